From an optimization exercise on the open Yosys and OpenROAD flow, aimed at small area and a short achievable clock period; shortcuts taken in it are not production practice. RTL that was checked went through simulation tests only; none was proved equivalent to the original. Runs are listed by start time; runs that overlapped did not see each other's results, and the first one shown may already differ from the original design. The series may have gaps, and a smaller design here may also do less where the tests do not look. No functional check of the RTL was part of runs 1 to 4 and 9. No activity file was given, so power comes from the tool's default toggle rates.

### flow/config.mk
export PLATFORM = sky130hd
export DESIGN_NAME = d72_burst_check
export DESIGN_NICKNAME = d72_burst_check
export VERILOG_FILES = /design/flow/design.v
export SDC_FILE = /design/flow/constraint.sdc
export NUM_CORES = 4
export LEC_CHECK = 0
export CAP_MARGIN = 20
export CORE_MARGIN = 2
export CORE_UTILIZATION = 40
export SLEW_MARGIN = 20
### flow/constraint.sdc
create_clock -name core_clock -period 40.0 [get_ports {clk}]
set_input_delay 8.0000 -clock core_clock [delete_from_list [all_inputs] [get_ports {clk}]]
set_output_delay 8.0000 -clock core_clock [all_outputs]
set_load 0.01 [all_outputs]
### flow/design.v
module d72_burst_check (
    input  wire         clk,
    input  wire         rst,
    input  wire         beat_valid,
    input  wire [31:0]  beat_dq,
    input  wire [7:0]   beat_cb,
    input  wire [1:0]   exp_channel,
    input  wire [29:0]  exp_burst,
    input  wire [15:0]  exp_epoch,
    output reg          res_valid,
    output reg  [1:0]   res_status,
    output reg  [7:0]   res_corrected,
    output reg  [511:0] res_data
);
    localparam [1:0] ST_OK = 2'd0, ST_UNCORR = 2'd1, ST_CRC = 2'd2, ST_TAG = 2'd3;
    localparam [511:0] DCOL = 512'h574f3e3d3b372f1fe0d0c8c4c2c1b0a8a4a2a1989492918c8a898685837068646261585452514c4a49464543383432312c2a292625231c1a191615130e0d0b07;
    localparam [319:0] FCOL = 320'h504e4d4b48474442413f3c3a39363533302e2d2b28272422211e1d1b18171412110f0c0a09060503;
    reg [3:0]   beat_idx;
    reg [39:0]  beats [0:14];       
    reg [1:0]   ctx_channel;
    reg [29:0]  ctx_burst;
    reg [15:0]  ctx_epoch;
    always @(posedge clk) begin
        if (rst) begin
            beat_idx <= 4'd0;
        end else if (beat_valid) begin
            beat_idx <= beat_idx + 4'd1;
            if (beat_idx != 4'd15)
                beats[beat_idx] <= {beat_cb, beat_dq};
            if (beat_idx == 4'd0) begin
                ctx_channel <= exp_channel;
                ctx_burst   <= exp_burst;
                ctx_epoch   <= exp_epoch;
            end
        end
    end
    wire [39:0] beat_all [0:15];
    genvar gb;
    generate
        for (gb = 0; gb < 15; gb = gb + 1) begin : g_beats
            assign beat_all[gb] = beats[gb];
        end
    endgenerate
    assign beat_all[15] = {beat_cb, beat_dq};
    reg [511:0] data_raw, data_fix;
    reg [63:0]  check_raw, check_fix;
    reg [63:0]  tag;
    reg [7:0]   corrected, uncorrectable;
    reg [39:0]  fold;
    reg [7:0]   syn;
    integer w, i;
    always @* begin
        for (w = 0; w < 8; w = w + 1) begin
            data_raw[64*w +: 32]      = beat_all[2*w][31:0];
            data_raw[64*w + 32 +: 32] = beat_all[2*w+1][31:0];
            check_raw[8*w +: 8]       = beat_all[2*w][39:32];
            tag[8*w +: 8]             = beat_all[2*w+1][39:32];
        end
        data_fix      = data_raw;
        check_fix     = check_raw;
        corrected     = 8'd0;
        uncorrectable = 8'd0;
        for (w = 0; w < 8; w = w + 1) begin
            fold = ({38'd0, ctx_channel} << 33) + ({10'd0, ctx_burst} << 3) + w;
            syn  = check_raw[8*w +: 8];
            for (i = 0; i < 64; i = i + 1)
                if (data_raw[64*w + i]) syn = syn ^ DCOL[8*i +: 8];
            for (i = 0; i < 40; i = i + 1)
                if (fold[i]) syn = syn ^ FCOL[8*i +: 8];
            if (syn != 8'd0) begin
                uncorrectable[w] = 1'b1;
                for (i = 0; i < 64; i = i + 1)
                    if (syn == DCOL[8*i +: 8]) begin
                        data_fix[64*w + i] = ~data_raw[64*w + i];
                        corrected[w]       = 1'b1;
                        uncorrectable[w]   = 1'b0;
                    end
                for (i = 0; i < 8; i = i + 1)
                    if (syn == (8'd1 << i)) begin
                        check_fix[8*w + i] = ~check_raw[8*w + i];
                        corrected[w]       = 1'b1;
                        uncorrectable[w]   = 1'b0;
                    end
            end
        end
    end
    function [15:0] crc_byte;
        input [15:0] crc;
        input [7:0]  b;
        integer k;
        reg [15:0] c;
        begin
            c = crc ^ {b, 8'd0};
            for (k = 0; k < 8; k = k + 1)
                c = c[15] ? ((c << 1) ^ 16'h1021) : (c << 1);
            crc_byte = c;
        end
    endfunction
    reg [15:0] crc;
    integer n;
    always @* begin
        crc = 16'hFFFF;
        for (n = 0; n < 64; n = n + 1)
            crc = crc_byte(crc, data_fix[8*n +: 8]);
        for (n = 0; n < 8; n = n + 1)
            crc = crc_byte(crc, check_fix[8*n +: 8]);
        for (n = 5; n >= 0; n = n - 1)
            crc = crc_byte(crc, tag[8*n +: 8]);
    end
    wire tag_ok = (tag[47:32] == ctx_epoch) && (tag[31:30] == ctx_channel) &&
                  (tag[29:0] == ctx_burst);
    always @(posedge clk) begin
        if (rst) begin
            res_valid <= 1'b0;
        end else begin
            res_valid <= beat_valid && (beat_idx == 4'd15);
            if (beat_valid && (beat_idx == 4'd15)) begin
                res_data      <= data_fix;
                res_corrected <= corrected;
                if (uncorrectable != 8'd0)
                    res_status <= ST_UNCORR;
                else if (crc != tag[63:48])
                    res_status <= ST_CRC;
                else if (!tag_ok)
                    res_status <= ST_TAG;
                else
                    res_status <= ST_OK;
            end
        end
    end
endmodule
### flow/run.sh
#!/bin/bash
# synth_recipe.tcl (not shown) runs the flow's synth.tcl, then flattens the netlist and writes it again
# the make line also repeats each setting of config.mk as NAME=value (left out here)
make -C /OpenROAD-flow-scripts/flow DESIGN_CONFIG=/design/flow/config.mk WORK_HOME=/design/flow/orfs CLKGATE_MAP_FILE= SYNTH_SCRIPT=/design/flow/synth_recipe.tcl finish
==> metrics.md, run 1 <==
| Metric | Value |
|---|---|
| Router iterations before antenna repair | 7 |
| Skew-Pair Late Insertion Delay | 0.84 ns |
| First-pass GRT wire length | between 500000 and 600000 um |
| Core area | 0.2455 mm2 |
| Filler Cell Count | 21930 |
| Share of layout cells above drive strength 1 | under 10% |
| Die extent in x | 500.6 um |
| Startpoint Class | flip-flop |
| Fmax | 26.40 MHz |
| Main flop type after synthesis | edfxtp_1 |
| Worst min path class | reg2reg |
| CTS Sinks | 1175 |
| RSZ-0062 raised after global routing | false |
| Max Cap Violations | 0 |
| H-tree depth | 4 |
| Clock transition at path regs | about 0.060 ns |
| Area of the multi-input gates | 0.06223 mm2 |
| Yosys warns | 1 |
| Total setup buffers inserted after CTS | 0 |
| Critical path type | reg2reg |
| Top Family by Delay on Critical Path | XOR/XNOR gates |
| Final setup skew | 0.05624 ns |
| Hold Path Sink | res_valid |
| NumNets Final | 8249 |
| # port buffers | roughly 610 |
| Remaining antenna violation count after routing | 0 |
| Cell Rows | 182 |
| Layout area overhead | 15.55% |
| Post-cts resize count | 0 |
| Most frequent CP cell | xnor3_1 |
| Least-Margin Pin Slew | 1.188 ns |
| Crit share post-route | between 90% and 100% |
| Share of the synthesized area in the top cell type | 35.61% |
| CTS Buf Count | 137 |
| Top cells by area, synth | edfxtp_1 36%, xnor2_1 21%, xnor3_1 19% |
| Clk buf depth | 3 |
| Ports | 614 |
| Fin crit period | 37.88 ns |
| TritonCTS clock tree | done |
| Vias in the first global route | 61250 |
| Syn Inst Count | 7388 |
| CP Buf/Inv Count | 0 |
| Library cells used by synthesis | just over 80 |
| Flop2flop setup slack | 2.12 ns |
| Largest area contributor in the netlist | edfxtp_1 |
| Routed len/inst | roughly 33 um |
| Mapped Avg Cell Area | between 10 and 15 um2 |
| Max Slew Vio Count | 0 |
| Worst rel slew slack | between 20% and 30% |
| FF-to-FF Start | ctx_burst[27] |
| Mapped Area | between 0.09 and 0.1 mm2 |
| Syn_nets | 7483 |
| Die area | 0.2506 mm2 |
| Sequential Area | about 0.035 mm2 |
| Number of synthesized flops with an enable pin | around 1200 |
| Synthesized flop and latch total | 1175 |
| TNS Setup | 0 ns |
| Starting Density | 40.19% |
| WP data required | about 41 ns |
| Crit path arrival time | 38.42 ns |
| Clk root buf | clkbuf_16 |
| Min-delay src | beat_idx[3] |
| Worst Reg-to-Reg Cells | 75 |
| DRT Wirelength | 381100 um |
| Drt drc | 0 |
| Crit. End Element | flip-flop |
| DP Wirelength | 302100 um |
| DRT iter0 DRCs | ~8000 |
| Worst Path Max Fanout | 17 |
| Largest net degree at the start of global routing | 88 |
| Die height | 500.6 um |
| Status | complete, no violations |
| Vias per inst | 5.401 |
| Worst hold slack | 0.5827 ns |
| PnR worst setup slack | 2.115 ns |
| Hold Path Stages | 1 |
| Final setup fails | 0 |
| Overflow after GRT | 0 |
| Sequential share of the synthesized area | 35.72% |
| Initial antenna violation count | 40 |
| Hold_buf cts | 0 |
| Crit path largest cell delay | a little under 0.8 ns |
| Ys async rst share | 0% |
| Via Count | 62140 |
| Slowest CP cell | xnor3_1 |
| GRT Total Usage | 29.83% |
| Final Hold Vio Count | 0 |
| GP Congestion | 0.9911 |
| R2R Path End | res_status[1] |
| Post-Place Setup Slack | approximately 2.6 ns |
## layer usage
metal  wire, um  global-route usage, %  share of wire (%)
met2     174800                  47.15                 46
met4      15150                  11.00                4.0
met5         41                      0              0.011
met3      31720                  4.141                8.3
met1     159400                  41.79                 42
## logic make-up after synthesis
family | Yosys count | share of synthesized area, %
flops | 1175 | 35.72
mux | 13 | 0.1344
buf+inv | 328 | 1.281
compound gates | 260 | 1.727
simple gates | 1262 | 5.839
xor+xnor | 4346 | 55.25
fa+ha+maj | 4 | 0.05074
## metrics by stage
| step | utilization, % | std cells | cell area [um2] |
|---|---|---|---|
| CTS | 46.41 | 11480 | 113900 |
| global route | 46.42 | 11490 | 113900 |
| finish | 46.43 | 11500 | 114000 |
| floorplan | - | 7388 | 98650 |
| detailed placement | 44.55 | 11230 | 109400 |
| global placement | 44.54 | 11230 | 109300 |
## registers in the layout, summed over array words and instances, names as in the netlist
signal,cells
beat_idx,4
res_status,2
res_corrected,8
ctx_channel,2
res_valid,1
beats,600
ctx_burst,30
res_data,512
ctx_epoch,16
## cell type report
class | count | area share [%]
Timing Repair Buffer | 738 | 6.215
Sequential cell | 1175 | 30.91
Multi-Input combinational cell | 5885 | 54.59
Antenna cell | 19 | 0.04171
Clock inverter | 83 | 0.8858
Clock buffer | 167 | 3.106
Tap cell | 3220 | 3.535
Inverter | 217 | 0.7146
## how the worst max path moves through the flow
stage,startpoint,to,slack [ns],cells past startpoint
2_1_floorplan,ctx_burst[7],res_status[1],9.10,77
3_3_place_gp,ctx_burst[27],res_status[1],2.65,75
3_5_place_dp,ctx_burst[27],res_status[1],2.55,75
4_1_cts,ctx_burst[27],res_status[1],2.38,75
5_1_grt,ctx_burst[27],res_status[1],1.21,75
6_report,ctx_burst[27],res_status[1],2.12,75
## layout by cell type, fill, tap and decap left out, types with 25 or more instances in the layout
master	Yosys	layout
nand2_1	424	424
a21oi_1	71	71
buf_4	3	123
inv_1	213	213
nand2b_1	43	43
or2_2	35	35
clkdlybuf4s50_1	0	610
xor2_2	27	27
edfxtp_1	1170	1170
o22ai_1	29	29
xor3_1	151	151
xnor3_2	82	82
nor2b_1	27	27
xnor2_1	2316	2311
xnor2_2	78	82
xnor3_1	837	837
nor2_1	387	387
clkbuf_1	93	30
o21ai_0	55	55
clkinv_1	2	25
nand4_1	28	28
xor2_1	818	818
nand3_1	70	70
nor3_1	104	104
clkbuf_16	0	137
and2_1	53	38
## worst register-to-register path, delay by kind of cell (launching register included)
kind | cells | cell delay, ns
flip-flops | 1 | 0.57
AO/OA/AOI/OAI | 4 | 1.33
AND/OR/NAND/NOR | 2 | 0.99
XOR/XNOR | 69 | 34.67
## synthesized netlist by cell type, types with 53 or more instances
cell type / instances
xnor2_2: 78
nor3_1: 104
edfxtp_1: 1170
nor2_1: 387
xnor3_1: 837
nand2_1: 424
clkbuf_1: 93
inv_1: 213
xnor2_1: 2316
xor2_1: 818
and2_1: 53
xnor3_2: 82
a21oi_1: 71
nand3_1: 70
xor3_1: 151
o21ai_0: 55
Power of run 1 is left out: the tool's default activity adds up to more than one toggle a clock period on the data nets, which glitch-free logic cannot reach.
==> run 2, diff against run 1 <==
==> flow/design.v (replaced) <==
module d72_burst_check (
    input  wire         clk,
    input  wire         rst,
    input  wire         beat_valid,
    input  wire [31:0]  beat_dq,
    input  wire [7:0]   beat_cb,
    input  wire [1:0]   exp_channel,
    input  wire [29:0]  exp_burst,
    input  wire [15:0]  exp_epoch,
    output reg          res_valid,
    output reg  [1:0]   res_status,
    output reg  [7:0]   res_corrected,
    output wire [511:0] res_data
);
    reg        v;
    reg [31:0] dq;
    reg [7:0]  cb;
    always @(posedge clk) begin
        v  <= beat_valid & ~rst;
        dq <= beat_dq;
        cb <= beat_cb;
    end
    reg [3:0] cnt;
    always @(posedge clk)
        if (rst) cnt <= 4'd0;
        else if (v) cnt <= cnt + 4'd1;
    wire odd   = cnt[0];
    wire first = (cnt == 4'd0);
    wire c1    = (cnt == 4'd1);
    wire last  = (cnt == 4'd15);
    reg [47:0] E;
    wire e_load = v ? last : first;
    always @(posedge clk)
        if (e_load) E <= {exp_epoch, exp_channel, exp_burst};
    wire [7:0] fc;
    assign fc[0] = E[0] ^ E[3] ^ E[4] ^ E[7] ^ E[9] ^ E[10] ^ E[12] ^ E[15] ^ E[17] ^ E[18] ^ E[21] ^ E[22] ^ E[24] ^ E[27] ^ E[28] ^ E[31] ^ cnt[1] ^ cnt[2];
    assign fc[1] = E[1] ^ E[3] ^ E[5] ^ E[7] ^ E[9] ^ E[11] ^ E[13] ^ E[15] ^ E[17] ^ E[19] ^ E[21] ^ E[23] ^ E[25] ^ E[27] ^ E[29] ^ E[31] ^ cnt[1] ^ cnt[3];
    assign fc[2] = E[2] ^ E[3] ^ E[6] ^ E[7] ^ E[10] ^ E[11] ^ E[14] ^ E[15] ^ E[18] ^ E[19] ^ E[22] ^ E[23] ^ E[26] ^ E[27] ^ E[30] ^ E[31] ^ cnt[2] ^ cnt[3];
    assign fc[3] = E[0] ^ E[1] ^ E[2] ^ E[3] ^ E[8] ^ E[9] ^ E[10] ^ E[11] ^ E[16] ^ E[17] ^ E[18] ^ E[19] ^ E[24] ^ E[25] ^ E[26] ^ E[27];
    assign fc[4] = E[4] ^ E[5] ^ E[6] ^ E[7] ^ E[8] ^ E[9] ^ E[10] ^ E[11] ^ E[20] ^ E[21] ^ E[22] ^ E[23] ^ E[24] ^ E[25] ^ E[26] ^ E[27];
    assign fc[5] = E[12] ^ E[13] ^ E[14] ^ E[15] ^ E[16] ^ E[17] ^ E[18] ^ E[19] ^ E[20] ^ E[21] ^ E[22] ^ E[23] ^ E[24] ^ E[25] ^ E[26] ^ E[27];
    assign fc[6] = E[28] ^ E[29] ^ E[30] ^ E[31];
    assign fc[7] = 1'b0;
    wire [7:0] hlo, hhi;
    assign hlo[0] = dq[0] ^ dq[1] ^ dq[2] ^ dq[4] ^ dq[5] ^ dq[7] ^ dq[10] ^ dq[11] ^ dq[13] ^ dq[16] ^ dq[20] ^ dq[21] ^ dq[23] ^ dq[26] ^ dq[30];
    assign hlo[1] = dq[0] ^ dq[1] ^ dq[3] ^ dq[4] ^ dq[6] ^ dq[8] ^ dq[10] ^ dq[12] ^ dq[14] ^ dq[17] ^ dq[20] ^ dq[22] ^ dq[24] ^ dq[27] ^ dq[31];
    assign hlo[2] = dq[0] ^ dq[2] ^ dq[3] ^ dq[5] ^ dq[6] ^ dq[9] ^ dq[11] ^ dq[12] ^ dq[15] ^ dq[18] ^ dq[21] ^ dq[22] ^ dq[25] ^ dq[28];
    assign hlo[3] = dq[1] ^ dq[2] ^ dq[3] ^ dq[7] ^ dq[8] ^ dq[9] ^ dq[13] ^ dq[14] ^ dq[15] ^ dq[19] ^ dq[23] ^ dq[24] ^ dq[25] ^ dq[29];
    assign hlo[4] = dq[4] ^ dq[5] ^ dq[6] ^ dq[7] ^ dq[8] ^ dq[9] ^ dq[16] ^ dq[17] ^ dq[18] ^ dq[19] ^ dq[26] ^ dq[27] ^ dq[28] ^ dq[29];
    assign hlo[5] = dq[10] ^ dq[11] ^ dq[12] ^ dq[13] ^ dq[14] ^ dq[15] ^ dq[16] ^ dq[17] ^ dq[18] ^ dq[19] ^ dq[30] ^ dq[31];
    assign hlo[6] = dq[20] ^ dq[21] ^ dq[22] ^ dq[23] ^ dq[24] ^ dq[25] ^ dq[26] ^ dq[27] ^ dq[28] ^ dq[29] ^ dq[30] ^ dq[31];
    assign hlo[7] = 1'b0;
    assign hhi[0] = dq[3] ^ dq[4] ^ dq[6] ^ dq[9] ^ dq[13] ^ dq[18] ^ dq[24] ^ dq[25] ^ dq[26] ^ dq[27] ^ dq[28] ^ dq[30] ^ dq[31];
    assign hhi[1] = dq[3] ^ dq[5] ^ dq[7] ^ dq[10] ^ dq[14] ^ dq[19] ^ dq[24] ^ dq[25] ^ dq[26] ^ dq[27] ^ dq[29] ^ dq[30] ^ dq[31];
    assign hhi[2] = dq[0] ^ dq[4] ^ dq[5] ^ dq[8] ^ dq[11] ^ dq[15] ^ dq[20] ^ dq[24] ^ dq[25] ^ dq[26] ^ dq[28] ^ dq[29] ^ dq[30] ^ dq[31];
    assign hhi[3] = dq[1] ^ dq[6] ^ dq[7] ^ dq[8] ^ dq[12] ^ dq[16] ^ dq[21] ^ dq[24] ^ dq[25] ^ dq[27] ^ dq[28] ^ dq[29] ^ dq[30];
    assign hhi[4] = dq[2] ^ dq[9] ^ dq[10] ^ dq[11] ^ dq[12] ^ dq[17] ^ dq[22] ^ dq[24] ^ dq[26] ^ dq[27] ^ dq[28] ^ dq[29] ^ dq[31];
    assign hhi[5] = dq[0] ^ dq[1] ^ dq[2] ^ dq[13] ^ dq[14] ^ dq[15] ^ dq[16] ^ dq[17] ^ dq[23] ^ dq[25] ^ dq[26] ^ dq[27] ^ dq[28] ^ dq[29];
    assign hhi[6] = dq[0] ^ dq[1] ^ dq[2] ^ dq[18] ^ dq[19] ^ dq[20] ^ dq[21] ^ dq[22] ^ dq[23] ^ dq[30] ^ dq[31];
    assign hhi[7] = dq[3] ^ dq[4] ^ dq[5] ^ dq[6] ^ dq[7] ^ dq[8] ^ dq[9] ^ dq[10] ^ dq[11] ^ dq[12] ^ dq[13] ^ dq[14] ^ dq[15] ^ dq[16] ^ dq[17] ^ dq[18] ^ dq[19] ^ dq[20] ^ dq[21] ^ dq[22] ^ dq[23];
    reg [7:0] synp;
    always @(posedge clk)
        if (v & ~odd) synp <= cb ^ hlo ^ fc;
    wire [7:0] syn = synp ^ hhi;
    localparam [511:0] DCOLS = 512'h574f3e3d3b372f1fe0d0c8c4c2c1b0a8a4a2a1989492918c8a898685837068646261585452514c4a49464543383432312c2a292625231c1a191615130e0d0b07;
    wire [63:0] flip;
    wire [7:0]  ecb;
    genvar gi;
    generate
        for (gi = 0; gi < 64; gi = gi + 1) begin : g_dec
            localparam [7:0] COL = DCOLS[8*gi +: 8];
            assign flip[gi] = odd & (syn == COL);
        end
        for (gi = 0; gi < 8; gi = gi + 1) begin : g_decc
            assign ecb[gi] = odd & (syn == (8'd1 << gi));
        end
    endgenerate
    wire cw_corr = |flip | |ecb;
    wire cw_unc  = (syn != 8'd0) & ~cw_corr;
    reg  [31:0] st [0:15];
    wire [31:0] hi_fix = dq ^ flip[63:32];
    integer k;
    always @(posedge clk)
        if (v) begin
            st[0] <= hi_fix;
            st[1] <= st[0] ^ flip[31:0];
            for (k = 2; k < 16; k = k + 1) st[k] <= st[k-1];
        end
    generate
        for (gi = 0; gi < 16; gi = gi + 1) begin : g_out
            assign res_data[32*gi +: 32] = st[15-gi];
        end
    endgenerate
    reg  [15:0] S;
    wire [15:0] s_base = first ? 16'hFFFF : S;
    wire [15:0] s_next;
    assign s_next[0] = s_base[3] ^ s_base[4] ^ s_base[6] ^ s_base[10] ^ s_base[11] ^ s_base[12] ^ hi_fix[2] ^ hi_fix[3] ^ hi_fix[4] ^ hi_fix[11] ^ hi_fix[12] ^ hi_fix[14] ^ hi_fix[16] ^ hi_fix[19] ^ hi_fix[20] ^ hi_fix[24] ^ hi_fix[28] ^ flip[0] ^ flip[2] ^ flip[7] ^ flip[8] ^ flip[9] ^ flip[11] ^ flip[12] ^ flip[15] ^ flip[18] ^ flip[24] ^ flip[25] ^ flip[27];
    assign s_next[1] = s_base[4] ^ s_base[5] ^ s_base[7] ^ s_base[11] ^ s_base[12] ^ s_base[13] ^ hi_fix[3] ^ hi_fix[4] ^ hi_fix[5] ^ hi_fix[12] ^ hi_fix[13] ^ hi_fix[15] ^ hi_fix[17] ^ hi_fix[20] ^ hi_fix[21] ^ hi_fix[25] ^ hi_fix[29] ^ flip[0] ^ flip[1] ^ flip[3] ^ flip[9] ^ flip[10] ^ flip[12] ^ flip[13] ^ flip[19] ^ flip[25] ^ flip[26] ^ flip[28];
    assign s_next[2] = s_base[5] ^ s_base[6] ^ s_base[8] ^ s_base[12] ^ s_base[13] ^ s_base[14] ^ hi_fix[0] ^ hi_fix[4] ^ hi_fix[5] ^ hi_fix[6] ^ hi_fix[13] ^ hi_fix[14] ^ hi_fix[18] ^ hi_fix[21] ^ hi_fix[22] ^ hi_fix[26] ^ hi_fix[30] ^ flip[1] ^ flip[2] ^ flip[4] ^ flip[10] ^ flip[11] ^ flip[13] ^ flip[14] ^ flip[20] ^ flip[26] ^ flip[27] ^ flip[29];
    assign s_next[3] = s_base[6] ^ s_base[7] ^ s_base[9] ^ s_base[13] ^ s_base[14] ^ s_base[15] ^ hi_fix[1] ^ hi_fix[5] ^ hi_fix[6] ^ hi_fix[7] ^ hi_fix[14] ^ hi_fix[15] ^ hi_fix[19] ^ hi_fix[22] ^ hi_fix[23] ^ hi_fix[27] ^ hi_fix[31] ^ flip[2] ^ flip[3] ^ flip[5] ^ flip[11] ^ flip[12] ^ flip[14] ^ flip[15] ^ flip[21] ^ flip[27] ^ flip[28] ^ flip[30];
    assign s_next[4] = s_base[0] ^ s_base[7] ^ s_base[8] ^ s_base[10] ^ s_base[14] ^ s_base[15] ^ hi_fix[0] ^ hi_fix[2] ^ hi_fix[6] ^ hi_fix[7] ^ hi_fix[8] ^ hi_fix[15] ^ hi_fix[16] ^ hi_fix[20] ^ hi_fix[23] ^ hi_fix[28] ^ flip[0] ^ flip[3] ^ flip[4] ^ flip[6] ^ flip[12] ^ flip[13] ^ flip[15] ^ flip[22] ^ flip[24] ^ flip[28] ^ flip[29] ^ flip[31];
    assign s_next[5] = s_base[0] ^ s_base[1] ^ s_base[3] ^ s_base[4] ^ s_base[6] ^ s_base[8] ^ s_base[9] ^ s_base[10] ^ s_base[12] ^ s_base[15] ^ hi_fix[0] ^ hi_fix[1] ^ hi_fix[2] ^ hi_fix[4] ^ hi_fix[7] ^ hi_fix[8] ^ hi_fix[9] ^ hi_fix[11] ^ hi_fix[12] ^ hi_fix[14] ^ hi_fix[16] ^ hi_fix[17] ^ hi_fix[19] ^ hi_fix[20] ^ hi_fix[21] ^ hi_fix[24] ^ hi_fix[28] ^ hi_fix[29] ^ flip[1] ^ flip[2] ^ flip[4] ^ flip[5] ^ flip[8] ^ flip[9] ^ flip[11] ^ flip[12] ^ flip[13] ^ flip[14] ^ flip[15] ^ flip[16] ^ flip[18] ^ flip[23] ^ flip[27] ^ flip[29] ^ flip[30];
    assign s_next[6] = s_base[1] ^ s_base[2] ^ s_base[4] ^ s_base[5] ^ s_base[7] ^ s_base[9] ^ s_base[10] ^ s_base[11] ^ s_base[13] ^ hi_fix[1] ^ hi_fix[2] ^ hi_fix[3] ^ hi_fix[5] ^ hi_fix[9] ^ hi_fix[10] ^ hi_fix[12] ^ hi_fix[13] ^ hi_fix[15] ^ hi_fix[17] ^ hi_fix[18] ^ hi_fix[20] ^ hi_fix[21] ^ hi_fix[22] ^ hi_fix[25] ^ hi_fix[29] ^ hi_fix[30] ^ flip[0] ^ flip[2] ^ flip[3] ^ flip[5] ^ flip[6] ^ flip[8] ^ flip[9] ^ flip[10] ^ flip[12] ^ flip[13] ^ flip[14] ^ flip[15] ^ flip[17] ^ flip[19] ^ flip[24] ^ flip[28] ^ flip[30] ^ flip[31];
    assign s_next[7] = s_base[2] ^ s_base[3] ^ s_base[5] ^ s_base[6] ^ s_base[8] ^ s_base[10] ^ s_base[11] ^ s_base[12] ^ s_base[14] ^ hi_fix[0] ^ hi_fix[2] ^ hi_fix[3] ^ hi_fix[4] ^ hi_fix[6] ^ hi_fix[10] ^ hi_fix[11] ^ hi_fix[13] ^ hi_fix[14] ^ hi_fix[18] ^ hi_fix[19] ^ hi_fix[21] ^ hi_fix[22] ^ hi_fix[23] ^ hi_fix[26] ^ hi_fix[30] ^ hi_fix[31] ^ flip[0] ^ flip[1] ^ flip[3] ^ flip[4] ^ flip[6] ^ flip[7] ^ flip[9] ^ flip[10] ^ flip[11] ^ flip[13] ^ flip[14] ^ flip[15] ^ flip[16] ^ flip[18] ^ flip[20] ^ flip[25] ^ flip[29] ^ flip[31];
    assign s_next[8] = s_base[0] ^ s_base[3] ^ s_base[4] ^ s_base[6] ^ s_base[7] ^ s_base[9] ^ s_base[11] ^ s_base[12] ^ s_base[13] ^ s_base[15] ^ hi_fix[1] ^ hi_fix[3] ^ hi_fix[4] ^ hi_fix[5] ^ hi_fix[7] ^ hi_fix[8] ^ hi_fix[11] ^ hi_fix[12] ^ hi_fix[14] ^ hi_fix[15] ^ hi_fix[16] ^ hi_fix[19] ^ hi_fix[20] ^ hi_fix[22] ^ hi_fix[23] ^ hi_fix[27] ^ hi_fix[31] ^ flip[0] ^ flip[1] ^ flip[2] ^ flip[4] ^ flip[5] ^ flip[7] ^ flip[10] ^ flip[11] ^ flip[12] ^ flip[14] ^ flip[15] ^ flip[16] ^ flip[17] ^ flip[19] ^ flip[21] ^ flip[26] ^ flip[30];
    assign s_next[9] = s_base[0] ^ s_base[1] ^ s_base[4] ^ s_base[5] ^ s_base[7] ^ s_base[8] ^ s_base[10] ^ s_base[12] ^ s_base[13] ^ s_base[14] ^ hi_fix[0] ^ hi_fix[2] ^ hi_fix[4] ^ hi_fix[5] ^ hi_fix[6] ^ hi_fix[8] ^ hi_fix[9] ^ hi_fix[12] ^ hi_fix[13] ^ hi_fix[15] ^ hi_fix[16] ^ hi_fix[17] ^ hi_fix[20] ^ hi_fix[21] ^ hi_fix[23] ^ hi_fix[28] ^ flip[0] ^ flip[1] ^ flip[2] ^ flip[3] ^ flip[5] ^ flip[6] ^ flip[11] ^ flip[12] ^ flip[13] ^ flip[15] ^ flip[17] ^ flip[18] ^ flip[20] ^ flip[22] ^ flip[24] ^ flip[27] ^ flip[31];
    assign s_next[10] = s_base[0] ^ s_base[1] ^ s_base[2] ^ s_base[5] ^ s_base[6] ^ s_base[8] ^ s_base[9] ^ s_base[11] ^ s_base[13] ^ s_base[14] ^ s_base[15] ^ hi_fix[0] ^ hi_fix[1] ^ hi_fix[3] ^ hi_fix[5] ^ hi_fix[6] ^ hi_fix[7] ^ hi_fix[8] ^ hi_fix[9] ^ hi_fix[10] ^ hi_fix[13] ^ hi_fix[14] ^ hi_fix[17] ^ hi_fix[18] ^ hi_fix[21] ^ hi_fix[22] ^ hi_fix[29] ^ flip[0] ^ flip[1] ^ flip[2] ^ flip[3] ^ flip[4] ^ flip[6] ^ flip[7] ^ flip[12] ^ flip[13] ^ flip[14] ^ flip[16] ^ flip[18] ^ flip[19] ^ flip[21] ^ flip[23] ^ flip[25] ^ flip[28];
    assign s_next[11] = s_base[1] ^ s_base[2] ^ s_base[3] ^ s_base[6] ^ s_base[7] ^ s_base[9] ^ s_base[10] ^ s_base[12] ^ s_base[14] ^ s_base[15] ^ hi_fix[1] ^ hi_fix[2] ^ hi_fix[4] ^ hi_fix[6] ^ hi_fix[7] ^ hi_fix[9] ^ hi_fix[10] ^ hi_fix[11] ^ hi_fix[14] ^ hi_fix[15] ^ hi_fix[18] ^ hi_fix[19] ^ hi_fix[22] ^ hi_fix[23] ^ hi_fix[30] ^ flip[1] ^ flip[2] ^ flip[3] ^ flip[4] ^ flip[5] ^ flip[7] ^ flip[8] ^ flip[13] ^ flip[14] ^ flip[15] ^ flip[17] ^ flip[19] ^ flip[20] ^ flip[22] ^ flip[24] ^ flip[26] ^ flip[29];
    assign s_next[12] = s_base[0] ^ s_base[2] ^ s_base[6] ^ s_base[7] ^ s_base[8] ^ s_base[12] ^ s_base[13] ^ s_base[15] ^ hi_fix[0] ^ hi_fix[4] ^ hi_fix[5] ^ hi_fix[7] ^ hi_fix[8] ^ hi_fix[10] ^ hi_fix[14] ^ hi_fix[15] ^ hi_fix[16] ^ hi_fix[23] ^ hi_fix[24] ^ hi_fix[28] ^ hi_fix[31] ^ flip[3] ^ flip[4] ^ flip[5] ^ flip[6] ^ flip[7] ^ flip[8] ^ flip[11] ^ flip[12] ^ flip[14] ^ flip[20] ^ flip[21] ^ flip[23] ^ flip[30];
    assign s_next[13] = s_base[0] ^ s_base[1] ^ s_base[3] ^ s_base[7] ^ s_base[8] ^ s_base[9] ^ s_base[13] ^ s_base[14] ^ hi_fix[0] ^ hi_fix[1] ^ hi_fix[5] ^ hi_fix[6] ^ hi_fix[8] ^ hi_fix[9] ^ hi_fix[11] ^ hi_fix[15] ^ hi_fix[16] ^ hi_fix[17] ^ hi_fix[25] ^ hi_fix[29] ^ flip[4] ^ flip[5] ^ flip[6] ^ flip[7] ^ flip[8] ^ flip[9] ^ flip[12] ^ flip[13] ^ flip[15] ^ flip[21] ^ flip[22] ^ flip[24] ^ flip[31];
    assign s_next[14] = s_base[1] ^ s_base[2] ^ s_base[4] ^ s_base[8] ^ s_base[9] ^ s_base[10] ^ s_base[14] ^ s_base[15] ^ hi_fix[0] ^ hi_fix[1] ^ hi_fix[2] ^ hi_fix[6] ^ hi_fix[7] ^ hi_fix[9] ^ hi_fix[10] ^ hi_fix[12] ^ hi_fix[17] ^ hi_fix[18] ^ hi_fix[26] ^ hi_fix[30] ^ flip[0] ^ flip[5] ^ flip[6] ^ flip[7] ^ flip[9] ^ flip[10] ^ flip[13] ^ flip[14] ^ flip[16] ^ flip[22] ^ flip[23] ^ flip[25];
    assign s_next[15] = s_base[2] ^ s_base[3] ^ s_base[5] ^ s_base[9] ^ s_base[10] ^ s_base[11] ^ s_base[15] ^ hi_fix[1] ^ hi_fix[2] ^ hi_fix[3] ^ hi_fix[7] ^ hi_fix[10] ^ hi_fix[11] ^ hi_fix[13] ^ hi_fix[18] ^ hi_fix[19] ^ hi_fix[27] ^ hi_fix[31] ^ flip[1] ^ flip[6] ^ flip[7] ^ flip[8] ^ flip[10] ^ flip[11] ^ flip[14] ^ flip[15] ^ flip[17] ^ flip[23] ^ flip[24] ^ flip[26];
    always @(posedge clk) if (v) S <= s_next;
    reg  [15:0] V;
    wire [15:0] v_base = first ? 16'h0000 : V;
    wire [15:0] v_next;
    wire [7:0]  cbe = odd ? 8'h00 : cb;
    assign v_next[0] = v_base[12] ^ cbe[4] ^ ecb[0];
    assign v_next[1] = v_base[13] ^ cbe[0] ^ cbe[5] ^ ecb[1];
    assign v_next[2] = v_base[14] ^ cbe[1] ^ cbe[6] ^ ecb[2];
    assign v_next[3] = v_base[15] ^ cbe[2] ^ cbe[7] ^ ecb[3];
    assign v_next[4] = v_base[0] ^ cbe[3] ^ ecb[4];
    assign v_next[5] = v_base[1] ^ v_base[12] ^ ecb[5];
    assign v_next[6] = v_base[2] ^ v_base[13] ^ ecb[6];
    assign v_next[7] = v_base[3] ^ v_base[14] ^ ecb[7];
    assign v_next[8] = v_base[4] ^ v_base[15] ^ cbe[0];
    assign v_next[9] = v_base[5] ^ cbe[1];
    assign v_next[10] = v_base[6] ^ cbe[2];
    assign v_next[11] = v_base[7] ^ cbe[3];
    assign v_next[12] = v_base[8] ^ v_base[12] ^ cbe[0];
    assign v_next[13] = v_base[9] ^ v_base[13] ^ cbe[1];
    assign v_next[14] = v_base[10] ^ v_base[14] ^ cbe[2];
    assign v_next[15] = v_base[11] ^ v_base[15] ^ cbe[3];
    always @(posedge clk) if (v) V <= v_next;
    reg  [15:0] R;
    wire [15:0] r_base = first ? 16'h0000 : R;
    wire [15:0] r_next;
    wire        t_lo = odd & ~(cnt[3] & cnt[2]);
    wire        t_hi = odd & cnt[3] & cnt[2];
    wire [7:0]  tlo = t_lo ? cb : 8'h00;
    wire [7:0]  thi = t_hi ? cb : 8'h00;
    assign r_next[0] = r_base[4] ^ thi[1] ^ thi[3] ^ thi[6] ^ thi[7];
    assign r_next[1] = r_base[0] ^ r_base[5] ^ thi[0] ^ thi[2] ^ thi[4] ^ thi[7];
    assign r_next[2] = r_base[1] ^ r_base[6] ^ thi[0] ^ thi[1] ^ thi[3] ^ thi[5];
    assign r_next[3] = r_base[2] ^ r_base[7] ^ thi[1] ^ thi[2] ^ thi[4] ^ thi[6];
    assign r_next[4] = r_base[3] ^ r_base[8] ^ thi[0] ^ thi[2] ^ thi[3] ^ thi[5] ^ thi[7];
    assign r_next[5] = r_base[9] ^ thi[4] ^ thi[7];
    assign r_next[6] = r_base[10] ^ thi[5];
    assign r_next[7] = r_base[11] ^ thi[6];
    assign r_next[8] = r_base[0] ^ r_base[12] ^ tlo[0] ^ thi[7];
    assign r_next[9] = r_base[1] ^ r_base[13] ^ tlo[1];
    assign r_next[10] = r_base[2] ^ r_base[14] ^ tlo[2] ^ thi[0];
    assign r_next[11] = r_base[3] ^ r_base[15] ^ tlo[3] ^ thi[0] ^ thi[1];
    assign r_next[12] = r_base[0] ^ tlo[4] ^ thi[2] ^ thi[3] ^ thi[6] ^ thi[7];
    assign r_next[13] = r_base[1] ^ tlo[5] ^ thi[0] ^ thi[3] ^ thi[4] ^ thi[7];
    assign r_next[14] = r_base[2] ^ tlo[6] ^ thi[1] ^ thi[4] ^ thi[5];
    assign r_next[15] = r_base[3] ^ tlo[7] ^ thi[0] ^ thi[2] ^ thi[5] ^ thi[6];
    always @(posedge clk) if (v) R <= r_next;
    wire [15:0] chk;
    assign chk[0] = s_next[0] ^ s_next[1] ^ s_next[3] ^ s_next[10] ^ v_next[0] ^ r_next[0];
    assign chk[1] = s_next[1] ^ s_next[2] ^ s_next[4] ^ s_next[11] ^ v_next[1] ^ r_next[1];
    assign chk[2] = s_next[2] ^ s_next[3] ^ s_next[5] ^ s_next[12] ^ v_next[2] ^ r_next[2];
    assign chk[3] = s_next[3] ^ s_next[4] ^ s_next[6] ^ s_next[13] ^ v_next[3] ^ r_next[3];
    assign chk[4] = s_next[0] ^ s_next[4] ^ s_next[5] ^ s_next[7] ^ s_next[14] ^ v_next[4] ^ r_next[4];
    assign chk[5] = s_next[3] ^ s_next[5] ^ s_next[6] ^ s_next[8] ^ s_next[10] ^ s_next[15] ^ v_next[5] ^ r_next[5];
    assign chk[6] = s_next[0] ^ s_next[4] ^ s_next[6] ^ s_next[7] ^ s_next[9] ^ s_next[11] ^ v_next[6] ^ r_next[6];
    assign chk[7] = s_next[1] ^ s_next[5] ^ s_next[7] ^ s_next[8] ^ s_next[10] ^ s_next[12] ^ v_next[7] ^ r_next[7];
    assign chk[8] = s_next[2] ^ s_next[6] ^ s_next[8] ^ s_next[9] ^ s_next[11] ^ s_next[13] ^ v_next[8] ^ r_next[8];
    assign chk[9] = s_next[0] ^ s_next[3] ^ s_next[7] ^ s_next[9] ^ s_next[10] ^ s_next[12] ^ s_next[14] ^ v_next[9] ^ r_next[9];
    assign chk[10] = s_next[1] ^ s_next[4] ^ s_next[8] ^ s_next[10] ^ s_next[11] ^ s_next[13] ^ s_next[15] ^ v_next[10] ^ r_next[10];
    assign chk[11] = s_next[0] ^ s_next[2] ^ s_next[5] ^ s_next[9] ^ s_next[11] ^ s_next[12] ^ s_next[14] ^ v_next[11] ^ r_next[11];
    assign chk[12] = s_next[6] ^ s_next[12] ^ s_next[13] ^ s_next[15] ^ v_next[12] ^ r_next[12];
    assign chk[13] = s_next[0] ^ s_next[7] ^ s_next[13] ^ s_next[14] ^ v_next[13] ^ r_next[13];
    assign chk[14] = s_next[1] ^ s_next[8] ^ s_next[14] ^ s_next[15] ^ v_next[14] ^ r_next[14];
    assign chk[15] = s_next[0] ^ s_next[2] ^ s_next[9] ^ s_next[15] ^ v_next[15] ^ r_next[15];
    wire crc_ok = (chk == 16'h0000);
    reg unc, mm;
    reg [7:0] ebyte;
    always @* begin
        case (cnt[3:1])
            3'd0: ebyte = E[7:0];
            3'd1: ebyte = E[15:8];
            3'd2: ebyte = E[23:16];
            3'd3: ebyte = E[31:24];
            3'd4: ebyte = E[39:32];
            3'd5: ebyte = E[47:40];
            default: ebyte = 8'h00;
        endcase
    end
    wire unc_all = (unc & ~c1) | cw_unc;
    always @(posedge clk)
        if (v & odd) begin
            unc <= unc_all;
            res_corrected <= {cw_corr, res_corrected[7:1]};
            if (~(cnt[3] & cnt[2])) mm <= (mm & ~c1) | (cb != ebyte);
        end
    always @(posedge clk) begin
        res_valid <= v & last & ~rst;
        if (v & last) begin
            if (unc_all)      res_status <= 2'd1;
            else if (!crc_ok) res_status <= 2'd2;
            else if (mm)      res_status <= 2'd3;
            else              res_status <= 2'd0;
        end
    end
endmodule
==> metrics.md, run 2 <==
| Metric | Value |
|---|---|
| Status | complete, no violations |
| Met1 GRT Util | 31.93% |
| Diode count | 0 |
| DP Wirelength | 83760 um |
| Hold_buf cts | 0 |
| Router iterations before antenna repair | 6 |
| Worst Reg-to-Reg Cells | 16 |
| Slowest CP cell | edfxtp_1 |
| Mapped Avg Cell Area | 15.50 um2 |
| Library cells used by synthesis | 80 |
| GP Congestion | 1.005 |
| Cell Rows | 100 |
| Hold Path Stages | 0 |
| Worst Path Max Fanout | 2 |
| Skew-Pair Late Insertion Delay | 0.65 ns |
| First-pass GRT wire length | 148300 um |
| Crit. End Element | output port |
| Die area | 0.07760 mm2 |
| DRT iter0 DRCs | approximately 1800 |
| TritonCTS clock tree | done |
| Largest area contributor in the netlist | edfxtp_1 |
| Via Count | 18990 |
| WP data required | approximately 32 ns |
| Die height | between 200 and 300 um |
| Commonest non-fill, non-tap cell in the layout | edfxtp_1 |
| H-tree depth | 3 |
| # port buffers | 613 |
| Crit share post-route | 24.86% |
| Worst VDD drop | between 60 and 70 uV |
| Worst min path class | reg2reg |
| Syn_nets | 2040 |
| Largest register FFs | 512 |
| Worst rel slew slack | roughly 19% |
| Die extent in x | 278.6 um |
| Crit. path cell count | 1 |
| Vias in the first global route | 19030 |
| Post-cts resize count | 0 |
| Ports | 614 |
| PnR Total Power | 2.875 mW |
| Max Slew Vio Count | 0 |
| Remaining antenna violation count after routing | 0 |
| CTS Buf Count | between 70 and 80 |
| Sequential share of the synthesized area | 65.59% |
| CTS Sinks | 674 |
| Met2 GRT Util | 47.10% |
| Fmax | 100.6 MHz |
| TNS Setup | 0 ns |
| GR peak layer | met2 |
| Power Density | 71.98 mW/mm2 |
| Main flop type after synthesis | edfxtp_1 |
| Starting Density | around two fifths |
| Top cells by area, synth | edfxtp_1 63%, xnor2_1 11%, xnor3_1 4.3% |
| Largest registers | st x512, E x48, dq x32 |
| CP cell instances | clkdlybuf4s50_1 |
| Mapped Area | 0.03016 mm2 |
| Lkg Pwr | 13.96 nW |
| Layout area overhead | 32.47% |
| Share of layout cells above drive strength 1 | 8.582% |
| Overflow after GRT | 0 |
| Startpoint Class | flip-flop |
| CP Buf/Inv Count | 1 |
| Initial antenna violation count | 2 |
| Clock transition at path regs | 0.06 ns |
| Max Cap Violations | 0 |
| Met3 usage | 6.766% |
| Fin crit period | between 9 and 10 ns |
| Yosys warns | 2 |
| Drt drc | 0 |
| Final setup fails | 0 |
| Final setup skew | 0.04756 ns |
| Synthesized flop and latch total | ~670 |
| Critical path type | reg2out |
| Total setup buffers inserted after CTS | 0 |
| Core area | 0.07457 mm2 |
| Clk buf depth | 3 |
| Number of synthesized flops with an enable pin | 628 |
| Final Hold Vio Count | 0 |
| Post-synth top cells | 628 x edfxtp_1, 375 x xnor2_1, 117 x nor2_1, 117 x xor2_1, 77 x nand2_1 |
| Clk root buf | clkbuf_16 |
| RSZ-0062 raised after global routing | false |
| GRT Total Usage | a little over a quarter |
| Routed len/inst | just under 30 um |
| NumNets Final | ~2700 |
| Most common cell in the netlist | edfxtp_1 |
| Share of the synthesized area in the top cell type | between 60% and 70% |
| Largest net degree at the start of global routing | 197 |
| DRT Wirelength | roughly 110000 um |
| Vias per inst | 5.256 |
| Ys async rst share | 0% |
| Crit path arrival time | 1.94 ns |
| Syn Inst Count | 1946 |
| Least-Margin Pin Slew | 1.217 ns |
| Top Family by Delay on Critical Path | flip-flops |
| Crit path largest cell delay | 0.66 ns |
| Most frequent cells in the layout | 628 x edfxtp_1, 613 x clkdlybuf4s50_1, 372 x xnor2_1 |
| Most flops, register | st |
==> run 2: layout make-up <==
| cell class | instances | area (um2) |
|---|---|---|
| Fill cell | 6203 | 34620 |
| Clock buffer | 88 | 1978 |
| Multi-Input combinational cell | 1158 | 9940 |
| Inverter | 35 | 131.4 |
| Clock inverter | 51 | 543.0 |
| Timing Repair Buffer | 639 | 6360 |
| Tap cell | 969 | 1212 |
| Sequential cell | 674 | 19780 |
==> run 2: metrics by stage <==
step / instances / util, % / hold slack [ns] / worst slack (ns) / instance area (um2)
CTS: 3614 / 53.54 / 0.4233 / 30.05 / 39930
global route: 3614 / 53.57 / 0.4353 / 30.09 / 39950
detailed placement: 3475 / 50.16 / 0.4326 / 30.76 / 37410
global placement: 3475 / 50.16 / 0.4287 / 30.74 / 37410
finish: 3614 / 53.57 / 0.4240 / 30.06 / 39950
floorplan: 1946 / - / 0.4064 / 24.51 / 30160
==> run 2: cells by family after synthesis <==
group	count (synthesis)	synth area share (%)
AOI/OAI and AO/OA	161	3.801
DFF	674	65.59
buffers and inverters	114	1.589
and+or+nand+nor	365	6.000
muxes	32	1.182
xor gates and xnor gates	597	21.72
adders and majority gates	3	0.1245
==> run 2: worst paths after layout <==
kind,slack (ns),endpoint,start
worst max-delay path,30.06,res_data[68],st[13][4]
worst min-delay path,0.42,st[4][23],st[3][23]
worst min register to register,0.42,st[4][23],st[3][23]
worst max register to register,32.14,res_status[1],dq[25]
==> run 2: power by group <==
| part | switching, mW | internal, mW |
|---|---|---|
| sequential | 0.0433 | 0.834 |
| clock | 0.294 | 0.406 |
| combinational | 0.711 | 0.587 |
==> run 2: routing by layer <==
layer / vias to the layer above / wire [um]
met2: 863 / 53690
met4: 0 / 5352
met1: 9584 / 40270
li1: 8337 / -
met3: 210 / 7977
met5: - / 0
==> run 3, diff against run 2 <==
==> flow/flow/run.sh (new file) <==
#!/bin/bash
set -euo pipefail
export BUFFER_PORTS_ARGS="-buffer_cell sky130_fd_sc_hd__buf_2"
bash standard.sh > standard.log 2>&1
==> flow/standard.sh (new file) <==
#!/bin/bash
# synth_recipe.tcl (not shown) runs the flow's synth.tcl, then flattens the netlist and writes it again
# the make line also repeats each setting of config.mk as NAME=value (left out here)
make -C /OpenROAD-flow-scripts/flow DESIGN_CONFIG=/design/flow/config.mk WORK_HOME=/design/flow/orfs CLKGATE_MAP_FILE= SYNTH_SCRIPT=/design/flow/synth_recipe.tcl "${@:-finish}"
--- a/flow/config.mk
+++ b/flow/config.mk
@@ -7,5 +7,5 @@
 export LEC_CHECK = 0
 export CAP_MARGIN = 20
 export CORE_MARGIN = 2
-export CORE_UTILIZATION = 40
+export CORE_UTILIZATION = 65
 export SLEW_MARGIN = 20
removed: flow/run.sh
==> metrics.md, run 3 <==
| Metric | Value |
|---|---|
| Status | complete, no violations |
| Clk buf depth | 3 |
| Final core occ | 79.19% |
| Remaining antenna violation count after routing | 0 |
| Worst rel slew slack | between 20% and 30% |
| Crit path arrival time | 1.48 ns |
| Final setup skew | about 0.032 ns |
| Final Hold Vio Count | 0 |
| # port buffers | ~610 |
| Routed len/inst | 32.08 um |
| Mapped Area | 0.03016 mm2 |
| First-pass GRT wire length | between 100000 and 150000 um |
| Largest net degree at the start of global routing | 100 |
| Router iterations before antenna repair | 8 |
| Post-Place Setup Slack | 31.25 ns |
| GP Congestion | 1.025 |
| Syn_nets | 2040 |
| Startpoint Class | flip-flop |
| Fin crit period | between 9 and 10 ns |
| Top Family by Delay on Critical Path | flip-flops |
| RSZ-0062 raised after global routing | false |
| Worst min path class | reg2reg |
| Most flops, register | st |
| Sequential Area | 0.01978 mm2 |
| CP Buf/Inv Count | 1 |
| Skew-Pair Late Insertion Delay | 0.64 ns |
| Die area | 0.04813 mm2 |
| PnR worst setup slack | 30.52 ns |
| Clk root buf | clkbuf_16 |
| Crit path largest cell delay | 0.62 ns |
| DRT Wirelength | 103700 um |
| Vias in the first global route | 19880 |
| Diode count | 0 |
| Max Slew Vio Count | 0 |
| Share of layout cells above drive strength 1 | 31.40% |
| Core area | 0.04558 mm2 |
| Largest area contributor in the netlist | edfxtp_1 |
| Critical path type | reg2out |
| Power Density | 78.40 mW/mm2 |
| Largest registers | st x512, E x48, dq x32 |
| NumNets Final | about 2700 |
| Die height | 219.4 um |
| Ports | 614 |
| Sequential share of the synthesized area | 65.59% |
| Drt drc | 0 |
| Die extent in x | 219.4 um |
| Syn Inst Count | between 1500 and 2000 |
| Number of synthesized flops with an enable pin | ~630 |
| Layout area overhead | 19.67% |
| Share of the synthesized area in the top cell type | between 60 and 70% |
| Hold_buf cts | 0 |
| Starting Density | between 60% and 70% |
| Worst Path Max Fanout | 2 |
| Cell Rows | 78 |
| Most common cell in the netlist | edfxtp_1 |
| WP data required | approximately 32 ns |
| Area of the multi-input gates | between 0.009 and 0.01 mm2 |
| CTS Buf Count | 68 |
| Top cells by area, synth | edfxtp_1 63%, xnor2_1 11%, xnor3_1 4.3% |
| Initial antenna violation count | 3 |
| Slowest CP cell | edfxtp_1 |
| GRT Total Usage | 42.66% |
| Lkg Pwr | roughly 14 nW |
| Main flop type after synthesis | edfxtp_1 |
| Final setup fails | 0 |
| CTS Sinks | 674 |
| Commonest non-fill, non-tap cell in the layout | edfxtp_1 |
| Least-Margin Pin Slew | 1.105 ns |
| Via Count | 20890 |
| DP Wirelength | around 76000 um |
| CP cell instances | buf_2 |
| Worst Reg-to-Reg Cells | 16 |
| Hold Path Stages | 0 |
| Total setup buffers inserted after CTS | 0 |
| Synthesized flop and latch total | roughly 670 |
| Max Cap Violations | 0 |
| Yosys warns | 2 |
| Vias per inst | 6.459 |
| TNS Setup | 0 ns |
| H-tree depth | 3 |
| Post-synth top cells | 628 x edfxtp_1, 375 x xnor2_1, 117 x nor2_1, 117 x xor2_1, 77 x nand2_1 |
| Clock transition at path regs | around 0.06 ns |
| Fmax | 105.5 MHz |
| Largest register FFs | 512 |
| Crit. End Element | output port |
| TritonCTS clock tree | done |
| Crit. path cell count | 1 |
| Most frequent cells in the layout | 628 x edfxtp_1, 613 x buf_2, 373 x xnor2_1 |
| Crit share post-route | 23.70% |
| DRT iter0 DRCs | 3249 |
| Library cells used by synthesis | 80 |
| Overflow after GRT | 0 |
| Ys async rst share | 0% |
| Mapped Avg Cell Area | 15.50 um2 |
| Worst VDD drop | 227.2 uV |
| Filler Cell Count | around 2500 |
| Post-cts resize count | 0 |
-- run 3: cell counts after synthesis --
No cell type changed its count.
-- run 3: final cells by class --
cell class | instances | area share, %
multi-input combinational | 1158 | 27.53
tap | 600 | 2.080
inverter | 35 | 0.3640
clock inverter | 38 | 1.012
clock buffer | 83 | 4.927
sequential | 674 | 54.82
timing repair buffer | 646 | 9.274
-- run 3: power breakdown --
group | total, mW | internal (mW) | switching, mW
sequential | 0.881 | 0.834 | 0.0465
clock | 0.628 | 0.347 | 0.280
combinational | 1.32 | 0.569 | 0.752
-- run 3: per-layer routing --
metal  vias up  global-route usage [%]  wire length, um
met5         -                       0               11
met4         2                   18.69             5949
met3       398                   10.21            12590
met2      1962                   68.55            49090
li1       8308                       -                -
met1     10220                   55.88            36110
-- run 3: worst paths after layout --
check | startpoint | to | slack (ns)
worst max-delay path | st[3][12] | res_data[396] | 30.52
worst max register to register | dq[26] | res_status[1] | 32.09
worst min-delay path | st[1][5] | st[2][5] | 0.42
worst min register to register | st[1][5] | st[2][5] | 0.42
-- run 3: cells by family after synthesis --
family                     Yosys count  share of synthesized area, %
buffers and inverters              114                         1.589
AOI/OAI and AO/OA                  161                         3.801
adders and majority gates            3                        0.1245
and+or+nand+nor                    365                         6.000
muxes                               32                         1.182
DFF                                674                         65.59
xor gates and xnor gates           597                         21.72
-- run 3: stage by stage --
| stage | instance area, um2 | hold WS [ns] | instances | total power [mW] |
|---|---|---|---|---|
| after floorplan | 30160 | 0.4064 | 1946 | 1.862 |
| after global placement | 33900 | 0.4227 | 3112 | 2.105 |
| after detailed placement | 33900 | 0.4256 | 3112 | 2.147 |
| after CTS | 36050 | 0.4261 | 3233 | 2.791 |
| after global routing | 36090 | 0.4403 | 3234 | 2.910 |
| final | 36090 | 0.4237 | 3234 | 2.830 |
==> run 4, diff against run 3 <==
==> flow/flow/run.sh (replaced) <==
#!/bin/bash
set -euo pipefail
export BUFFER_PORTS_ARGS="-buffer_cell sky130_fd_sc_hd__buf_1"
bash standard.sh > standard.log 2>&1
--- a/flow/config.mk
+++ b/flow/config.mk
@@ -7,5 +7,5 @@
 export LEC_CHECK = 0
 export CAP_MARGIN = 20
 export CORE_MARGIN = 2
-export CORE_UTILIZATION = 65
+export CORE_UTILIZATION = 40
 export SLEW_MARGIN = 20
==> metrics.md, run 4 <==
| Metric | Value |
|---|---|
| Adder-cell area share of the yosys netlist | less than 1% |
| Largest family of logic cells by synthesized area | XOR/XNOR gates |
| Drt drc | 0 |
| Die area | about 0.078 mm2 |
| Worst Path Max Fanout | 2 |
| Largest net degree at the start of global routing | ~210 |
| Post-cts resize count | 0 |
| TritonCTS clock tree | done |
| Largest registers | st x512, E x48, dq x32 |
| Vias in the first global route | 19280 |
| Least-Margin Pin Slew | 1.265 ns |
| Commonest non-fill, non-tap cell in the layout | edfxtp_1 |
| Initial antenna violation count | 3 |
| Synthesized flop and latch total | 674 |
| GRT Total Usage | 26.76% |
| PnR worst setup slack | between 30 and 40 ns |
| TNS Setup | 0 ns |
| Overflow after GRT | 0 |
| Hold_buf cts | 0 |
| CP cell instances | buf_1 |
| NumNets Final | 2683 |
| Remaining antenna violation count after routing | 0 |
| H-tree depth | 3 |
| Routed len/inst | 29.38 um |
| Main flop type after synthesis | edfxtp_1 |
| Area post-placement | 0.03360 mm2 |
| Top cells by area, synth | edfxtp_1 63%, xnor2_1 11%, xnor3_1 4.3% |
| Most common cell in the netlist | edfxtp_1 |
| DRT Wirelength | 106400 um |
| Cell Rows | 100 |
| Max Slew Vio Count | 0 |
| Worst VDD drop | 66.20 uV |
| Ys async rst share | 0% |
| Clock transition at path regs | 0.06 ns |
| CP Buf/Inv Count | 1 |
| Total setup buffers inserted after CTS | 0 |
| Fin crit period | around 9.5 ns |
| Startpoint Class | flip-flop |
| Final core occ | 48.58% |
| # port buffers | 613 |
| Slowest CP cell | edfxtp_1 |
| RSZ-0062 raised after global routing | false |
| Post-Place Setup Slack | 31.19 ns |
| Yosys warns | 2 |
| GP Congestion | between 1 and 1.5 |
| Skew-Pair Late Insertion Delay | 0.66 ns |
| DRT iter0 DRCs | 1972 |
| Via Count | 19320 |
| Layout area overhead | 20.14% |
| Post-synth top cells | 628 x edfxtp_1, 375 x xnor2_1, 117 x nor2_1, 117 x xor2_1, 77 x nand2_1 |
| Crit. End Element | output port |
| Crit path largest cell delay | 0.65 ns |
| Fmax | 105.1 MHz |
| CTS Sinks | 674 |
| Most frequent cells in the layout | 628 x edfxtp_1, 613 x buf_1, 373 x xnor2_1 |
| Share of layout cells above drive strength 1 | under 10% |
| Critical path type | reg2out |
| Die height | 278.6 um |
| Most flops, register | st |
| Clk root buf | clkbuf_16 |
| Mapped Area | 0.03016 mm2 |
| Router iterations before antenna repair | 9 |
| DP Wirelength | 82820 um |
| Lkg Pwr | 12.33 nW |
| Post-synthesis mux area share | under 10% |
| Number of synthesized flops with an enable pin | 628 |
| Ports | approximately 610 |
| Final Hold Vio Count | 0 |
| Crit share post-route | 23.79% |
| Sequential share of the synthesized area | 65.59% |
| CTS Buf Count | 74 |
| Largest area contributor in the netlist | edfxtp_1 |
| Post-Layout Inst Area | 0.03623 mm2 |
| Worst rel slew slack | 15.12% |
| WP data required | ~32 ns |
| Final setup fails | 0 |
| Syn Inst Count | a little under 2000 |
| Complex-gate fraction of the synthesized area | around 3.8% |
| Crit path arrival time | roughly 1.5 ns |
| Max Cap Violations | 0 |
| Die extent in x | 278.6 um |
| Status | complete, no violations |
| Clk buf depth | 3 |
| Library cells used by synthesis | 80 |
| XOR/XNOR Fraction of Synth Area | 21.72% |
| Starting Density | between 40% and 50% |
| Worst min path class | reg2reg |
| Top Family by Delay on Critical Path | flip-flops |
| Core area | 0.07457 mm2 |
| Mapped Avg Cell Area | 15.50 um2 |
| Final setup skew | 0.04452 ns |
| Vias per inst | 5.335 |
| First-pass GRT wire length | 147300 um |
| Largest register FFs | 512 |
| Simple-gate share of the synthesized area | under 10% |
| Power Density | 78.65 mW/mm2 |
| Syn_nets | 2040 |
| Share of the synthesized area in the top cell type | a little over three fifths |
[run 4: cell counts after synthesis]
No cell type changed its count.
[run 4: metal layers]
metal / GRT usage [%] / share of wire, %
met5: 0 / 0
met1: 31.46 / 37
met3: 5.465 / 6.8
met2: 46.37 / 50
met4: 13.88 / 6.0
[run 4: layout make-up]
| class | instances | area (um2) |
|---|---|---|
| antenna | 3 | 7.507 |
| clock buffer | 84 | 1913 |
| clock inverter | 53 | 664.4 |
| fill | 6625 | 38340 |
| inverter | 35 | 131.4 |
| multi-input combinational | 1158 | 9930 |
| sequential | 674 | 19780 |
| tap | 969 | 1212 |
| timing repair buffer | 646 | 2589 |
[run 4: per-stage QoR]
step	total power, mW	hold WS (ns)	std cells
final	2.849	0.4234	3622
after global routing	2.974	0.4378	3619
after global placement	2.128	0.4266	3481
after floorplan	1.862	0.4064	1946
after CTS	2.856	0.4221	3618
after detailed placement	2.140	0.4324	3481
[run 4: kinds of logic (layout without fill, tap and decap cells)]
kind of cell,after synthesis,in the layout
simple gates,365,365
xor+xnor,597,597
mux,32,32
flops,674,674
compound gates,161,161
buf+inv,114,818
fa+ha+maj,3,3
other cells,0,3
[run 4: worst paths after layout]
check | startpoint | endpoint | slack [ns] | cells past startpoint
max | st[13][11] | res_data[75] | 30.48 | 1
min | st[1][31] | st[2][31] | 0.42 | 0
max reg2reg | dq[26] | res_status[1] | 32.46 | 16
min reg2reg | st[1][31] | st[2][31] | 0.42 | 0
[run 4: power by group]
part | internal, mW | switching [mW] | leakage, nW
Sequential | 0.834 | 0.0447 | 6.30
Combinational | 0.561 | 0.698 | 4.78
Clock | 0.411 | 0.300 | 1.25
[run 4: worst register-to-register path: stages, from the launching register on]
cell      delay (ns)
dfxtp_1         0.51
xor3_2          0.56
xnor3_2         0.46
xnor3_2         0.72
nand3_1         0.27
a21oi_2         0.68
nand3_1         0.25
xor2_2          0.50
xnor3_1         0.47
xnor2_2         0.29
xnor3_1         0.52
xnor2_2         0.44
xnor3_1         0.51
nor3_1          0.14
o221ai_1        0.17
nor4_2          0.60
a31oi_1         0.21
==> run 5, diff against run 4 <==
==> flow/design.v (replaced) <==
module d72_burst_check (
    input  wire         clk,
    input  wire         rst,
    input  wire         beat_valid,
    input  wire [31:0]  beat_dq,
    input  wire [7:0]   beat_cb,
    input  wire [1:0]   exp_channel,
    input  wire [29:0]  exp_burst,
    input  wire [15:0]  exp_epoch,
    output reg          res_valid,
    output reg  [1:0]   res_status,
    output reg  [7:0]   res_corrected,
    output wire [511:0] res_data
);
    reg        v;
    reg [31:0] dq;
    reg [7:0]  cb;
    always @(posedge clk) begin
        v  <= beat_valid & ~rst;
        dq <= beat_dq;
        cb <= beat_cb;
    end
    reg [3:0] cnt;
    always @(posedge clk)
        if (rst) cnt <= 4'd0;
        else if (v) cnt <= cnt + 4'd1;
    wire odd   = cnt[0];
    wire first = (cnt == 4'd0);
    wire c1    = (cnt == 4'd1);
    wire last  = (cnt == 4'd15);
    reg [47:0] E;
    wire e_load = v ? last : first;
    always @(posedge clk)
        if (e_load) E <= {exp_epoch, exp_channel, exp_burst};
    wire [7:0] fc;
    wire fc_x35 = E[3] ^ E[27];
    wire fc_x36 = E[7] ^ E[9];
    wire fc_x37 = E[10] ^ E[11];
    wire fc_x38 = E[15] ^ E[17];
    wire fc_x39 = E[18] ^ E[19];
    wire fc_x40 = E[21] ^ E[22];
    wire fc_x41 = E[23] ^ E[25];
    wire fc_x42 = E[24] ^ E[26];
    wire fc_x43 = E[31] ^ fc_x35;
    wire fc_x44 = E[2] ^ fc_x37;
    wire fc_x45 = E[4] ^ fc_x36;
    wire fc_x46 = E[5] ^ fc_x41;
    wire fc_x47 = E[8] ^ fc_x42;
    wire fc_x48 = E[12] ^ fc_x38;
    wire fc_x49 = E[14] ^ fc_x39;
    wire fc_x50 = E[20] ^ E[27];
    wire fc_x51 = cnt[1] ^ fc_x43;
    wire fc_x52 = fc_x40 ^ fc_x45;
    assign fc[0] = E[0] ^ E[10] ^ E[18] ^ E[24] ^ E[28] ^ cnt[2] ^ fc_x48 ^ fc_x51 ^ fc_x52;
    assign fc[1] = E[1] ^ E[11] ^ E[13] ^ E[19] ^ E[21] ^ E[29] ^ cnt[3] ^ fc_x36 ^ fc_x38 ^ fc_x46 ^ fc_x51;
    assign fc[2] = E[6] ^ E[7] ^ E[15] ^ E[22] ^ E[23] ^ E[26] ^ E[30] ^ cnt[2] ^ cnt[3] ^ fc_x43 ^ fc_x44 ^ fc_x49;
    assign fc[3] = E[0] ^ E[1] ^ E[9] ^ E[16] ^ E[17] ^ E[25] ^ fc_x35 ^ fc_x39 ^ fc_x44 ^ fc_x47;
    assign fc[4] = E[6] ^ fc_x37 ^ fc_x46 ^ fc_x47 ^ fc_x50 ^ fc_x52;
    assign fc[5] = E[13] ^ E[16] ^ fc_x40 ^ fc_x41 ^ fc_x42 ^ fc_x48 ^ fc_x49 ^ fc_x50;
    assign fc[6] = E[28] ^ E[29] ^ E[30] ^ E[31];
    assign fc[7] = 1'b0;
    wire [7:0] hlo, hhi;
    wire hlo_x32 = dq[0] ^ dq[1];
    wire hlo_x33 = dq[2] ^ dq[3];
    wire hlo_x34 = dq[4] ^ dq[5];
    wire hlo_x35 = dq[6] ^ dq[8];
    wire hlo_x36 = dq[7] ^ dq[9];
    wire hlo_x37 = dq[10] ^ dq[11];
    wire hlo_x38 = dq[12] ^ dq[14];
    wire hlo_x39 = dq[13] ^ dq[15];
    wire hlo_x40 = dq[16] ^ dq[17];
    wire hlo_x41 = dq[18] ^ dq[19];
    wire hlo_x42 = dq[20] ^ dq[21];
    wire hlo_x43 = dq[22] ^ dq[24];
    wire hlo_x44 = dq[23] ^ dq[25];
    wire hlo_x45 = dq[26] ^ dq[27];
    wire hlo_x46 = dq[28] ^ dq[29];
    wire hlo_x47 = dq[30] ^ dq[31];
    wire hlo_x48 = hlo_x40 ^ hlo_x41;
    wire hlo_x49 = hlo_x45 ^ hlo_x46;
    assign hlo[0] = dq[2] ^ dq[7] ^ dq[13] ^ dq[16] ^ dq[23] ^ dq[26] ^ dq[30] ^ hlo_x32 ^ hlo_x34 ^ hlo_x37 ^ hlo_x42;
    assign hlo[1] = dq[3] ^ dq[4] ^ dq[10] ^ dq[17] ^ dq[20] ^ dq[27] ^ dq[31] ^ hlo_x32 ^ hlo_x35 ^ hlo_x38 ^ hlo_x43;
    assign hlo[2] = dq[0] ^ dq[5] ^ dq[6] ^ dq[9] ^ dq[11] ^ dq[12] ^ dq[15] ^ dq[18] ^ dq[21] ^ dq[22] ^ dq[25] ^ dq[28] ^ hlo_x33;
    assign hlo[3] = dq[1] ^ dq[8] ^ dq[14] ^ dq[19] ^ dq[24] ^ dq[29] ^ hlo_x33 ^ hlo_x36 ^ hlo_x39 ^ hlo_x44;
    assign hlo[4] = hlo_x34 ^ hlo_x35 ^ hlo_x36 ^ hlo_x48 ^ hlo_x49;
    assign hlo[5] = hlo_x37 ^ hlo_x38 ^ hlo_x39 ^ hlo_x47 ^ hlo_x48;
    assign hlo[6] = hlo_x42 ^ hlo_x43 ^ hlo_x44 ^ hlo_x47 ^ hlo_x49;
    assign hlo[7] = 1'b0;
    wire hhi_x32 = dq[24] ^ dq[25];
    wire hhi_x33 = dq[26] ^ dq[27];
    wire hhi_x34 = dq[28] ^ dq[29];
    wire hhi_x35 = dq[30] ^ dq[31];
    wire hhi_x36 = hhi_x32 ^ hhi_x35;
    wire hhi_x37 = dq[0] ^ dq[1];
    wire hhi_x38 = dq[2] ^ dq[17];
    wire hhi_x39 = dq[3] ^ dq[4];
    wire hhi_x40 = dq[5] ^ dq[7];
    wire hhi_x41 = dq[6] ^ dq[8];
    wire hhi_x42 = dq[9] ^ dq[10];
    wire hhi_x43 = dq[11] ^ dq[12];
    wire hhi_x44 = dq[13] ^ dq[14];
    wire hhi_x45 = dq[15] ^ dq[16];
    wire hhi_x46 = dq[18] ^ dq[19];
    wire hhi_x47 = dq[20] ^ dq[21];
    wire hhi_x48 = dq[22] ^ dq[23];
    wire hhi_x49 = hhi_x33 ^ hhi_x34;
    wire hhi_x50 = hhi_x33 ^ hhi_x36;
    wire hhi_x51 = hhi_x38 ^ hhi_x49;
    wire hhi_x52 = hhi_x42 ^ hhi_x43;
    wire hhi_x53 = hhi_x44 ^ hhi_x45;
    wire hhi_x54 = hhi_x46 ^ hhi_x47;
    wire hhi_x55 = hhi_x48 ^ hhi_x54;
    assign hhi[0] = dq[6] ^ dq[9] ^ dq[13] ^ dq[18] ^ dq[28] ^ hhi_x39 ^ hhi_x50;
    assign hhi[1] = dq[3] ^ dq[10] ^ dq[14] ^ dq[19] ^ dq[29] ^ hhi_x40 ^ hhi_x50;
    assign hhi[2] = dq[0] ^ dq[4] ^ dq[5] ^ dq[8] ^ dq[11] ^ dq[15] ^ dq[20] ^ dq[26] ^ hhi_x34 ^ hhi_x36;
    assign hhi[3] = dq[1] ^ dq[7] ^ dq[12] ^ dq[16] ^ dq[21] ^ dq[27] ^ dq[30] ^ hhi_x32 ^ hhi_x34 ^ hhi_x41;
    assign hhi[4] = dq[22] ^ dq[24] ^ dq[31] ^ hhi_x51 ^ hhi_x52;
    assign hhi[5] = dq[23] ^ dq[25] ^ hhi_x37 ^ hhi_x51 ^ hhi_x53;
    assign hhi[6] = dq[2] ^ hhi_x35 ^ hhi_x37 ^ hhi_x55;
    assign hhi[7] = dq[17] ^ hhi_x39 ^ hhi_x40 ^ hhi_x41 ^ hhi_x52 ^ hhi_x53 ^ hhi_x55;
    reg [7:0] synp;
    always @(posedge clk)
        if (v & ~odd) synp <= cb ^ hlo ^ fc;
    wire [7:0] syn = synp ^ hhi;
    localparam [511:0] DCOLS = 512'h574f3e3d3b372f1fe0d0c8c4c2c1b0a8a4a2a1989492918c8a898685837068646261585452514c4a49464543383432312c2a292625231c1a191615130e0d0b07;
    wire [63:0] flip;
    wire [7:0]  ecb;
    genvar gi;
    generate
        for (gi = 0; gi < 64; gi = gi + 1) begin : g_dec
            localparam [7:0] COL = DCOLS[8*gi +: 8];
            assign flip[gi] = odd & (syn == COL);
        end
        for (gi = 0; gi < 8; gi = gi + 1) begin : g_decc
            assign ecb[gi] = odd & (syn == (8'd1 << gi));
        end
    endgenerate
    wire cw_corr = |flip | |ecb;
    wire cw_unc  = (syn != 8'd0) & ~cw_corr;
    reg  [31:0] st [0:15];
    wire [31:0] hi_fix = dq ^ flip[63:32];
    integer k;
    always @(posedge clk)
        if (v) begin
            st[0] <= hi_fix;
            st[1] <= st[0] ^ flip[31:0];
            for (k = 2; k < 16; k = k + 1) st[k] <= st[k-1];
        end
    generate
        for (gi = 0; gi < 16; gi = gi + 1) begin : g_out
            assign res_data[32*gi +: 32] = st[15-gi];
        end
    endgenerate
    reg  [15:0] S;
    wire [15:0] s_base = first ? 16'hFFFF : S;
    wire [15:0] s_next;
    wire [15:0] s_dl;
    assign s_dl[0] = flip[0] | flip[2] | flip[7] | flip[8] | flip[9] | flip[11] | flip[12] | flip[15] | flip[18] | flip[24] | flip[25] | flip[27];
    assign s_dl[1] = flip[0] | flip[1] | flip[3] | flip[9] | flip[10] | flip[12] | flip[13] | flip[19] | flip[25] | flip[26] | flip[28];
    assign s_dl[2] = flip[1] | flip[2] | flip[4] | flip[10] | flip[11] | flip[13] | flip[14] | flip[20] | flip[26] | flip[27] | flip[29];
    assign s_dl[3] = flip[2] | flip[3] | flip[5] | flip[11] | flip[12] | flip[14] | flip[15] | flip[21] | flip[27] | flip[28] | flip[30];
    assign s_dl[4] = flip[0] | flip[3] | flip[4] | flip[6] | flip[12] | flip[13] | flip[15] | flip[22] | flip[24] | flip[28] | flip[29] | flip[31];
    assign s_dl[5] = flip[1] | flip[2] | flip[4] | flip[5] | flip[8] | flip[9] | flip[11] | flip[12] | flip[13] | flip[14] | flip[15] | flip[16] | flip[18] | flip[23] | flip[27] | flip[29] | flip[30];
    assign s_dl[6] = flip[0] | flip[2] | flip[3] | flip[5] | flip[6] | flip[8] | flip[9] | flip[10] | flip[12] | flip[13] | flip[14] | flip[15] | flip[17] | flip[19] | flip[24] | flip[28] | flip[30] | flip[31];
    assign s_dl[7] = flip[0] | flip[1] | flip[3] | flip[4] | flip[6] | flip[7] | flip[9] | flip[10] | flip[11] | flip[13] | flip[14] | flip[15] | flip[16] | flip[18] | flip[20] | flip[25] | flip[29] | flip[31];
    assign s_dl[8] = flip[0] | flip[1] | flip[2] | flip[4] | flip[5] | flip[7] | flip[10] | flip[11] | flip[12] | flip[14] | flip[15] | flip[16] | flip[17] | flip[19] | flip[21] | flip[26] | flip[30];
    assign s_dl[9] = flip[0] | flip[1] | flip[2] | flip[3] | flip[5] | flip[6] | flip[11] | flip[12] | flip[13] | flip[15] | flip[17] | flip[18] | flip[20] | flip[22] | flip[24] | flip[27] | flip[31];
    assign s_dl[10] = flip[0] | flip[1] | flip[2] | flip[3] | flip[4] | flip[6] | flip[7] | flip[12] | flip[13] | flip[14] | flip[16] | flip[18] | flip[19] | flip[21] | flip[23] | flip[25] | flip[28];
    assign s_dl[11] = flip[1] | flip[2] | flip[3] | flip[4] | flip[5] | flip[7] | flip[8] | flip[13] | flip[14] | flip[15] | flip[17] | flip[19] | flip[20] | flip[22] | flip[24] | flip[26] | flip[29];
    assign s_dl[12] = flip[3] | flip[4] | flip[5] | flip[6] | flip[7] | flip[8] | flip[11] | flip[12] | flip[14] | flip[20] | flip[21] | flip[23] | flip[30];
    assign s_dl[13] = flip[4] | flip[5] | flip[6] | flip[7] | flip[8] | flip[9] | flip[12] | flip[13] | flip[15] | flip[21] | flip[22] | flip[24] | flip[31];
    assign s_dl[14] = flip[0] | flip[5] | flip[6] | flip[7] | flip[9] | flip[10] | flip[13] | flip[14] | flip[16] | flip[22] | flip[23] | flip[25];
    assign s_dl[15] = flip[1] | flip[6] | flip[7] | flip[8] | flip[10] | flip[11] | flip[14] | flip[15] | flip[17] | flip[23] | flip[24] | flip[26];
    function [15:0] crc32;
        input [15:0] c;
        input [31:0] d;
        integer n, b;
        reg [15:0] x;
        begin
            x = c;
            for (n = 0; n < 4; n = n + 1) begin
                x = x ^ {d[8*n +: 8], 8'd0};
                for (b = 0; b < 8; b = b + 1)
                    x = x[15] ? ((x << 1) ^ 16'h1021) : (x << 1);
            end
            crc32 = x;
        end
    endfunction
    wire [15:0] s_lin = crc32(s_base, hi_fix);
    assign s_next = s_lin ^ s_dl;
    always @(posedge clk) if (v) S <= s_next;
    reg  [15:0] V;
    wire [15:0] v_base = first ? 16'h0000 : V;
    wire [15:0] v_next;
    wire [7:0]  cbe = odd ? 8'h00 : cb;
    assign v_next[0] = v_base[12] ^ cbe[4] ^ ecb[0];
    assign v_next[1] = v_base[13] ^ cbe[0] ^ cbe[5] ^ ecb[1];
    assign v_next[2] = v_base[14] ^ cbe[1] ^ cbe[6] ^ ecb[2];
    assign v_next[3] = v_base[15] ^ cbe[2] ^ cbe[7] ^ ecb[3];
    assign v_next[4] = v_base[0] ^ cbe[3] ^ ecb[4];
    assign v_next[5] = v_base[1] ^ v_base[12] ^ ecb[5];
    assign v_next[6] = v_base[2] ^ v_base[13] ^ ecb[6];
    assign v_next[7] = v_base[3] ^ v_base[14] ^ ecb[7];
    assign v_next[8] = v_base[4] ^ v_base[15] ^ cbe[0];
    assign v_next[9] = v_base[5] ^ cbe[1];
    assign v_next[10] = v_base[6] ^ cbe[2];
    assign v_next[11] = v_base[7] ^ cbe[3];
    assign v_next[12] = v_base[8] ^ v_base[12] ^ cbe[0];
    assign v_next[13] = v_base[9] ^ v_base[13] ^ cbe[1];
    assign v_next[14] = v_base[10] ^ v_base[14] ^ cbe[2];
    assign v_next[15] = v_base[11] ^ v_base[15] ^ cbe[3];
    always @(posedge clk) if (v) V <= v_next;
    reg  [15:0] R;
    wire [15:0] r_base = first ? 16'h0000 : R;
    wire [15:0] r_next;
    wire        t_lo = odd & ~(cnt[3] & cnt[2]);
    wire        t_hi = odd & cnt[3] & cnt[2];
    wire [7:0]  tlo = t_lo ? cb : 8'h00;
    wire [7:0]  thi = t_hi ? cb : 8'h00;
    wire r_next_x32 = thi[3] ^ thi[7];
    wire r_next_x33 = r_base[3] ^ thi[0];
    wire r_next_x34 = thi[2] ^ thi[6];
    wire r_next_x35 = r_base[0] ^ thi[7];
    wire r_next_x36 = r_base[1] ^ thi[0];
    wire r_next_x37 = r_base[2] ^ thi[1];
    wire r_next_x38 = thi[4] ^ r_next_x37;
    wire r_next_x39 = thi[5] ^ r_next_x33;
    assign r_next[0] = r_base[4] ^ thi[1] ^ thi[6] ^ r_next_x32;
    assign r_next[1] = r_base[5] ^ thi[0] ^ thi[2] ^ thi[4] ^ r_next_x35;
    assign r_next[2] = r_base[6] ^ thi[1] ^ thi[3] ^ thi[5] ^ r_next_x36;
    assign r_next[3] = r_base[7] ^ r_next_x34 ^ r_next_x38;
    assign r_next[4] = r_base[8] ^ thi[2] ^ r_next_x32 ^ r_next_x39;
    assign r_next[5] = r_base[9] ^ thi[4] ^ thi[7];
    assign r_next[6] = r_base[10] ^ thi[5];
    assign r_next[7] = r_base[11] ^ thi[6];
    assign r_next[8] = r_base[12] ^ tlo[0] ^ r_next_x35;
    assign r_next[9] = r_base[1] ^ r_base[13] ^ tlo[1];
    assign r_next[10] = r_base[2] ^ r_base[14] ^ tlo[2] ^ thi[0];
    assign r_next[11] = r_base[15] ^ tlo[3] ^ thi[1] ^ r_next_x33;
    assign r_next[12] = r_base[0] ^ tlo[4] ^ r_next_x32 ^ r_next_x34;
    assign r_next[13] = tlo[5] ^ thi[4] ^ r_next_x32 ^ r_next_x36;
    assign r_next[14] = tlo[6] ^ thi[5] ^ r_next_x38;
    assign r_next[15] = tlo[7] ^ r_next_x34 ^ r_next_x39;
    always @(posedge clk) if (v) R <= r_next;
    wire [15:0] chk;
    wire chk_x48 = s_next[0] ^ s_next[7];
    wire chk_x49 = s_next[1] ^ s_next[8];
    wire chk_x50 = s_next[2] ^ s_next[9];
    wire chk_x51 = s_next[3] ^ s_next[10];
    wire chk_x52 = s_next[4] ^ s_next[11];
    wire chk_x53 = s_next[5] ^ s_next[12];
    wire chk_x54 = s_next[6] ^ s_next[13];
    wire chk_x55 = s_next[14] ^ chk_x48;
    wire chk_x56 = s_next[0] ^ chk_x50;
    wire chk_x57 = s_next[10] ^ chk_x49;
    assign chk[0] = s_next[0] ^ s_next[1] ^ v_next[0] ^ r_next[0] ^ chk_x51;
    assign chk[1] = s_next[1] ^ s_next[2] ^ v_next[1] ^ r_next[1] ^ chk_x52;
    assign chk[2] = s_next[2] ^ s_next[3] ^ v_next[2] ^ r_next[2] ^ chk_x53;
    assign chk[3] = s_next[3] ^ s_next[4] ^ v_next[3] ^ r_next[3] ^ chk_x54;
    assign chk[4] = s_next[4] ^ s_next[5] ^ v_next[4] ^ r_next[4] ^ chk_x55;
    assign chk[5] = s_next[5] ^ s_next[6] ^ s_next[8] ^ s_next[15] ^ v_next[5] ^ r_next[5] ^ chk_x51;
    assign chk[6] = s_next[6] ^ s_next[9] ^ v_next[6] ^ r_next[6] ^ chk_x48 ^ chk_x52;
    assign chk[7] = s_next[7] ^ v_next[7] ^ r_next[7] ^ chk_x53 ^ chk_x57;
    assign chk[8] = s_next[8] ^ s_next[11] ^ v_next[8] ^ r_next[8] ^ chk_x50 ^ chk_x54;
    assign chk[9] = s_next[9] ^ s_next[12] ^ v_next[9] ^ r_next[9] ^ chk_x51 ^ chk_x55;
    assign chk[10] = s_next[13] ^ s_next[15] ^ v_next[10] ^ r_next[10] ^ chk_x52 ^ chk_x57;
    assign chk[11] = s_next[11] ^ s_next[14] ^ v_next[11] ^ r_next[11] ^ chk_x53 ^ chk_x56;
    assign chk[12] = s_next[12] ^ s_next[15] ^ v_next[12] ^ r_next[12] ^ chk_x54;
    assign chk[13] = s_next[13] ^ v_next[13] ^ r_next[13] ^ chk_x55;
    assign chk[14] = s_next[14] ^ s_next[15] ^ v_next[14] ^ r_next[14] ^ chk_x49;
    assign chk[15] = s_next[15] ^ v_next[15] ^ r_next[15] ^ chk_x56;
    wire crc_ok = (chk == 16'h0000);
    reg unc, mm;
    reg [7:0] ebyte;
    always @* begin
        case (cnt[3:1])
            3'd0: ebyte = E[7:0];
            3'd1: ebyte = E[15:8];
            3'd2: ebyte = E[23:16];
            3'd3: ebyte = E[31:24];
            3'd4: ebyte = E[39:32];
            3'd5: ebyte = E[47:40];
            default: ebyte = 8'h00;
        endcase
    end
    wire unc_all = (unc & ~c1) | cw_unc;
    always @(posedge clk)
        if (v & odd) begin
            unc <= unc_all;
            res_corrected <= {cw_corr, res_corrected[7:1]};
            if (~(cnt[3] & cnt[2])) mm <= (mm & ~c1) | (cb != ebyte);
        end
    always @(posedge clk) begin
        res_valid <= v & last & ~rst;
        if (v & last) begin
            if (unc_all)      res_status <= 2'd1;
            else if (!crc_ok) res_status <= 2'd2;
            else if (mm)      res_status <= 2'd3;
            else              res_status <= 2'd0;
        end
    end
endmodule
==> metrics.md, run 5 <==
| Metric | Value |
|---|---|
| Ports | 614 |
| GR peak layer | met2 |
| Clk root buf | clkbuf_16 |
| Router iterations before antenna repair | 6 |
| Number of synthesized flops with an enable pin | between 600 and 700 |
| Die height | 271.7 um |
| Top Family by Delay on Critical Path | flip-flops |
| NumNets Final | 2518 |
| Flop2flop setup slack | roughly 32 ns |
| Ys async rst share | 0% |
| Slowest CP cell | edfxtp_1 |
| Yosys warns | 2 |
| Vias in the first global route | about 17000 |
| Sequential share of the synthesized area | 68.99% |
| FF-to-FF Start | dq[30] |
| Mapped Avg Cell Area | approximately 16 um2 |
| Crit. path cell count | 1 |
| RSZ-0062 raised after global routing | false |
| Remaining antenna violation count after routing | 0 |
| Crit path largest cell delay | 0.68 ns |
| Synthesized flop and latch total | 674 |
| Die extent in x | 271.7 um |
| Max Cap Violations | 0 |
| Die area | 0.07383 mm2 |
| Top cells by area, synth | edfxtp_1 66%, xnor2_1 9.2%, xor2_1 4.1% |
| H-tree depth | 3 |
| Status | complete, no violations |
| Drt drc | 0 |
| Most flops, register | st |
| Starting Density | about two fifths |
| Most frequent cells in the layout | 628 x edfxtp_1, 613 x buf_1, 302 x xnor2_1 |
| Fin crit period | around 9.5 ns |
| Post-synth top cells | 628 x edfxtp_1, 302 x xnor2_1, 135 x xor2_1 |
| Vias per inst | 5.162 |
| DP Wirelength | 71710 um |
| # port buffers | approximately 610 |
| Post-cts resize count | 0 |
| Met2 GRT Util | 43.47% |
| Filler Cell Count | 6272 |
| Worst rel slew slack | between 20% and 30% |
| CTS Sinks | 674 |
| TritonCTS clock tree | done |
| Syn_nets | 1857 |
| WP data required | 32.00 ns |
| Met3 usage | 4.609% |
| Layout area overhead | 20.91% |
| Beginning of the critical path | st[1][16] |
| Least-Margin Pin Slew | 1.136 ns |
| CP cell instances | buf_1 |
| Largest area contributor in the netlist | edfxtp_1 |
| Most common cell in the netlist | edfxtp_1 |
| Total setup buffers inserted after CTS | 0 |
| Startpoint Class | flip-flop |
| Final setup skew | around 0.028 ns |
| Final Hold Vio Count | 0 |
| DRT iter0 DRCs | 1812 |
| Initial antenna violation count | 0 |
| Final setup fails | 0 |
| CTS Buf Count | 73 |
| GP Congestion | between 0.9 and 1 |
| Worst Reg-to-Reg Cells | 17 |
| Max Slew Vio Count | 0 |
| Syn Inst Count | 1763 |
| Cell Rows | slightly below 100 |
| Overflow after GRT | 0 |
| DRT Wirelength | between 90000 and 100000 um |
| First-pass GRT wire length | 129100 um |
| Share of the synthesized area in the top cell type | between 60% and 70% |
| Main flop type after synthesis | edfxtp_1 |
| Worst min path class | reg2reg |
| Diode count | 0 |
| Worst hold slack | between 0.4 and 0.5 ns |
| GRT Total Usage | 24.47% |
| Commonest non-fill, non-tap cell in the layout | edfxtp_1 |
| Crit. End Element | output port |
| Largest register FFs | between 500 and 600 |
| Largest net degree at the start of global routing | 85 |
| Share of layout cells above drive strength 1 | between 8 and 9% |
| Routed len/inst | 26.97 um |
| Worst Path Max Fanout | 2 |
| Crit path arrival time | about 1.5 ns |
| R2R Path End | res_status[1] |
| Crit share post-route | 23.77% |
| Largest registers | st x512, E x48, dq x32 |
| Skew-Pair Late Insertion Delay | 0.62 ns |
| Library cells used by synthesis | 72 |
| Met1 GRT Util | 28.97% |
| Fmax | 105.2 MHz |
| Min-delay src | st[9][25] |
| Core area | 0.07124 mm2 |
| Via Count | 17730 |
| Clock transition at path regs | 0.06 ns |
| Hold_buf cts | 0 |
| CP Capture Point | res_data[464] |
| Critical path type | reg2out |
| TNS Setup | 0 ns |
| CP Buf/Inv Count | 1 |
| Clk buf depth | 3 |
| Mapped Area | ~0.029 mm2 |
==> run 5: worst min-delay path by stage <==
stage | slack [ns] | to | cells after the start
finish | 0.43 | st[10][25] | 0
detailed placement | 0.43 | st[14][3] | 0
floorplan | 0.41 | synp[7] | 0
CTS | 0.43 | st[10][25] | 0
global route | 0.44 | st[11][17] | 0
global placement | 0.43 | st[7][14] | 0
==> run 5: routing by layer <==
layer | wire [um] | vias to the layer above
li1 | - | 7769
met1 | 34310 | 8918
met2 | 47740 | 877
met3 | 6427 | 162
met4 | 4140 | 0
met5 | 0 | -
==> run 5: final cells by class <==
| type | count | area (um2) | area share [%] |
|---|---|---|---|
| flip-flops and latches | 674 | 19780 | 57.07 |
| multi-input cells | 1006 | 8597 | 24.80 |
| repair buffers | 648 | 2567 | 7.406 |
| clock buffers | 93 | 1963 | 5.663 |
| well taps | 950 | 1189 | 3.429 |
| clock inverters | 42 | 488.0 | 1.408 |
| inverters | 21 | 78.83 | 0.2274 |
==> run 5: kinds of logic (layout without fill, tap and decap cells) <==
logic type / Yosys count / count (layout) / share of synthesized area (%)
and+or+nand+nor: 343 / 343 / 6.171
xor gates and xnor gates: 522 / 522 / 19.78
adders and majority gates: 3 / 3 / 0.1309
DFF: 674 / 674 / 68.99
AOI/OAI and AO/OA: 107 / 107 / 2.509
buffers and inverters: 83 / 804 / 1.183
muxes: 31 / 31 / 1.239
==> run 5: through the flow <==
stage               worst slack [ns]  util (%)  cells  instance area (um2)
CTS                            30.38     48.65   3434                34660
detailed placement             31.06     45.21   3299                32200
finish                         30.49     48.66   3434                34670
global placement               31.06     45.20   3299                32200
global route                   30.42     48.66   3434                34670
floorplan                      24.51         -   1763                28670
==> run 5: worst register-to-register path, delay by kind of cell, from the launching register on <==
kind                      cells  cell delay, ns
xor gates and xnor gates     12            5.45
and+or+nand+nor               2            0.97
DFF                           1            0.60
AOI/OAI and AO/OA             2            0.47
muxes                         1            0.12
Power of run 5 is not shown: the default activity estimate is doubtful for this run.
==> run 6, diff against run 5 <==
--- a/flow/config.mk
+++ b/flow/config.mk
@@ -7,5 +7,6 @@
 export LEC_CHECK = 0
 export CAP_MARGIN = 20
 export CORE_MARGIN = 2
-export CORE_UTILIZATION = 40
+export CORE_UTILIZATION = 45
+export CTS_BUF_LIST = sky130_fd_sc_hd__clkbuf_8
 export SLEW_MARGIN = 20
==> metrics.md, run 6 <==
| Metric | Value |
|---|---|
| Crit share post-route | 24.16% |
| Status | complete, no violations |
| Routed len/inst | 27.91 um |
| Starting Density | 45.45% |
| Die height | 256.4 um |
| Commonest non-fill, non-tap cell in the layout | edfxtp_1 |
| Max Cap Violations | 0 |
| Largest net degree at the start of global routing | 203 |
| Core area | 0.06308 mm2 |
| # port buffers | 613 |
| TritonCTS clock tree | done |
| NumNets Final | 2547 |
| Largest register FFs | 512 |
| Overflow after GRT | 0 |
| Main flop type after synthesis | edfxtp_1 |
| CP Buf/Inv Count | 1 |
| Least-Margin Pin Slew | 1.172 ns |
| Largest family of logic cells by synthesized area | XOR/XNOR gates |
| Simple-gate share of the synthesized area | under 10% |
| Die extent in x | around 260 um |
| Worst Path Max Fanout | 3 |
| Most flops, register | st |
| Hold_buf cts | 0 |
| Ports | about 600 |
| Yosys warns | 2 |
| Number of synthesized flops with an enable pin | 628 |
| Largest area contributor in the netlist | edfxtp_1 |
| Critical path type | reg2out |
| DRT iter0 DRCs | 1962 |
| Clock transition at path regs | 0.06 ns |
| Fin crit period | 9.662 ns |
| CTS Buf Count | roughly 110 |
| Slowest CP cell | edfxtp_1 |
| Clk buf depth | 3 |
| Remaining antenna violation count after routing | 0 |
| Syn_nets | 1857 |
| Crit. path cell count | 1 |
| RSZ-0062 raised after global routing | false |
| Clk root buf | clkbuf_8 |
| Worst rel slew slack | between 10% and 20% |
| Share of layout cells above drive strength 1 | 9.689% |
| Crit path largest cell delay | ~0.68 ns |
| Min-delay src | st[2][14] |
| Top cells by area, synth | edfxtp_1 66%, xnor2_1 9.2%, xor2_1 4.1% |
| CP cell instances | buf_1 |
| XOR/XNOR Fraction of Synth Area | 19.78% |
| Via Count | ~18000 |
| Max Slew Vio Count | 0 |
| H-tree depth | 3 |
| Router iterations before antenna repair | 6 |
| Crit path arrival time | 1.66 ns |
| DRT Wirelength | 94570 um |
| CTS Sinks | 674 |
| Final setup skew | 0.04301 ns |
| R2R Path End | res_status[1] |
| Sequential share of the synthesized area | between 60% and 70% |
| Library cells used by synthesis | 72 |
| Mapped Area | roughly 0.029 mm2 |
| Post-synthesis mux area share | 1.239% |
| Share of the synthesized area in the top cell type | roughly two thirds |
| WP data required | 32.00 ns |
| Fmax | between 100 and 150 MHz |
| Worst min path class | reg2reg |
| Largest registers | st x512, E x48, dq x32 |
| FF-to-FF Start | dq[30] |
| Drt drc | 0 |
| GRT Total Usage | 28.41% |
| Complex-gate fraction of the synthesized area | 2.509% |
| First-pass GRT wire length | 133500 um |
| Final setup fails | 0 |
| Initial antenna violation count | 5 |
| Die area | roughly 0.066 mm2 |
| Mapped Avg Cell Area | 16.26 um2 |
| DP Wirelength | 72320 um |
| Flop2flop setup slack | 32.27 ns |
| Skew-Pair Late Insertion Delay | 0.75 ns |
| Top Family by Delay on Critical Path | flip-flops |
| Most frequent cells in the layout | 628 x edfxtp_1, 613 x buf_1, 301 x xnor2_1 |
| Adder-cell area share of the yosys netlist | 0.1309% |
| Total setup buffers inserted after CTS | 0 |
| Most common cell in the netlist | edfxtp_1 |
| Synthesized flop and latch total | 674 |
| Syn Inst Count | 1763 |
| GP Congestion | 1.003 |
| Filler Cell Count | 5375 |
| Vias per inst | 5.312 |
| Layout area overhead | 19.12% |
| CP Capture Point | res_data[99] |
| Ys async rst share | 0% |
| Post-synth top cells | 628 x edfxtp_1, 302 x xnor2_1, 135 x xor2_1 |
| TNS Setup | 0 ns |
| Worst Reg-to-Reg Cells | 17 |
| Startpoint Class | flip-flop |
| Cell Rows | 92 |
| Final Hold Vio Count | 0 |
| Crit. End Element | output port |
| Vias in the first global route | approximately 18000 |
| Post-cts resize count | 0 |
| Beginning of the critical path | st[12][3] |
run 6: metal layers:
metal / GRT usage (%) / wire (um) / vias up
met5: 0 / 10 / -
met4: 11.13 / 4015 / 2
met3: 6.346 / 7089 / 214
met2: 48.76 / 47420 / 936
met1: 35.00 / 36040 / 9013
li1: - / - / 7832
run 6: area by class of cell:
type	instances	area (um2)	share of cell area, %
antenna	3	7.507	0.02198
clock inverter	85	538.0	1.575
inverter	21	78.83	0.2308
sequential	674	19780	57.93
multi-input combinational	1006	8603	25.19
clock buffer	111	1528	4.473
tap	846	1059	3.099
timing repair buffer	642	2555	7.481
run 6: logic make-up (layout without fill, tap and decap cells):
family	count (synthesis)	after routing
other cells	0	3
xor+xnor	522	522
fa+ha+maj	3	3
flops	674	674
mux	31	31
simple gates	343	343
compound gates	107	107
buf+inv	83	859
run 6: how the worst min path moves through the flow:
stage,endpoint,slack [ns],cells past startpoint
after CTS,st[9][6],0.42,0
after detailed placement,st[13][21],0.43,0
final,st[3][14],0.42,0
after global routing,st[9][6],0.43,0
after global placement,st[11][23],0.43,0
after floorplan,synp[7],0.41,0
run 6: through the flow:
step	setup WS, ns	util [%]	std cells	hold slack (ns)	instance area, um2
floorplan	24.51	-	1763	0.4064	28670
CTS	30.30	54.08	3384	0.4214	34120
global route	30.33	54.14	3387	0.4312	34150
finish	30.34	54.14	3388	0.4189	34150
detailed placement	31.12	50.81	3188	0.4294	32050
global placement	31.13	50.80	3188	0.4285	32050
Power of run 6 is not shown: the default activity estimate is doubtful for this run.
==> run 7, diff against run 6 <==
==> flow/flow/run.sh (replaced) <==
#!/bin/bash
# The standard layout, except:
#  - synthesis maps the logic with an area-oriented ABC script (flow/area.abc)
#    instead of ORFS's speed script; registers are mapped as in the standard
#    synthesis (same dfflibmap step, same names);
#  - port buffers are plain buf_1 cells.
set -euo pipefail
W=$(pwd)
export BUFFER_PORTS_ARGS="-buffer_cell sky130_fd_sc_hd__buf_1"
# synthesis script: synth_recipe.tcl with ORFS's synth.tcl calling ABC with our script
sed "s#log_cmd abc {\*}\$abc_args#log_cmd abc -script $W/flow/area.abc {*}[lrange \$abc_args 2 end]#" \
    "$FLOW_HOME/scripts/synth.tcl" > "$W/synth_core.tcl"
grep -q "flow/area.abc" "$W/synth_core.tcl"
sed "s#source \$::env(SCRIPTS_DIR)/synth.tcl#source $W/synth_core.tcl#" synth_recipe.tcl > "$W/own_synth.tcl"
grep -q "synth_core.tcl" "$W/own_synth.tcl"
bash standard.sh "SYNTH_SCRIPT=$W/own_synth.tcl" synth > synth.log 2>&1
bash standard.sh "SYNTH_SCRIPT=$W/own_synth.tcl" > standard.log 2>&1
==> flow/flow/area.abc (new file) <==
strash
dch
map -a
topo
stime -c
buffer -c
upsize -c
dnsize -c
--- a/flow/config.mk
+++ b/flow/config.mk
@@ -8,5 +8,4 @@
 export CAP_MARGIN = 20
 export CORE_MARGIN = 2
 export CORE_UTILIZATION = 45
-export CTS_BUF_LIST = sky130_fd_sc_hd__clkbuf_8
 export SLEW_MARGIN = 20
==> metrics.md, run 7 <==
| Metric | Value |
|---|---|
| Most common cell in the netlist | edfxtp_1 |
| Worst Reg-to-Reg Cells | 38 |
| Drt drc | 0 |
| GRT Total Usage | ~30% |
| Crit. End Element | output port |
| Share of layout cells above drive strength 1 | 7.146% |
| Overflow after GRT | 0 |
| Clock transition at path regs | 0.06 ns |
| First-pass GRT wire length | 130300 um |
| Mapped Area | 0.02723 mm2 |
| Sequential share of the synthesized area | 72.64% |
| Slowest CP cell | edfxtp_1 |
| Most frequent cells in the layout | 628 x edfxtp_1, 613 x buf_1, 318 x xor2_1 |
| Final Hold Vio Count | 0 |
| CP cell instances | buf_1 |
| Final setup fails | 0 |
| Crit path largest cell delay | just under 0.8 ns |
| Fmax | about 100 MHz |
| Largest net degree at the start of global routing | around 200 |
| Ys async rst share | 0% |
| Ports | 614 |
| CTS Buf Count | 74 |
| Critical path type | reg2out |
| Top cells by area, synth | edfxtp_1 69%, xor2_1 10%, xnor2_1 5.6% |
| Routed len/inst | ~29 um |
| Post-cts resize count | 0 |
| Largest registers | st x512, E x48, dq x32 |
| Worst min path class | reg2reg |
| Syn Inst Count | 1787 |
| Max Slew Vio Count | 0 |
| Filler Cell Count | a little over 5000 |
| Skew-Pair Late Insertion Delay | 0.62 ns |
| Crit. path cell count | 1 |
| Vias in the first global route | about 17000 |
| Die area | 0.06249 mm2 |
| Sequential Area | 0.01978 mm2 |
| TNS Setup | 0 ns |
| DRT Wirelength | 94980 um |
| Area of the multi-input gates | 0.006934 mm2 |
| Router iterations before antenna repair | 7 |
| Main flop type after synthesis | edfxtp_1 |
| Top Family by Delay on Critical Path | flip-flops |
| H-tree depth | 3 |
| Core area | 0.06013 mm2 |
| Mapped Avg Cell Area | approximately 15 um2 |
| Post-synth top cells | 628 x edfxtp_1, 318 x xor2_1, 177 x nor2_1 |
| DRT iter0 DRCs | 1608 |
| Crit share post-route | 24.13% |
| Number of synthesized flops with an enable pin | approximately 630 |
| Via Count | 17400 |
| Total setup buffers inserted after CTS | 0 |
| Vias per inst | 5.240 |
| CP Buf/Inv Count | 1 |
| WP data required | about 32 ns |
| Worst Path Max Fanout | 2 |
| Dpl cells | 3178 |
| Least-Margin Pin Slew | approximately 1.1 ns |
| Die extent in x | about 250 um |
| Share of the synthesized area in the top cell type | 69.26% |
| TritonCTS clock tree | done |
| Clk buf depth | 3 |
| Yosys warns | 2 |
| Die height | 250.0 um |
| GP Congestion | 1.023 |
| Final setup skew | 0.02983 ns |
| Starting Density | between 40% and 50% |
| Commonest non-fill, non-tap cell in the layout | edfxtp_1 |
| Clk root buf | clkbuf_16 |
| Post-Place Setup Slack | 31.03 ns |
| Status | complete, no violations |
| CTS Sinks | 674 |
| Startpoint Class | flip-flop |
| # port buffers | 613 |
| Cell Rows | 90 |
| Fin crit period | 9.652 ns |
| Worst rel slew slack | about a quarter |
| Library cells used by synthesis | 43 |
| Remaining antenna violation count after routing | 0 |
| Largest register FFs | 512 |
| Crit path arrival time | 1.65 ns |
| NumNets Final | 2567 |
| Initial antenna violation count | 8 |
| Final core occ | between 50 and 60% |
| Hold Path Stages | 0 |
| Syn_nets | roughly 1900 |
| DP Wirelength | roughly 76000 um |
| Largest area contributor in the netlist | edfxtp_1 |
| PnR worst setup slack | 30.35 ns |
| Hold_buf cts | 0 |
| RSZ-0062 raised after global routing | false |
| Synthesized flop and latch total | 674 |
| Most flops, register | st |
| Layout area overhead | 21.39% |
| Max Cap Violations | 0 |
| Finished Layout Cells | 3320 |
run 7: stage by stage:
step / cell area [um2] / hold slack [ns]
2_1_floorplan: 27230 / 0.4723
3_3_place_gp: 30550 / 0.4276
3_5_place_dp: 30550 / 0.4310
4_1_cts: 33010 / 0.4223
5_1_grt: 33040 / 0.4281
6_report: 33050 / 0.4230
run 7: area by class of cell:
type / count / share of cell area [%]
timing repair buffer: 622 / 7.265
sequential: 674 / 59.86
multi-input combinational: 974 / 20.98
antenna: 5 / 0.03786
clock buffer: 93 / 5.913
inverter: 127 / 1.442
tap: 782 / 2.960
clock inverter: 43 / 1.545
run 7: final timing paths:
kind / start / end / slack [ns]
worst max register to register: dq[0] / res_status[1] / 31.29
worst max-delay path: st[13][26] / res_data[90] / 30.35
worst min-delay path: st[4][14] / st[5][14] / 0.42
worst min register to register: st[4][14] / st[5][14] / 0.42
run 7: metal layers:
| layer | wire length [um] | track usage (%) |
|---|---|---|
| met1 | 37380 | 38.90 |
| met2 | 44530 | 48.21 |
| met3 | 9610 | 9.460 |
| met4 | 3257 | 9.427 |
| met5 | 203 | 0 |
run 7: cells by family (layout without fill, tap and decap cells):
group | after synthesis | count (layout) | synth area share, %
AND/OR/NAND/NOR | 387 | 387 | 6.254
flip-flops | 674 | 674 | 72.64
buffers and inverters | 139 | 885 | 1.930
other | 0 | 5 | 0
AO/OA/AOI/OAI | 68 | 68 | 1.691
XOR/XNOR | 516 | 516 | 17.34
adder cells (fa/ha/maj) | 3 | 3 | 0.1379
Power of run 7 is left out: the tool's default activity adds up to more than one toggle a clock period on the data nets, which glitch-free logic cannot reach.
==> run 8, diff against run 7 <==
--- a/flow/flow/run.sh
+++ b/flow/flow/run.sh
@@ -7,6 +7,7 @@
 set -euo pipefail
 W=$(pwd)
 export BUFFER_PORTS_ARGS="-buffer_cell sky130_fd_sc_hd__buf_1"
+export SETUP_SLACK_MARGIN=30.8
 # synthesis script: synth_recipe.tcl with ORFS's synth.tcl calling ABC with our script
 sed "s#log_cmd abc {\*}\$abc_args#log_cmd abc -script $W/flow/area.abc {*}[lrange \$abc_args 2 end]#" \
     "$FLOW_HOME/scripts/synth.tcl" > "$W/synth_core.tcl"
==> metrics.md, run 8 <==
| Metric | Value |
|---|---|
| Ys async rst share | 0% |
| TNS Setup | 0 ns |
| Largest net degree at the start of global routing | 174 |
| WP data required | roughly 32 ns |
| Routed len/inst | 28.05 um |
| Adder-cell area share of the yosys netlist | 0.1379% |
| Syn Inst Count | around 1800 |
| Max Cap Violations | 0 |
| Sequential share of the synthesized area | 72.64% |
| Largest family of logic cells by synthesized area | XOR/XNOR gates |
| Mapped Area | approximately 0.027 mm2 |
| CP Buf/Inv Count | 1 |
| Ports | about 610 |
| PnR worst setup slack | 30.62 ns |
| Share of the synthesized area in the top cell type | 69.26% |
| Final Hold Vio Count | 0 |
| Hold_buf cts | 0 |
| Most common cell in the netlist | edfxtp_1 |
| Die extent in x | 250.0 um |
| H-tree depth | 3 |
| Vias per inst | 5.258 |
| Worst rel slew slack | around 25% |
| First-pass GRT wire length | around 130000 um |
| Critical path type | reg2out |
| Top Family by Delay on Critical Path | flip-flops |
| Overflow after GRT | 0 |
| Yosys warns | 2 |
| Largest register FFs | just over 500 |
| Cell Rows | 90 |
| Die height | 250.0 um |
| Share of layout cells above drive strength 1 | 31.51% |
| Sequential Area | roughly 0.020 mm2 |
| Clock transition at path regs | 0.07 ns |
| Simple-gate share of the synthesized area | 6.254% |
| Top cells by area, synth | edfxtp_1 69%, xor2_1 10%, xnor2_1 5.6% |
| Core area | around 0.06 mm2 |
| GRT Total Usage | 30.92% |
| Main flop type after synthesis | edfxtp_1 |
| Clk buf depth | 3 |
| Post-synth top cells | 628 x edfxtp_1, 318 x xor2_1, 177 x nor2_1 |
| Most flops, register | st |
| DRT Wirelength | roughly 100000 um |
| Crit. End Element | output port |
| Remaining antenna violation count after routing | 0 |
| Area of the multi-input gates | 0.006957 mm2 |
| Max Slew Vio Count | 0 |
| Post-Place Setup Slack | 31.05 ns |
| Skew-Pair Late Insertion Delay | just over 0.6 ns |
| Fmax | between 100 and 150 MHz |
| Worst min path class | reg2reg |
| Initial antenna violation count | 8 |
| Filler Cell Count | 4598 |
| GP Congestion | 1.076 |
| CTS Buf Count | 72 |
| # port buffers | 613 |
| Via Count | 19100 |
| Final setup skew | 0.03466 ns |
| RSZ-0062 raised after global routing | true |
| CP cell instances | buf_1 |
| XOR/XNOR Fraction of Synth Area | 17.34% |
| Commonest non-fill, non-tap cell in the layout | edfxtp_1 |
| Post-synthesis mux area share | 0% |
| Status | complete, no violations |
| Number of synthesized flops with an enable pin | 628 |
| Drt drc | 0 |
| Startpoint Class | flip-flop |
| CTS Sinks | 674 |
| Fin crit period | 9.383 ns |
| Synthesized flop and latch total | 674 |
| Slowest CP cell | edfxtp_1 |
| NumNets Final | 2887 |
| Final setup fails | 0 |
| Clk root buf | clkbuf_16 |
| Starting Density | 45.28% |
| Syn_nets | 1881 |
| Mapped Avg Cell Area | 15.24 um2 |
| Crit share post-route | 23.46% |
| Router iterations before antenna repair | 8 |
| Most frequent cells in the layout | 628 x edfxtp_1, 321 x buf_4, 317 x xor2_1 |
| Largest registers | st x512, E x48, dq x32 |
| Diode count | 0 |
| TritonCTS clock tree | done |
| Complex-gate fraction of the synthesized area | 1.691% |
| Worst Path Max Fanout | 2 |
| DRT iter0 DRCs | 1915 |
| Largest area contributor in the netlist | edfxtp_1 |
| Crit path arrival time | ~1.4 ns |
| DP Wirelength | 76680 um |
| Library cells used by synthesis | 43 |
| Layout area overhead | 35.38% |
| Die area | around 0.062 mm2 |
| Vias in the first global route | between 15000 and 20000 |
| Crit path largest cell delay | 0.55 ns |
| Least-Margin Pin Slew | 1.132 ns |
[run 8: cell counts after synthesis]
Identical to the previous run, type by type.
[run 8: routing by layer]
metal / share of wire, % / global-route usage, % / up-vias
met5: 0 / 0 / -
met2: 47 / 49.58 / 1197
met4: 5.0 / 12.44 / 0
met1: 38 / 40.94 / 9453
met3: 9.7 / 7.092 / 247
li1: - / - / 8199
[run 8: cell type report]
cell class | instances | share of cell area [%]
Sequential cell | 674 | 53.67
Multi-Input combinational cell | 974 | 18.87
Timing Repair Buffer | 944 | 17.03
Clock buffer | 91 | 5.309
Tap cell | 782 | 2.655
Inverter | 127 | 1.293
Clock inverter | 40 | 1.164
[run 8: final timing paths]
kind	start	cells after the start	slack, ns	endpoint
max reg2reg	dq[31]	33	31.48	res_status[1]
max	st[13][5]	1	30.62	res_data[69]
min reg2reg	st[1][11]	0	0.42	st[2][11]
min	st[1][11]	0	0.42	st[2][11]
[run 8: cells by family after synthesis]
| group | Yosys count |
|---|---|
| AO/OA/AOI/OAI | 68 |
| XOR/XNOR | 516 |
| adder cells (fa/ha/maj) | 3 |
| buffers and inverters | 139 |
| flip-flops | 674 |
| AND/OR/NAND/NOR | 387 |
[run 8: what timing repair did]
action / CTS / global route
setup endpoints to repair: 382 / 429
setup buffers: 218 / 102
gates resized for setup: 409 / 259
hold endpoints to repair: 0 / 0
gates cloned: 0 / 0
pin swaps: 0 / 0
[run 8: through the flow]
| step | hold WS [ns] | cell area, um2 | cells | utilization, % |
|---|---|---|---|---|
| after CTS | 0.4171 | 35590 | 3530 | 59.18 |
| after detailed placement | 0.4317 | 30590 | 3181 | 50.88 |
| after global placement | 0.4288 | 30550 | 3179 | 50.81 |
| final | 0.4215 | 36860 | 3632 | 61.30 |
| after floorplan | 0.4723 | 27230 | 1787 | - |
| after global routing | 0.4348 | 36860 | 3632 | 61.30 |
Power of run 8 is left out for the same reason.
==> run 9, diff against run 8 <==
--- a/flow/design.v
+++ b/flow/design.v
@@ -155,22 +155,22 @@
     wire [15:0] s_base = first ? 16'hFFFF : S;
     wire [15:0] s_next;
     wire [15:0] s_dl;
-    assign s_dl[0] = flip[0] | flip[2] | flip[7] | flip[8] | flip[9] | flip[11] | flip[12] | flip[15] | flip[18] | flip[24] | flip[25] | flip[27];
-    assign s_dl[1] = flip[0] | flip[1] | flip[3] | flip[9] | flip[10] | flip[12] | flip[13] | flip[19] | flip[25] | flip[26] | flip[28];
-    assign s_dl[2] = flip[1] | flip[2] | flip[4] | flip[10] | flip[11] | flip[13] | flip[14] | flip[20] | flip[26] | flip[27] | flip[29];
-    assign s_dl[3] = flip[2] | flip[3] | flip[5] | flip[11] | flip[12] | flip[14] | flip[15] | flip[21] | flip[27] | flip[28] | flip[30];
-    assign s_dl[4] = flip[0] | flip[3] | flip[4] | flip[6] | flip[12] | flip[13] | flip[15] | flip[22] | flip[24] | flip[28] | flip[29] | flip[31];
-    assign s_dl[5] = flip[1] | flip[2] | flip[4] | flip[5] | flip[8] | flip[9] | flip[11] | flip[12] | flip[13] | flip[14] | flip[15] | flip[16] | flip[18] | flip[23] | flip[27] | flip[29] | flip[30];
-    assign s_dl[6] = flip[0] | flip[2] | flip[3] | flip[5] | flip[6] | flip[8] | flip[9] | flip[10] | flip[12] | flip[13] | flip[14] | flip[15] | flip[17] | flip[19] | flip[24] | flip[28] | flip[30] | flip[31];
-    assign s_dl[7] = flip[0] | flip[1] | flip[3] | flip[4] | flip[6] | flip[7] | flip[9] | flip[10] | flip[11] | flip[13] | flip[14] | flip[15] | flip[16] | flip[18] | flip[20] | flip[25] | flip[29] | flip[31];
-    assign s_dl[8] = flip[0] | flip[1] | flip[2] | flip[4] | flip[5] | flip[7] | flip[10] | flip[11] | flip[12] | flip[14] | flip[15] | flip[16] | flip[17] | flip[19] | flip[21] | flip[26] | flip[30];
-    assign s_dl[9] = flip[0] | flip[1] | flip[2] | flip[3] | flip[5] | flip[6] | flip[11] | flip[12] | flip[13] | flip[15] | flip[17] | flip[18] | flip[20] | flip[22] | flip[24] | flip[27] | flip[31];
-    assign s_dl[10] = flip[0] | flip[1] | flip[2] | flip[3] | flip[4] | flip[6] | flip[7] | flip[12] | flip[13] | flip[14] | flip[16] | flip[18] | flip[19] | flip[21] | flip[23] | flip[25] | flip[28];
-    assign s_dl[11] = flip[1] | flip[2] | flip[3] | flip[4] | flip[5] | flip[7] | flip[8] | flip[13] | flip[14] | flip[15] | flip[17] | flip[19] | flip[20] | flip[22] | flip[24] | flip[26] | flip[29];
-    assign s_dl[12] = flip[3] | flip[4] | flip[5] | flip[6] | flip[7] | flip[8] | flip[11] | flip[12] | flip[14] | flip[20] | flip[21] | flip[23] | flip[30];
-    assign s_dl[13] = flip[4] | flip[5] | flip[6] | flip[7] | flip[8] | flip[9] | flip[12] | flip[13] | flip[15] | flip[21] | flip[22] | flip[24] | flip[31];
-    assign s_dl[14] = flip[0] | flip[5] | flip[6] | flip[7] | flip[9] | flip[10] | flip[13] | flip[14] | flip[16] | flip[22] | flip[23] | flip[25];
-    assign s_dl[15] = flip[1] | flip[6] | flip[7] | flip[8] | flip[10] | flip[11] | flip[14] | flip[15] | flip[17] | flip[23] | flip[24] | flip[26];
+    assign s_dl[0] = flip[0] | flip[2] | flip[7] | flip[8] | flip[9] | flip[11] | flip[12] | flip[15] | flip[18] | flip[24] | flip[25] | flip[27] | flip[34] | flip[35] | flip[36] | flip[43] | flip[44] | flip[46] | flip[48] | flip[51] | flip[52] | flip[56] | flip[60];
+    assign s_dl[1] = flip[0] | flip[1] | flip[3] | flip[9] | flip[10] | flip[12] | flip[13] | flip[19] | flip[25] | flip[26] | flip[28] | flip[35] | flip[36] | flip[37] | flip[44] | flip[45] | flip[47] | flip[49] | flip[52] | flip[53] | flip[57] | flip[61];
+    assign s_dl[2] = flip[1] | flip[2] | flip[4] | flip[10] | flip[11] | flip[13] | flip[14] | flip[20] | flip[26] | flip[27] | flip[29] | flip[32] | flip[36] | flip[37] | flip[38] | flip[45] | flip[46] | flip[50] | flip[53] | flip[54] | flip[58] | flip[62];
+    assign s_dl[3] = flip[2] | flip[3] | flip[5] | flip[11] | flip[12] | flip[14] | flip[15] | flip[21] | flip[27] | flip[28] | flip[30] | flip[33] | flip[37] | flip[38] | flip[39] | flip[46] | flip[47] | flip[51] | flip[54] | flip[55] | flip[59] | flip[63];
+    assign s_dl[4] = flip[0] | flip[3] | flip[4] | flip[6] | flip[12] | flip[13] | flip[15] | flip[22] | flip[24] | flip[28] | flip[29] | flip[31] | flip[32] | flip[34] | flip[38] | flip[39] | flip[40] | flip[47] | flip[48] | flip[52] | flip[55] | flip[60];
+    assign s_dl[5] = flip[1] | flip[2] | flip[4] | flip[5] | flip[8] | flip[9] | flip[11] | flip[12] | flip[13] | flip[14] | flip[15] | flip[16] | flip[18] | flip[23] | flip[27] | flip[29] | flip[30] | flip[32] | flip[33] | flip[34] | flip[36] | flip[39] | flip[40] | flip[41] | flip[43] | flip[44] | flip[46] | flip[48] | flip[49] | flip[51] | flip[52] | flip[53] | flip[56] | flip[60] | flip[61];
+    assign s_dl[6] = flip[0] | flip[2] | flip[3] | flip[5] | flip[6] | flip[8] | flip[9] | flip[10] | flip[12] | flip[13] | flip[14] | flip[15] | flip[17] | flip[19] | flip[24] | flip[28] | flip[30] | flip[31] | flip[33] | flip[34] | flip[35] | flip[37] | flip[41] | flip[42] | flip[44] | flip[45] | flip[47] | flip[49] | flip[50] | flip[52] | flip[53] | flip[54] | flip[57] | flip[61] | flip[62];
+    assign s_dl[7] = flip[0] | flip[1] | flip[3] | flip[4] | flip[6] | flip[7] | flip[9] | flip[10] | flip[11] | flip[13] | flip[14] | flip[15] | flip[16] | flip[18] | flip[20] | flip[25] | flip[29] | flip[31] | flip[32] | flip[34] | flip[35] | flip[36] | flip[38] | flip[42] | flip[43] | flip[45] | flip[46] | flip[50] | flip[51] | flip[53] | flip[54] | flip[55] | flip[58] | flip[62] | flip[63];
+    assign s_dl[8] = flip[0] | flip[1] | flip[2] | flip[4] | flip[5] | flip[7] | flip[10] | flip[11] | flip[12] | flip[14] | flip[15] | flip[16] | flip[17] | flip[19] | flip[21] | flip[26] | flip[30] | flip[33] | flip[35] | flip[36] | flip[37] | flip[39] | flip[40] | flip[43] | flip[44] | flip[46] | flip[47] | flip[48] | flip[51] | flip[52] | flip[54] | flip[55] | flip[59] | flip[63];
+    assign s_dl[9] = flip[0] | flip[1] | flip[2] | flip[3] | flip[5] | flip[6] | flip[11] | flip[12] | flip[13] | flip[15] | flip[17] | flip[18] | flip[20] | flip[22] | flip[24] | flip[27] | flip[31] | flip[32] | flip[34] | flip[36] | flip[37] | flip[38] | flip[40] | flip[41] | flip[44] | flip[45] | flip[47] | flip[48] | flip[49] | flip[52] | flip[53] | flip[55] | flip[60];
+    assign s_dl[10] = flip[0] | flip[1] | flip[2] | flip[3] | flip[4] | flip[6] | flip[7] | flip[12] | flip[13] | flip[14] | flip[16] | flip[18] | flip[19] | flip[21] | flip[23] | flip[25] | flip[28] | flip[32] | flip[33] | flip[35] | flip[37] | flip[38] | flip[39] | flip[40] | flip[41] | flip[42] | flip[45] | flip[46] | flip[49] | flip[50] | flip[53] | flip[54] | flip[61];
+    assign s_dl[11] = flip[1] | flip[2] | flip[3] | flip[4] | flip[5] | flip[7] | flip[8] | flip[13] | flip[14] | flip[15] | flip[17] | flip[19] | flip[20] | flip[22] | flip[24] | flip[26] | flip[29] | flip[33] | flip[34] | flip[36] | flip[38] | flip[39] | flip[41] | flip[42] | flip[43] | flip[46] | flip[47] | flip[50] | flip[51] | flip[54] | flip[55] | flip[62];
+    assign s_dl[12] = flip[3] | flip[4] | flip[5] | flip[6] | flip[7] | flip[8] | flip[11] | flip[12] | flip[14] | flip[20] | flip[21] | flip[23] | flip[30] | flip[32] | flip[36] | flip[37] | flip[39] | flip[40] | flip[42] | flip[46] | flip[47] | flip[48] | flip[55] | flip[56] | flip[60] | flip[63];
+    assign s_dl[13] = flip[4] | flip[5] | flip[6] | flip[7] | flip[8] | flip[9] | flip[12] | flip[13] | flip[15] | flip[21] | flip[22] | flip[24] | flip[31] | flip[32] | flip[33] | flip[37] | flip[38] | flip[40] | flip[41] | flip[43] | flip[47] | flip[48] | flip[49] | flip[57] | flip[61];
+    assign s_dl[14] = flip[0] | flip[5] | flip[6] | flip[7] | flip[9] | flip[10] | flip[13] | flip[14] | flip[16] | flip[22] | flip[23] | flip[25] | flip[32] | flip[33] | flip[34] | flip[38] | flip[39] | flip[41] | flip[42] | flip[44] | flip[49] | flip[50] | flip[58] | flip[62];
+    assign s_dl[15] = flip[1] | flip[6] | flip[7] | flip[8] | flip[10] | flip[11] | flip[14] | flip[15] | flip[17] | flip[23] | flip[24] | flip[26] | flip[33] | flip[34] | flip[35] | flip[39] | flip[42] | flip[43] | flip[45] | flip[50] | flip[51] | flip[59] | flip[63];
     function [15:0] crc32;
         input [15:0] c;
         input [31:0] d;
@@ -186,7 +186,7 @@
             crc32 = x;
         end
     endfunction
-    wire [15:0] s_lin = crc32(s_base, hi_fix);
+    wire [15:0] s_lin = crc32(s_base, dq);
     assign s_next = s_lin ^ s_dl;
     always @(posedge clk) if (v) S <= s_next;
     reg  [15:0] V;
==> metrics.md, run 9 <==
| Metric | Value |
|---|---|
| Status | complete, no violations |
| Most common cell in the netlist | edfxtp_1 |
| Commonest non-fill, non-tap cell in the layout | edfxtp_1 |
| Max Cap Violations | 0 |
| GP Congestion | 0.9792 |
| NumNets Final | 3002 |
| Largest net degree at the start of global routing | 198 |
| Main flop type after synthesis | edfxtp_1 |
| Syn Inst Count | 1930 |
| Worst Path Max Fanout | 1 |
| Most flops, register | st |
| Final setup fails | 0 |
| GRT Total Usage | a little under a third |
| Mapped Area | 0.02800 mm2 |
| Overflow after GRT | 0 |
| Share of the synthesized area in the top cell type | 67.36% |
| TritonCTS clock tree | done |
| Initial antenna violation count | 2 |
| Hold_buf cts | 0 |
| Ys async rst share | 0% |
| Cell Rows | 91 |
| # port buffers | 613 |
| Slowest CP cell | edfxtp_1 |
| Number of synthesized flops with an enable pin | 628 |
| WP data required | 32.00 ns |
| Clk buf depth | 3 |
| Die height | around 250 um |
| Core area | slightly above 0.06 mm2 |
| Crit path arrival time | 1.41 ns |
| Max Slew Vio Count | 0 |
| Clock transition at path regs | 0.06 ns |
| Yosys warns | 2 |
| Die extent in x | 253.4 um |
| Crit share post-route | 23.52% |
| Synthesized flop and latch total | 674 |
| Crit path largest cell delay | ~0.57 ns |
| Fmax | 106.3 MHz |
| Syn_nets | 2024 |
| Via Count | a little under 20000 |
| Fin crit period | 9.410 ns |
| Library cells used by synthesis | 52 |
| First-pass GRT wire length | 137800 um |
| CTS Buf Count | 72 |
| Clk root buf | clkbuf_16 |
| Drt drc | 0 |
| Largest area contributor in the netlist | edfxtp_1 |
| RSZ-0062 raised after global routing | true |
| Vias per inst | just over 5 |
| CP Buf/Inv Count | 1 |
| Final setup skew | 0.03535 ns |
| Crit. End Element | output port |
| Vias in the first global route | 18590 |
| Starting Density | 45.45% |
| Top Family by Delay on Critical Path | flip-flops |
| Routed len/inst | 28.05 um |
| Sequential share of the synthesized area | just over 70% |
| Worst min path class | reg2reg |
| Largest register FFs | 512 |
| DRT Wirelength | about 110000 um |
| Startpoint Class | flip-flop |
| TNS Setup | 0 ns |
| Top cells by area, synth | edfxtp_1 67%, xor2_1 9.9%, xnor2_1 5.4% |
| CTS Sinks | 674 |
| Least-Margin Pin Slew | 1.101 ns |
| H-tree depth | 3 |
| Worst rel slew slack | 26.59% |
| Remaining antenna violation count after routing | 0 |
| Post-synth top cells | 628 x edfxtp_1, 318 x xor2_1, 179 x nor2_1 |
| Critical path type | reg2out |
| Die area | 0.06422 mm2 |
| Share of layout cells above drive strength 1 | about 33% |
| CP cell instances | buf_1 |
| Largest registers | st x512, E x48, dq x32 |
| DP Wirelength | slightly below 80000 um |
| Router iterations before antenna repair | 5 |
| Most frequent cells in the layout | 628 x edfxtp_1, 318 x xor2_1, 318 x buf_4 |
| Ports | a little over 600 |
| Skew-Pair Late Insertion Delay | 0.63 ns |
| Mapped Avg Cell Area | between 10 and 15 um2 |
| Final Hold Vio Count | 0 |
| Layout area overhead | 34.29% |
| Worst hold slack | 0.4260 ns |
| Diode count | 0 |
| DRT iter0 DRCs | 2028 |
run 9: layout make-up:
type,instances,area (um2)
repair buffers,940,6331
multi-input cells,1065,7482
flip-flops and latches,674,19780
clock buffers,91,1936
fillers,4649,24000
well taps,837,1047
inverters,155,590.6
clock inverters,39,425.4
run 9: logic make-up after synthesis:
logic type | share of synthesized area (%)
DFF | 70.65
xor gates and xnor gates | 17.18
and+or+nand+nor | 7.942
buffers and inverters | 2.664
AOI/OAI and AO/OA | 1.426
adders and majority gates | 0.1341
run 9: worst paths after layout:
| kind | start | end | slack [ns] | cells after the start |
|---|---|---|---|---|
| setup / recovery | st[15][8] | res_data[8] | 30.59 | 1 |
| hold / removal | st[7][21] | st[8][21] | 0.43 | 0 |
| setup reg to reg | cnt[0] | res_status[1] | 32.51 | 29 |
| hold reg to reg | st[7][21] | st[8][21] | 0.43 | 0 |
run 9: routing by layer:
metal  share of wire (%)  vias up  GRT usage, %  routed length (um)
met5                   0        -             0                   0
met4                 5.5        0         14.52                5849
met3                 8.3      264         7.031                8819
met2                  49     1147         50.94               51830
met1                  38     9791         38.68               40120
li1                    -     8554             -                   -
run 9: stage by stage:
stage	setup WS (ns)	utilization, %	std cells	cell area [um2]
final	30.59	61.03	3801	37590
after floorplan	30.94	-	1930	28000
after global routing	30.60	61.03	3801	37590
after CTS	30.62	58.38	3678	35960
after detailed placement	31.07	50.79	3353	31280
after global placement	31.05	50.79	3353	31280
run 9: what timing repair did:
| action | CTS | global route |
|---|---|---|
| hold endpoints to repair | 0 | 0 |
| setup endpoints to repair | 377 | 444 |
| pin swaps | 0 | 0 |
| setup buffers | 195 | 123 |
| cloned | 0 | 0 |
| gates resized for setup | 379 | 335 |
Power of run 9 is left out for the same reason.
==> run 10, diff against run 9 <==
==> flow/design.v: back to that of run 5 <==
--- a/flow/flow/run.sh
+++ b/flow/flow/run.sh
@@ -7,7 +7,6 @@
 set -euo pipefail
 W=$(pwd)
 export BUFFER_PORTS_ARGS="-buffer_cell sky130_fd_sc_hd__buf_1"
-export SETUP_SLACK_MARGIN=30.8
 # synthesis script: synth_recipe.tcl with ORFS's synth.tcl calling ABC with our script
 sed "s#log_cmd abc {\*}\$abc_args#log_cmd abc -script $W/flow/area.abc {*}[lrange \$abc_args 2 end]#" \
     "$FLOW_HOME/scripts/synth.tcl" > "$W/synth_core.tcl"
--- a/flow/config.mk
+++ b/flow/config.mk
@@ -8,4 +8,6 @@
 export CAP_MARGIN = 20
 export CORE_MARGIN = 2
 export CORE_UTILIZATION = 45
+export CTS_CLUSTER_DIAMETER = 100
+export CTS_CLUSTER_SIZE = 30
 export SLEW_MARGIN = 20
==> metrics.md, run 10 <==
| Metric | Value |
|---|---|
| Metal2 WL | 44360 um |
| Sequential share of the synthesized area | 72.64% |
| Worst min path class | reg2reg |
| Filler Cell Count | 5277 |
| Syn Inst Count | roughly 1800 |
| Die height | 250.0 um |
| Die area | 0.06249 mm2 |
| Startpoint Class | flip-flop |
| Clk buf depth | 3 |
| Crit. End Element | output port |
| Post-synth top cells | 628 x edfxtp_1, 318 x xor2_1, 177 x nor2_1 |
| Mapped Area | 0.02723 mm2 |
| Commonest non-fill, non-tap cell in the layout | edfxtp_1 |
| Overflow after GRT | 0 |
| Top Family by Delay on Critical Path | flip-flops |
| Share of the synthesized area in the top cell type | a little under 70% |
| RSZ-0062 raised after global routing | false |
| Starting Density | 45.28% |
| Max Cap Violations | 0 |
| Crit path arrival time | 1.68 ns |
| Routed len/inst | 29.08 um |
| Met3 Routed Length | between 8000 and 9000 um |
| Syn_nets | 1881 |
| Core area | 0.06013 mm2 |
| Final core occ | 52.29% |
| Share of layout cells above drive strength 1 | 4.575% |
| Ports | between 600 and 700 |
| Largest register FFs | between 500 and 600 |
| Most frequent cells in the layout | 628 x edfxtp_1, 613 x buf_1, 318 x xor2_1 |
| Worst Path Max Fanout | 2 |
| NumNets Final | around 2500 |
| GRT Total Usage | between 20% and 30% |
| Clock transition at path regs | between 0.1 and 0.15 ns |
| Top layer in use | met5 |
| Area post-placement | 0.03055 mm2 |
| DRT Wirelength | ~94000 um |
| Vias per inst | 5.261 |
| DRT iter0 DRCs | around 1700 |
| Final Hold Vio Count | 0 |
| Cell Rows | 90 |
| Most common cell in the netlist | edfxtp_1 |
| Fin crit period | around 9.7 ns |
| Main flop type after synthesis | edfxtp_1 |
| WP data required | 32.00 ns |
| Final setup skew | 0.03442 ns |
| Sequential Area | ~0.020 mm2 |
| Hold_buf cts | 0 |
| Synthesized flop and latch total | 674 |
| Drt drc | 0 |
| Number of synthesized flops with an enable pin | between 600 and 700 |
| Post-cts resize count | 0 |
| Largest net degree at the start of global routing | about 200 |
| Worst rel slew slack | ~22% |
| Top cells by area, synth | edfxtp_1 69%, xor2_1 10%, xnor2_1 5.6% |
| Status | complete, no violations |
| Crit path largest cell delay | 0.80 ns |
| Via Count | 17010 |
| CP cell instances | buf_1 |
| Layout area overhead | 15.48% |
| Router iterations before antenna repair | 5 |
| DP Wirelength | 75950 um |
| CTS Buf Count | 28 |
| # port buffers | 613 |
| Library cells used by synthesis | 43 |
| H-tree depth | 1 |
| FF-to-FF Start | dq[0] |
| Largest registers | st x512, E x48, dq x32 |
| Skew-Pair Late Insertion Delay | 0.64 ns |
| Die extent in x | 250.0 um |
| Mapped Avg Cell Area | between 15 and 20 um2 |
| Most flops, register | st |
| Yosys warns | 2 |
| Max Slew Vio Count | 0 |
| TritonCTS clock tree | done |
| TNS Setup | 0 ns |
| Crit share post-route | 24.19% |
| Remaining antenna violation count after routing | 0 |
| Area of the multi-input gates | 0.006934 mm2 |
| Min-delay src | st[1][11] |
| Vias in the first global route | 16490 |
| Fmax | a little over 100 MHz |
| Post-Layout Inst Area | 0.03144 mm2 |
| Initial antenna violation count | 7 |
| Critical path type | reg2out |
| Least-Margin Pin Slew | ~1.2 ns |
| CTS Sinks | 674 |
| Largest area contributor in the netlist | edfxtp_1 |
| Ys async rst share | 0% |
| Slowest CP cell | edfxtp_1 |
| Final setup fails | 0 |
| GP Congestion | 1.023 |
| Total setup buffers inserted after CTS | 0 |
| CP Buf/Inv Count | 1 |
| Clk root buf | clkbuf_16 |
| First-pass GRT wire length | around 130000 um |
| DRT met1 WL | 37610 um |
| Beginning of the critical path | st[13][26] |
## run 10: cell count changes in the layout (fill, tap and decap cells not counted), moves of 46 or more
cell	before	now
buf_1	180	613
buf_4	318	7
clkbuf_2	202	0
buf_6	164	0
buf_2	74	0
clkbuf_16	74	28
## run 10: kinds of logic after synthesis
group,Yosys count,synth area share (%)
compound gates,68,1.691
xor+xnor,516,17.34
fa+ha+maj,3,0.1379
buf+inv,139,1.930
flops,674,72.64
simple gates,387,6.254
## run 10: final timing paths
kind / end / slack, ns / depth (start not counted)
setup / recovery: res_data[90] / 30.32 / 1
hold / removal: st[2][11] / 0.44 / 0
setup reg to reg: res_status[1] / 31.31 / 38
hold reg to reg: st[2][11] / 0.44 / 0
## run 10: area by class of cell
| cell class | count | area share, % |
|---|---|---|
| diodes | 2 | 0.01592 |
| clock buffers | 44 | 2.483 |
| clock inverters | 8 | 0.3502 |
| inverters | 127 | 1.516 |
| multi-input cells | 974 | 22.05 |
| flip-flops and latches | 674 | 62.92 |
| well taps | 782 | 3.112 |
| repair buffers | 621 | 7.549 |
## run 10: stage by stage
step           hold slack (ns)  cells  worst slack (ns)
6_report                0.4444   3232             30.32
2_1_floorplan           0.4723   1787             15.51
4_1_cts                 0.4391   3230             30.33
3_5_place_dp            0.4310   3178             31.03
3_3_place_gp            0.4276   3178             30.99
5_1_grt                 0.4409   3230             30.34
## run 10: worst register-to-register path, delay by kind of cell (launching register included)
kind / cells / cell delay [ns]
flops: 1 / 0.46
compound gates: 2 / 0.26
xor+xnor: 20 / 5.07
buf+inv: 4 / 0.37
simple gates: 12 / 2.28
## run 10: per-layer routing
| metal | up-vias | track usage (%) |
|---|---|---|
| met4 | 2 | 7.938 |
| met3 | 137 | 7.655 |
| met2 | 927 | 47.94 |
| met1 | 8521 | 38.86 |
| li1 | 7418 | - |
| met5 | - | 0 |
Power of run 10 is left out for the same reason.
==> run 11, diff against run 10 <==
--- a/flow/config.mk
+++ b/flow/config.mk
@@ -8,6 +8,6 @@
 export CAP_MARGIN = 20
 export CORE_MARGIN = 2
 export CORE_UTILIZATION = 45
-export CTS_CLUSTER_DIAMETER = 100
-export CTS_CLUSTER_SIZE = 30
+export CTS_CLUSTER_DIAMETER = 80
+export CTS_CLUSTER_SIZE = 25
 export SLEW_MARGIN = 20
==> metrics.md, run 11 <==
| Metric | Value |
|---|---|
| Area of the multi-input gates | 0.006934 mm2 |
| WP data required | 32.00 ns |
| CP Buf/Inv Count | 1 |
| CTS Buf Count | 41 |
| Remaining antenna violation count after routing | 0 |
| Synthesized flop and latch total | 674 |
| Post-synth top cells | 628 x edfxtp_1, 318 x xor2_1, 177 x nor2_1 |
| Routed len/inst | around 29 um |
| Min-delay src | st[8][30] |
| Worst Path Max Fanout | 2 |
| Main flop type after synthesis | edfxtp_1 |
| Hold Path Sink | st[9][30] |
| Via Count | 17160 |
| First-pass GRT wire length | 128900 um |
| Post-cts resize count | 0 |
| CP cell instances | buf_1 |
| Commonest non-fill, non-tap cell in the layout | edfxtp_1 |
| Vias in the first global route | 16560 |
| Router iterations before antenna repair | 6 |
| Metal2 WL | 44680 um |
| Most frequent cells in the layout | 628 x edfxtp_1, 613 x buf_1, 318 x xor2_1 |
| Worst Reg-to-Reg Cells | 38 |
| Crit. End Element | output port |
| Cell Rows | 90 |
| Finished Layout Cells | 3252 |
| Total setup buffers inserted after CTS | 0 |
| Die area | ~0.062 mm2 |
| Sequential Area | 0.01978 mm2 |
| RSZ-0062 raised after global routing | false |
| CTS Sinks | 674 |
| Largest area contributor in the netlist | edfxtp_1 |
| Mapped Avg Cell Area | 15.24 um2 |
| Final setup skew | approximately 0.038 ns |
| DRT iter0 DRCs | 1717 |
| Max Slew Vio Count | 0 |
| Slowest CP cell | edfxtp_1 |
| Clk root buf | clkbuf_16 |
| Largest registers | st x512, E x48, dq x32 |
| Simple-gate share of the synthesized area | 6.254% |
| Final setup fails | 0 |
| Largest register FFs | 512 |
| Fin crit period | between 9 and 10 ns |
| DP Wirelength | 75950 um |
| Vias per inst | 5.277 |
| NumNets Final | between 2000 and 3000 |
| Met3 Routed Length | roughly 9400 um |
| Dpl cells | 3178 |
| Largest family of logic cells by synthesized area | XOR/XNOR gates |
| Share of layout cells above drive strength 1 | under 10% |
| Ports | around 610 |
| XOR/XNOR Fraction of Synth Area | 17.34% |
| TNS Setup | 0 ns |
| Crit share post-route | 24.11% |
| Number of synthesized flops with an enable pin | 628 |
| Final Hold Vio Count | 0 |
| DRT met1 WL | 37590 um |
| Filler Cell Count | 5202 |
| DRT Wirelength | 94500 um |
| Ys async rst share | 0% |
| Overflow after GRT | 0 |
| FF-to-FF Start | dq[0] |
| Least-Margin Pin Slew | roughly 1.2 ns |
| R2R Path End | res_status[1] |
| Startpoint Class | flip-flop |
| Top Family by Delay on Critical Path | flip-flops |
| Fmax | ~100 MHz |
| Clock transition at path regs | about 0.10 ns |
| Worst min path class | reg2reg |
| Library cells used by synthesis | 43 |
| Worst rel slew slack | 22.50% |
| Layout area overhead | 17.42% |
| Core area | 0.06013 mm2 |
| TritonCTS clock tree | done |
| PnR worst setup slack | 30.36 ns |
| Crit path largest cell delay | 0.80 ns |
| Mapped Area | 0.02723 mm2 |
| Adder-cell area share of the yosys netlist | 0.1379% |
| Most common cell in the netlist | edfxtp_1 |
| H-tree depth | 2 |
| Top layer in use | met4 |
| Syn Inst Count | 1787 |
| Share of the synthesized area in the top cell type | 69.26% |
| Die extent in x | 250.0 um |
| Starting Density | 45.28% |
| Sequential share of the synthesized area | 72.64% |
| Top cells by area, synth | edfxtp_1 69%, xor2_1 10%, xnor2_1 5.6% |
| Critical path type | reg2out |
| Syn_nets | ~1900 |
| Most flops, register | st |
| Die height | 250.0 um |
| Hold Path Stages | 0 |
| GP Congestion | about 1.0 |
| Initial antenna violation count | 6 |
| Skew-Pair Late Insertion Delay | 0.62 ns |
| Yosys warns | 2 |
| Post-Place Setup Slack | between 30 and 40 ns |
| Crit path arrival time | between 1.5 and 2 ns |
| Drt drc | 0 |
| # port buffers | around 600 |
| Complex-gate fraction of the synthesized area | under 10% |
| GRT Total Usage | 29.58% |
| Status | complete, no violations |
| Clk buf depth | 3 |
| Post-synthesis mux area share | 0% |
| Hold_buf cts | 0 |
| Flop2flop setup slack | ~31 ns |
| Max Cap Violations | 0 |
| Largest net degree at the start of global routing | 197 |
## run 11: per-stage QoR
stage	hold slack (ns)	utilization [%]	area [um2]
after floorplan	0.4723	-	27230
after global placement	0.4276	50.80	30550
after detailed placement	0.4310	50.80	30550
after CTS	0.4352	53.15	31960
after global routing	0.4343	53.15	31960
final	0.4310	53.17	31970
## run 11: how the worst max path moves through the flow
stage | start | to | slack, ns | cells after the start
2_1_floorplan | v | E[0] | 15.51 | 1
3_3_place_gp | st[1][12] | res_data[460] | 30.99 | 1
3_5_place_dp | st[1][12] | res_data[460] | 31.03 | 1
4_1_cts | st[1][12] | res_data[460] | 30.37 | 1
5_1_grt | st[13][26] | res_data[90] | 30.37 | 1
6_report | st[13][26] | res_data[90] | 30.36 | 1
## run 11: logic make-up (layout without fill, tap and decap cells)
family,Yosys count,count (layout)
adders and majority gates,3,3
other,0,3
DFF,674,674
buffers and inverters,139,819
and+or+nand+nor,387,387
AOI/OAI and AO/OA,68,68
xor gates and xnor gates,516,516
## run 11: cell type report
type,count,share of cell area (%)
repair buffers,621,7.424
well taps,782,3.060
multi-input cells,974,21.69
inverters,127,1.491
clock buffers,48,3.295
clock inverters,23,1.139
flip-flops and latches,674,61.88
diodes,3,0.02348
## run 11: per-layer routing
metal | up-vias | track usage (%)
li1 | 7465 | -
met1 | 8582 | 39.17
met2 | 970 | 47.97
met3 | 143 | 8.020
met4 | 0 | 8.674
met5 | - | 0
Power of run 11 is left out for the same reason.
==> run 12, diff against run 11 <==
--- a/flow/config.mk
+++ b/flow/config.mk
@@ -8,6 +8,6 @@
 export CAP_MARGIN = 20
 export CORE_MARGIN = 2
 export CORE_UTILIZATION = 45
-export CTS_CLUSTER_DIAMETER = 80
-export CTS_CLUSTER_SIZE = 25
+export CTS_CLUSTER_DIAMETER = 100
+export CTS_CLUSTER_SIZE = 20
 export SLEW_MARGIN = 20
==> metrics.md, run 12 <==
| Metric | Value |
|---|---|
| Status | complete, no violations |
| Post-cts resize count | 0 |
| Final Hold Vio Count | 0 |
| Router iterations before antenna repair | 7 |
| Top Family by Delay on Critical Path | flip-flops |
| Sequential share of the synthesized area | 72.64% |
| FF-to-FF Start | dq[0] |
| Post-synth top cells | 628 x edfxtp_1, 318 x xor2_1, 177 x nor2_1 |
| Ports | approximately 610 |
| Most flops, register | st |
| TNS Setup | 0 ns |
| Largest registers | st x512, E x48, dq x32 |
| NumNets Final | 2533 |
| Max Slew Vio Count | 0 |
| Least-Margin Pin Slew | 1.138 ns |
| Startpoint Class | flip-flop |
| Critical path type | reg2out |
| Skew-Pair Late Insertion Delay | 0.63 ns |
| Mapped Area | about 0.027 mm2 |
| DP Wirelength | 75950 um |
| Min-delay src | st[13][29] |
| Clock transition at path regs | 0.09 ns |
| R2R Path End | res_status[1] |
| Share of the synthesized area in the top cell type | 69.26% |
| Most frequent cells in the layout | 628 x edfxtp_1, 613 x buf_1, 318 x xor2_1 |
| Die extent in x | 250.0 um |
| Drt drc | 0 |
| DRT iter0 DRCs | 1737 |
| Worst Path Max Fanout | 2 |
| Slowest CP cell | edfxtp_1 |
| Most common cell in the netlist | edfxtp_1 |
| Top cells by area, synth | edfxtp_1 69%, xor2_1 10%, xnor2_1 5.6% |
| RSZ-0062 raised after global routing | false |
| Initial antenna violation count | 6 |
| GRT Total Usage | 29.63% |
| Core area | 0.06013 mm2 |
| Mapped Avg Cell Area | between 15 and 20 um2 |
| Worst rel slew slack | around a quarter |
| Via Count | 17110 |
| H-tree depth | 2 |
| Die area | 0.06249 mm2 |
| Library cells used by synthesis | 43 |
| WP data required | 32.00 ns |
| Cell Rows | 90 |
| CP Buf/Inv Count | 1 |
| CTS Sinks | 674 |
| CTS Buf Count | 41 |
| Largest area contributor in the netlist | edfxtp_1 |
| First-pass GRT wire length | 129000 um |
| Hold_buf cts | 0 |
| Largest net degree at the start of global routing | 197 |
| Worst Reg-to-Reg Cells | 38 |
| Vias per inst | ~5.3 |
| Syn_nets | about 1900 |
| Routed len/inst | slightly below 30 um |
| Remaining antenna violation count after routing | 0 |
| DRT Wirelength | 94820 um |
| Worst min path class | reg2reg |
| Number of synthesized flops with an enable pin | 628 |
| Commonest non-fill, non-tap cell in the layout | edfxtp_1 |
| GP Congestion | 1.023 |
| Clk root buf | clkbuf_16 |
| Final setup fails | 0 |
| Layout area overhead | 16.60% |
| Crit. path cell count | 1 |
| Flop2flop setup slack | 31.25 ns |
| TritonCTS clock tree | done |
| Crit path arrival time | ~1.7 ns |
| CP cell instances | buf_1 |
| Crit. End Element | output port |
| Total setup buffers inserted after CTS | 0 |
| Final setup skew | 0.03182 ns |
| # port buffers | 613 |
| CP Capture Point | res_data[90] |
| Main flop type after synthesis | edfxtp_1 |
| Vias in the first global route | 16600 |
| Overflow after GRT | 0 |
| Ys async rst share | 0% |
| Fin crit period | between 9 and 10 ns |
| Clk buf depth | 3 |
| Crit share post-route | 24.13% |
| Largest register FFs | 512 |
| Share of layout cells above drive strength 1 | 4.923% |
| Beginning of the critical path | st[13][26] |
| Syn Inst Count | 1787 |
| Starting Density | a little under half |
| Synthesized flop and latch total | 674 |
| Die height | 250.0 um |
| Crit path largest cell delay | just under 0.8 ns |
| Fmax | 103.6 MHz |
| Max Cap Violations | 0 |
| Yosys warns | 2 |
==> run 12: kinds of logic after synthesis <==
kind of cell | share of synthesized area (%)
adders and majority gates | 0.1379
xor gates and xnor gates | 17.34
and+or+nand+nor | 6.254
AOI/OAI and AO/OA | 1.691
DFF | 72.64
buffers and inverters | 1.930
==> run 12: area by class of cell <==
type	instances	area, um2
Tap cell	782	978.4
Fill cell	5237	28390
Timing Repair Buffer	621	2374
Clock inverter	6	92.59
Clock buffer	56	1104
Sequential cell	674	19780
Inverter	127	476.7
Antenna cell	2	5.005
Multi-Input combinational cell	974	6934
==> run 12: metal layers <==
| layer | GRT usage, % | up-vias | share of wire [%] |
|---|---|---|---|
| li1 | - | 7438 | - |
| met1 | 38.81 | 8642 | 40 |
| met2 | 48.04 | 892 | 47 |
| met3 | 8.250 | 141 | 9.8 |
| met4 | 9.376 | 0 | 3.3 |
| met5 | 0 | - | 0 |
==> run 12: worst min-delay path by stage <==
stage / cells past startpoint / end
CTS: 0 / st[5][5]
detailed placement: 0 / st[9][20]
finish: 0 / st[14][29]
global placement: 0 / st[3][11]
global route: 0 / st[5][5]
floorplan: 0 / synp[7]
==> run 12: per-stage QoR <==
step / hold slack [ns] / cells / utilization [%] / setup WS [ns] / area [um2]
after detailed placement: 0.4310 / 3178 / 50.80 / 31.03 / 30550
after global routing: 0.4574 / 3240 / 52.79 / 30.37 / 31740
final: 0.4360 / 3242 / 52.79 / 30.35 / 31750
after floorplan: 0.4723 / 1787 / - / 15.51 / 27230
after global placement: 0.4276 / 3178 / 50.80 / 30.99 / 30550
after CTS: 0.4307 / 3240 / 52.79 / 30.34 / 31740
Power of run 12 is left out for the same reason.
==> run 13, diff against run 12 <==
--- a/flow/flow/run.sh
+++ b/flow/flow/run.sh
@@ -7,6 +7,7 @@
 set -euo pipefail
 W=$(pwd)
 export BUFFER_PORTS_ARGS="-buffer_cell sky130_fd_sc_hd__buf_1"
+export SETUP_SLACK_MARGIN=30.6
 # synthesis script: synth_recipe.tcl with ORFS's synth.tcl calling ABC with our script
 sed "s#log_cmd abc {\*}\$abc_args#log_cmd abc -script $W/flow/area.abc {*}[lrange \$abc_args 2 end]#" \
     "$FLOW_HOME/scripts/synth.tcl" > "$W/synth_core.tcl"
==> metrics.md, run 13 <==
| Metric | Value |
|---|---|
| Status | complete, no violations |
| CTS Sinks | 674 |
| Remaining antenna violation count after routing | 0 |
| Vias in the first global route | between 15000 and 20000 |
| CTS Buf Count | 40 |
| Core area | 0.06013 mm2 |
| Ys async rst share | 0% |
| Worst rel slew slack | around a quarter |
| Number of synthesized flops with an enable pin | about 630 |
| Mapped Avg Cell Area | 15.24 um2 |
| Largest net degree at the start of global routing | 174 |
| Starting Density | 45.28% |
| DRT Wirelength | 94790 um |
| Die area | 0.06249 mm2 |
| Post-synthesis mux area share | 0% |
| Die extent in x | approximately 250 um |
| Max Slew Vio Count | 0 |
| Share of layout cells above drive strength 1 | 6.245% |
| Final setup fails | 0 |
| Most flops, register | st |
| Skew-Pair Late Insertion Delay | 0.60 ns |
| Clk root buf | clkbuf_16 |
| Min-delay src | st[3][22] |
| CP Buf/Inv Count | 1 |
| Commonest non-fill, non-tap cell in the layout | edfxtp_1 |
| Crit. path cell count | 1 |
| Complex-gate fraction of the synthesized area | 1.691% |
| Worst Reg-to-Reg Cells | 36 |
| Filler Cell Count | ~5000 |
| Vias per inst | 5.335 |
| Most common cell in the netlist | edfxtp_1 |
| DRT iter0 DRCs | 1697 |
| Clk buf depth | 3 |
| Crit share post-route | 23.44% |
| Die height | 250.0 um |
| Sequential share of the synthesized area | between 70% and 80% |
| Worst Path Max Fanout | 2 |
| Ports | 614 |
| Most frequent cells in the layout | 628 x edfxtp_1, 604 x buf_1, 318 x xor2_1 |
| Routed len/inst | 29.02 um |
| Share of the synthesized area in the top cell type | 69.26% |
| Simple-gate share of the synthesized area | 6.254% |
| Mapped Area | 0.02723 mm2 |
| H-tree depth | 2 |
| GRT Total Usage | 29.74% |
| Syn_nets | 1881 |
| Max Cap Violations | 0 |
| Synthesized flop and latch total | 674 |
| GP Congestion | approximately 1.1 |
| Clock transition at path regs | roughly 0.08 ns |
| Beginning of the critical path | st[13][5] |
| Drt drc | 0 |
| Layout area overhead | 17.38% |
| Syn Inst Count | 1787 |
| CP cell instances | buf_1 |
| Crit path arrival time | 1.38 ns |
| TritonCTS clock tree | done |
| First-pass GRT wire length | 129300 um |
| Initial antenna violation count | 10 |
| Hold_buf cts | 0 |
| Largest family of logic cells by synthesized area | XOR/XNOR gates |
| Least-Margin Pin Slew | 1.147 ns |
| Fmax | about 110 MHz |
| Largest register FFs | 512 |
| Fin crit period | 9.376 ns |
| DP Wirelength | between 70000 and 80000 um |
| Adder-cell area share of the yosys netlist | 0.1379% |
| Via Count | 17420 |
| Top cells by area, synth | edfxtp_1 69%, xor2_1 10%, xnor2_1 5.6% |
| WP data required | about 32 ns |
| Largest registers | st x512, E x48, dq x32 |
| XOR/XNOR Fraction of Synth Area | around 17% |
| Flop2flop setup slack | 31.46 ns |
| FF-to-FF Start | dq[28] |
| Final Hold Vio Count | 0 |
| Hold Path Stages | 0 |
| # port buffers | 613 |
| Overflow after GRT | 0 |
| Largest area contributor in the netlist | edfxtp_1 |
| RSZ-0062 raised after global routing | false |
| Slowest CP cell | edfxtp_1 |
| Critical path type | reg2out |
| Worst min path class | reg2reg |
| Cell Rows | 90 |
| Library cells used by synthesis | 43 |
| Top Family by Delay on Critical Path | flip-flops |
| Startpoint Class | flip-flop |
| Crit path largest cell delay | 0.58 ns |
| Yosys warns | 2 |
| NumNets Final | 2557 |
| Final setup skew | roughly 0.018 ns |
| Router iterations before antenna repair | 5 |
| TNS Setup | 0 ns |
| Post-synth top cells | 628 x edfxtp_1, 318 x xor2_1, 177 x nor2_1 |
| Main flop type after synthesis | edfxtp_1 |
| Crit. End Element | output port |
==> run 13: cell counts after synthesis <==
Identical to the previous run, type by type.
==> run 13: kinds of logic after synthesis <==
family,count (synthesis)
flops,674
buf+inv,139
fa+ha+maj,3
simple gates,387
compound gates,68
xor+xnor,516
==> run 13: area by class of cell <==
type	count	area (um2)	area share [%]
clock inverters	7	76.32	0.2388
well taps	782	978.4	3.061
inverters	127	476.7	1.492
clock buffers	54	1075	3.363
multi-input cells	974	6934	21.70
flip-flops and latches	674	19780	61.90
repair buffers	646	2633	8.237
diodes	2	5.005	0.01566
==> run 13: per-layer routing <==
layer	up-vias	wire length, um	track usage [%]
li1	7506	-	-
met1	8759	37930	39.79
met2	993	45110	48.28
met3	166	8647	7.061
met4	0	3108	9.290
met5	-	0	0
==> run 13: path summary, 6_finish.rpt <==
path,endpoint
setup reg to reg,res_status[1]
setup / recovery,res_data[69]
hold reg to reg,st[4][22]
hold / removal,st[4][22]
==> run 13: repair_timing <==
item	4_1_cts	5_1_grt
setup endpoints to repair	22	4
setup buffers	19	3
gates resized for setup	9	3
gates cloned	0	0
==> run 13: through the flow <==
stage | hold WS (ns) | instances | utilization (%) | area [um2] | worst slack, ns
floorplan | 0.4723 | 1787 | - | 27230 | 30.94
global placement | 0.4288 | 3179 | 50.81 | 30550 | 31.03
detailed placement | 0.4317 | 3181 | 50.88 | 30590 | 31.05
CTS | 0.4512 | 3261 | 53.09 | 31920 | 30.61
global route | 0.4549 | 3264 | 53.14 | 31960 | 30.60
finish | 0.4467 | 3266 | 53.15 | 31960 | 30.62
Power of run 13 is left out for the same reason.
==> run 14, diff against run 13 <==
--- a/flow/flow/run.sh
+++ b/flow/flow/run.sh
@@ -7,7 +7,7 @@
 set -euo pipefail
 W=$(pwd)
 export BUFFER_PORTS_ARGS="-buffer_cell sky130_fd_sc_hd__buf_1"
-export SETUP_SLACK_MARGIN=30.6
+export SETUP_SLACK_MARGIN=30.7
 # synthesis script: synth_recipe.tcl with ORFS's synth.tcl calling ABC with our script
 sed "s#log_cmd abc {\*}\$abc_args#log_cmd abc -script $W/flow/area.abc {*}[lrange \$abc_args 2 end]#" \
     "$FLOW_HOME/scripts/synth.tcl" > "$W/synth_core.tcl"
==> metrics.md, run 14 <==
| Metric | Value |
|---|---|
| Top Family by Delay on Critical Path | flip-flops |
| Die extent in x | 250.0 um |
| Vias in the first global route | roughly 17000 |
| Largest register FFs | 512 |
| DRT Wirelength | 95100 um |
| Post-Place Setup Slack | 31.05 ns |
| Crit share post-route | about a quarter |
| Post-synth top cells | 628 x edfxtp_1, 318 x xor2_1, 177 x nor2_1 |
| First-pass GRT wire length | 129800 um |
| Area of the multi-input gates | a little under 0.007 mm2 |
| Overflow after GRT | 0 |
| Sequential share of the synthesized area | 72.64% |
| Clk root buf | clkbuf_16 |
| Max Cap Violations | 0 |
| Share of layout cells above drive strength 1 | 9.131% |
| NumNets Final | 2594 |
| Starting Density | a little under half |
| GR peak layer | met2 |
| PnR worst setup slack | slightly above 30 ns |
| TritonCTS clock tree | done |
| Final Hold Vio Count | 0 |
| Startpoint Class | flip-flop |
| Synthesized flop and latch total | 674 |
| Worst min path class | reg2reg |
| Most common cell in the netlist | edfxtp_1 |
| Initial antenna violation count | 7 |
| Crit path largest cell delay | about 0.58 ns |
| H-tree depth | 2 |
| DRT iter0 DRCs | 1702 |
| Syn_nets | approximately 1900 |
| Cell Rows | 90 |
| Met1 GRT Util | 40.14% |
| Number of synthesized flops with an enable pin | roughly 630 |
| Fmax | between 100 and 150 MHz |
| DP Wirelength | 76680 um |
| Critical path type | reg2out |
| Area post-placement | 0.03059 mm2 |
| Via Count | 17510 |
| Skew-Pair Late Insertion Delay | 0.60 ns |
| WP data required | 32.00 ns |
| Final setup skew | 0.01611 ns |
| Worst Path Max Fanout | 2 |
| Ports | 614 |
| CP cell instances | buf_1 |
| Clock transition at path regs | 0.08 ns |
| Fin crit period | 9.379 ns |
| Library cells used by synthesis | 43 |
| Die area | 0.06249 mm2 |
| Met3 usage | 6.571% |
| Share of the synthesized area in the top cell type | 69.26% |
| Clk buf depth | 3 |
| Post-Layout Inst Area | 0.03241 mm2 |
| Routed len/inst | 28.80 um |
| Ys async rst share | 0% |
| Layout area overhead | 19.04% |
| GP Congestion | 1.076 |
| CTS Sinks | 674 |
| Largest net degree at the start of global routing | 174 |
| Commonest non-fill, non-tap cell in the layout | edfxtp_1 |
| Vias per inst | 5.301 |
| Filler Cell Count | between 5000 and 6000 |
| Largest area contributor in the netlist | edfxtp_1 |
| Final setup fails | 0 |
| Status | complete, no violations |
| Remaining antenna violation count after routing | 0 |
| Syn Inst Count | around 1800 |
| Max Slew Vio Count | 0 |
| Least-Margin Pin Slew | 1.115 ns |
| Slowest CP cell | edfxtp_1 |
| GRT Total Usage | 29.82% |
| Worst rel slew slack | 25.70% |
| Drt drc | 0 |
| Met2 GRT Util | about half |
| Most frequent cells in the layout | 628 x edfxtp_1, 566 x buf_1, 318 x xor2_1 |
| # port buffers | 613 |
| Main flop type after synthesis | edfxtp_1 |
| Sequential Area | approximately 0.02 mm2 |
| Core area | 0.06013 mm2 |
| RSZ-0062 raised after global routing | true |
| Router iterations before antenna repair | 6 |
| CP Buf/Inv Count | 1 |
| Crit path arrival time | roughly 1.4 ns |
| Mapped Area | about 0.027 mm2 |
| Die height | 250.0 um |
| Crit. End Element | output port |
| Largest registers | st x512, E x48, dq x32 |
| Top cells by area, synth | edfxtp_1 69%, xor2_1 10%, xnor2_1 5.6% |
| TNS Setup | 0 ns |
| Yosys warns | 2 |
| Most flops, register | st |
| CTS Buf Count | 40 |
| Mapped Avg Cell Area | ~15 um2 |
run 14: cell counts after synthesis:
Identical to the previous run, type by type.
run 14: metrics by stage:
step | utilization, % | std cells | hold WS (ns)
after floorplan | - | 1787 | 0.4723
after global placement | 50.81 | 3179 | 0.4288
after detailed placement | 50.88 | 3181 | 0.4317
after CTS | 53.71 | 3294 | 0.4512
after global routing | 53.90 | 3301 | 0.4549
final | 53.90 | 3302 | 0.4463
run 14: path summary, 6_finish.rpt:
kind         cells past startpoint       endpoint  slack (ns)        from
max                              1   res_data[51]       30.62  st[14][19]
max reg2reg                     36  res_status[1]       31.44      dq[28]
min reg2reg                      0      st[4][22]        0.45   st[3][22]
min                              0      st[4][22]        0.45   st[3][22]
run 14: cell families after synthesis:
logic type	Yosys count	share of synthesized area (%)
adders and majority gates	3	0.1379
and+or+nand+nor	387	6.254
xor gates and xnor gates	516	17.34
DFF	674	72.64
buffers and inverters	139	1.930
AOI/OAI and AO/OA	68	1.691
run 14: what timing repair did:
action                     4_1_cts  5_1_grt
hold endpoints to repair         0        0
hold buffers                     0        0
setup buffers                   52        7
setup endpoints to repair       83       38
resized for setup               62       26
run 14: cell type report:
type | instances | area share, %
antenna | 1 | 0.007721
clock buffer | 54 | 3.316
clock inverter | 7 | 0.2355
inverter | 127 | 1.471
multi-input combinational | 974 | 21.39
sequential | 674 | 61.04
tap | 782 | 3.019
timing repair buffer | 683 | 9.520
run 14: metal layers:
metal	up-vias	share of wire, %
met5	-	0
met4	0	3.5
met3	170	9.3
met2	984	48
met1	8785	40
li1	7566	-
Power of run 14 is left out for the same reason.
==> run 15, diff against run 14 <==
--- a/flow/flow/run.sh
+++ b/flow/flow/run.sh
@@ -7,7 +7,7 @@
 set -euo pipefail
 W=$(pwd)
 export BUFFER_PORTS_ARGS="-buffer_cell sky130_fd_sc_hd__buf_1"
-export SETUP_SLACK_MARGIN=30.7
+export SETUP_SLACK_MARGIN=30.6
 # synthesis script: synth_recipe.tcl with ORFS's synth.tcl calling ABC with our script
 sed "s#log_cmd abc {\*}\$abc_args#log_cmd abc -script $W/flow/area.abc {*}[lrange \$abc_args 2 end]#" \
     "$FLOW_HOME/scripts/synth.tcl" > "$W/synth_core.tcl"
--- a/flow/config.mk
+++ b/flow/config.mk
@@ -7,7 +7,8 @@
 export LEC_CHECK = 0
 export CAP_MARGIN = 20
 export CORE_MARGIN = 2
-export CORE_UTILIZATION = 45
+export CORE_UTILIZATION = 55
 export CTS_CLUSTER_DIAMETER = 100
 export CTS_CLUSTER_SIZE = 20
+export PLACE_DENSITY = 0.7
 export SLEW_MARGIN = 20
==> metrics.md, run 15 <==
| Metric | Value |
|---|---|
| Most frequent cells in the layout | 628 x edfxtp_1, 607 x buf_1, 316 x xor2_1 |
| Largest family of logic cells by synthesized area | XOR/XNOR gates |
| Crit share post-route | 23.54% |
| Number of synthesized flops with an enable pin | 628 |
| CP Buf/Inv Count | 1 |
| H-tree depth | 2 |
| Skew-Pair Late Insertion Delay | 0.60 ns |
| CTS Sinks | 674 |
| Post-Place Setup Slack | ~31 ns |
| Share of layout cells above drive strength 1 | ~6.4% |
| Via Count | 17210 |
| WP data required | 32.00 ns |
| Main flop type after synthesis | edfxtp_1 |
| GP Congestion | 0.9953 |
| NumNets Final | 2557 |
| Routed len/inst | 27.22 um |
| Syn_nets | approximately 1900 |
| Least-Margin Pin Slew | 1.086 ns |
| Max Cap Violations | 0 |
| Die area | approximately 0.05 mm2 |
| Core area | roughly 0.049 mm2 |
| CP cell instances | buf_6 |
| Cell Rows | 81 |
| DRT Wirelength | 85640 um |
| Fmax | 106.2 MHz |
| Overflow after GRT | 0 |
| Top cells by area, synth | edfxtp_1 69%, xor2_1 10%, xnor2_1 5.6% |
| Commonest non-fill, non-tap cell in the layout | edfxtp_1 |
| Complex-gate fraction of the synthesized area | 1.691% |
| Final setup fails | 0 |
| Min-delay src | st[9][23] |
| DP Wirelength | a little under 70000 um |
| Largest registers | st x512, E x48, dq x32 |
| DRT iter0 DRCs | between 1500 and 2000 |
| FF-to-FF Start | dq[28] |
| Final setup skew | about 0.022 ns |
| Remaining antenna violation count after routing | 0 |
| Adder-cell area share of the yosys netlist | less than 1% |
| Router iterations before antenna repair | 5 |
| Worst Path Max Fanout | 1 |
| Clk buf depth | 3 |
| Largest area contributor in the netlist | edfxtp_1 |
| First-pass GRT wire length | 116000 um |
| Crit path arrival time | between 1 and 1.5 ns |
| XOR/XNOR Fraction of Synth Area | 17.34% |
| Largest register FFs | 512 |
| Crit. End Element | output port |
| Clock transition at path regs | 0.08 ns |
| Die extent in x | roughly 230 um |
| Synthesized flop and latch total | 674 |
| Mapped Area | 0.02723 mm2 |
| Ports | 614 |
| Crit path largest cell delay | 0.60 ns |
| Worst min path class | reg2reg |
| Vias per inst | 5.471 |
| Hold_buf cts | 0 |
| RSZ-0062 raised after global routing | true |
| Post-synth top cells | 628 x edfxtp_1, 318 x xor2_1, 177 x nor2_1 |
| GRT Total Usage | 32.59% |
| Die height | roughly 230 um |
| Drt drc | 0 |
| Most common cell in the netlist | edfxtp_1 |
| PnR worst setup slack | 30.58 ns |
| CTS Buf Count | 41 |
| Startpoint Class | flip-flop |
| Simple-gate share of the synthesized area | under 10% |
| Slowest CP cell | edfxtp_1 |
| Fin crit period | between 9 and 10 ns |
| Vias in the first global route | about 16000 |
| TritonCTS clock tree | done |
| Initial antenna violation count | 8 |
| Most flops, register | st |
| Ys async rst share | 0% |
| Diode count | 0 |
| Clk root buf | clkbuf_16 |
| Worst rel slew slack | 27.07% |
| Critical path type | reg2out |
| Syn Inst Count | about 1800 |
| # port buffers | between 600 and 700 |
| Layout area overhead | 16.90% |
| Beginning of the critical path | st[15][9] |
| Status | complete, no violations |
| Top Family by Delay on Critical Path | flip-flops |
| TNS Setup | 0 ns |
| Yosys warns | 2 |
| Final core occ | 65.02% |
| Final Hold Vio Count | 0 |
| Post-synthesis mux area share | 0% |
| Library cells used by synthesis | 43 |
| Sequential share of the synthesized area | 72.64% |
| Mapped Avg Cell Area | 15.24 um2 |
| Max Slew Vio Count | 0 |
| Share of the synthesized area in the top cell type | ~69% |
| Largest net degree at the start of global routing | 206 |
| Starting Density | 55.62% |
run 15: cell counts after synthesis:
Identical to the previous run, type by type.
run 15: cells by family (layout without fill, tap and decap cells):
kind of cell,Yosys count,count (layout)
simple gates,387,387
fa+ha+maj,3,3
flops,674,674
compound gates,68,68
buf+inv,139,834
xor+xnor,516,516
run 15: cell type report:
class,instances,area [um2]
Clock buffer,53,1092
Tap cell,664,830.8
Timing Repair Buffer,645,2594
Inverter,127,476.7
Fill cell,3702,17120
Multi-Input combinational cell,974,6957
Clock inverter,9,96.34
Sequential cell,674,19780
run 15: worst paths after layout:
kind | endpoint | slack, ns | depth (start not counted)
setup / recovery | res_data[9] | 30.58 | 1
hold / removal | st[10][23] | 0.45 | 0
setup reg to reg | res_status[1] | 31.10 | 35
hold reg to reg | st[10][23] | 0.45 | 0
run 15: routing by layer:
metal	track usage (%)	part of all wire [%]	wire, um
met1	42.34	38	32150
met2	52.02	47	40680
met3	9.641	11	9279
met4	12.52	4.1	3522
met5	0	0.013	11
run 15: timing repair:
action	4_1_cts	5_1_grt
setup buffers	15	7
setup endpoints to repair	14	12
resized for setup	7	6
run 15: metrics by stage:
| stage | area [um2] | cells | hold WS [ns] |
|---|---|---|---|
| after floorplan | 27230 | 1787 | 0.4723 |
| after global placement | 30410 | 3061 | 0.4267 |
| after detailed placement | 30410 | 3061 | 0.4296 |
| after CTS | 31720 | 3138 | 0.4446 |
| after global routing | 31830 | 3146 | 0.4589 |
| final | 31830 | 3146 | 0.4480 |
Power of run 15 is left out for the same reason.
==> run 16, diff against run 15 <==
--- a/flow/design.v
+++ b/flow/design.v
@@ -33,96 +33,110 @@
     always @(posedge clk)
         if (e_load) E <= {exp_epoch, exp_channel, exp_burst};
     wire [7:0] fc;
-    wire fc_x35 = E[3] ^ E[27];
-    wire fc_x36 = E[7] ^ E[9];
-    wire fc_x37 = E[10] ^ E[11];
-    wire fc_x38 = E[15] ^ E[17];
-    wire fc_x39 = E[18] ^ E[19];
-    wire fc_x40 = E[21] ^ E[22];
-    wire fc_x41 = E[23] ^ E[25];
-    wire fc_x42 = E[24] ^ E[26];
-    wire fc_x43 = E[31] ^ fc_x35;
-    wire fc_x44 = E[2] ^ fc_x37;
-    wire fc_x45 = E[4] ^ fc_x36;
-    wire fc_x46 = E[5] ^ fc_x41;
-    wire fc_x47 = E[8] ^ fc_x42;
-    wire fc_x48 = E[12] ^ fc_x38;
-    wire fc_x49 = E[14] ^ fc_x39;
-    wire fc_x50 = E[20] ^ E[27];
-    wire fc_x51 = cnt[1] ^ fc_x43;
-    wire fc_x52 = fc_x40 ^ fc_x45;
-    assign fc[0] = E[0] ^ E[10] ^ E[18] ^ E[24] ^ E[28] ^ cnt[2] ^ fc_x48 ^ fc_x51 ^ fc_x52;
-    assign fc[1] = E[1] ^ E[11] ^ E[13] ^ E[19] ^ E[21] ^ E[29] ^ cnt[3] ^ fc_x36 ^ fc_x38 ^ fc_x46 ^ fc_x51;
-    assign fc[2] = E[6] ^ E[7] ^ E[15] ^ E[22] ^ E[23] ^ E[26] ^ E[30] ^ cnt[2] ^ cnt[3] ^ fc_x43 ^ fc_x44 ^ fc_x49;
-    assign fc[3] = E[0] ^ E[1] ^ E[9] ^ E[16] ^ E[17] ^ E[25] ^ fc_x35 ^ fc_x39 ^ fc_x44 ^ fc_x47;
-    assign fc[4] = E[6] ^ fc_x37 ^ fc_x46 ^ fc_x47 ^ fc_x50 ^ fc_x52;
-    assign fc[5] = E[13] ^ E[16] ^ fc_x40 ^ fc_x41 ^ fc_x42 ^ fc_x48 ^ fc_x49 ^ fc_x50;
-    assign fc[6] = E[28] ^ E[29] ^ E[30] ^ E[31];
-    assign fc[7] = 1'b0;
+    wire fc_x43 = E[1] ^ E[13];
+    wire fc_x44 = E[0] ^ E[12];
+    wire fc_x45 = E[3] ^ E[15];
+    wire fc_x46 = E[5] ^ E[25];
+    wire fc_x47 = E[28] ^ E[29];
+    wire fc_x48 = fc_x43 ^ fc_x44;
+    wire fc_x49 = E[2] ^ E[14];
+    wire fc_x50 = E[4] ^ E[24];
+    wire fc_x51 = E[7] ^ E[27];
+    wire fc_x52 = E[11] ^ E[23];
+    wire fc_x53 = E[30] ^ E[31];
+    wire fc_x54 = cb[1] ^ fc_x46;
+    wire fc_x55 = fc_x45 ^ fc_x48;
+    wire fc_x56 = fc_x47 ^ fc_x53;
+    wire fc_x57 = fc_x49 ^ fc_x55;
+    wire fc_x58 = E[6] ^ E[26];
+    wire fc_x59 = E[9] ^ E[21];
+    wire fc_x60 = E[10] ^ E[22];
+    wire fc_x61 = E[17] ^ E[19];
+    wire fc_x62 = E[20] ^ cb[5];
+    wire fc_x63 = cnt[3] ^ fc_x52;
+    wire fc_x64 = cb[0] ^ fc_x50;
+    wire fc_x65 = cb[3] ^ fc_x57;
+    wire fc_x66 = cb[6] ^ fc_x56;
+    wire fc_x67 = fc_x51 ^ fc_x54;
+    assign fc[0] = E[18] ^ E[19] ^ cnt[2] ^ fc_x47 ^ fc_x48 ^ fc_x54 ^ fc_x60 ^ fc_x63 ^ fc_x64;
+    assign fc[1] = cb[2] ^ fc_x56 ^ fc_x57 ^ fc_x58 ^ fc_x64 ^ fc_x67;
+    assign fc[2] = E[29] ^ E[31] ^ cnt[1] ^ fc_x43 ^ fc_x45 ^ fc_x59 ^ fc_x61 ^ fc_x63 ^ fc_x67;
+    assign fc[3] = E[8] ^ fc_x52 ^ fc_x59 ^ fc_x60 ^ fc_x62 ^ fc_x65;
+    assign fc[4] = cb[4] ^ cb[5] ^ fc_x46 ^ fc_x50 ^ fc_x51 ^ fc_x58 ^ fc_x65;
+    assign fc[5] = E[12] ^ E[13] ^ E[14] ^ E[15] ^ E[16] ^ E[18] ^ E[21] ^ E[22] ^ E[23] ^ E[24] ^ E[25] ^ E[26] ^ E[27] ^ fc_x61 ^ fc_x62;
+    assign fc[6] = fc_x66;
+    assign fc[7] = cb[7] ^ fc_x66;
     wire [7:0] hlo, hhi;
-    wire hlo_x32 = dq[0] ^ dq[1];
-    wire hlo_x33 = dq[2] ^ dq[3];
-    wire hlo_x34 = dq[4] ^ dq[5];
-    wire hlo_x35 = dq[6] ^ dq[8];
-    wire hlo_x36 = dq[7] ^ dq[9];
-    wire hlo_x37 = dq[10] ^ dq[11];
-    wire hlo_x38 = dq[12] ^ dq[14];
-    wire hlo_x39 = dq[13] ^ dq[15];
-    wire hlo_x40 = dq[16] ^ dq[17];
-    wire hlo_x41 = dq[18] ^ dq[19];
-    wire hlo_x42 = dq[20] ^ dq[21];
-    wire hlo_x43 = dq[22] ^ dq[24];
-    wire hlo_x44 = dq[23] ^ dq[25];
-    wire hlo_x45 = dq[26] ^ dq[27];
-    wire hlo_x46 = dq[28] ^ dq[29];
-    wire hlo_x47 = dq[30] ^ dq[31];
-    wire hlo_x48 = hlo_x40 ^ hlo_x41;
-    wire hlo_x49 = hlo_x45 ^ hlo_x46;
-    assign hlo[0] = dq[2] ^ dq[7] ^ dq[13] ^ dq[16] ^ dq[23] ^ dq[26] ^ dq[30] ^ hlo_x32 ^ hlo_x34 ^ hlo_x37 ^ hlo_x42;
-    assign hlo[1] = dq[3] ^ dq[4] ^ dq[10] ^ dq[17] ^ dq[20] ^ dq[27] ^ dq[31] ^ hlo_x32 ^ hlo_x35 ^ hlo_x38 ^ hlo_x43;
-    assign hlo[2] = dq[0] ^ dq[5] ^ dq[6] ^ dq[9] ^ dq[11] ^ dq[12] ^ dq[15] ^ dq[18] ^ dq[21] ^ dq[22] ^ dq[25] ^ dq[28] ^ hlo_x33;
-    assign hlo[3] = dq[1] ^ dq[8] ^ dq[14] ^ dq[19] ^ dq[24] ^ dq[29] ^ hlo_x33 ^ hlo_x36 ^ hlo_x39 ^ hlo_x44;
-    assign hlo[4] = hlo_x34 ^ hlo_x35 ^ hlo_x36 ^ hlo_x48 ^ hlo_x49;
-    assign hlo[5] = hlo_x37 ^ hlo_x38 ^ hlo_x39 ^ hlo_x47 ^ hlo_x48;
-    assign hlo[6] = hlo_x42 ^ hlo_x43 ^ hlo_x44 ^ hlo_x47 ^ hlo_x49;
-    assign hlo[7] = 1'b0;
-    wire hhi_x32 = dq[24] ^ dq[25];
-    wire hhi_x33 = dq[26] ^ dq[27];
-    wire hhi_x34 = dq[28] ^ dq[29];
-    wire hhi_x35 = dq[30] ^ dq[31];
-    wire hhi_x36 = hhi_x32 ^ hhi_x35;
-    wire hhi_x37 = dq[0] ^ dq[1];
-    wire hhi_x38 = dq[2] ^ dq[17];
-    wire hhi_x39 = dq[3] ^ dq[4];
-    wire hhi_x40 = dq[5] ^ dq[7];
-    wire hhi_x41 = dq[6] ^ dq[8];
-    wire hhi_x42 = dq[9] ^ dq[10];
-    wire hhi_x43 = dq[11] ^ dq[12];
-    wire hhi_x44 = dq[13] ^ dq[14];
-    wire hhi_x45 = dq[15] ^ dq[16];
-    wire hhi_x46 = dq[18] ^ dq[19];
-    wire hhi_x47 = dq[20] ^ dq[21];
-    wire hhi_x48 = dq[22] ^ dq[23];
-    wire hhi_x49 = hhi_x33 ^ hhi_x34;
-    wire hhi_x50 = hhi_x33 ^ hhi_x36;
-    wire hhi_x51 = hhi_x38 ^ hhi_x49;
-    wire hhi_x52 = hhi_x42 ^ hhi_x43;
-    wire hhi_x53 = hhi_x44 ^ hhi_x45;
-    wire hhi_x54 = hhi_x46 ^ hhi_x47;
-    wire hhi_x55 = hhi_x48 ^ hhi_x54;
-    assign hhi[0] = dq[6] ^ dq[9] ^ dq[13] ^ dq[18] ^ dq[28] ^ hhi_x39 ^ hhi_x50;
-    assign hhi[1] = dq[3] ^ dq[10] ^ dq[14] ^ dq[19] ^ dq[29] ^ hhi_x40 ^ hhi_x50;
-    assign hhi[2] = dq[0] ^ dq[4] ^ dq[5] ^ dq[8] ^ dq[11] ^ dq[15] ^ dq[20] ^ dq[26] ^ hhi_x34 ^ hhi_x36;
-    assign hhi[3] = dq[1] ^ dq[7] ^ dq[12] ^ dq[16] ^ dq[21] ^ dq[27] ^ dq[30] ^ hhi_x32 ^ hhi_x34 ^ hhi_x41;
-    assign hhi[4] = dq[22] ^ dq[24] ^ dq[31] ^ hhi_x51 ^ hhi_x52;
-    assign hhi[5] = dq[23] ^ dq[25] ^ hhi_x37 ^ hhi_x51 ^ hhi_x53;
-    assign hhi[6] = dq[2] ^ hhi_x35 ^ hhi_x37 ^ hhi_x55;
-    assign hhi[7] = dq[17] ^ hhi_x39 ^ hhi_x40 ^ hhi_x41 ^ hhi_x52 ^ hhi_x53 ^ hhi_x55;
+    wire hlo_x32 = dq[24] ^ dq[31];
+    wire hlo_x33 = dq[23] ^ dq[30];
+    wire hlo_x34 = dq[27] ^ hlo_x32;
+    wire hlo_x35 = dq[25] ^ hlo_x33;
+    wire hlo_x36 = dq[26] ^ hlo_x34;
+    wire hlo_x37 = dq[3] ^ dq[12];
+    wire hlo_x38 = dq[8] ^ dq[17];
+    wire hlo_x39 = dq[28] ^ hlo_x35;
+    wire hlo_x40 = hlo_x36 ^ hlo_x39;
+    wire hlo_x41 = dq[1] ^ dq[10];
+    wire hlo_x42 = dq[2] ^ dq[11];
+    wire hlo_x43 = dq[6] ^ hlo_x37;
+    wire hlo_x44 = dq[7] ^ dq[16];
+    wire hlo_x45 = dq[13] ^ dq[14];
+    wire hlo_x46 = dq[20] ^ dq[22];
+    wire hlo_x47 = hlo_x38 ^ hlo_x44;
+    wire hlo_x48 = dq[4] ^ hlo_x41;
+    wire hlo_x49 = dq[5] ^ hlo_x42;
+    wire hlo_x50 = dq[9] ^ dq[18];
+    wire hlo_x51 = dq[15] ^ hlo_x45;
+    wire hlo_x52 = dq[21] ^ dq[29];
+    wire hlo_x53 = hlo_x40 ^ hlo_x46;
+    wire hlo_x54 = hlo_x43 ^ hlo_x48;
+    wire hlo_x55 = hlo_x47 ^ hlo_x50;
+    wire hlo_x56 = hlo_x52 ^ hlo_x53;
+    assign hlo[0] = dq[21] ^ dq[22] ^ hlo_x33 ^ hlo_x36 ^ hlo_x43 ^ hlo_x45 ^ hlo_x47 ^ hlo_x49;
+    assign hlo[1] = dq[0] ^ hlo_x40 ^ hlo_x51 ^ hlo_x55;
+    assign hlo[2] = dq[0] ^ dq[14] ^ hlo_x34 ^ hlo_x38 ^ hlo_x46 ^ hlo_x54;
+    assign hlo[3] = dq[29] ^ hlo_x32 ^ hlo_x35 ^ hlo_x37 ^ hlo_x41 ^ hlo_x42 ^ hlo_x55;
+    assign hlo[4] = dq[19] ^ hlo_x40 ^ hlo_x49 ^ hlo_x54;
+    assign hlo[5] = dq[10] ^ dq[11] ^ dq[12] ^ dq[16] ^ dq[17] ^ dq[18] ^ dq[19] ^ dq[30] ^ dq[31] ^ hlo_x51;
+    assign hlo[6] = hlo_x56;
+    assign hlo[7] = hlo_x56;
+    wire hhi_x32 = dq[7] ^ dq[14];
+    wire hhi_x33 = dq[0] ^ dq[13];
+    wire hhi_x34 = dq[6] ^ hhi_x32;
+    wire hhi_x35 = dq[15] ^ hhi_x33;
+    wire hhi_x36 = dq[30] ^ dq[31];
+    wire hhi_x37 = dq[8] ^ hhi_x34;
+    wire hhi_x38 = dq[9] ^ dq[10];
+    wire hhi_x39 = hhi_x35 ^ hhi_x37;
+    wire hhi_x40 = dq[1] ^ dq[2];
+    wire hhi_x41 = dq[11] ^ hhi_x36;
+    wire hhi_x42 = dq[18] ^ dq[19];
+    wire hhi_x43 = dq[21] ^ dq[23];
+    wire hhi_x44 = dq[24] ^ dq[26];
+    wire hhi_x45 = dq[27] ^ dq[29];
+    wire hhi_x46 = hhi_x38 ^ hhi_x39;
+    wire hhi_x47 = hhi_x41 ^ hhi_x46;
+    wire hhi_x48 = dq[3] ^ dq[5];
+    wire hhi_x49 = dq[12] ^ dq[17];
+    wire hhi_x50 = dq[16] ^ hhi_x40;
+    wire hhi_x51 = dq[20] ^ hhi_x42;
+    wire hhi_x52 = dq[22] ^ hhi_x43;
+    wire hhi_x53 = dq[25] ^ hhi_x44;
+    wire hhi_x54 = dq[28] ^ hhi_x45;
+    assign hhi[0] = dq[4] ^ dq[5] ^ dq[13] ^ dq[28] ^ dq[29] ^ hhi_x34 ^ hhi_x38 ^ hhi_x42;
+    assign hhi[1] = hhi_x47 ^ hhi_x51 ^ hhi_x53;
+    assign hhi[2] = dq[10] ^ dq[19] ^ hhi_x32 ^ hhi_x36 ^ hhi_x45 ^ hhi_x48 ^ hhi_x53;
+    assign hhi[3] = dq[2] ^ dq[30] ^ hhi_x39 ^ hhi_x43 ^ hhi_x44 ^ hhi_x49;
+    assign hhi[4] = hhi_x47 ^ hhi_x52 ^ hhi_x54;
+    assign hhi[5] = dq[14] ^ dq[17] ^ dq[23] ^ dq[25] ^ dq[26] ^ hhi_x35 ^ hhi_x50 ^ hhi_x54;
+    assign hhi[6] = dq[0] ^ hhi_x36 ^ hhi_x40 ^ hhi_x51 ^ hhi_x52;
+    assign hhi[7] = dq[4] ^ hhi_x47 ^ hhi_x48 ^ hhi_x49 ^ hhi_x50;
     reg [7:0] synp;
     always @(posedge clk)
-        if (v & ~odd) synp <= cb ^ hlo ^ fc;
+        if (v & ~odd) synp <= hlo ^ fc;
     wire [7:0] syn = synp ^ hhi;
-    localparam [511:0] DCOLS = 512'h574f3e3d3b372f1fe0d0c8c4c2c1b0a8a4a2a1989492918c8a898685837068646261585452514c4a49464543383432312c2a292625231c1a191615130e0d0b07;
+    localparam [511:0] DCOLS = 512'hd6de3531342e260e785058424743a8a0babfbb889297939a9f9b858184e8e0fafffbc8d2d7d3dadfdbc5c1c4302a2f2b2227233d393c0a0f0b1511141d191c06;
+    localparam [63:0] CCOLS = 64'h80c0381018020703;
     wire [63:0] flip;
     wire [7:0]  ecb;
     genvar gi;
@@ -132,7 +146,8 @@
             assign flip[gi] = odd & (syn == COL);
         end
         for (gi = 0; gi < 8; gi = gi + 1) begin : g_decc
-            assign ecb[gi] = odd & (syn == (8'd1 << gi));
+            localparam [7:0] CCOL = CCOLS[8*gi +: 8];
+            assign ecb[gi] = odd & (syn == CCOL);
         end
     endgenerate
     wire cw_corr = |flip | |ecb;
@@ -292,11 +307,9 @@
         end
     always @(posedge clk) begin
         res_valid <= v & last & ~rst;
-        if (v & last) begin
-            if (unc_all)      res_status <= 2'd1;
-            else if (!crc_ok) res_status <= 2'd2;
-            else if (mm)      res_status <= 2'd3;
-            else              res_status <= 2'd0;
-        end
+        if (unc_all)      res_status <= 2'd1;
+        else if (!crc_ok) res_status <= 2'd2;
+        else if (mm)      res_status <= 2'd3;
+        else              res_status <= 2'd0;
     end
 endmodule
--- a/flow/flow/run.sh
+++ b/flow/flow/run.sh
@@ -3,7 +3,9 @@
 #  - synthesis maps the logic with an area-oriented ABC script (flow/area.abc)
 #    instead of ORFS's speed script; registers are mapped as in the standard
 #    synthesis (same dfflibmap step, same names);
-#  - port buffers are plain buf_1 cells.
+#  - port buffers are plain buf_1 cells;
+#  - the resizer aims for 30.6 ns of setup slack (SETUP_SLACK_MARGIN) so that it
+#    shortens the few slow flop-to-output paths; the SDC is unchanged.
 set -euo pipefail
 W=$(pwd)
 export BUFFER_PORTS_ARGS="-buffer_cell sky130_fd_sc_hd__buf_1"
--- a/flow/config.mk
+++ b/flow/config.mk
@@ -7,8 +7,7 @@
 export LEC_CHECK = 0
 export CAP_MARGIN = 20
 export CORE_MARGIN = 2
-export CORE_UTILIZATION = 55
+export CORE_UTILIZATION = 45
 export CTS_CLUSTER_DIAMETER = 100
 export CTS_CLUSTER_SIZE = 20
-export PLACE_DENSITY = 0.7
 export SLEW_MARGIN = 20
==> metrics.md, run 16 <==
| Metric | Value |
|---|---|
| Critical path type | reg2out |
| CTS Sinks | about 670 |
| Max Cap Violations | 0 |
| Commonest non-fill, non-tap cell in the layout | edfxtp_1 |
| First-pass GRT wire length | 120400 um |
| Largest net degree at the start of global routing | 178 |
| Clock transition at path regs | ~0.08 ns |
| Share of layout cells above drive strength 1 | 6.922% |
| Final setup fails | 0 |
| Synthesized flop and latch total | 674 |
| RSZ-0062 raised after global routing | false |
| Die extent in x | 250.5 um |
| Main flop type after synthesis | edfxtp_1 |
| TNS Setup | 0 ns |
| CTS Buf Count | 39 |
| CP Capture Point | res_data[72] |
| Crit path largest cell delay | 0.54 ns |
| DRT iter0 DRCs | 1355 |
| # port buffers | 613 |
| Syn_nets | 1910 |
| TritonCTS clock tree | done |
| DP Wirelength | 70070 um |
| Ys async rst share | 0% |
| Router iterations before antenna repair | 5 |
| WP data required | 32.00 ns |
| Hold Path Stages | 0 |
| Mapped Avg Cell Area | 15.06 um2 |
| Mapped Area | 0.02735 mm2 |
| GRT Total Usage | 27.25% |
| NumNets Final | 2567 |
| Worst Path Max Fanout | 2 |
| Core area | ~0.06 mm2 |
| Post-synth top cells | 626 x edfxtp_1, 310 x xor2_1, 177 x nor2_1 |
| Slowest CP cell | edfxtp_1 |
| Vias per inst | approximately 5.1 |
| Library cells used by synthesis | 54 |
| Number of synthesized flops with an enable pin | 626 |
| Diode count | 0 |
| Fmax | about 110 MHz |
| Clk root buf | clkbuf_16 |
| Flop2flop setup slack | around 31 ns |
| Startpoint Class | flip-flop |
| CP cell instances | buf_1 |
| Initial antenna violation count | 1 |
| Die area | 0.06276 mm2 |
| Cell Rows | 90 |
| Most frequent cells in the layout | 626 x edfxtp_1, 610 x buf_1, 310 x xor2_1 |
| Starting Density | 45.39% |
| Largest area contributor in the netlist | edfxtp_1 |
| Remaining antenna violation count after routing | 0 |
| H-tree depth | 2 |
| Dpl cells | 3208 |
| Finished Layout Cells | 3267 |
| Top Family by Delay on Critical Path | flip-flops |
| Ports | a little over 600 |
| Final Hold Vio Count | 0 |
| Least-Margin Pin Slew | 1.143 ns |
| Die height | 250.5 um |
| Overflow after GRT | 0 |
| Yosys warns | 2 |
| Most common cell in the netlist | edfxtp_1 |
| Worst rel slew slack | 23.83% |
| Share of the synthesized area in the top cell type | 68.74% |
| Min-delay src | st[5][15] |
| FF-to-FF Start | dq[14] |
| Vias in the first global route | 16340 |
| Crit. path cell count | 1 |
| Top cells by area, synth | edfxtp_1 69%, xor2_1 9.9%, xnor2_1 4.6% |
| Post-Layout Inst Area | around 0.032 mm2 |
| Worst min path class | reg2reg |
| Crit. End Element | output port |
| Syn Inst Count | between 1500 and 2000 |
| Fin crit period | 9.335 ns |
| Final setup skew | 0.02104 ns |
| Largest registers | st x512, E x48, dq x32 |
| Via Count | 16630 |
| CP Buf/Inv Count | 1 |
| Largest register FFs | about 500 |
| Layout area overhead | 16.30% |
| Beginning of the critical path | st[13][8] |
| Status | complete, no violations |
| DRT Wirelength | slightly below 90000 um |
| Routed len/inst | 26.85 um |
| GP Congestion | 1.027 |
| Area post-placement | 0.03070 mm2 |
| R2R Path End | res_status[1] |
| Crit share post-route | 23.34% |
| Drt drc | 0 |
| Most flops, register | st |
| Worst Reg-to-Reg Cells | 39 |
| Sequential share of the synthesized area | 72.25% |
| Skew-Pair Late Insertion Delay | around 0.6 ns |
| Max Slew Vio Count | 0 |
| Clk buf depth | 3 |
| Crit path arrival time | 1.33 ns |
run 16: cell count changes in the layout (fill, tap and decap cells not counted), sizes merged, moves of 6 or more:
cell | before | now
nand2 | 113 | 137
xnor2 | 179 | 155
buf | 644 | 628
or2 | 16 | 28
nand3 | 11 | 20
inv | 126 | 132
run 16: final cells by class:
cell class	instances	area (um2)
clock inverters	4	42.54
inverters	135	506.7
multi-input cells	993	7036
well taps	782	978.4
flip-flops and latches	674	19760
fillers	5189	28440
repair buffers	630	2465
clock buffers	49	1013
run 16: worst min-delay path by stage:
stage / end / slack [ns]
floorplan: res_status[0] / 0.44
global placement: st[5][5] / 0.43
detailed placement: st[5][0] / 0.43
CTS: st[2][13] / 0.45
global route: st[2][20] / 0.46
finish: st[6][15] / 0.45
run 16: cell families after synthesis:
| logic type | after synthesis | synth area share [%] |
|---|---|---|
| XOR/XNOR | 487 | 16.64 |
| flip-flops | 674 | 72.25 |
| AND/OR/NAND/NOR | 440 | 7.325 |
| AO/OA/AOI/OAI | 63 | 1.583 |
| adder cells (fa/ha/maj) | 3 | 0.1373 |
| buffers and inverters | 149 | 2.063 |
run 16: what timing repair did:
item / 4_1_cts / 5_1_grt
pin swaps: 0 / 0
gates cloned: 0 / 0
resized for setup: 1 / 2
setup buffers: 5 / 1
setup endpoints to repair: 6 / 2
hold buffers: 0 / 0
run 16: stage by stage:
step | setup WS (ns) | hold WS [ns] | utilization [%]
global placement | 31.11 | 0.4278 | 50.94
global route | 30.60 | 0.4564 | 52.79
floorplan | 30.94 | 0.4373 | -
finish | 30.67 | 0.4484 | 52.79
detailed placement | 31.11 | 0.4294 | 50.95
CTS | 30.61 | 0.4487 | 52.77
run 16: per-layer routing:
| metal | wire (um) | vias up | share of wire (%) | GRT usage, % |
|---|---|---|---|---|
| met5 | 0 | - | 0 | 0 |
| met4 | 3004 | 0 | 3.4 | 9.324 |
| met1 | 32720 | 8293 | 37 | 32.39 |
| met3 | 5394 | 123 | 6.2 | 4.479 |
| li1 | - | 7520 | - | - |
| met2 | 46590 | 697 | 53 | 49.97 |
Power of run 16 is left out for the same reason.
==> run 17, diff against run 16 <==
--- a/flow/config.mk
+++ b/flow/config.mk
@@ -8,6 +8,6 @@
 export CAP_MARGIN = 20
 export CORE_MARGIN = 2
 export CORE_UTILIZATION = 45
-export CTS_CLUSTER_DIAMETER = 100
-export CTS_CLUSTER_SIZE = 20
+export CTS_CLUSTER_DIAMETER = 60
+export CTS_CLUSTER_SIZE = 30
 export SLEW_MARGIN = 20
==> metrics.md, run 17 <==
| Metric | Value |
|---|---|
| Final setup skew | 0.05606 ns |
| CTS Sinks | 674 |
| TritonCTS clock tree | done |
| Vias per inst | 5.063 |
| Number of synthesized flops with an enable pin | 626 |
| Fin crit period | 9.402 ns |
| Most flops, register | st |
| Ports | about 610 |
| RSZ-0062 raised after global routing | true |
| PnR worst setup slack | about 31 ns |
| Crit. End Element | output port |
| Cell Rows | 90 |
| Clock transition at path regs | 0.11 ns |
| Post-Place Setup Slack | 31.11 ns |
| Main flop type after synthesis | edfxtp_1 |
| Worst min path class | reg2reg |
| Initial antenna violation count | 3 |
| Largest register FFs | 512 |
| Post-synthesis mux area share | 0% |
| Min-delay src | st[4][5] |
| CTS Buf Count | 48 |
| Library cells used by synthesis | 54 |
| Post-synth top cells | 626 x edfxtp_1, 310 x xor2_1, 177 x nor2_1 |
| DP Wirelength | 70070 um |
| Critical path type | reg2out |
| H-tree depth | 2 |
| Mapped Area | 0.02735 mm2 |
| Startpoint Class | flip-flop |
| XOR/XNOR Fraction of Synth Area | 16.64% |
| Commonest non-fill, non-tap cell in the layout | edfxtp_1 |
| Crit path arrival time | 1.40 ns |
| CP cell instances | clkbuf_2 |
| Core area | about 0.06 mm2 |
| Beginning of the critical path | st[13][8] |
| Die area | 0.06276 mm2 |
| Largest family of logic cells by synthesized area | XOR/XNOR gates |
| Most frequent cells in the layout | 626 x edfxtp_1, 608 x buf_1, 310 x xor2_1 |
| Overflow after GRT | 0 |
| Clk root buf | clkbuf_16 |
| Final Hold Vio Count | 0 |
| Top cells by area, synth | edfxtp_1 69%, xor2_1 9.9%, xnor2_1 4.6% |
| Max Cap Violations | 0 |
| Status | complete, no violations |
| Share of layout cells above drive strength 1 | 8.756% |
| Remaining antenna violation count after routing | 0 |
| Finished Layout Cells | 3306 |
| First-pass GRT wire length | 120900 um |
| GRT Total Usage | 27.30% |
| NumNets Final | 2578 |
| DRT iter0 DRCs | ~1400 |
| Drt drc | 0 |
| WP data required | 32.00 ns |
| # port buffers | about 610 |
| Largest net degree at the start of global routing | ~180 |
| Adder-cell area share of the yosys netlist | 0.1373% |
| Mapped Avg Cell Area | about 15 um2 |
| Die extent in x | 250.5 um |
| Yosys warns | 2 |
| DRT Wirelength | 87580 um |
| Routed len/inst | 26.49 um |
| Via Count | 16740 |
| Syn Inst Count | 1816 |
| Largest area contributor in the netlist | edfxtp_1 |
| Post-Layout Inst Area | 0.03257 mm2 |
| Skew-Pair Late Insertion Delay | 0.62 ns |
| TNS Setup | 0 ns |
| Ys async rst share | 0% |
| Synthesized flop and latch total | 674 |
| Clk buf depth | 3 |
| Router iterations before antenna repair | 7 |
| Hold_buf cts | 0 |
| CP Buf/Inv Count | 1 |
| Starting Density | 45.39% |
| Share of the synthesized area in the top cell type | 68.74% |
| Vias in the first global route | 16580 |
| Worst rel slew slack | 24.37% |
| Crit share post-route | 23.51% |
| Diode count | 0 |
| Max Slew Vio Count | 0 |
| FF-to-FF Start | dq[14] |
| Syn_nets | 1910 |
| Complex-gate fraction of the synthesized area | 1.583% |
| Fmax | 106.4 MHz |
| GP Congestion | 1.027 |
| Slowest CP cell | edfxtp_1 |
| Simple-gate share of the synthesized area | 7.325% |
| Layout area overhead | 19.09% |
| Worst Path Max Fanout | 2 |
| Dpl cells | 3208 |
| Area post-placement | 0.03070 mm2 |
| Final setup fails | 0 |
| Largest registers | st x512, E x48, dq x32 |
| Most common cell in the netlist | edfxtp_1 |
| Die height | 250.5 um |
| Least-Margin Pin Slew | 1.134 ns |
| Crit path largest cell delay | around 0.56 ns |
| Top Family by Delay on Critical Path | flip-flops |
| Sequential share of the synthesized area | 72.25% |
-- run 17: cell counts after synthesis --
Identical to the previous run, type by type.
-- run 17: area by class of cell --
type                            count  area (um2)
Sequential cell                   674       19760
Multi-Input combinational cell    993        7036
Clock inverter                     40       573.1
Fill cell                        5110       27680
Tap cell                          782       978.4
Clock buffer                       50        1230
Timing Repair Buffer              632        2482
Inverter                          135       506.7
-- run 17: path summary, 6_finish.rpt --
path	to	cells past startpoint	slack [ns]
setup / recovery	res_data[72]	1	30.60
hold / removal	st[5][5]	0	0.41
setup reg to reg	res_status[1]	39	31.39
hold reg to reg	st[5][5]	0	0.41
-- run 17: cells by family (layout without fill, tap and decap cells) --
| kind of cell | count (synthesis) | after routing |
|---|---|---|
| XOR/XNOR | 487 | 487 |
| buffers and inverters | 149 | 857 |
| AO/OA/AOI/OAI | 63 | 63 |
| AND/OR/NAND/NOR | 440 | 440 |
| flip-flops | 674 | 674 |
| adder cells (fa/ha/maj) | 3 | 3 |
-- run 17: per-stage QoR --
stage,utilization (%),hold slack (ns)
floorplan,-,0.4373
global placement,50.94,0.4278
detailed placement,50.95,0.4294
CTS,54.04,0.4094
global route,54.06,0.4279
finish,54.06,0.4051
-- run 17: repair_timing --
item,in CTS,in global routing
endpoints found under the hold margin,0,0
endpoints found under the setup margin,12,4
setup buffers,7,1
resized for setup,2,4
-- run 17: routing by layer --
layer	vias to the layer above	global-route usage (%)	wire (um)
met3	143	4.396	5198
met4	0	10.68	3554
met1	8305	32.25	32550
li1	7595	-	-
met2	696	49.71	46270
met5	-	0	0
Power of run 17 is left out for the same reason.
==> run 18, diff against run 17 <==
--- a/flow/flow/run.sh
+++ b/flow/flow/run.sh
@@ -10,6 +10,7 @@
 W=$(pwd)
 export BUFFER_PORTS_ARGS="-buffer_cell sky130_fd_sc_hd__buf_1"
 export SETUP_SLACK_MARGIN=30.6
+export PLACE_PINS_ARGS=-annealing
 # synthesis script: synth_recipe.tcl with ORFS's synth.tcl calling ABC with our script
 sed "s#log_cmd abc {\*}\$abc_args#log_cmd abc -script $W/flow/area.abc {*}[lrange \$abc_args 2 end]#" \
     "$FLOW_HOME/scripts/synth.tcl" > "$W/synth_core.tcl"
--- a/flow/config.mk
+++ b/flow/config.mk
@@ -8,6 +8,6 @@
 export CAP_MARGIN = 20
 export CORE_MARGIN = 2
 export CORE_UTILIZATION = 45
-export CTS_CLUSTER_DIAMETER = 60
-export CTS_CLUSTER_SIZE = 30
+export CTS_CLUSTER_DIAMETER = 100
+export CTS_CLUSTER_SIZE = 20
 export SLEW_MARGIN = 20
==> metrics.md, run 18 <==
| Metric | Value |
|---|---|
| Status | complete, no violations |
| Via Count | 16470 |
| Max Cap Violations | 0 |
| Vias in the first global route | 16050 |
| First-pass GRT wire length | 110600 um |
| Die extent in x | 250.5 um |
| Starting Density | about 45% |
| Core area | 0.06025 mm2 |
| Syn Inst Count | 1816 |
| R2R Path End | res_status[1] |
| Final setup skew | 0.01940 ns |
| Die height | 250.5 um |
| Clk root buf | clkbuf_16 |
| CTS Buf Count | 40 |
| Hold_buf cts | 0 |
| Crit. path cell count | 1 |
| Library cells used by synthesis | 54 |
| Worst rel slew slack | 27.07% |
| Slowest CP cell | edfxtp_1 |
| Largest net degree at the start of global routing | 175 |
| Startpoint Class | flip-flop |
| PnR worst setup slack | between 30 and 40 ns |
| Diode count | 0 |
| CP Capture Point | res_data[428] |
| Most flops, register | st |
| Clock transition at path regs | roughly 0.080 ns |
| Crit. End Element | output port |
| Share of layout cells above drive strength 1 | 6.688% |
| Yosys warns | 2 |
| Cell Rows | 90 |
| Final setup fails | 0 |
| Most common cell in the netlist | edfxtp_1 |
| # port buffers | roughly 610 |
| GRT Total Usage | 24.16% |
| Largest area contributor in the netlist | edfxtp_1 |
| DRT Wirelength | 78240 um |
| Main flop type after synthesis | edfxtp_1 |
| Post-Place Setup Slack | 31.19 ns |
| CTS Sinks | between 600 and 700 |
| Sequential share of the synthesized area | 72.25% |
| Clk buf depth | 3 |
| Crit path largest cell delay | roughly 0.37 ns |
| Largest register FFs | slightly above 500 |
| Routed len/inst | 23.97 um |
| TritonCTS clock tree | done |
| Critical path type | reg2out |
| Overflow after GRT | 0 |
| Least-Margin Pin Slew | 1.094 ns |
| WP data required | 32.00 ns |
| Top Family by Delay on Critical Path | flip-flops |
| Worst min path class | reg2reg |
| Beginning of the critical path | st[2][12] |
| Number of synthesized flops with an enable pin | 626 |
| Ports | 614 |
| Syn_nets | 1910 |
| Skew-Pair Late Insertion Delay | 0.60 ns |
| Share of the synthesized area in the top cell type | 68.74% |
| Worst Path Max Fanout | 2 |
| Drt drc | 0 |
| Commonest non-fill, non-tap cell in the layout | edfxtp_1 |
| Mapped Avg Cell Area | 15.06 um2 |
| Router iterations before antenna repair | 5 |
| TNS Setup | 0 ns |
| Initial antenna violation count | 0 |
| GP Congestion | 1.027 |
| Fmax | between 100 and 150 MHz |
| Max Slew Vio Count | 0 |
| Ys async rst share | 0% |
| DP Wirelength | 62300 um |
| Top cells by area, synth | edfxtp_1 69%, xor2_1 9.9%, xnor2_1 4.6% |
| Post-synth top cells | 626 x edfxtp_1, 310 x xor2_1, 177 x nor2_1 |
| Mapped Area | 0.02735 mm2 |
| RSZ-0062 raised after global routing | false |
| Vias per inst | approximately 5.0 |
| Largest registers | st x512, E x48, dq x32 |
| Final Hold Vio Count | 0 |
| NumNets Final | 2562 |
| Synthesized flop and latch total | 674 |
| CP Buf/Inv Count | 1 |
| Filler Cell Count | 5101 |
| Most frequent cells in the layout | 626 x edfxtp_1, 612 x buf_1, 310 x xor2_1 |
| Crit path arrival time | 1.32 ns |
| Remaining antenna violation count after routing | 0 |
| FF-to-FF Start | dq[14] |
| CP cell instances | buf_1 |
| H-tree depth | 2 |
| Worst Reg-to-Reg Cells | 39 |
| Crit share post-route | about a quarter |
| DRT iter0 DRCs | about 1200 |
| Fin crit period | 9.325 ns |
| Layout area overhead | 16.37% |
| Flop2flop setup slack | roughly 32 ns |
| Die area | between 0.06 and 0.07 mm2 |
run 18: layout make-up:
class | instances | area [um2] | area share (%)
flip-flops and latches | 674 | 19760 | 62.10
clock buffers | 51 | 1064 | 3.342
multi-input cells | 993 | 7036 | 22.11
inverters | 135 | 506.7 | 1.592
repair buffers | 624 | 2401 | 7.544
clock inverters | 5 | 77.57 | 0.2437
well taps | 782 | 978.4 | 3.074
run 18: logic make-up (layout without fill, tap and decap cells):
kind of cell	Yosys count	count (layout)	synth area share (%)
xor gates and xnor gates	487	487	16.64
DFF	674	674	72.25
and+or+nand+nor	440	440	7.325
AOI/OAI and AO/OA	63	63	1.583
buffers and inverters	149	815	2.063
adders and majority gates	3	3	0.1373
run 18: layer usage:
metal / up-vias / global-route usage, % / wire (um)
li1: 7506 / - / -
met1: 8186 / 28.32 / 29420
met2: 650 / 45.37 / 42320
met4: 0 / 7.220 / 2419
met5: - / 0 / 0
met3: 126 / 3.772 / 4086
run 18: worst min-delay path by stage:
| stage | cells after the start | to | startpoint | slack (ns) |
|---|---|---|---|---|
| 2_1_floorplan | 2 | res_status[0] | mm | 0.44 |
| 3_3_place_gp | 0 | st[3][8] | st[2][8] | 0.43 |
| 3_5_place_dp | 0 | st[6][21] | st[5][21] | 0.43 |
| 4_1_cts | 0 | st[6][21] | st[5][21] | 0.44 |
| 5_1_grt | 0 | st[6][21] | st[5][21] | 0.44 |
| 6_report | 0 | st[6][21] | st[5][21] | 0.43 |
run 18: worst reg2reg max path: cells and delay by family (launching register included):
family	cells	cell delay, ns
AOI/OAI and AO/OA	4	0.66
xor gates and xnor gates	18	4.59
buffers and inverters	5	0.32
DFF	1	0.58
and+or+nand+nor	12	2.17
run 18: what timing repair did:
action | in CTS | in global routing
setup buffers | 1 | 0
resized for setup | 1 | 0
endpoints found under the setup margin | 2 | 0
run 18: metrics by stage:
step           util (%)  instance area, um2  cells  hold WS (ns)
2_1_floorplan         -               27350   1816        0.4373
5_1_grt           52.83               31830   3264        0.4404
3_5_place_dp      50.91               30670   3207        0.4295
4_1_cts           52.82               31820   3264        0.4355
6_report          52.83               31830   3264        0.4309
3_3_place_gp      50.91               30670   3207        0.4266
Power of run 18 is left out for the same reason.
==> run 19, diff against run 18 <==
--- a/flow/flow/run.sh
+++ b/flow/flow/run.sh
@@ -10,7 +10,6 @@
 W=$(pwd)
 export BUFFER_PORTS_ARGS="-buffer_cell sky130_fd_sc_hd__buf_1"
 export SETUP_SLACK_MARGIN=30.6
-export PLACE_PINS_ARGS=-annealing
 # synthesis script: synth_recipe.tcl with ORFS's synth.tcl calling ABC with our script
 sed "s#log_cmd abc {\*}\$abc_args#log_cmd abc -script $W/flow/area.abc {*}[lrange \$abc_args 2 end]#" \
     "$FLOW_HOME/scripts/synth.tcl" > "$W/synth_core.tcl"
--- a/flow/config.mk
+++ b/flow/config.mk
@@ -7,7 +7,7 @@
 export LEC_CHECK = 0
 export CAP_MARGIN = 20
 export CORE_MARGIN = 2
-export CORE_UTILIZATION = 45
+export CORE_UTILIZATION = 40
 export CTS_CLUSTER_DIAMETER = 100
 export CTS_CLUSTER_SIZE = 20
 export SLEW_MARGIN = 20
==> metrics.md, run 19 <==
| Metric | Value |
|---|---|
| Status | complete, no violations |
| Initial antenna violation count | 0 |
| Clock transition at path regs | ~0.08 ns |
| Mapped Avg Cell Area | 15.06 um2 |
| Min-delay src | st[8][13] |
| Final Hold Vio Count | 0 |
| R2R Path End | res_status[1] |
| Hold Path Stages | 0 |
| Hold Path Sink | st[9][13] |
| NumNets Final | about 2600 |
| CP Buf/Inv Count | 1 |
| Syn_nets | 1910 |
| Flop2flop setup slack | 31.33 ns |
| Core area | just under 0.07 mm2 |
| Starting Density | between 40% and 50% |
| DRT Wirelength | around 90000 um |
| Share of the synthesized area in the top cell type | 68.74% |
| Number of synthesized flops with an enable pin | 626 |
| Diode count | 0 |
| Die extent in x | between 200 and 300 um |
| Worst hold slack | 0.4296 ns |
| TritonCTS clock tree | done |
| Slowest CP cell | edfxtp_1 |
| Top cells by area, synth | edfxtp_1 69%, xor2_1 9.9%, xnor2_1 4.6% |
| Crit. End Element | output port |
| TNS Setup | 0 ns |
| Layout area overhead | 17.11% |
| Yosys warns | 2 |
| Startpoint Class | flip-flop |
| Largest registers | st x512, E x48, dq x32 |
| CP cell instances | buf_1 |
| Area of the multi-input gates | 0.007036 mm2 |
| Crit path arrival time | 1.37 ns |
| DRT iter0 DRCs | 1730 |
| Largest area contributor in the netlist | edfxtp_1 |
| Most flops, register | st |
| Router iterations before antenna repair | 6 |
| Die area | 0.07048 mm2 |
| Max Cap Violations | 0 |
| Dpl cells | 3296 |
| Remaining antenna violation count after routing | 0 |
| Mapped Area | 0.02735 mm2 |
| WP data required | 32.00 ns |
| Final setup fails | 0 |
| GP Congestion | roughly 1.0 |
| Top Family by Delay on Critical Path | flip-flops |
| RSZ-0062 raised after global routing | false |
| Finished Layout Cells | approximately 3400 |
| Library cells used by synthesis | 54 |
| Sequential Area | 0.01976 mm2 |
| Vias per inst | 5.040 |
| Routed len/inst | 26.33 um |
| Final setup skew | approximately 0.027 ns |
| Ys async rst share | 0% |
| Synthesized flop and latch total | between 600 and 700 |
| Post-Place Setup Slack | 31.10 ns |
| Via Count | 16940 |
| H-tree depth | 2 |
| DP Wirelength | approximately 70000 um |
| FF-to-FF Start | dq[5] |
| Crit path largest cell delay | 0.58 ns |
| Worst Path Max Fanout | 2 |
| Drt drc | 0 |
| Main flop type after synthesis | edfxtp_1 |
| Most common cell in the netlist | edfxtp_1 |
| CTS Sinks | approximately 670 |
| PnR worst setup slack | 30.63 ns |
| Worst min path class | reg2reg |
| Clk root buf | clkbuf_16 |
| Crit share post-route | 23.43% |
| Fin crit period | around 9.4 ns |
| Cell Rows | 95 |
| Ports | 614 |
| Least-Margin Pin Slew | 1.105 ns |
| Max Slew Vio Count | 0 |
| Sequential share of the synthesized area | 72.25% |
| Clk buf depth | 3 |
| Hold_buf cts | 0 |
| First-pass GRT wire length | 121100 um |
| Largest register FFs | 512 |
| Fmax | 106.7 MHz |
| Largest net degree at the start of global routing | 174 |
| Skew-Pair Late Insertion Delay | ~0.6 ns |
| Share of layout cells above drive strength 1 | 7.037% |
| Syn Inst Count | 1816 |
| Worst rel slew slack | a little over a quarter |
| Worst Reg-to-Reg Cells | 38 |
| Filler Cell Count | 6077 |
| # port buffers | 613 |
| Overflow after GRT | 0 |
| GRT Total Usage | 24.08% |
| Vias in the first global route | 16450 |
| Most frequent cells in the layout | 626 x edfxtp_1, 610 x buf_1, 310 x xor2_1 |
| CTS Buf Count | 41 |
| Die height | 265.5 um |
| Critical path type | reg2out |
| Commonest non-fill, non-tap cell in the layout | edfxtp_1 |
| Post-synth top cells | 626 x edfxtp_1, 310 x xor2_1, 177 x nor2_1 |
[run 19: cell families (layout without fill, tap and decap cells)]
| group | count (synthesis) | after routing | synth area share (%) |
|---|---|---|---|
| DFF | 674 | 674 | 72.25 |
| xor gates and xnor gates | 487 | 487 | 16.64 |
| and+or+nand+nor | 440 | 440 | 7.325 |
| buffers and inverters | 149 | 820 | 2.063 |
| AOI/OAI and AO/OA | 63 | 63 | 1.583 |
| adders and majority gates | 3 | 3 | 0.1373 |
[run 19: stage by stage]
step           utilization (%)  area [um2]
2_1_floorplan                -       27350
3_5_place_dp             45.69       30790
4_1_cts                  47.50       32010
6_report                 47.52       32030
5_1_grt                  47.52       32030
3_3_place_gp             45.65       30760
[run 19: timing repair]
| item | 4_1_cts | 5_1_grt |
|---|---|---|
| setup endpoints to repair | 8 | 1 |
| gates resized for setup | 3 | 0 |
| setup buffers | 5 | 1 |
[run 19: layout make-up]
cell class	instances	area share, %
Multi-Input combinational cell	993	21.97
Clock inverter	7	0.2930
Tap cell	873	3.411
Inverter	135	1.582
Sequential cell	674	61.71
Timing Repair Buffer	627	7.650
Clock buffer	51	3.387
[run 19: worst max path at each step]
stage | end | cells after the start | slack (ns) | from
2_1_floorplan | E[0] | 1 | 30.94 | v
3_3_place_gp | res_data[456] | 1 | 31.10 | st[1][8]
3_5_place_dp | res_data[456] | 1 | 31.10 | st[1][8]
4_1_cts | res_data[39] | 1 | 30.60 | st[14][7]
5_1_grt | res_data[87] | 1 | 30.61 | st[13][23]
6_report | res_data[90] | 1 | 30.63 | st[13][26]
[run 19: routing by layer]
metal / routed length (um) / vias to the layer above / global-route usage [%]
li1: - / 7525 / -
met1: 32440 / 8447 / 27.62
met2: 46570 / 792 / 44.52
met3: 5866 / 171 / 4.305
met4: 3590 / 0 / 9.131
met5: 0 / - / 0
Power of run 19 is left out for the same reason.
==> run 20, diff against run 19 <==
==> flow/flow/area.abc (replaced) <==
strash
dch
map -a
--- a/flow/config.mk
+++ b/flow/config.mk
@@ -7,7 +7,7 @@
 export LEC_CHECK = 0
 export CAP_MARGIN = 20
 export CORE_MARGIN = 2
-export CORE_UTILIZATION = 40
+export CORE_UTILIZATION = 45
 export CTS_CLUSTER_DIAMETER = 100
 export CTS_CLUSTER_SIZE = 20
 export SLEW_MARGIN = 20
==> metrics.md, run 20 <==
| Metric | Value |
|---|---|
| Status | complete, no violations |
| Final setup skew | 0.02377 ns |
| RSZ-0062 raised after global routing | false |
| DRT iter0 DRCs | approximately 1300 |
| Die extent in x | 248.4 um |
| Most frequent cells in the layout | 626 x edfxtp_1, 611 x buf_1, 316 x xor2_1 |
| Hold_buf cts | 0 |
| Sequential share of the synthesized area | between 70% and 80% |
| Clk root buf | clkbuf_16 |
| TritonCTS clock tree | done |
| Largest area contributor in the netlist | edfxtp_1 |
| Share of layout cells above drive strength 1 | 5.341% |
| Most common cell in the netlist | edfxtp_1 |
| Dpl cells | 3199 |
| Overflow after GRT | 0 |
| Cell Rows | 89 |
| Mapped Avg Cell Area | 14.92 um2 |
| DP Wirelength | 66280 um |
| Sequential Area | 0.01977 mm2 |
| First-pass GRT wire length | 117200 um |
| Remaining antenna violation count after routing | 0 |
| Vias per inst | 5.119 |
| CP Buf/Inv Count | 1 |
| DRT Wirelength | 83480 um |
| Largest register FFs | around 500 |
| TNS Setup | 0 ns |
| Fin crit period | between 9 and 10 ns |
| Main flop type after synthesis | edfxtp_1 |
| Largest registers | st x512, E x48, dq x32 |
| Die area | ~0.062 mm2 |
| Syn_nets | 1896 |
| Worst min path class | reg2reg |
| Least-Margin Pin Slew | around 1.2 ns |
| CTS Buf Count | 40 |
| Synthesized flop and latch total | 674 |
| Ports | between 600 and 700 |
| Crit path largest cell delay | 0.58 ns |
| Top Family by Delay on Critical Path | flip-flops |
| Critical path type | reg2out |
| Crit. End Element | output port |
| Area post-placement | ~0.03 mm2 |
| Share of the synthesized area in the top cell type | between 60% and 70% |
| Number of synthesized flops with an enable pin | 626 |
| Commonest non-fill, non-tap cell in the layout | edfxtp_1 |
| Routed len/inst | 25.58 um |
| Most flops, register | st |
| Final Hold Vio Count | 0 |
| CTS Sinks | a little under 700 |
| Clk buf depth | 3 |
| Post-Layout Inst Area | 0.03167 mm2 |
| Max Cap Violations | 0 |
| Mapped Area | 0.02688 mm2 |
| Initial antenna violation count | 8 |
| Router iterations before antenna repair | 5 |
| Yosys warns | 2 |
| Layout area overhead | 17.81% |
| Final setup fails | 0 |
| Crit share post-route | between 20% and 30% |
| Core area | ~0.06 mm2 |
| Fmax | 106.7 MHz |
| Startpoint Class | flip-flop |
| Slowest CP cell | edfxtp_1 |
| Worst Path Max Fanout | 2 |
| PnR worst setup slack | 30.63 ns |
| Ys async rst share | 0% |
| Filler Cell Count | 5015 |
| Worst rel slew slack | 22.71% |
| Area of the multi-input gates | 0.006813 mm2 |
| Die height | 248.4 um |
| Syn Inst Count | 1802 |
| Post-synth top cells | 626 x edfxtp_1, 332 x xor2_1, 189 x nor2_1 |
| Skew-Pair Late Insertion Delay | 0.59 ns |
| Library cells used by synthesis | 33 |
| CP cell instances | buf_1 |
| Top cells by area, synth | edfxtp_1 70%, xor2_1 11%, xnor2_1 5.1% |
| Vias in the first global route | 16230 |
| Finished Layout Cells | between 3000 and 4000 |
| GRT Total Usage | a little over a quarter |
| Starting Density | 45.55% |
| WP data required | 32.00 ns |
| Crit path arrival time | about 1.4 ns |
| NumNets Final | 2570 |
| # port buffers | 613 |
| Max Slew Vio Count | 0 |
| Drt drc | 0 |
| Via Count | 16710 |
| H-tree depth | 2 |
| Clock transition at path regs | 0.08 ns |
| Largest net degree at the start of global routing | 192 |
| GP Congestion | 1.009 |
| Post-Place Setup Slack | approximately 31 ns |
## run 20: kinds of logic after synthesis
group           Yosys count  share of synthesized area, %
simple gates            440                         7.024
buf+inv                 135                         1.885
compound gates           63                         1.578
fa+ha+maj                 3                        0.1397
xor+xnor                487                         15.87
flops                   674                         73.51
## run 20: path summary, 6_finish.rpt
kind                                 start            end  slack [ns]  depth (start not counted)
worst min-delay path              st[7][4]       st[8][4]        0.45                          0
worst max register to register      dq[14]  res_status[1]       31.18                         41
worst min register to register    st[7][4]       st[8][4]        0.45                          0
worst max-delay path            st[12][21]  res_data[117]       30.63                          1
## run 20: routing by layer
metal | routed length, um | vias to the layer above | GRT usage (%)
met5 | 40 | - | 0
met4 | 2546 | 6 | 7.545
met3 | 5612 | 126 | 4.909
met2 | 41910 | 721 | 45.20
met1 | 33370 | 8309 | 33.95
li1 | - | 7546 | -
## run 20: layout make-up
| class | count | area share, % |
|---|---|---|
| timing repair buffer | 632 | 7.811 |
| antenna | 1 | 0.007902 |
| multi-input combinational | 993 | 21.51 |
| clock buffer | 52 | 3.370 |
| clock inverter | 4 | 0.2292 |
| inverter | 135 | 1.600 |
| tap | 773 | 3.054 |
| sequential | 674 | 62.41 |
## run 20: repair_timing
| item | 4_1_cts | 5_1_grt |
|---|---|---|
| setup endpoints to repair | 4 | 3 |
| setup buffers | 3 | 5 |
| pin swaps | 0 | 3 |
| resized for setup | 3 | 32 |
## run 20: through the flow
step                      utilization, %  hold WS [ns]
after global placement             51.29        0.4263
after floorplan                        -        0.4457
after CTS                          53.27        0.4459
final                              53.66        0.4476
after detailed placement           51.29        0.4310
after global routing               53.65        0.4554
Power of run 20 is left out for the same reason.
==> run 21, diff against run 20 <==
==> flow/flow/area.abc (replaced) <==
strash
dch
map -a
topo
stime -c
buffer -c
==> metrics.md, run 21 <==
| Metric | Value |
|---|---|
| Top cells by area, synth | edfxtp_1 69%, xor2_1 11%, xnor2_1 5.0% |
| CTS Sinks | 674 |
| NumNets Final | 2564 |
| Crit path arrival time | ~1.4 ns |
| Ys async rst share | 0% |
| First-pass GRT wire length | 118600 um |
| Layout area overhead | 16.59% |
| Starting Density | a little under half |
| Initial antenna violation count | 3 |
| Cell Rows | 89 |
| Router iterations before antenna repair | 6 |
| DRT Wirelength | between 80000 and 90000 um |
| Crit share post-route | 23.39% |
| Die area | 0.06215 mm2 |
| Final setup fails | 0 |
| CP cell instances | buf_1 |
| WP data required | 32.00 ns |
| RSZ-0062 raised after global routing | false |
| Critical path type | reg2out |
| GP Congestion | 1.069 |
| Final Hold Vio Count | 0 |
| Largest register FFs | 512 |
| # port buffers | 613 |
| Die extent in x | 249.3 um |
| Vias per inst | 5.130 |
| Worst rel slew slack | 27.20% |
| Startpoint Class | flip-flop |
| TNS Setup | 0 ns |
| Syn Inst Count | between 1500 and 2000 |
| CP Buf/Inv Count | 1 |
| Max Slew Vio Count | 0 |
| Worst min path class | reg2reg |
| Number of synthesized flops with an enable pin | 626 |
| Clk root buf | clkbuf_16 |
| Drt drc | 0 |
| Routed len/inst | about 26 um |
| Die height | 249.3 um |
| Slowest CP cell | edfxtp_1 |
| Fmax | 106.9 MHz |
| Overflow after GRT | 0 |
| Hold_buf cts | 0 |
| Syn_nets | 1910 |
| Largest net degree at the start of global routing | 174 |
| Ports | 614 |
| GRT Total Usage | 26.52% |
| Share of layout cells above drive strength 1 | 4.693% |
| Library cells used by synthesis | 40 |
| Status | complete, no violations |
| Skew-Pair Late Insertion Delay | 0.60 ns |
| TritonCTS clock tree | done |
| H-tree depth | 2 |
| Largest area contributor in the netlist | edfxtp_1 |
| Vias in the first global route | 16260 |
| Least-Margin Pin Slew | 1.092 ns |
| Remaining antenna violation count after routing | 0 |
| Clock transition at path regs | 0.08 ns |
| CTS Buf Count | 40 |
| Max Cap Violations | 0 |
| Synthesized flop and latch total | 674 |
| Commonest non-fill, non-tap cell in the layout | edfxtp_1 |
| Most flops, register | st |
| Sequential share of the synthesized area | 72.98% |
| Final setup skew | around 0.014 ns |
| Crit path largest cell delay | 0.46 ns |
| Crit. End Element | output port |
| Mapped Area | 0.02708 mm2 |
| Main flop type after synthesis | edfxtp_1 |
| DP Wirelength | 67530 um |
| Most frequent cells in the layout | 626 x edfxtp_1, 610 x buf_1, 324 x xor2_1 |
| Share of the synthesized area in the top cell type | 69.43% |
| Post-synth top cells | 626 x edfxtp_1, 332 x xor2_1, 189 x nor2_1 |
| Yosys warns | 2 |
| Fin crit period | approximately 9.4 ns |
| Top Family by Delay on Critical Path | flip-flops |
| Worst Path Max Fanout | 2 |
| Mapped Avg Cell Area | 14.91 um2 |
| Via Count | approximately 17000 |
| Most common cell in the netlist | edfxtp_1 |
| Clk buf depth | 3 |
| Largest registers | st x512, E x48, dq x32 |
| Core area | 0.05924 mm2 |
| DRT iter0 DRCs | 1710 |
## run 21: changes by cell type after synthesis
cell             previous run  this run
buf_4                       0         1
bufbuf_16                   0         1
clkbuf_8                    0         9
clkdlybuf4s15_1             0         2
clkdlybuf4s50_2             0         1
clkinv_1                  135         2
inv_1                       0       133
o21ai_0                    14        13
o21ai_1                     0         1
## run 21: what timing repair did
action                     in CTS  in global routing
setup endpoints to repair       7                  2
gates resized for setup         3                 17
pin swaps                       0                  1
setup buffers                   6                  0
## run 21: final timing paths
path	startpoint	end	slack, ns	cells after the start
max	st[0][7]	res_data[487]	30.64	1
min	st[2][27]	st[3][27]	0.45	0
max reg2reg	dq[14]	res_status[1]	31.31	48
min reg2reg	st[2][27]	st[3][27]	0.45	0
## run 21: layout make-up
cell class | instances | area (um2)
Tap cell | 773 | 967.2
Inverter | 135 | 506.7
Clock buffer | 59 | 1095
Timing Repair Buffer | 626 | 2427
Antenna cell | 2 | 5.005
Multi-Input combinational cell | 993 | 6731
Sequential cell | 674 | 19760
Fill cell | 5069 | 27670
Clock inverter | 6 | 71.32
## run 21: through the flow
step                utilization, %  hold slack (ns)  setup WS (ns)  instances  area (um2)
global route                 53.28           0.4571          30.60       3266       31560
detailed placement           51.05           0.4294          30.93       3195       30240
finish                       53.29           0.4478          30.64       3268       31570
floorplan                        -           0.4373          30.94       1816       27080
global placement             51.05           0.4270          30.70       3195       30240
CTS                          53.10           0.4495          30.60       3266       31460
## run 21: cell families (layout without fill, tap and decap cells)
family | count (synthesis) | after routing | synth area share, %
compound gates | 63 | 63 | 1.567
xor+xnor | 487 | 487 | 15.75
fa+ha+maj | 3 | 3 | 0.1386
buf+inv | 149 | 826 | 2.592
flops | 674 | 674 | 72.98
other cells | 0 | 2 | 0
simple gates | 440 | 440 | 6.973
## run 21: per-layer routing
metal  track usage [%]  vias to the layer above  share of wire, %
li1                  -                     7533                 -
met1             32.86                     8336                39
met2             47.02                      752                51
met3             4.817                      145               6.7
met4             8.520                        0               3.3
met5                 0                        -                 0
Power of run 21 is left out for the same reason.
==> run 22, diff against run 21 <==
==> flow/flow/area.abc (replaced) <==
&get -n
&st
&syn2
&dch
&nf -a -R 1000
&put
==> metrics.md, run 22 <==
| Metric | Value |
|---|---|
| Status | complete, no violations |
| DP Wirelength | around 66000 um |
| Ports | 614 |
| Ys async rst share | 0% |
| Top Family by Delay on Critical Path | flip-flops |
| Die area | approximately 0.06 mm2 |
| Hold Path Sink | st[15][29] |
| Core area | 0.05792 mm2 |
| Mapped Area | 0.02642 mm2 |
| Clk root buf | clkbuf_16 |
| CP cell instances | buf_1 |
| Beginning of the critical path | st[0][12] |
| Router iterations before antenna repair | 5 |
| NumNets Final | 2376 |
| CP Buf/Inv Count | 1 |
| Hold Path Stages | 0 |
| WP data required | 32.00 ns |
| TritonCTS clock tree | done |
| Crit path arrival time | between 1 and 1.5 ns |
| # port buffers | 613 |
| Min-delay src | st[14][29] |
| Die height | 246.3 um |
| Drt drc | 0 |
| Largest registers | st x512, E x48, dq x32 |
| Die extent in x | around 250 um |
| Worst rel slew slack | 21.68% |
| H-tree depth | 2 |
| Most flops, register | st |
| Vias per inst | just over 5 |
| Sequential share of the synthesized area | 74.78% |
| Largest area contributor in the netlist | edfxtp_1 |
| Final Hold Vio Count | 0 |
| DRT iter0 DRCs | 1127 |
| Layout area overhead | 17.23% |
| Max Slew Vio Count | 0 |
| Most frequent cells in the layout | 626 x edfxtp_1, 612 x buf_1, 338 x xnor2_1 |
| Initial antenna violation count | 0 |
| Largest net degree at the start of global routing | 195 |
| Final setup fails | 0 |
| Top cells by area, synth | edfxtp_1 71%, xnor2_1 11%, xor2_1 5.7% |
| Fmax | 106.7 MHz |
| R2R Path End | res_status[1] |
| Final core occ | 53.48% |
| Synthesized flop and latch total | 674 |
| Main flop type after synthesis | edfxtp_1 |
| Library cells used by synthesis | 42 |
| RSZ-0062 raised after global routing | false |
| Share of layout cells above drive strength 1 | 2.831% |
| Most common cell in the netlist | edfxtp_1 |
| TNS Setup | 0 ns |
| FF-to-FF Start | dq[20] |
| Number of synthesized flops with an enable pin | 626 |
| First-pass GRT wire length | 113600 um |
| Routed len/inst | 27.11 um |
| Share of the synthesized area in the top cell type | a little under three quarters |
| Fin crit period | 9.369 ns |
| GRT Total Usage | 26.49% |
| Crit path largest cell delay | 0.57 ns |
| Vias in the first global route | about 15000 |
| Least-Margin Pin Slew | 1.175 ns |
| Syn Inst Count | between 1500 and 2000 |
| Yosys warns | 2 |
| Critical path type | reg2out |
| Worst Path Max Fanout | 2 |
| Final setup skew | between 0.02 and 0.03 ns |
| Startpoint Class | flip-flop |
| Flop2flop setup slack | 31.97 ns |
| Crit. End Element | output port |
| Worst min path class | reg2reg |
| Mapped Avg Cell Area | 16.39 um2 |
| Commonest non-fill, non-tap cell in the layout | edfxtp_1 |
| Cell Rows | 88 |
| Clock transition at path regs | 0.08 ns |
| Starting Density | between 40% and 50% |
| CTS Sinks | 674 |
| CTS Buf Count | 40 |
| Post-synth top cells | 626 x edfxtp_1, 338 x xnor2_1, 172 x xor2_1 |
| Max Cap Violations | 0 |
| DRT Wirelength | roughly 83000 um |
| Clk buf depth | 3 |
| Largest register FFs | about 500 |
| Syn_nets | about 1700 |
| GP Congestion | between 0.9 and 1 |
| Worst Reg-to-Reg Cells | 23 |
| Overflow after GRT | 0 |
| Skew-Pair Late Insertion Delay | 0.60 ns |
| Crit share post-route | about a quarter |
| Via Count | 15880 |
| Remaining antenna violation count after routing | 0 |
| Slowest CP cell | edfxtp_1 |
-- run 22: cells by family (layout without fill, tap and decap cells) --
group | Yosys count | count (layout) | share of synthesized area (%)
DFF | 674 | 674 | 74.78
xor gates and xnor gates | 513 | 513 | 17.17
adders and majority gates | 3 | 3 | 0.1421
other | 0 | 1 | 0
muxes | 18 | 18 | 0.7056
AOI/OAI and AO/OA | 62 | 62 | 1.416
and+or+nand+nor | 323 | 323 | 5.517
buffers and inverters | 19 | 703 | 0.2699
-- run 22: per-stage QoR --
step / setup slack [ns] / hold WS (ns) / instances / instance area [um2]
2_1_floorplan: 30.93 / 0.4780 / 1612 / 26430
3_3_place_gp: 31.09 / 0.4277 / 3000 / 29790
4_1_cts: 30.61 / 0.4482 / 3061 / 30970
3_5_place_dp: 31.09 / 0.4301 / 3000 / 29790
6_report: 30.63 / 0.4413 / 3062 / 30970
5_1_grt: 30.61 / 0.4492 / 3061 / 30970
-- run 22: what timing repair did --
item                       4_1_cts  5_1_grt
hold buffers                     0        0
setup endpoints to repair        6        0
gates resized for setup          2        0
setup buffers                    5        0
-- run 22: cell type report --
type                    instances  area [um2]
fillers                      4985       26940
flip-flops and latches        674       19760
multi-input cells             919        6603
repair buffers                628        2442
clock buffers                  50        1060
well taps                     765       957.2
clock inverters                 6       75.07
inverters                      19       71.32
diodes                          1       2.502
-- run 22: how the worst max path moves through the flow --
stage	endpoint	slack (ns)	cells after the start
after floorplan	E[0]	30.93	1
after global placement	res_data[428]	31.09	1
after detailed placement	res_data[428]	31.09	1
after CTS	res_data[492]	30.61	1
after global routing	res_data[492]	30.61	1
final	res_data[492]	30.63	1
-- run 22: routing by layer --
layer	vias to the layer above	global-route usage, %	share of wire (%)
li1	7083	-	-
met1	8001	32.20	38
met2	674	47.12	52
met3	121	4.891	6.6
met4	0	9.391	3.5
met5	-	0	0
Power of run 22 is left out for the same reason.
==> run 23, diff against run 22 <==
==> flow/flow/area.abc (replaced) <==
&get -n
&st
&dch
&nf -a -R 1000
&put
==> metrics.md, run 23 <==
| Metric | Value |
|---|---|
| Status | complete, no violations |
| Die area | about 0.061 mm2 |
| Post-Layout Inst Area | 0.03096 mm2 |
| Top cells by area, synth | edfxtp_1 71%, xnor2_1 13%, xor2_1 4.2% |
| CP Buf/Inv Count | 1 |
| Mapped Avg Cell Area | 16.48 um2 |
| Max Slew Vio Count | 0 |
| TNS Setup | 0 ns |
| CP cell instances | buf_1 |
| Share of the synthesized area in the top cell type | 71.27% |
| Clock transition at path regs | approximately 0.080 ns |
| TritonCTS clock tree | done |
| GR peak layer | met2 |
| DRT Wirelength | 90610 um |
| Finished Layout Cells | 3059 |
| Critical path type | reg2out |
| Vias per inst | 5.374 |
| Router iterations before antenna repair | 5 |
| Largest area contributor in the netlist | edfxtp_1 |
| Largest register FFs | 512 |
| Dpl cells | 2990 |
| Vias in the first global route | 15500 |
| Area post-placement | just under 0.03 mm2 |
| Slowest CP cell | edfxtp_1 |
| Final Hold Vio Count | 0 |
| H-tree depth | 2 |
| Largest net degree at the start of global routing | 153 |
| CTS Sinks | 674 |
| Post-synth top cells | 626 x edfxtp_1, 402 x xnor2_1, 156 x nand2_1 |
| Filler Cell Count | between 4000 and 5000 |
| Library cells used by synthesis | 32 |
| Mapped Area | 0.02638 mm2 |
| DP Wirelength | between 70000 and 80000 um |
| Met2 GRT Util | 48.56% |
| Core area | 0.05781 mm2 |
| GP Congestion | 1.052 |
| Clk root buf | clkbuf_16 |
| Crit. End Element | output port |
| Remaining antenna violation count after routing | 0 |
| Crit path arrival time | 1.41 ns |
| Yosys warns | 2 |
| Crit path largest cell delay | 0.62 ns |
| Initial antenna violation count | 9 |
| Worst rel slew slack | 28.32% |
| Via Count | around 16000 |
| Top Family by Delay on Critical Path | flip-flops |
| Max Cap Violations | 0 |
| Largest registers | st x512, E x48, dq x32 |
| Routed len/inst | 29.62 um |
| Most frequent cells in the layout | 626 x edfxtp_1, 608 x buf_1, 402 x xnor2_1 |
| Least-Margin Pin Slew | ~1.1 ns |
| Commonest non-fill, non-tap cell in the layout | edfxtp_1 |
| Skew-Pair Late Insertion Delay | roughly 0.60 ns |
| Hold_buf cts | 0 |
| NumNets Final | between 2000 and 2500 |
| CTS Buf Count | 40 |
| Worst Path Max Fanout | 2 |
| Startpoint Class | flip-flop |
| RSZ-0062 raised after global routing | false |
| Overflow after GRT | 0 |
| Met3 usage | 4.336% |
| DRT iter0 DRCs | 1892 |
| Final setup fails | 0 |
| Cell Rows | 88 |
| Met1 GRT Util | roughly 40% |
| Fmax | between 100 and 150 MHz |
| Synthesized flop and latch total | about 670 |
| WP data required | 32.00 ns |
| Layout area overhead | 17.37% |
| Drt drc | 0 |
| Final setup skew | 0.03251 ns |
| Sequential share of the synthesized area | around 75% |
| Die height | 246.1 um |
| Clk buf depth | 3 |
| Share of layout cells above drive strength 1 | 3.358% |
| Number of synthesized flops with an enable pin | 626 |
| Die extent in x | 246.1 um |
| Fin crit period | 9.411 ns |
| Final core occ | 53.55% |
| Most common cell in the netlist | edfxtp_1 |
| Ys async rst share | 0% |
| # port buffers | 613 |
| Syn Inst Count | 1601 |
| Main flop type after synthesis | edfxtp_1 |
| Worst min path class | reg2reg |
| Syn_nets | 1695 |
| GRT Total Usage | 29.07% |
| Starting Density | 45.63% |
| Most flops, register | st |
| First-pass GRT wire length | 121200 um |
| Ports | 614 |
| Crit share post-route | 23.53% |
[run 23: cell types whose count changed in the layout (fill, tap and decap cells not counted), sizes merged, moves of 6 or more]
cell / change
a22oi: +10
clkinv: -6
o21ai: -12
nand2: +74
a222oi: +6
o22ai: -7
xnor2: +64
nor3: -6
a21oi: -6
mux2i: -12
buf: +6
nor2: -65
xor2: -46
[run 23: cell families after synthesis]
group	Yosys count	synth area share (%)
AO/OA/AOI/OAI	43	1.105
XOR/XNOR	532	17.88
adder cells (fa/ha/maj)	3	0.1423
buffers and inverters	14	0.1992
flip-flops	674	74.91
multiplexers	1	0.03795
AND/OR/NAND/NOR	334	5.726
[run 23: final cells by class]
class / instances / area (um2) / area share (%)
diodes: 1 / 2.502 / 0.008083
clock inverters: 5 / 57.56 / 0.1859
flip-flops and latches: 674 / 19760 / 63.84
multi-input cells: 913 / 6586 / 21.28
repair buffers: 635 / 2482 / 8.019
clock buffers: 52 / 1056 / 3.411
inverters: 14 / 52.55 / 0.1698
well taps: 765 / 957.2 / 3.092
[run 23: metal layers]
metal | wire [um] | share of wire, %
met2 | 44690 | 49
met3 | 7354 | 8.1
met5 | 0 | 0
met1 | 36770 | 41
met4 | 1801 | 2.0
[run 23: what timing repair did]
item | 4_1_cts | 5_1_grt
cloned | 0 | 0
hold endpoints to repair | 0 | 0
setup endpoints to repair | 13 | 2
setup buffers | 9 | 1
gates resized for setup | 4 | 1
[run 23: worst paths after layout]
kind / from / cells after the start / end / slack (ns)
min reg2reg: st[8][3] / 0 / st[9][3] / 0.44
max reg2reg: dq[14] / 29 / res_status[1] / 31.41
max: st[12][25] / 1 / res_data[121] / 30.59
min: st[8][3] / 0 / st[9][3] / 0.44
[run 23: through the flow]
| stage | hold slack (ns) | setup WS (ns) |
|---|---|---|
| 2_1_floorplan | 0.4562 | 30.92 |
| 3_3_place_gp | 0.4283 | 31.17 |
| 3_5_place_dp | 0.4302 | 31.17 |
| 4_1_cts | 0.4409 | 30.60 |
| 5_1_grt | 0.4529 | 30.59 |
| 6_report | 0.4373 | 30.59 |
[run 23: worst register-to-register path, delay by kind of cell (launching register included)]
kind / cells / cell delay [ns]
xor+xnor: 22 / 6.40
flops: 1 / 0.50
compound gates: 1 / 0.12
simple gates: 6 / 1.43
Power of run 23 is left out for the same reason.
==> run 24, diff against run 23 <==
--- a/flow/design.v
+++ b/flow/design.v
@@ -67,70 +67,65 @@
     assign fc[6] = fc_x66;
     assign fc[7] = cb[7] ^ fc_x66;
     wire [7:0] hlo, hhi;
-    wire hlo_x32 = dq[24] ^ dq[31];
-    wire hlo_x33 = dq[23] ^ dq[30];
-    wire hlo_x34 = dq[27] ^ hlo_x32;
-    wire hlo_x35 = dq[25] ^ hlo_x33;
-    wire hlo_x36 = dq[26] ^ hlo_x34;
-    wire hlo_x37 = dq[3] ^ dq[12];
-    wire hlo_x38 = dq[8] ^ dq[17];
-    wire hlo_x39 = dq[28] ^ hlo_x35;
-    wire hlo_x40 = hlo_x36 ^ hlo_x39;
-    wire hlo_x41 = dq[1] ^ dq[10];
-    wire hlo_x42 = dq[2] ^ dq[11];
-    wire hlo_x43 = dq[6] ^ hlo_x37;
-    wire hlo_x44 = dq[7] ^ dq[16];
-    wire hlo_x45 = dq[13] ^ dq[14];
-    wire hlo_x46 = dq[20] ^ dq[22];
-    wire hlo_x47 = hlo_x38 ^ hlo_x44;
-    wire hlo_x48 = dq[4] ^ hlo_x41;
-    wire hlo_x49 = dq[5] ^ hlo_x42;
-    wire hlo_x50 = dq[9] ^ dq[18];
-    wire hlo_x51 = dq[15] ^ hlo_x45;
-    wire hlo_x52 = dq[21] ^ dq[29];
-    wire hlo_x53 = hlo_x40 ^ hlo_x46;
-    wire hlo_x54 = hlo_x43 ^ hlo_x48;
-    wire hlo_x55 = hlo_x47 ^ hlo_x50;
-    wire hlo_x56 = hlo_x52 ^ hlo_x53;
-    assign hlo[0] = dq[21] ^ dq[22] ^ hlo_x33 ^ hlo_x36 ^ hlo_x43 ^ hlo_x45 ^ hlo_x47 ^ hlo_x49;
-    assign hlo[1] = dq[0] ^ hlo_x40 ^ hlo_x51 ^ hlo_x55;
-    assign hlo[2] = dq[0] ^ dq[14] ^ hlo_x34 ^ hlo_x38 ^ hlo_x46 ^ hlo_x54;
-    assign hlo[3] = dq[29] ^ hlo_x32 ^ hlo_x35 ^ hlo_x37 ^ hlo_x41 ^ hlo_x42 ^ hlo_x55;
-    assign hlo[4] = dq[19] ^ hlo_x40 ^ hlo_x49 ^ hlo_x54;
-    assign hlo[5] = dq[10] ^ dq[11] ^ dq[12] ^ dq[16] ^ dq[17] ^ dq[18] ^ dq[19] ^ dq[30] ^ dq[31] ^ hlo_x51;
-    assign hlo[6] = hlo_x56;
-    assign hlo[7] = hlo_x56;
-    wire hhi_x32 = dq[7] ^ dq[14];
-    wire hhi_x33 = dq[0] ^ dq[13];
-    wire hhi_x34 = dq[6] ^ hhi_x32;
-    wire hhi_x35 = dq[15] ^ hhi_x33;
-    wire hhi_x36 = dq[30] ^ dq[31];
-    wire hhi_x37 = dq[8] ^ hhi_x34;
-    wire hhi_x38 = dq[9] ^ dq[10];
-    wire hhi_x39 = hhi_x35 ^ hhi_x37;
-    wire hhi_x40 = dq[1] ^ dq[2];
-    wire hhi_x41 = dq[11] ^ hhi_x36;
-    wire hhi_x42 = dq[18] ^ dq[19];
-    wire hhi_x43 = dq[21] ^ dq[23];
-    wire hhi_x44 = dq[24] ^ dq[26];
-    wire hhi_x45 = dq[27] ^ dq[29];
-    wire hhi_x46 = hhi_x38 ^ hhi_x39;
-    wire hhi_x47 = hhi_x41 ^ hhi_x46;
-    wire hhi_x48 = dq[3] ^ dq[5];
-    wire hhi_x49 = dq[12] ^ dq[17];
-    wire hhi_x50 = dq[16] ^ hhi_x40;
-    wire hhi_x51 = dq[20] ^ hhi_x42;
-    wire hhi_x52 = dq[22] ^ hhi_x43;
-    wire hhi_x53 = dq[25] ^ hhi_x44;
-    wire hhi_x54 = dq[28] ^ hhi_x45;
-    assign hhi[0] = dq[4] ^ dq[5] ^ dq[13] ^ dq[28] ^ dq[29] ^ hhi_x34 ^ hhi_x38 ^ hhi_x42;
-    assign hhi[1] = hhi_x47 ^ hhi_x51 ^ hhi_x53;
-    assign hhi[2] = dq[10] ^ dq[19] ^ hhi_x32 ^ hhi_x36 ^ hhi_x45 ^ hhi_x48 ^ hhi_x53;
-    assign hhi[3] = dq[2] ^ dq[30] ^ hhi_x39 ^ hhi_x43 ^ hhi_x44 ^ hhi_x49;
-    assign hhi[4] = hhi_x47 ^ hhi_x52 ^ hhi_x54;
-    assign hhi[5] = dq[14] ^ dq[17] ^ dq[23] ^ dq[25] ^ dq[26] ^ hhi_x35 ^ hhi_x50 ^ hhi_x54;
-    assign hhi[6] = dq[0] ^ hhi_x36 ^ hhi_x40 ^ hhi_x51 ^ hhi_x52;
-    assign hhi[7] = dq[4] ^ hhi_x47 ^ hhi_x48 ^ hhi_x49 ^ hhi_x50;
+    wire [15:0] hh;
+    wire hh_x32 = dq[30] ^ dq[31];
+    wire hh_x33 = dq[13] ^ dq[14];
+    wire hh_x34 = dq[23] ^ hh_x32;
+    wire hh_x35 = dq[24] ^ dq[26];
+    wire hh_x36 = dq[7] ^ dq[8];
+    wire hh_x37 = dq[15] ^ hh_x33;
+    wire hh_x38 = dq[0] ^ hh_x37;
+    wire hh_x39 = dq[6] ^ dq[10];
+    wire hh_x40 = dq[12] ^ dq[17];
+    wire hh_x41 = dq[25] ^ dq[27];
+    wire hh_x42 = dq[1] ^ dq[2];
+    wire hh_x43 = dq[9] ^ hh_x36;
+    wire hh_x44 = dq[21] ^ dq[22];
+    wire hh_x45 = dq[28] ^ dq[29];
+    wire hh_x46 = hh_x34 ^ hh_x35;
+    wire hh_x47 = dq[3] ^ dq[5];
+    wire hh_x48 = dq[4] ^ hh_x39;
+    wire hh_x49 = dq[11] ^ dq[16];
+    wire hh_x50 = dq[18] ^ dq[19];
+    wire hh_x51 = hh_x38 ^ hh_x43;
+    wire hh_x52 = hh_x40 ^ hh_x49;
+    wire hh_x53 = hh_x41 ^ hh_x46;
+    wire hh_x54 = dq[20] ^ hh_x44;
+    wire hh_x55 = dq[2] ^ dq[6];
+    wire hh_x56 = dq[3] ^ dq[24];
+    wire hh_x57 = dq[10] ^ dq[29];
+    wire hh_x58 = dq[11] ^ hh_x39;
+    wire hh_x59 = dq[16] ^ dq[17];
+    wire hh_x60 = dq[19] ^ hh_x47;
+    wire hh_x61 = dq[23] ^ hh_x38;
+    wire hh_x62 = dq[27] ^ hh_x44;
+    wire hh_x63 = dq[28] ^ hh_x53;
+    wire hh_x64 = hh_x32 ^ hh_x35;
+    wire hh_x65 = hh_x32 ^ hh_x52;
+    wire hh_x66 = hh_x34 ^ hh_x42;
+    wire hh_x67 = hh_x36 ^ hh_x55;
+    wire hh_x68 = hh_x42 ^ hh_x48;
+    wire hh_x69 = hh_x45 ^ hh_x53;
+    wire hh_x70 = hh_x51 ^ hh_x58;
+    wire hh_x71 = hh_x54 ^ hh_x69;
+    assign hh[0] = hh_x33 ^ hh_x46 ^ hh_x47 ^ hh_x52 ^ hh_x62 ^ hh_x67;
+    assign hh[1] = dq[18] ^ hh_x51 ^ hh_x59 ^ hh_x63;
+    assign hh[2] = dq[0] ^ dq[1] ^ dq[8] ^ dq[14] ^ dq[20] ^ dq[22] ^ dq[27] ^ dq[31] ^ hh_x40 ^ hh_x48 ^ hh_x56;
+    assign hh[3] = dq[18] ^ dq[25] ^ hh_x43 ^ hh_x52 ^ hh_x56 ^ hh_x57 ^ hh_x66;
+    assign hh[4] = dq[11] ^ dq[12] ^ hh_x60 ^ hh_x63 ^ hh_x68;
+    assign hh[5] = dq[10] ^ hh_x37 ^ hh_x50 ^ hh_x65;
+    assign hh[6] = hh_x71;
+    assign hh[7] = hh_x71;
+    assign hh[8] = dq[5] ^ dq[7] ^ dq[9] ^ hh_x33 ^ hh_x45 ^ hh_x48 ^ hh_x50;
+    assign hh[9] = dq[20] ^ dq[25] ^ hh_x50 ^ hh_x64 ^ hh_x70;
+    assign hh[10] = dq[7] ^ dq[14] ^ hh_x41 ^ hh_x57 ^ hh_x60 ^ hh_x64;
+    assign hh[11] = dq[21] ^ dq[30] ^ hh_x35 ^ hh_x40 ^ hh_x61 ^ hh_x67;
+    assign hh[12] = hh_x34 ^ hh_x45 ^ hh_x62 ^ hh_x70;
+    assign hh[13] = dq[26] ^ hh_x41 ^ hh_x42 ^ hh_x45 ^ hh_x59 ^ hh_x61;
+    assign hh[14] = dq[0] ^ hh_x50 ^ hh_x54 ^ hh_x66;
+    assign hh[15] = hh_x47 ^ hh_x51 ^ hh_x65 ^ hh_x68;
+    assign hlo = hh[7:0];
+    assign hhi = hh[15:8];
     reg [7:0] synp;
     always @(posedge clk)
         if (v & ~odd) synp <= hlo ^ fc;
--- a/flow/flow/run.sh
+++ b/flow/flow/run.sh
@@ -1,6 +1,7 @@
 #!/bin/bash
 # The standard layout, except:
-#  - synthesis maps the logic with an area-oriented ABC script (flow/area.abc)
+#  - synthesis maps the logic with an area-oriented ABC script (flow/area.abc,
+#    ABC9 mapper &nf in area mode)
 #    instead of ORFS's speed script; registers are mapped as in the standard
 #    synthesis (same dfflibmap step, same names);
 #  - port buffers are plain buf_1 cells;
==> flow/flow/area.abc (replaced) <==
&get -n
&st
&syn2
&dch
&nf -a -R 1000
&put
==> metrics.md, run 24 <==
| Metric | Value |
|---|---|
| Worst Path Max Fanout | 2 |
| Commonest non-fill, non-tap cell in the layout | edfxtp_1 |
| RSZ-0062 raised after global routing | true |
| Vias in the first global route | 15660 |
| Max Cap Violations | 0 |
| Slowest CP cell | edfxtp_1 |
| H-tree depth | 2 |
| Largest area contributor in the netlist | edfxtp_1 |
| Cell Rows | 88 |
| Clock transition at path regs | 0.08 ns |
| Main flop type after synthesis | edfxtp_1 |
| WP data required | 32.00 ns |
| Largest register FFs | around 500 |
| Fin crit period | 9.409 ns |
| TritonCTS clock tree | done |
| Filler Cell Count | 4930 |
| Fmax | around 110 MHz |
| CTS Buf Count | 40 |
| Core area | ~0.058 mm2 |
| CTS Sinks | 674 |
| Mapped Area | 0.02644 mm2 |
| Clk buf depth | 3 |
| Drt drc | 0 |
| TNS Setup | 0 ns |
| Mapped Avg Cell Area | 16.44 um2 |
| Die extent in x | 246.4 um |
| Worst rel slew slack | a little over a quarter |
| DP Wirelength | 68020 um |
| Clk root buf | clkbuf_16 |
| Worst Reg-to-Reg Cells | 26 |
| Flop2flop setup slack | 31.65 ns |
| GP Congestion | 0.9540 |
| Crit. End Element | output port |
| Top Family by Delay on Critical Path | flip-flops |
| Starting Density | 45.64% |
| Worst min path class | reg2reg |
| Routed len/inst | 27.94 um |
| Share of layout cells above drive strength 1 | under 10% |
| Ys async rst share | 0% |
| Final Hold Vio Count | 0 |
| DRT Wirelength | about 86000 um |
| CP cell instances | buf_1 |
| Startpoint Class | flip-flop |
| Yosys warns | 2 |
| Syn Inst Count | approximately 1600 |
| Crit path arrival time | 1.41 ns |
| Layout area overhead | 17.64% |
| Synthesized flop and latch total | 674 |
| Status | complete, no violations |
| Critical path type | reg2out |
| Largest net degree at the start of global routing | between 90 and 100 |
| Final setup skew | 0.02249 ns |
| Die area | about 0.061 mm2 |
| Initial antenna violation count | 2 |
| Library cells used by synthesis | 40 |
| Post-synth top cells | 626 x edfxtp_1, 382 x xnor2_1, 139 x nand2_1 |
| Share of the synthesized area in the top cell type | a little under three quarters |
| Top cells by area, synth | edfxtp_1 71%, xnor2_1 13%, xor2_1 4.2% |
| Sequential share of the synthesized area | between 70% and 80% |
| Remaining antenna violation count after routing | 0 |
| Via Count | 16040 |
| Max Slew Vio Count | 0 |
| Crit. path cell count | 1 |
| CP Buf/Inv Count | 1 |
| Die height | 246.4 um |
| Crit share post-route | 23.52% |
| Number of synthesized flops with an enable pin | 626 |
| Finished Layout Cells | 3066 |
| Most flops, register | st |
| NumNets Final | 2384 |
| Crit path largest cell delay | 0.60 ns |
| Skew-Pair Late Insertion Delay | approximately 0.60 ns |
| Vias per inst | approximately 5.2 |
| DRT iter0 DRCs | between 1000 and 1500 |
| Ports | 614 |
| First-pass GRT wire length | between 100000 and 150000 um |
| Overflow after GRT | 0 |
| Syn_nets | 1702 |
| Router iterations before antenna repair | 5 |
| Dpl cells | roughly 3000 |
| Hold Path Stages | 0 |
| GRT Total Usage | 27.47% |
| # port buffers | slightly above 600 |
| Largest registers | st x512, E x48, dq x32 |
| Most frequent cells in the layout | 626 x edfxtp_1, 610 x buf_1, 382 x xnor2_1 |
| Most common cell in the netlist | edfxtp_1 |
| Final setup fails | 0 |
| Diode count | 0 |
| Least-Margin Pin Slew | about 1.1 ns |
run 24: final timing paths:
path | from | end
max | st[13][29] | res_data[93]
min | st[2][17] | st[3][17]
max reg2reg | dq[10] | res_status[1]
min reg2reg | st[2][17] | st[3][17]
run 24: what timing repair did:
item	4_1_cts	5_1_grt
hold buffers	0	0
endpoints found under the setup margin	11	2
setup buffers	9	0
resized for setup	2	1
run 24: area by class of cell:
| type | count | area, um2 | share of cell area, % |
|---|---|---|---|
| Sequential cell | 674 | 19760 | 63.55 |
| Multi-Input combinational cell | 921 | 6664 | 21.43 |
| Timing Repair Buffer | 640 | 2519 | 8.099 |
| Clock buffer | 47 | 1080 | 3.472 |
| Tap cell | 765 | 957.2 | 3.078 |
| Clock inverter | 6 | 67.56 | 0.2173 |
| Inverter | 13 | 48.80 | 0.1569 |
run 24: layer usage:
layer | up-vias | global-route usage [%] | share of wire, %
met3 | 122 | 5.991 | 7.8
met4 | 0 | 9.089 | 3.3
met2 | 724 | 47.41 | 51
met1 | 8098 | 34.35 | 38
li1 | 7100 | - | -
met5 | - | 0 | 0
run 24: logic make-up after synthesis:
kind of cell	after synthesis	share of synthesized area, %
AO/OA/AOI/OAI	58	1.306
XOR/XNOR	515	17.44
adder cells (fa/ha/maj)	3	0.1420
buffers and inverters	13	0.1846
flip-flops	674	74.74
multiplexers	19	0.7478
AND/OR/NAND/NOR	326	5.438
run 24: through the flow:
step | utilization, % | instance area, um2 | worst slack (ns) | hold slack (ns)
2_1_floorplan | - | 26440 | 30.93 | 0.4765
3_3_place_gp | 51.57 | 29870 | 31.06 | 0.4287
3_5_place_dp | 51.58 | 29870 | 31.07 | 0.4302
4_1_cts | 53.68 | 31090 | 30.58 | 0.4505
5_1_grt | 53.70 | 31100 | 30.59 | 0.4560
6_report | 53.70 | 31100 | 30.59 | 0.4440
Power of run 24 is left out for the same reason.
==> run 25, diff against run 24 <==
--- a/flow/flow/run.sh
+++ b/flow/flow/run.sh
@@ -10,7 +10,7 @@
 set -euo pipefail
 W=$(pwd)
 export BUFFER_PORTS_ARGS="-buffer_cell sky130_fd_sc_hd__buf_1"
-export SETUP_SLACK_MARGIN=30.6
+export SETUP_SLACK_MARGIN=30.7
 # synthesis script: synth_recipe.tcl with ORFS's synth.tcl calling ABC with our script
 sed "s#log_cmd abc {\*}\$abc_args#log_cmd abc -script $W/flow/area.abc {*}[lrange \$abc_args 2 end]#" \
     "$FLOW_HOME/scripts/synth.tcl" > "$W/synth_core.tcl"
==> metrics.md, run 25 <==
| Metric | Value |
|---|---|
| Status | complete, no violations |
| Worst rel slew slack | between 20% and 30% |
| Dpl cells | about 3000 |
| DRT iter0 DRCs | 1168 |
| Mapped Area | 0.02644 mm2 |
| Final setup skew | 0.02022 ns |
| RSZ-0062 raised after global routing | true |
| Crit. End Element | output port |
| Core area | a little under 0.06 mm2 |
| Die extent in x | 246.4 um |
| Least-Margin Pin Slew | 1.089 ns |
| Ys async rst share | 0% |
| Remaining antenna violation count after routing | 0 |
| Yosys warns | 2 |
| Sequential Area | 0.01976 mm2 |
| Fin crit period | between 9 and 10 ns |
| WP data required | 32.00 ns |
| Layout area overhead | 18.33% |
| Crit path arrival time | 1.41 ns |
| CP cell instances | buf_1 |
| Commonest non-fill, non-tap cell in the layout | edfxtp_1 |
| Diode count | 0 |
| Skew-Pair Late Insertion Delay | 0.60 ns |
| Library cells used by synthesis | 40 |
| Top cells by area, synth | edfxtp_1 71%, xnor2_1 13%, xor2_1 4.2% |
| CTS Buf Count | 40 |
| Final core occ | 54.01% |
| Top Family by Delay on Critical Path | flip-flops |
| Area of the multi-input gates | ~0.0067 mm2 |
| NumNets Final | 2398 |
| Number of synthesized flops with an enable pin | between 600 and 700 |
| Main flop type after synthesis | edfxtp_1 |
| Final Hold Vio Count | 0 |
| Router iterations before antenna repair | 6 |
| Syn Inst Count | 1608 |
| Initial antenna violation count | 3 |
| Filler Cell Count | 4913 |
| FF-to-FF Start | dq[10] |
| Syn_nets | ~1700 |
| Overflow after GRT | 0 |
| Startpoint Class | flip-flop |
| Max Cap Violations | 0 |
| Most flops, register | st |
| Synthesized flop and latch total | a little under 700 |
| Worst min path class | reg2reg |
| First-pass GRT wire length | 117000 um |
| Largest registers | st x512, E x48, dq x32 |
| DP Wirelength | 68020 um |
| Min-delay src | st[2][17] |
| Largest area contributor in the netlist | edfxtp_1 |
| Max Slew Vio Count | 0 |
| Drt drc | 0 |
| Final setup fails | 0 |
| H-tree depth | 2 |
| Worst Path Max Fanout | 1 |
| Clk buf depth | 3 |
| Critical path type | reg2out |
| Vias per inst | 5.230 |
| GRT Total Usage | 27.51% |
| Sequential share of the synthesized area | between 70% and 80% |
| CP Buf/Inv Count | 1 |
| TritonCTS clock tree | done |
| Mapped Avg Cell Area | around 16 um2 |
| Beginning of the critical path | st[15][8] |
| TNS Setup | 0 ns |
| Crit share post-route | 23.52% |
| Routed len/inst | 27.79 um |
| Crit path largest cell delay | around 0.6 ns |
| Worst hold slack | 0.4465 ns |
| Share of layout cells above drive strength 1 | 5.227% |
| # port buffers | 613 |
| DRT Wirelength | roughly 86000 um |
| Most frequent cells in the layout | 626 x edfxtp_1, 586 x buf_1, 382 x xnor2_1 |
| Fmax | 106.3 MHz |
| Cell Rows | 88 |
| GP Congestion | 0.9540 |
| Largest net degree at the start of global routing | 96 |
| Die height | approximately 250 um |
| Finished Layout Cells | about 3100 |
| Via Count | around 16000 |
| Largest register FFs | 512 |
| Slowest CP cell | edfxtp_1 |
| Die area | 0.06070 mm2 |
| Hold_buf cts | 0 |
| Ports | 614 |
| CTS Sinks | slightly below 700 |
| Most common cell in the netlist | edfxtp_1 |
| Share of the synthesized area in the top cell type | 71.11% |
| Clk root buf | clkbuf_16 |
| Starting Density | about 46% |
| Clock transition at path regs | around 0.09 ns |
| Vias in the first global route | approximately 16000 |
| Post-synth top cells | 626 x edfxtp_1, 382 x xnor2_1, 139 x nand2_1 |
## run 25: cell counts after synthesis
Identical to the previous run, type by type.
## run 25: cell families (layout without fill, tap and decap cells)
group	after synthesis	in the layout	share of synthesized area (%)
flops	674	674	74.74
xor+xnor	515	515	17.44
simple gates	326	326	5.438
compound gates	58	58	1.306
mux	19	19	0.7478
buf+inv	13	720	0.1846
fa+ha+maj	3	3	0.1420
## run 25: timing repair
| item | CTS | global route |
|---|---|---|
| pin swaps | 0 | 0 |
| setup buffers | 21 | 2 |
| resized for setup | 27 | 12 |
| hold endpoints to repair | 0 | 0 |
| endpoints found under the setup margin | 40 | 24 |
## run 25: final timing paths
check,end,slack (ns),cells past startpoint
max,res_data[8],30.59,1
min,st[3][17],0.45,0
max reg2reg,res_status[1],31.65,26
min reg2reg,st[3][17],0.45,0
## run 25: cell type report
| class | count | share of cell area (%) |
|---|---|---|
| Sequential cell | 674 | 63.18 |
| Clock buffer | 47 | 3.452 |
| Multi-Input combinational cell | 921 | 21.30 |
| Tap cell | 765 | 3.060 |
| Clock inverter | 6 | 0.2160 |
| Inverter | 13 | 0.1560 |
| Timing Repair Buffer | 654 | 8.632 |
## run 25: per-stage QoR
step           area, um2  setup slack, ns
3_5_place_dp       29870            31.07
3_3_place_gp       29870            31.06
2_1_floorplan      26440            30.93
6_report           31280            30.59
5_1_grt            31280            30.59
4_1_cts            31240            30.58
## run 25: layer usage
| metal | share of wire [%] | wire length, um | vias up | track usage, % |
|---|---|---|---|---|
| met3 | 7.5 | 6412 | 131 | 6.122 |
| met2 | 51 | 43340 | 709 | 47.46 |
| li1 | - | - | 7133 | - |
| met5 | 0.026 | 22 | - | 0 |
| met1 | 38 | 32900 | 8132 | 34.28 |
| met4 | 3.4 | 2912 | 4 | 9.196 |
Power of run 25 is left out for the same reason.
==> run 26, diff against run 25 <==
--- a/flow/flow/run.sh
+++ b/flow/flow/run.sh
@@ -10,7 +10,7 @@
 set -euo pipefail
 W=$(pwd)
 export BUFFER_PORTS_ARGS="-buffer_cell sky130_fd_sc_hd__buf_1"
-export SETUP_SLACK_MARGIN=30.7
+export SETUP_SLACK_MARGIN=30.6
 # synthesis script: synth_recipe.tcl with ORFS's synth.tcl calling ABC with our script
 sed "s#log_cmd abc {\*}\$abc_args#log_cmd abc -script $W/flow/area.abc {*}[lrange \$abc_args 2 end]#" \
     "$FLOW_HOME/scripts/synth.tcl" > "$W/synth_core.tcl"
--- a/flow/config.mk
+++ b/flow/config.mk
@@ -5,9 +5,9 @@
 export SDC_FILE = /design/flow/constraint.sdc
 export NUM_CORES = 4
 export LEC_CHECK = 0
-export CAP_MARGIN = 20
+export CAP_MARGIN = 0
 export CORE_MARGIN = 2
 export CORE_UTILIZATION = 45
 export CTS_CLUSTER_DIAMETER = 100
 export CTS_CLUSTER_SIZE = 20
-export SLEW_MARGIN = 20
+export SLEW_MARGIN = 0
==> metrics.md, run 26 <==
| Metric | Value |
|---|---|
| GRT Total Usage | 27.52% |
| R2R Path End | res_status[1] |
| Min-delay src | st[5][6] |
| Most frequent cells in the layout | 626 x edfxtp_1, 611 x buf_1, 382 x xnor2_1 |
| Cell Rows | between 80 and 90 |
| Clk buf depth | 3 |
| Largest area contributor in the netlist | edfxtp_1 |
| Startpoint Class | flip-flop |
| Drt drc | 0 |
| Largest net degree at the start of global routing | 96 |
| First-pass GRT wire length | roughly 120000 um |
| Die height | about 250 um |
| GP Congestion | roughly 0.95 |
| Final setup fails | 0 |
| Core area | 0.05792 mm2 |
| Syn_nets | between 1500 and 2000 |
| Worst Reg-to-Reg Cells | 26 |
| Share of layout cells above drive strength 1 | 3.475% |
| Max Slew Vio Count | 0 |
| Library cells used by synthesis | 40 |
| # port buffers | 613 |
| Most common cell in the netlist | edfxtp_1 |
| Flop2flop setup slack | 31.59 ns |
| TNS Setup | 0 ns |
| Complex-gate fraction of the synthesized area | 1.306% |
| XOR/XNOR Fraction of Synth Area | 17.44% |
| Crit path arrival time | 1.38 ns |
| Vias per inst | 5.241 |
| Slowest CP cell | edfxtp_1 |
| Worst rel slew slack | 18.32% |
| Fmax | 106.6 MHz |
| Filler Cell Count | 4975 |
| TritonCTS clock tree | done |
| Finished Layout Cells | between 3000 and 4000 |
| Mapped Avg Cell Area | 16.44 um2 |
| Ys async rst share | 0% |
| Main flop type after synthesis | edfxtp_1 |
| Hold Path Sink | st[6][6] |
| Largest register FFs | 512 |
| Fin crit period | 9.380 ns |
| Mapped Area | 0.02644 mm2 |
| Routed len/inst | 27.93 um |
| Die area | approximately 0.061 mm2 |
| Vias in the first global route | between 15000 and 20000 |
| Post-synthesis mux area share | 0.7478% |
| CTS Buf Count | 40 |
| Yosys warns | 2 |
| Remaining antenna violation count after routing | 0 |
| Syn Inst Count | 1608 |
| CTS Sinks | between 600 and 700 |
| Die extent in x | around 250 um |
| Top cells by area, synth | edfxtp_1 71%, xnor2_1 13%, xor2_1 4.2% |
| CP Buf/Inv Count | 1 |
| Final setup skew | ~0.023 ns |
| Via Count | ~16000 |
| FF-to-FF Start | dq[10] |
| Post-synth top cells | 626 x edfxtp_1, 382 x xnor2_1, 139 x nand2_1 |
| DRT iter0 DRCs | between 1000 and 1500 |
| Clk root buf | clkbuf_16 |
| Overflow after GRT | 0 |
| Largest family of logic cells by synthesized area | XOR/XNOR gates |
| WP data required | 32.00 ns |
| DP Wirelength | a little under 70000 um |
| Hold Path Stages | 0 |
| Router iterations before antenna repair | 5 |
| Synthesized flop and latch total | 674 |
| NumNets Final | 2383 |
| Starting Density | 45.64% |
| Hold_buf cts | 0 |
| Number of synthesized flops with an enable pin | 626 |
| Most flops, register | st |
| Worst Path Max Fanout | 2 |
| Adder-cell area share of the yosys netlist | 0.1420% |
| Least-Margin Pin Slew | roughly 1.2 ns |
| Status | complete, no violations |
| Skew-Pair Late Insertion Delay | just under 0.6 ns |
| H-tree depth | 2 |
| Dpl cells | 3004 |
| Clock transition at path regs | roughly 0.08 ns |
| CP cell instances | buf_1 |
| Largest registers | st x512, E x48, dq x32 |
| Max Cap Violations | 0 |
| Sequential share of the synthesized area | between 70% and 80% |
| RSZ-0062 raised after global routing | true |
| Crit path largest cell delay | 0.58 ns |
| Initial antenna violation count | 2 |
| Critical path type | reg2out |
| Top Family by Delay on Critical Path | flip-flops |
| Crit share post-route | 23.45% |
| Ports | 614 |
| DRT Wirelength | 85670 um |
| Crit. End Element | output port |
| Diode count | 0 |
| Commonest non-fill, non-tap cell in the layout | edfxtp_1 |
| Layout area overhead | 17.49% |
| Share of the synthesized area in the top cell type | 71.11% |
| Final Hold Vio Count | 0 |
| Worst min path class | reg2reg |
| Simple-gate share of the synthesized area | 5.438% |
==> run 26: logic make-up after synthesis <==
kind of cell    count (synthesis)
flops                         674
xor+xnor                      515
simple gates                  326
compound gates                 58
mux                            19
buf+inv                        13
fa+ha+maj                       3
==> run 26: stage by stage <==
step,instance area (um2),utilization (%),hold slack [ns],setup slack (ns)
2_1_floorplan,26440,-,0.4765,30.93
3_3_place_gp,29870,51.57,0.4287,31.06
3_5_place_dp,29870,51.57,0.4317,31.07
4_1_cts,31060,53.63,0.4508,30.59
5_1_grt,31060,53.63,0.4562,30.52
6_report,31060,53.63,0.4505,30.62
==> run 26: final cells by class <==
| class | instances | area (um2) | share of cell area [%] |
|---|---|---|---|
| multi-input cells | 921 | 6664 | 21.46 |
| well taps | 765 | 957.2 | 3.082 |
| repair buffers | 639 | 2499 | 8.045 |
| clock inverters | 6 | 72.57 | 0.2336 |
| clock buffers | 49 | 1056 | 3.400 |
| flip-flops and latches | 674 | 19760 | 63.63 |
| inverters | 13 | 48.80 | 0.1571 |
==> run 26: timing repair <==
item | 4_1_cts | 5_1_grt
endpoints found under the setup margin | 10 | 2
gates resized for setup | 1 | 1
setup buffers | 8 | 0
==> run 26: per-layer routing <==
| layer | GRT usage [%] | up-vias | share of wire, % |
|---|---|---|---|
| met3 | 6.155 | 115 | 7.9 |
| met1 | 34.39 | 8116 | 39 |
| met4 | 8.948 | 0 | 3.2 |
| met2 | 47.48 | 758 | 50 |
| met5 | 0 | - | 0 |
| li1 | - | 7086 | - |
==> run 26: worst max path at each step <==
stage	cells past startpoint	slack (ns)	startpoint	end
CTS	1	30.59	st[15][8]	res_data[8]
global placement	1	31.06	st[2][23]	res_data[439]
finish	1	30.62	st[13][24]	res_data[88]
global route	1	30.52	st[15][8]	res_data[8]
floorplan	1	30.93	v	E[0]
detailed placement	1	31.07	st[2][23]	res_data[439]
Power of run 26 is left out for the same reason.
==> run 27, diff against run 26 <==
--- a/flow/config.mk
+++ b/flow/config.mk
@@ -5,9 +5,9 @@
 export SDC_FILE = /design/flow/constraint.sdc
 export NUM_CORES = 4
 export LEC_CHECK = 0
-export CAP_MARGIN = 0
+export CAP_MARGIN = 20
 export CORE_MARGIN = 2
 export CORE_UTILIZATION = 45
 export CTS_CLUSTER_DIAMETER = 100
-export CTS_CLUSTER_SIZE = 20
-export SLEW_MARGIN = 0
+export CTS_CLUSTER_SIZE = 24
+export SLEW_MARGIN = 20
==> metrics.md, run 27 <==
| Metric | Value |
|---|---|
| NumNets Final | 2379 |
| Fin crit period | 9.403 ns |
| Routed len/inst | between 20 and 30 um |
| Least-Margin Pin Slew | 1.094 ns |
| Cell Rows | 88 |
| Largest registers | st x512, E x48, dq x32 |
| Share of the synthesized area in the top cell type | 71.11% |
| Crit path largest cell delay | 0.62 ns |
| Final setup fails | 0 |
| Largest area contributor in the netlist | edfxtp_1 |
| Syn Inst Count | ~1600 |
| Clk buf depth | 3 |
| Area of the multi-input gates | 0.006664 mm2 |
| Yosys warns | 2 |
| Remaining antenna violation count after routing | 0 |
| Via Count | 16140 |
| Crit. path cell count | 1 |
| Flop2flop setup slack | about 32 ns |
| Router iterations before antenna repair | 6 |
| CP Buf/Inv Count | 1 |
| Syn_nets | 1702 |
| Status | complete, no violations |
| DP Wirelength | between 60000 and 70000 um |
| Most frequent cells in the layout | 626 x edfxtp_1, 611 x buf_1, 382 x xnor2_1 |
| Library cells used by synthesis | 40 |
| Critical path type | reg2out |
| First-pass GRT wire length | around 120000 um |
| DRT iter0 DRCs | 1216 |
| Vias per inst | 5.273 |
| Largest net degree at the start of global routing | 96 |
| H-tree depth | 2 |
| TNS Setup | 0 ns |
| Hold_buf cts | 0 |
| Initial antenna violation count | 3 |
| Final setup skew | 0.01754 ns |
| Drt drc | 0 |
| Post-synth top cells | 626 x edfxtp_1, 382 x xnor2_1, 139 x nand2_1 |
| Mapped Area | 0.02644 mm2 |
| GRT Total Usage | 27.41% |
| CTS Buf Count | 36 |
| Layout area overhead | 17.13% |
| Sequential Area | slightly below 0.02 mm2 |
| Die area | 0.06070 mm2 |
| Number of synthesized flops with an enable pin | 626 |
| Vias in the first global route | 15560 |
| Post-Layout Inst Area | 0.03096 mm2 |
| Commonest non-fill, non-tap cell in the layout | edfxtp_1 |
| Crit share post-route | 23.51% |
| Filler Cell Count | 4945 |
| Max Cap Violations | 0 |
| Ys async rst share | 0% |
| CTS Sinks | 674 |
| Core area | ~0.058 mm2 |
| Area post-placement | 0.02987 mm2 |
| Fmax | between 100 and 150 MHz |
| Worst Path Max Fanout | 2 |
| Starting Density | 45.64% |
| Largest register FFs | 512 |
| Crit. End Element | output port |
| Worst rel slew slack | 27.06% |
| Hold Path Stages | 0 |
| CP cell instances | buf_1 |
| Worst Reg-to-Reg Cells | 26 |
| Clock transition at path regs | 0.09 ns |
| Most flops, register | st |
| Clk root buf | clkbuf_16 |
| Crit path arrival time | between 1 and 1.5 ns |
| Max Slew Vio Count | 0 |
| Worst min path class | reg2reg |
| DRT Wirelength | 85630 um |
| Main flop type after synthesis | edfxtp_1 |
| Sequential share of the synthesized area | 74.74% |
| Diode count | 0 |
| WP data required | 32.00 ns |
| # port buffers | between 600 and 700 |
| Ports | around 610 |
| GP Congestion | 0.9540 |
| Overflow after GRT | 0 |
| Most common cell in the netlist | edfxtp_1 |
| Share of layout cells above drive strength 1 | under 10% |
| Die height | approximately 250 um |
| Synthesized flop and latch total | between 600 and 700 |
| Top cells by area, synth | edfxtp_1 71%, xnor2_1 13%, xor2_1 4.2% |
| RSZ-0062 raised after global routing | true |
| Mapped Avg Cell Area | 16.44 um2 |
| TritonCTS clock tree | done |
| Top Family by Delay on Critical Path | flip-flops |
| Final Hold Vio Count | 0 |
| Die extent in x | between 200 and 250 um |
| Slowest CP cell | edfxtp_1 |
| Startpoint Class | flip-flop |
| Skew-Pair Late Insertion Delay | 0.58 ns |
## run 27: cell counts after synthesis
Identical to the previous run, type by type.
## run 27: area by class of cell
type | instances | area share [%]
sequential | 674 | 63.82
multi-input combinational | 921 | 21.52
timing repair buffer | 639 | 8.106
tap | 765 | 3.091
clock buffer | 39 | 2.946
clock inverter | 10 | 0.3556
inverter | 13 | 0.1576
## run 27: through the flow
| stage | instances | hold slack [ns] | setup slack (ns) | util [%] |
|---|---|---|---|---|
| detailed placement | 3004 | 0.4302 | 31.07 | 51.58 |
| floorplan | 1608 | 0.4765 | 30.93 | - |
| finish | 3061 | 0.4512 | 30.60 | 53.47 |
| global placement | 3004 | 0.4287 | 31.06 | 51.57 |
| CTS | 3061 | 0.4500 | 30.60 | 53.45 |
| global route | 3061 | 0.4569 | 30.60 | 53.47 |
## run 27: final timing paths
path | startpoint | to
setup / recovery | st[13][30] | res_data[94]
hold / removal | st[14][26] | st[15][26]
setup reg to reg | dq[10] | res_status[1]
hold reg to reg | st[14][26] | st[15][26]
## run 27: routing by layer
layer	routed length (um)	part of all wire, %	global-route usage [%]	vias up
met2	43130	50	47.40	800
met1	32980	39	34.35	8116
met3	6769	7.9	6.002	125
met4	2749	3.2	8.664	0
li1	-	-	-	7099
met5	0	0	0	-
## run 27: repair_timing
| action | CTS | global route |
|---|---|---|
| gates cloned | 0 | 0 |
| setup endpoints to repair | 9 | 2 |
| setup buffers | 8 | 0 |
| gates resized for setup | 1 | 1 |
## run 27: kinds of logic (layout without fill, tap and decap cells)
logic type                 Yosys count  in the layout  share of synthesized area (%)
adders and majority gates            3              3                         0.1420
and+or+nand+nor                    326            326                          5.438
muxes                               19             19                         0.7478
AOI/OAI and AO/OA                   58             58                          1.306
xor gates and xnor gates           515            515                          17.44
DFF                                674            674                          74.74
buffers and inverters               13            701                         0.1846
## run 27: worst register-to-register path, stage by stage (launching register included)
cell      delay [ns]
dfxtp_1         0.48
xor2_1          0.13
xnor2_1         0.56
xnor2_1         0.19
xnor2_1         0.17
xnor2_1         0.35
clkinv_1        0.15
nor2_1          0.16
clkinv_1        0.13
nor2_1          0.40
nand2_1         0.18
xnor2_1         0.53
xnor2_1         0.40
xnor2_1         0.28
xnor2_1         0.45
xor2_1          0.28
xor2_1          0.39
xor2_1          0.38
xor2_1          0.49
xor2_1          0.53
xor3_1          0.47
xnor2_1         0.18
xor2_1          0.19
nand4_1         0.14
nor4_1          0.24
and3_1          0.25
a21oi_1         0.08
Power of run 27 is left out for the same reason.
==> run 28, diff against run 27 <==
--- a/flow/config.mk
+++ b/flow/config.mk
@@ -8,6 +8,7 @@
 export CAP_MARGIN = 20
 export CORE_MARGIN = 2
 export CORE_UTILIZATION = 45
+export CTS_BUF_LIST = sky130_fd_sc_hd__clkbuf_8 sky130_fd_sc_hd__clkbuf_16
 export CTS_CLUSTER_DIAMETER = 100
-export CTS_CLUSTER_SIZE = 24
+export CTS_CLUSTER_SIZE = 20
 export SLEW_MARGIN = 20
==> metrics.md, run 28 <==
| Metric | Value |
|---|---|
| Die extent in x | 246.4 um |
| Vias in the first global route | between 15000 and 20000 |
| Worst min path class | reg2reg |
| Met2 GRT Util | between 40 and 50% |
| Diode count | 0 |
| Cell Rows | 88 |
| Max Cap Violations | 0 |
| Mapped Area | between 0.02 and 0.03 mm2 |
| Most common cell in the netlist | edfxtp_1 |
| Synthesized flop and latch total | 674 |
| Clk buf depth | 3 |
| Startpoint Class | flip-flop |
| Largest register FFs | 512 |
| Crit path largest cell delay | 0.60 ns |
| First-pass GRT wire length | 116900 um |
| Overflow after GRT | 0 |
| CTS Sinks | 674 |
| Final Hold Vio Count | 0 |
| Met3 usage | 5.991% |
| Via Count | 16050 |
| Starting Density | a little under half |
| DP Wirelength | 68020 um |
| Drt drc | 0 |
| Status | complete, no violations |
| Ys async rst share | 0% |
| Hold_buf cts | 0 |
| CTS Buf Count | 40 |
| Final setup skew | 0.02248 ns |
| RSZ-0062 raised after global routing | true |
| Crit share post-route | 23.52% |
| Layout area overhead | 17.64% |
| TritonCTS clock tree | done |
| Remaining antenna violation count after routing | 0 |
| Ports | 614 |
| Largest area contributor in the netlist | edfxtp_1 |
| TNS Setup | 0 ns |
| Worst Path Max Fanout | 2 |
| Slowest CP cell | edfxtp_1 |
| Syn_nets | 1702 |
| Routed len/inst | 27.91 um |
| CP Buf/Inv Count | 1 |
| GRT Total Usage | 27.47% |
| Initial antenna violation count | 2 |
| WP data required | roughly 32 ns |
| Clock transition at path regs | 0.08 ns |
| Area of the multi-input gates | roughly 0.0067 mm2 |
| Sequential share of the synthesized area | between 70% and 80% |
| GP Congestion | 0.9540 |
| # port buffers | 613 |
| NumNets Final | around 2400 |
| Crit path arrival time | 1.41 ns |
| Die area | approximately 0.061 mm2 |
| Commonest non-fill, non-tap cell in the layout | edfxtp_1 |
| Share of the synthesized area in the top cell type | between 70% and 80% |
| Vias per inst | 5.233 |
| Sequential Area | 0.01976 mm2 |
| Core area | just under 0.06 mm2 |
| Worst rel slew slack | 27.52% |
| Number of synthesized flops with an enable pin | 626 |
| Share of layout cells above drive strength 1 | 3.607% |
| Yosys warns | 2 |
| Fmax | 106.3 MHz |
| DRT iter0 DRCs | 1148 |
| Top cells by area, synth | edfxtp_1 71%, xnor2_1 13%, xor2_1 4.2% |
| Die height | 246.4 um |
| Router iterations before antenna repair | 5 |
| Most flops, register | st |
| Mapped Avg Cell Area | between 15 and 20 um2 |
| Skew-Pair Late Insertion Delay | 0.60 ns |
| Filler Cell Count | around 4900 |
| Post-synth top cells | 626 x edfxtp_1, 382 x xnor2_1, 139 x nand2_1 |
| Most frequent cells in the layout | 626 x edfxtp_1, 610 x buf_1, 382 x xnor2_1 |
| CP cell instances | buf_1 |
| H-tree depth | 2 |
| DRT Wirelength | 85590 um |
| Max Slew Vio Count | 0 |
| Syn Inst Count | 1608 |
| Met1 GRT Util | between 30% and 40% |
| Least-Margin Pin Slew | about 1.1 ns |
| Top Family by Delay on Critical Path | flip-flops |
| Crit. End Element | output port |
| Final setup fails | 0 |
| Critical path type | reg2out |
| GR peak layer | met2 |
| Fin crit period | around 9.4 ns |
| Clk root buf | clkbuf_16 |
| Largest registers | st x512, E x48, dq x32 |
| Largest net degree at the start of global routing | 96 |
| Main flop type after synthesis | edfxtp_1 |
| Library cells used by synthesis | 40 |
==> run 28: cell counts after synthesis <==
Identical to the previous run, type by type.
==> run 28: per-layer routing <==
| metal | vias to the layer above | wire length, um |
|---|---|---|
| li1 | 7098 | - |
| met2 | 719 | 43250 |
| met4 | 0 | 2814 |
| met5 | - | 0 |
| met3 | 121 | 6576 |
| met1 | 8107 | 32950 |
==> run 28: worst paths after layout <==
kind	slack [ns]	from	cells after the start	endpoint
worst min-delay path	0.44	st[2][17]	0	st[3][17]
worst max-delay path	30.59	st[13][29]	1	res_data[93]
worst max register to register	31.67	dq[10]	26	res_status[1]
worst min register to register	0.44	st[2][17]	0	st[3][17]
==> run 28: logic make-up after synthesis <==
| group | Yosys count | synth area share, % |
|---|---|---|
| compound gates | 58 | 1.306 |
| xor+xnor | 515 | 17.44 |
| fa+ha+maj | 3 | 0.1420 |
| buf+inv | 13 | 0.1846 |
| flops | 674 | 74.74 |
| mux | 19 | 0.7478 |
| simple gates | 326 | 5.438 |
==> run 28: layout make-up <==
type,count,share of cell area (%)
Clock inverter,10,0.2655
Multi-Input combinational cell,921,21.43
Sequential cell,674,63.55
Clock buffer,43,3.424
Tap cell,765,3.078
Inverter,13,0.1569
Timing Repair Buffer,640,8.099
==> run 28: timing repair <==
| item | in CTS | in global routing |
|---|---|---|
| setup endpoints to repair | 11 | 2 |
| endpoints found under the hold margin | 0 | 0 |
| gates resized for setup | 2 | 1 |
| setup buffers | 9 | 0 |
==> run 28: per-stage QoR <==
step,instance area (um2),hold WS (ns),worst slack [ns],cells,utilization [%]
floorplan,26440,0.4765,30.93,1608,-
CTS,31090,0.4505,30.58,3066,53.68
global route,31100,0.4560,30.59,3066,53.70
global placement,29870,0.4287,31.06,3004,51.57
finish,31100,0.4443,30.59,3066,53.70
detailed placement,29870,0.4302,31.07,3004,51.58
Power of run 28 is left out for the same reason.
==> run 29, diff against run 28 <==
--- a/flow/flow/run.sh
+++ b/flow/flow/run.sh
@@ -4,13 +4,10 @@
 #    ABC9 mapper &nf in area mode)
 #    instead of ORFS's speed script; registers are mapped as in the standard
 #    synthesis (same dfflibmap step, same names);
-#  - port buffers are plain buf_1 cells;
-#  - the resizer aims for 30.6 ns of setup slack (SETUP_SLACK_MARGIN) so that it
-#    shortens the few slow flop-to-output paths; the SDC is unchanged.
+#  - port buffers are plain buf_1 cells.
 set -euo pipefail
 W=$(pwd)
 export BUFFER_PORTS_ARGS="-buffer_cell sky130_fd_sc_hd__buf_1"
-export SETUP_SLACK_MARGIN=30.6
 # synthesis script: synth_recipe.tcl with ORFS's synth.tcl calling ABC with our script
 sed "s#log_cmd abc {\*}\$abc_args#log_cmd abc -script $W/flow/area.abc {*}[lrange \$abc_args 2 end]#" \
     "$FLOW_HOME/scripts/synth.tcl" > "$W/synth_core.tcl"
--- a/flow/config.mk
+++ b/flow/config.mk
@@ -8,7 +8,6 @@
 export CAP_MARGIN = 20
 export CORE_MARGIN = 2
 export CORE_UTILIZATION = 45
-export CTS_BUF_LIST = sky130_fd_sc_hd__clkbuf_8 sky130_fd_sc_hd__clkbuf_16
 export CTS_CLUSTER_DIAMETER = 100
 export CTS_CLUSTER_SIZE = 20
 export SLEW_MARGIN = 20
==> metrics.md, run 29 <==
| Metric | Value |
|---|---|
| H-tree depth | 2 |
| Fin crit period | 9.504 ns |
| Startpoint Class | flip-flop |
| Crit path arrival time | 1.50 ns |
| TNS Setup | 0 ns |
| Crit. End Element | output port |
| Fmax | roughly 110 MHz |
| GRT Total Usage | between 20% and 30% |
| Mapped Area | 0.02644 mm2 |
| Worst min path class | reg2reg |
| Layout area overhead | 17.46% |
| Final setup fails | 0 |
| R2R Path End | res_status[1] |
| TritonCTS clock tree | done |
| Post-Layout Inst Area | 0.03105 mm2 |
| Critical path type | reg2out |
| Vias per inst | 5.255 |
| Clk root buf | clkbuf_16 |
| Skew-Pair Late Insertion Delay | 0.60 ns |
| Main flop type after synthesis | edfxtp_1 |
| Diode count | 0 |
| Hold Path Stages | 0 |
| DRT iter0 DRCs | 1307 |
| Share of layout cells above drive strength 1 | around 3.1% |
| Min-delay src | st[13][3] |
| Max Cap Violations | 0 |
| Commonest non-fill, non-tap cell in the layout | edfxtp_1 |
| Sequential share of the synthesized area | 74.74% |
| Worst Reg-to-Reg Cells | 25 |
| Least-Margin Pin Slew | about 1.3 ns |
| Number of synthesized flops with an enable pin | 626 |
| Worst Path Max Fanout | 2 |
| CP cell instances | buf_1 |
| Clk buf depth | 3 |
| Library cells used by synthesis | 40 |
| Final Hold Vio Count | 0 |
| Yosys warns | 2 |
| Core area | 0.05792 mm2 |
| CP Buf/Inv Count | 1 |
| Worst rel slew slack | 12.53% |
| # port buffers | ~610 |
| Die area | slightly above 0.06 mm2 |
| Slowest CP cell | edfxtp_1 |
| Flop2flop setup slack | 31.32 ns |
| Ports | 614 |
| Largest net degree at the start of global routing | 173 |
| Total setup buffers inserted after CTS | 0 |
| Max Slew Vio Count | 0 |
| Dpl cells | 3002 |
| Post-cts resize count | 0 |
| FF-to-FF Start | dq[24] |
| Syn_nets | 1702 |
| Crit share post-route | 23.76% |
| DRT Wirelength | 85400 um |
| Beginning of the critical path | st[13][28] |
| NumNets Final | 2374 |
| GP Congestion | roughly 0.97 |
| Most frequent cells in the layout | 626 x edfxtp_1, 613 x buf_1, 382 x xnor2_1 |
| Syn Inst Count | 1608 |
| Cell Rows | around 90 |
| Share of the synthesized area in the top cell type | 71.11% |
| Starting Density | 45.64% |
| Top cells by area, synth | edfxtp_1 71%, xnor2_1 13%, xor2_1 4.2% |
| WP data required | roughly 32 ns |
| Mapped Avg Cell Area | 16.44 um2 |
| Filler Cell Count | just under 5000 |
| Die height | 246.4 um |
| Die extent in x | 246.4 um |
| Crit path largest cell delay | 0.68 ns |
| Most flops, register | st |
| Hold Path Sink | st[14][3] |
| Ys async rst share | 0% |
| Sequential Area | 0.01976 mm2 |
| Largest register FFs | slightly above 500 |
| CTS Buf Count | 40 |
| Post-synth top cells | 626 x edfxtp_1, 382 x xnor2_1, 139 x nand2_1 |
| Vias in the first global route | 15630 |
| Routed len/inst | 27.91 um |
| Final setup skew | 0.02009 ns |
| Top Family by Delay on Critical Path | flip-flops |
| Area of the multi-input gates | 0.006664 mm2 |
| First-pass GRT wire length | between 100000 and 150000 um |
| Area post-placement | 0.02987 mm2 |
| Final core occ | about 54% |
| Synthesized flop and latch total | between 600 and 700 |
| Largest area contributor in the netlist | edfxtp_1 |
| CTS Sinks | 674 |
| Drt drc | 0 |
| Finished Layout Cells | 3060 |
| Via Count | 16080 |
| RSZ-0062 raised after global routing | false |
| Router iterations before antenna repair | 7 |
| Initial antenna violation count | 3 |
| Largest registers | st x512, E x48, dq x32 |
| Clock transition at path regs | 0.08 ns |
| Most common cell in the netlist | edfxtp_1 |
| Hold_buf cts | 0 |
| Status | complete, no violations |
| Overflow after GRT | 0 |
| DP Wirelength | 67960 um |
| Remaining antenna violation count after routing | 0 |
[run 29: cell counts after synthesis]
No cell type changed its count.
[run 29: area by class of cell]
cell class | instances | area share [%]
clock buffer | 52 | 3.506
tap | 765 | 3.083
timing repair buffer | 630 | 7.926
multi-input combinational | 921 | 21.46
inverter | 13 | 0.1572
sequential | 674 | 63.65
clock inverter | 5 | 0.2216
[run 29: worst max path at each step]
stage                    to  slack [ns]  cells past startpoint
2_1_floorplan          E[0]       15.47                      1
3_3_place_gp   res_data[66]       31.08                      1
3_5_place_dp   res_data[66]       31.10                      1
4_1_cts        res_data[66]       30.43                      1
5_1_grt        res_data[66]       30.45                      1
6_report       res_data[92]       30.50                      1
[run 29: per-layer routing]
metal	vias up	GRT usage, %	share of wire, %
met3	123	5.403	7.8
met4	0	9.957	3.7
li1	7081	-	-
met1	8132	34.86	39
met2	743	46.82	50
met5	-	0	0
[run 29: logic make-up (layout without fill, tap and decap cells)]
| group | count (synthesis) | in the layout | share of synthesized area (%) |
|---|---|---|---|
| adder cells (fa/ha/maj) | 3 | 3 | 0.1420 |
| flip-flops | 674 | 674 | 74.74 |
| XOR/XNOR | 515 | 515 | 17.44 |
| buffers and inverters | 13 | 700 | 0.1846 |
| multiplexers | 19 | 19 | 0.7478 |
| AO/OA/AOI/OAI | 58 | 58 | 1.306 |
| AND/OR/NAND/NOR | 326 | 326 | 5.438 |
[run 29: per-stage QoR]
step | setup WS, ns | hold slack [ns]
finish | 30.50 | 0.4473
global route | 30.45 | 0.4546
CTS | 30.43 | 0.4490
detailed placement | 31.10 | 0.4302
global placement | 31.08 | 0.4252
floorplan | 15.47 | 0.4765
Power of run 29 is left out for the same reason.

-- static timing again, ports no longer ideal --
No port has a modelled driver above. Below, the same layouts with a new extraction and two added sets of constraints.
Step 1, drivers: a clkbuf_16 drives clk and a buf_2 each remaining input, both assumed.
Step 2 times the ports against the registers' clock, not the clock port: input delays grow and output delays shrink by t, the midpoint of the rising clock arrivals with the driver on.
Slacks: ideal ports / drivers / drivers and shift; pairs: ideal ports / drivers.
run	shift t [ns]	setup slack, ns	worst setup path after step 2	clock arrival spread, ns	pins driven straight from the clock port
run 1	0.905	2.115 / 2.115 / 2.115	register to register	0.058 / 0.059	1
run 2	0.689	30.056 / 29.992 / 30.681	register to output	0.047 / 0.048	1
run 3	0.681	30.518 / 30.458 / 31.139	register to output	0.038 / 0.038	1
run 4	0.694	30.484 / 30.423 / 31.117	register to output	0.052 / 0.052	1
run 5	0.675	30.492 / 30.427 / 31.102	register to output	0.035 / 0.034	1
run 6	0.791	30.338 / 30.276 / 31.067	register to output	0.052 / 0.052	1
run 7	0.676	30.348 / 30.282 / 30.958	register to output	0.031 / 0.030	1
run 8	0.679	30.617 / 30.552 / 31.231	register to output	0.052 / 0.051	1
run 9	0.679	30.590 / 30.527 / 31.207	register to output	0.041 / 0.041	1
run 10	0.695	30.324 / 30.256 / 30.951	register to output	0.035 / 0.034	1
run 11	0.667	30.357 / 30.290 / 30.957	register to output	0.038 / 0.038	1
run 12	0.673	30.349 / 30.282 / 30.955	register to output	0.038 / 0.038	1
run 13	0.657	30.624 / 30.561 / 31.218	register to output	0.019 / 0.019	1
run 14	0.657	30.621 / 30.556 / 31.214	register to output	0.016 / 0.017	1
run 15	0.647	30.582 / 30.521 / 31.105	register to register	0.024 / 0.025	1
run 16	0.649	30.665 / 30.601 / 31.250	register to output	0.021 / 0.022	1
run 17	0.664	30.598 / 30.535 / 31.200	register to output	0.071 / 0.071	1
run 18	0.639	30.675 / 30.624 / 31.263	register to output	0.021 / 0.020	1
run 19	0.651	30.628 / 30.566 / 31.218	register to output	0.028 / 0.027	1
run 20	0.644	30.626 / 30.564 / 31.184	register to register	0.028 / 0.028	1
run 21	0.654	30.642 / 30.579 / 31.233	register to output	0.017 / 0.018	1
run 22	0.651	30.631 / 30.568 / 31.218	register to output	0.031 / 0.031	1
run 23	0.644	30.589 / 30.526 / 31.170	register to output	0.034 / 0.034	1
run 24	0.651	30.591 / 30.529 / 31.179	register to output	0.022 / 0.023	1
run 25	0.651	30.592 / 30.528 / 31.180	register to output	0.021 / 0.021	1
run 26	0.641	30.620 / 30.558 / 31.199	register to output	0.025 / 0.025	1
run 27	0.635	30.597 / 30.538 / 31.173	register to output	0.023 / 0.022	1
run 28	0.650	30.591 / 30.529 / 31.179	register to output	0.023 / 0.022	1
run 29	0.648	30.496 / 30.436 / 31.084	register to output	0.023 / 0.022	1
After both steps every run listed still meets setup and hold.
